This is an optimization exercise on Yosys and OpenROAD, whose aim is small area, a short achievable clock period and few clock cycles per item, not a production implementation. RTL that was checked went through simulation tests only; none was proved equivalent to the original. Runs are listed by start time; runs that overlapped did not see each other's results, and the first one shown may already differ from the original design. Some runs may be left out. An edit can pass the tests and still lose a function that they never use. Only the layout flow was run in run 1; the RTL was not checked for function there.

$ cat design/flow/run.sh
#!/bin/bash
# synth_recipe.tcl (not shown) runs the flow's synth.tcl, then flattens the netlist and writes it again
# the make line also repeats each setting of config.mk as NAME=value (left out here)
make -C /OpenROAD-flow-scripts/flow DESIGN_CONFIG=/design/flow/config.mk WORK_HOME=/design/flow/orfs CLKGATE_MAP_FILE= SYNTH_SCRIPT=/design/flow/synth_recipe.tcl finish
$ cat design/flow/config.mk
export PLATFORM = sky130hd
export DESIGN_NAME = cle_current_loop
export DESIGN_NICKNAME = cle_current_loop
export VERILOG_FILES = /design/flow/design.v
export SDC_FILE = /design/flow/constraint.sdc
export NUM_CORES = 4
export LEC_CHECK = 0
export CAP_MARGIN = 20
export CORE_MARGIN = 2
export CORE_UTILIZATION = 30
export PLACE_DENSITY = 0.45
export SLEW_MARGIN = 20
$ cat design/flow/constraint.sdc
create_clock -name core_clock -period 25.0 [get_ports {clk}]
set_input_delay 5.0000 -clock core_clock [delete_from_list [all_inputs] [get_ports {clk}]]
set_output_delay 5.0000 -clock core_clock [all_outputs]
set_load 0.01 [all_outputs]
$ cat design/flow/design.v
module cle_current_loop (
    input  wire        clk,
    input  wire        rst,
    input  wire        start,
    output wire        ready,
    output reg         done,
    input  wire        init,          
    input  wire [1:0]  phase_pair,    
    input  wire        svm_mode,      
    input  wire [31:0] i_x,           
    input  wire [31:0] i_y,           
    input  wire [31:0] cos_t,         
    input  wire [31:0] sin_t,         
    input  wire [31:0] id_ref,        
    input  wire [31:0] iq_ref,        
    input  wire [31:0] kp_d,          
    input  wire [31:0] ki_d,
    input  wire [31:0] kp_q,
    input  wire [31:0] ki_q,
    input  wire [31:0] k_dc,          
    input  wire [31:0] v_lim,         
    input  wire [23:0] period,        
    input  wire [12:0] dt,            
    output reg  [31:0] id_meas,
    output reg  [31:0] iq_meas,
    output reg  [31:0] m_d,
    output reg  [31:0] m_q,
    output reg  [26:0] rise_a,
    output reg  [26:0] fall_a,
    output reg  [26:0] rise_b,
    output reg  [26:0] fall_b,
    output reg  [26:0] rise_c,
    output reg  [26:0] fall_c,
    output reg  [26:0] orise_a,
    output reg  [26:0] ofall_a,
    output reg  [26:0] orise_b,
    output reg  [26:0] ofall_b,
    output reg  [26:0] orise_c,
    output reg  [26:0] ofall_c,
    output reg  [5:0]  sat,           
    output reg  [1:0]  vlim_d,        
    output reg  [1:0]  vlim_q
);
    localparam signed [35:0] INV_SQRT3 = 36'sd1239850262;   
    localparam signed [35:0] SQRT3_2   = 36'sd1859775393;   
    localparam signed [71:0] MAX31     = 72'sd2147483647;
    localparam signed [71:0] MIN31     = -72'sd2147483648;
    localparam [26:0]        NEVER     = 27'h7FF_FFF8;
    localparam [5:0]
        S_IDLE   = 6'd0,
        S_PHASE  = 6'd1,
        S_BETA   = 6'd2,
        S_ID1    = 6'd3,
        S_ID2    = 6'd4,
        S_IQ1    = 6'd5,
        S_IQ2    = 6'd6,
        S_PD     = 6'd7,
        S_ID     = 6'd8,
        S_PQ     = 6'd9,
        S_IQ     = 6'd10,
        S_MD     = 6'd11,
        S_MQ     = 6'd12,
        S_VV     = 6'd13,
        S_MM     = 6'd14,
        S_SQRT   = 6'd15,
        S_LIMQ   = 6'd16,
        S_AL1    = 6'd17,
        S_AL2    = 6'd18,
        S_BE1    = 6'd19,
        S_BE2    = 6'd20,
        S_T      = 6'd21,
        S_ZERO   = 6'd22,
        S_DA     = 6'd23,
        S_DB     = 6'd24,
        S_DC     = 6'd25,
        S_DCLAMP = 6'd26,
        S_RA     = 6'd27,
        S_FA     = 6'd28,
        S_RB     = 6'd29,
        S_FB     = 6'd30,
        S_RC     = 6'd31,
        S_FC     = 6'd32,
        S_OUT    = 6'd33;
    reg [5:0] state;
    assign ready = (state == S_IDLE);
    reg [1:0]         r_pair;
    reg               r_svm;
    reg signed [31:0] r_x, r_y, r_cos, r_sin, r_idref, r_iqref;
    reg signed [31:0] r_kpd, r_kid, r_kpq, r_kiq, r_kdc, r_vlim;
    reg [23:0]        r_period;
    reg [12:0]        r_dt;
    reg signed [47:0] acc_d, acc_q;        
    reg [1:0]         limp_d, limp_q;      
    reg               init_hold;           
    reg signed [31:0] ia, ib;
    reg signed [31:0] ialpha, ibeta;
    reg signed [31:0] idm, iqm;
    reg signed [39:0] p_term;              
    reg signed [31:0] vd, vq;
    reg signed [31:0] md, mq;
    reg signed [31:0] malpha, mbeta;
    reg signed [31:0] tb;                  
    reg signed [34:0] ua, ub, uc;          
    reg signed [33:0] da, db, dc;          
    reg [26:0]        ra, fa, rb, fb, rc, fc;
    reg [5:0]         flags;
    reg [1:0]         cut_d, cut_q;
    reg [61:0]        sq_rad;
    reg [63:0]        sq_rem;
    reg [30:0]        sq_root;
    reg [4:0]         sq_cnt;
    function signed [31:0] sat32;
        input signed [71:0] v;
        begin
            if (v > MAX31)      sat32 = 32'sh7FFF_FFFF;
            else if (v < MIN31) sat32 = 32'sh8000_0000;
            else                sat32 = v[31:0];
        end
    endfunction
    function is_sat32;
        input signed [71:0] v;
        begin
            is_sat32 = (v > MAX31) || (v < MIN31);
        end
    endfunction
    function signed [71:0] rnd;
        input signed [71:0] v;
        input integer       sh;
        reg   signed [71:0] h;
        begin
            h   = 72'sd1 <<< (sh - 1);
            rnd = (v + h) >>> sh;
        end
    endfunction
    reg signed [35:0] mul_a, mul_b;
    reg               acc_keep;       
    reg               acc_sub;        
    reg signed [71:0] macc;
    wire signed [71:0] prod    = mul_a * mul_b;
    wire signed [71:0] macc_in = acc_keep ? macc : 72'sd0;
    wire signed [71:0] macc_nx = acc_sub ? (macc_in - prod) : (macc_in + prod);
    wire signed [32:0] ed_w = {r_idref[31], r_idref} - {idm[31], idm};
    wire signed [32:0] eq_w = {r_iqref[31], r_iqref} - {iqm[31], iqm};
    wire signed [31:0] e_d  = sat32({{39{ed_w[32]}}, ed_w});
    wire signed [31:0] e_q  = sat32({{39{eq_w[32]}}, eq_w});
    wire signed [35:0] p_steps = {9'd0, r_period, 3'd0};
    always @(*) begin
        mul_a    = 36'sd0;
        mul_b    = 36'sd0;
        acc_keep = 1'b0;
        acc_sub  = 1'b0;
        case (state)
            S_BETA: begin
                mul_a = {{4{ia[31]}}, ia} + ({{4{ib[31]}}, ib} <<< 1);
                mul_b = INV_SQRT3;
            end
            S_ID1: begin mul_a = ialpha; mul_b = r_cos; end
            S_ID2: begin mul_a = ibeta;  mul_b = r_sin; acc_keep = 1'b1; end
            S_IQ1: begin mul_a = ialpha; mul_b = r_sin; acc_sub = 1'b1; end
            S_IQ2: begin mul_a = ibeta;  mul_b = r_cos; acc_keep = 1'b1; end
            S_PD:  begin mul_a = r_kpd;  mul_b = e_d; end
            S_ID:  begin mul_a = r_kid;  mul_b = e_d; end
            S_PQ:  begin mul_a = r_kpq;  mul_b = e_q; end
            S_IQ:  begin mul_a = r_kiq;  mul_b = e_q; end
            S_MD:  begin mul_a = r_kdc;  mul_b = vd; end
            S_MQ:  begin mul_a = r_kdc;  mul_b = vq; end
            S_VV:  begin mul_a = r_vlim; mul_b = r_vlim; end
            S_MM:  begin mul_a = md;     mul_b = md; acc_keep = 1'b1; acc_sub = 1'b1; end
            S_AL1: begin mul_a = md;     mul_b = r_cos; end
            S_AL2: begin mul_a = mq;     mul_b = r_sin; acc_keep = 1'b1; acc_sub = 1'b1; end
            S_BE1: begin mul_a = md;     mul_b = r_sin; end
            S_BE2: begin mul_a = mq;     mul_b = r_cos; acc_keep = 1'b1; end
            S_T:   begin mul_a = mbeta;  mul_b = SQRT3_2; end
            S_DA:  begin mul_a = ua;     mul_b = INV_SQRT3; end
            S_DB:  begin mul_a = ub;     mul_b = INV_SQRT3; end
            S_DC:  begin mul_a = uc;     mul_b = INV_SQRT3; end
            S_RA:  begin mul_a = p_steps; mul_b = (36'sd1 <<< 31) - da; end
            S_FA:  begin mul_a = p_steps; mul_b = (36'sd1 <<< 31) + da; end
            S_RB:  begin mul_a = p_steps; mul_b = (36'sd1 <<< 31) - db; end
            S_FB:  begin mul_a = p_steps; mul_b = (36'sd1 <<< 31) + db; end
            S_RC:  begin mul_a = p_steps; mul_b = (36'sd1 <<< 31) - dc; end
            S_FC:  begin mul_a = p_steps; mul_b = (36'sd1 <<< 31) + dc; end
            default: ;
        endcase
    end
    wire signed [33:0] neg_sum = -({{2{r_x[31]}}, r_x} + {{2{r_y[31]}}, r_y});
    wire signed [71:0] ki_term = rnd(prod, 24);
    wire signed [47:0] acc_d_i = init_hold ? 48'sd0 : acc_d;
    wire signed [47:0] acc_q_i = init_hold ? 48'sd0 : acc_q;
    wire [1:0]         limp_d_i = init_hold ? 2'b00 : limp_d;
    wire [1:0]         limp_q_i = init_hold ? 2'b00 : limp_q;
    wire               hold_d  = (limp_d_i[0] && e_d > 0) || (limp_d_i[1] && e_d < 0);
    wire               hold_q  = (limp_q_i[0] && e_q > 0) || (limp_q_i[1] && e_q < 0);
    wire signed [71:0] accd_up = hold_d ? {{24{acc_d_i[47]}}, acc_d_i}
                                        : {{24{acc_d_i[47]}}, acc_d_i} + ki_term;
    wire signed [71:0] accq_up = hold_q ? {{24{acc_q_i[47]}}, acc_q_i}
                                        : {{24{acc_q_i[47]}}, acc_q_i} + ki_term;
    wire signed [71:0] m_rnd  = rnd(prod, 24);
    wire signed [31:0] m_sat  = sat32(m_rnd);
    wire signed [31:0] neg_vlim = -r_vlim;
    wire signed [33:0] pa     = malpha;
    wire signed [33:0] t_w    = tb;
    wire signed [33:0] half_a = pa >>> 1;
    wire signed [33:0] pb     = t_w - half_a;
    wire signed [33:0] pc     = -half_a - t_w;
    wire signed [33:0] pmax   = (pa >= pb) ? ((pa >= pc) ? pa : pc) : ((pb >= pc) ? pb : pc);
    wire signed [33:0] pmin   = (pa <= pb) ? ((pa <= pc) ? pa : pc) : ((pb <= pc) ? pb : pc);
    wire signed [33:0] amax   = (pmax < 0) ? -pmax : pmax;
    wire signed [33:0] amin   = (pmin < 0) ? -pmin : pmin;
    wire signed [34:0] sum_mm = {pmax[33], pmax} + {pmin[33], pmin};
    wire signed [34:0] k_s32  = SQRT3_2[34:0];
    wire signed [34:0] pmax_w = {pmax[33], pmax};
    wire signed [34:0] pmin_w = {pmin[33], pmin};
    wire signed [34:0] m0_sym = -(sum_mm >>> 1);
    wire signed [34:0] m0     = (r_svm == 1'b0) ? m0_sym
                              : (amax >= amin)  ? (k_s32 - pmax_w)
                                                : (-k_s32 - pmin_w);
    wire signed [71:0] d_raw  = rnd(prod, 31) + (72'sd1 <<< 30);
    wire [26:0] edge_v = rnd(prod, 32);
    wire [63:0] sq_rem_sh = {sq_rem[61:0], sq_rad[61:60]};
    wire [63:0] sq_trial  = {31'd0, sq_root, 2'b01};
    wire        sq_take   = sq_rem_sh >= sq_trial;
    wire [15:0] dead = {r_dt, 3'd0};
    wire [27:0] p_m1 = {1'b0, r_period, 3'd0} - 28'd1;
    function [26:0] odd_rise;
        input [26:0] er, ef;
        reg   [27:0] s;
        begin
            s = {1'b0, ef} + {12'd0, dead};
            if (er == NEVER)      odd_rise = 27'd0;      
            else if (ef == NEVER) odd_rise = NEVER;
            else                  odd_rise = (s > p_m1) ? p_m1[26:0] : s[26:0];
        end
    endfunction
    function [26:0] odd_fall;
        input [26:0] er, ef;
        reg signed [28:0] s;
        begin
            s = $signed({2'b0, er}) - $signed({13'd0, dead});
            if (er == NEVER)      odd_fall = NEVER;
            else if (ef == NEVER) odd_fall = 27'd0;
            else if (s < 0)       odd_fall = 27'd0;
            else                  odd_fall = ({1'b0, s[27:0]} > {1'b0, p_m1}) ? p_m1[26:0] : s[26:0];
        end
    endfunction
    always @(posedge clk) begin
        if (rst) begin
            state   <= S_IDLE;
            done    <= 1'b0;
            acc_d   <= 48'sd0;
            acc_q   <= 48'sd0;
            limp_d  <= 2'b00;
            limp_q  <= 2'b00;
            init_hold <= 1'b0;
        end else begin
            done <= 1'b0;
            macc <= macc_nx;
            case (state)
                S_IDLE: if (start) begin
                    r_pair   <= phase_pair;
                    r_svm    <= svm_mode;
                    r_x      <= i_x;
                    r_y      <= i_y;
                    r_cos    <= cos_t;
                    r_sin    <= sin_t;
                    r_idref  <= id_ref;
                    r_iqref  <= iq_ref;
                    r_kpd    <= kp_d;
                    r_kid    <= ki_d;
                    r_kpq    <= kp_q;
                    r_kiq    <= ki_q;
                    r_kdc    <= k_dc;
                    r_vlim   <= v_lim;
                    r_period <= period;
                    r_dt     <= dt;
                    init_hold <= init;
                    flags    <= 6'd0;
                    state    <= S_PHASE;
                end
                S_PHASE: begin
                    case (r_pair)
                        2'd0: begin ia <= r_x; ib <= r_y; end
                        2'd1: begin ia <= sat32({{38{neg_sum[33]}}, neg_sum}); ib <= r_x; end
                        default: begin ia <= r_y; ib <= sat32({{38{neg_sum[33]}}, neg_sum}); end
                    endcase
                    if (r_pair != 2'd0 && is_sat32({{38{neg_sum[33]}}, neg_sum}))
                        flags[0] <= 1'b1;
                    state <= S_BETA;
                end
                S_BETA: begin
                    ialpha <= ia;
                    state  <= S_ID1;
                end
                S_ID1: begin
                    ibeta <= sat32(rnd(macc, 31));
                    if (is_sat32(rnd(macc, 31))) flags[0] <= 1'b1;
                    state <= S_ID2;
                end
                S_ID2: state <= S_IQ1;
                S_IQ1: begin
                    idm <= sat32(rnd(macc, 31));
                    if (is_sat32(rnd(macc, 31))) flags[0] <= 1'b1;
                    state <= S_IQ2;
                end
                S_IQ2: state <= S_PD;
                S_PD: begin
                    iqm <= sat32(rnd(macc, 31));
                    if (is_sat32(rnd(macc, 31))) flags[0] <= 1'b1;
                    p_term <= rnd(prod, 24);
                    state  <= S_ID;
                end
                S_ID: begin
                    if (accd_up > MAX31) begin
                        acc_d <= 48'sh0000_7FFF_FFFF;
                        flags[1] <= 1'b1;
                    end else if (accd_up < MIN31) begin
                        acc_d <= -48'sh0000_8000_0000;
                        flags[1] <= 1'b1;
                    end else begin
                        acc_d <= accd_up[47:0];
                    end
                    state <= S_PQ;
                end
                S_PQ: begin
                    vd <= sat32({{32{p_term[39]}}, p_term} + {{24{acc_d[47]}}, acc_d});
                    if (is_sat32({{32{p_term[39]}}, p_term} + {{24{acc_d[47]}}, acc_d}))
                        flags[1] <= 1'b1;
                    p_term <= rnd(prod, 24);
                    state  <= S_IQ;
                end
                S_IQ: begin
                    if (accq_up > MAX31) begin
                        acc_q <= 48'sh0000_7FFF_FFFF;
                        flags[2] <= 1'b1;
                    end else if (accq_up < MIN31) begin
                        acc_q <= -48'sh0000_8000_0000;
                        flags[2] <= 1'b1;
                    end else begin
                        acc_q <= accq_up[47:0];
                    end
                    state <= S_MD;
                end
                S_MD: begin
                    vq <= sat32({{32{p_term[39]}}, p_term} + {{24{acc_q[47]}}, acc_q});
                    if (is_sat32({{32{p_term[39]}}, p_term} + {{24{acc_q[47]}}, acc_q}))
                        flags[2] <= 1'b1;
                    if (is_sat32(m_rnd)) flags[3] <= 1'b1;
                    if (m_sat > r_vlim) begin
                        md <= r_vlim;    cut_d <= 2'b01;
                    end else if (m_sat < neg_vlim) begin
                        md <= neg_vlim;  cut_d <= 2'b10;
                    end else begin
                        md <= m_sat;     cut_d <= 2'b00;
                    end
                    state <= S_MQ;
                end
                S_MQ: begin
                    if (is_sat32(m_rnd)) flags[3] <= 1'b1;
                    mq    <= m_sat;
                    state <= S_VV;
                end
                S_VV: state <= S_MM;
                S_MM: begin
                    sq_rad  <= macc_nx[61:0];
                    sq_rem  <= 64'd0;
                    sq_root <= 31'd0;
                    sq_cnt  <= 5'd0;
                    state   <= S_SQRT;
                end
                S_SQRT: begin
                    sq_rad  <= {sq_rad[59:0], 2'b00};
                    sq_rem  <= sq_take ? (sq_rem_sh - sq_trial) : sq_rem_sh;
                    sq_root <= {sq_root[29:0], sq_take};
                    sq_cnt  <= sq_cnt + 5'd1;
                    if (sq_cnt == 5'd30) state <= S_LIMQ;
                end
                S_LIMQ: begin
                    if (mq > $signed({1'b0, sq_root})) begin
                        mq <= $signed({1'b0, sq_root});    cut_q <= 2'b01;
                    end else if (mq < -$signed({1'b0, sq_root})) begin
                        mq <= -$signed({1'b0, sq_root});   cut_q <= 2'b10;
                    end else begin
                        cut_q <= 2'b00;
                    end
                    state <= S_AL1;
                end
                S_AL1: state <= S_AL2;
                S_AL2: begin
                    malpha <= sat32(rnd(macc_nx, 31));
                    if (is_sat32(rnd(macc_nx, 31))) flags[4] <= 1'b1;
                    state <= S_BE1;
                end
                S_BE1: state <= S_BE2;
                S_BE2: begin
                    mbeta <= sat32(rnd(macc_nx, 31));
                    if (is_sat32(rnd(macc_nx, 31))) flags[4] <= 1'b1;
                    state <= S_T;
                end
                S_T: begin
                    tb    <= rnd(macc_nx, 31);
                    state <= S_ZERO;
                end
                S_ZERO: begin
                    ua    <= {pa[33], pa} + m0;
                    ub    <= {pb[33], pb} + m0;
                    uc    <= {pc[33], pc} + m0;
                    state <= S_DA;
                end
                S_DA: begin da <= d_raw[33:0]; state <= S_DB; end
                S_DB: begin db <= d_raw[33:0]; state <= S_DC; end
                S_DC: begin dc <= d_raw[33:0]; state <= S_DCLAMP; end
                S_DCLAMP: begin
                    if (da < 0) begin da <= 34'sd0; flags[5] <= 1'b1; end
                    else if (da > (34'sd1 <<< 31)) begin da <= 34'sd1 <<< 31; flags[5] <= 1'b1; end
                    if (db < 0) begin db <= 34'sd0; flags[5] <= 1'b1; end
                    else if (db > (34'sd1 <<< 31)) begin db <= 34'sd1 <<< 31; flags[5] <= 1'b1; end
                    if (dc < 0) begin dc <= 34'sd0; flags[5] <= 1'b1; end
                    else if (dc > (34'sd1 <<< 31)) begin dc <= 34'sd1 <<< 31; flags[5] <= 1'b1; end
                    state <= S_RA;
                end
                S_RA: begin ra <= (da == 0) ? NEVER : edge_v;         state <= S_FA; end
                S_FA: begin fa <= (da == (34'sd1 <<< 31)) ? NEVER : edge_v; state <= S_RB; end
                S_RB: begin rb <= (db == 0) ? NEVER : edge_v;         state <= S_FB; end
                S_FB: begin fb <= (db == (34'sd1 <<< 31)) ? NEVER : edge_v; state <= S_RC; end
                S_RC: begin rc <= (dc == 0) ? NEVER : edge_v;         state <= S_FC; end
                S_FC: begin fc <= (dc == (34'sd1 <<< 31)) ? NEVER : edge_v; state <= S_OUT; end
                S_OUT: begin
                    id_meas <= idm;
                    iq_meas <= iqm;
                    m_d     <= md;
                    m_q     <= mq;
                    rise_a  <= ra;  fall_a <= fa;
                    rise_b  <= rb;  fall_b <= fb;
                    rise_c  <= rc;  fall_c <= fc;
                    orise_a <= odd_rise(ra, fa);  ofall_a <= odd_fall(ra, fa);
                    orise_b <= odd_rise(rb, fb);  ofall_b <= odd_fall(rb, fb);
                    orise_c <= odd_rise(rc, fc);  ofall_c <= odd_fall(rc, fc);
                    sat     <= flags;
                    vlim_d  <= cut_d;
                    vlim_q  <= cut_q;
                    limp_d  <= cut_d;
                    limp_q  <= cut_q;
                    init_hold <= 1'b0;
                    done    <= 1'b1;
                    state   <= S_IDLE;
                end
                default: state <= S_IDLE;
            endcase
        end
    end
endmodule
==> results.sh, run 1 <==
export IMPL_status="no timing/DRC/antenna violations"
export IMPL_ant_nets=0
export IMPL_cts_setup_buffers=0
export IMPL_avgRoutedWirePerCell_um=33.19
export IMPL_start_kind="flip-flop"
export IMPL_multi_input_area_um2=115500
export IMPL_synth_ff_type="edfxtp_1"
export IMPL_synthToLayoutAreaGrowth_pct=16.47
export IMPL_synth_edff_count=1953
export IMPL_grt_pass1_vias=156230
export IMPL_holdPathEnd="sat[5]$_DFFE_PP_"
export IMPL_num_vias=159773
export IMPL_pin_count=892
export IMPL_slew_headroom=0.07090
export IMPL_hold_class="reg2reg"
export IMPL_dieArea_um2=626900
export IMPL_crit_fanout=25
export IMPL_period_needed_ps=22430
export IMPL_rows=289
export IMPL_tritoncts="done"
export IMPL_grt_ovfl_total=0
export IMPL_final_nets=23437
export IMPL_async_flop_share=0
export IMPL_crit_slowest_cell="xor2_1"
export IMPL_skew_ps=138.6
export IMPL_antenna_found_initial=111
export IMPL_dr_pass1_iters=6
export IMPL_hold_violations=0
export IMPL_place_area_um2=207800
export IMPL_cp_buffers_inverters=9
export IMPL_slew_violations=0
export IMPL_ys_warnings_count=1
export IMPL_path_clk_slew_ps=60
export IMPL_place_congestion=1.014
export IMPL_die_y_um=791.8
export IMPL_fin_cells=28801
export IMPL_ys_seq_area_frac=0.3266
export IMPL_cp_data_required_time_ps=25590
export IMPL_syn_inst=19335
export IMPL_post_route_period_util=0.8973
export IMPL_grt_pass1_wl_mm=1298
export IMPL_cts_sinks=2061
export IMPL_regArea_um2=60810
export IMPL_drive_above_1_share=0.06671
export IMPL_worstRegToRegCells=63
export IMPL_cts_htree_levels=5
export IMPL_tightest_slew_ps=1394
export IMPL_setup_tns_ps=0
export IMPL_syn_nets=22527
export IMPL_grt_usage=0.2962
export IMPL_r2r_start="idm[1]$_DFFE_PP_"
export IMPL_routed_via_density=5.547
export IMPL_post_cts_resize_count=0
export IMPL_fp_dieW_um=791.8
export IMPL_r2r_end="malpha[3]$_DFFE_PP_"
export IMPL_design_area_um2=216800
export IMPL_port_buffers=891
export IMPL_cpLargestDelayFamily="simple AND/OR/NAND/NOR gates"
export IMPL_netlist_area_um2=186200
export IMPL_syn_area_per_cell_um2=9.629
export IMPL_fmax_mhz=44.58
export IMPL_clkLatencyLatePin_ps=1040
export IMPL_core_area_um2=618700
export IMPL_setup_viol=0
export IMPL_clockBufferDepth=4
export IMPL_cpPeakStageDelay_ps=940
export IMPL_synthDistinctLibCells=120
export IMPL_rsz0062_at_grt="no"
export IMPL_cp_arrival_ps=23020
export IMPL_crit_type="reg2reg"
export IMPL_hold_start="flags[5]$_DFFE_PP_"
export IMPL_drt_iter0_markers=17107
export IMPL_grt_max_degree=96
export IMPL_end_kind="flip-flop"
export IMPL_nFillCells=63116
export IMPL_cts_root_buf="clkbuf_16"
export IMPL_reg2reg_slack_ps=2570
export IMPL_drc=0
export IMPL_ys_ff_latch=2061
export IMPL_maxCapViolCount=0
export IMPL_floorplan_initialDensity=0.3009
export IMPL_place_hpwl_mm=781.4
export IMPL_dp_cells=28267
export IMPL_cts_made_buffers=269
export IMPL_whs_path_depth=0
export IMPL_drt_wl_total_mm=955.8
export IMPL_cts_hold_buf=0
## flip-flops by register name (all words and copies together) (netlist names), 35 cells and up
register,count
macc,72
ua,35
p_term,40
acc_d,48
sq_rad,62
sq_rem,62
acc_q,48
uc,35
ub,35
## worst max path at each step
stage	from	end	slack, ps	cells past startpoint
finish	idm[1]$_DFFE_PP_	malpha[3]$_DFFE_PP_	2570	63
CTS	ia[1]$_DFFE_PP_	md[3]$_DFFE_PP_	2990	69
detailed placement	ia[1]$_DFFE_PP_	md[3]$_DFFE_PP_	3190	69
global placement	idm[1]$_DFFE_PP_	malpha[3]$_DFFE_PP_	2870	63
global route	idm[1]$_DFFE_PP_	md[18]$_DFFE_PP_	1610	64
floorplan	rst	flags[4]$_DFFE_PP_	760	3
## worst register-to-register path: cells and delay by family, from the launching register on
family,cells,cell delay [ps]
flip-flops,1,440
adder cells (fa/ha/maj),11,4820
AND/OR/NAND/NOR,26,7290
AO/OA/AOI/OAI,14,5620
buffers and inverters,9,1750
XOR/XNOR,3,2140
## final cells by class
class                           instances  share of cell area
Sequential cell                      2061              0.2805
Clock buffer                          326             0.03363
Timing Repair Buffer                 1417             0.06003
Inverter                             2177             0.03770
Tap cell                             8293             0.04785
Multi-Input combinational cell      14319              0.5328
Antenna cell                           46           0.0005309
Clock inverter                        162            0.007028
## synth_stat cells, types with 156 or more instances
| cell | instances | area (um^2) |
|---|---|---|
| nand4_1 | 260 | 1627 |
| and3_1 | 168 | 1051 |
| o21a_1 | 156 | 1171 |
| edfxtp_1 | 1953 | 58650 |
| a21oi_1 | 1179 | 5901 |
| a22oi_1 | 190 | 1426 |
| ha_1 | 1388 | 17370 |
| xnor2_1 | 937 | 8207 |
| nor2_1 | 1511 | 5672 |
| o21ai_0 | 701 | 3508 |
| inv_1 | 2168 | 8138 |
| clkbuf_1 | 665 | 2496 |
| nor2b_1 | 308 | 1927 |
| nand3_1 | 331 | 1657 |
| xor2_1 | 386 | 3381 |
| nand2_1 | 1928 | 7237 |
| nand2b_1 | 184 | 1151 |
| fa_1 | 1376 | 27550 |
| mux2i_1 | 254 | 2542 |
| and2_1 | 230 | 1439 |
| a21o_1 | 410 | 3078 |
| nor3_1 | 338 | 1692 |
## layer usage
| metal | vias to the layer above | GRT usage | wire, um |
|---|---|---|---|
| li1 | 69507 | - | - |
| met1 | 81147 | 0.3767 | 382800 |
| met2 | 7336 | 0.4643 | 423000 |
| met3 | 1745 | 0.06078 | 78490 |
| met4 | 38 | 0.1777 | 71230 |
| met5 | - | 0 | 265 |
## kinds of logic (layout without fill, tap and decap cells)
group / Yosys count / in the layout / synth area share
AO/OA/AOI/OAI: 4078 / 4078 / 0.1445
flip-flops: 2061 / 2061 / 0.3266
buffers and inverters: 2955 / 4082 / 0.06008
multiplexers: 279 / 279 / 0.01517
adder cells (fa/ha/maj): 2764 / 2764 / 0.2412
AND/OR/NAND/NOR: 5873 / 5873 / 0.1499
XOR/XNOR: 1325 / 1325 / 0.06242
other: 0 / 46 / 0
## cell usage in the layout, fill, tap and decap left out, types with 139 or more instances in the layout
cell	synthesis	final
inv_1	2168	2167
edfxtp_1	1953	1953
nand2_1	1928	1922
nor2_1	1511	1471
ha_1	1388	1388
fa_1	1376	1376
a21oi_1	1179	1168
xnor2_1	937	903
clkdlybuf4s50_1	0	890
o21ai_0	701	680
buf_4	6	516
a21o_1	410	410
xor2_1	386	379
nand3_1	331	328
nor3_1	338	325
nor2b_1	308	305
clkbuf_16	0	282
nand4_1	260	260
mux2i_1	254	252
and2_1	230	230
a22oi_1	190	190
nand2b_1	184	184
and3_1	168	164
o21a_1	156	156
or3_1	152	151
o21bai_1	139	139
## metrics by stage
step	setup WS (ps)	util	hold WS [ps]
3_3_place_gp	2867	0.3355	410.0
4_1_cts	2991	0.3502	431.0
5_1_grt	1605	0.3503	448.9
2_1_floorplan	761.2	-	400.3
3_5_place_dp	3187	0.3359	415.7
6_report	2569	0.3505	426.3
Power of run 1 is not shown: default switching activity piles up to over one toggle a cycle in this logic, so the estimate is an artifact.
==> run 2: changes to the inputs <==
==> design/flow/design.v (replaced) <==
module cle_current_loop (
    input  wire        clk,
    input  wire        rst,
    input  wire        start,
    output wire        ready,
    output wire        done,
    input  wire        init,
    input  wire [1:0]  phase_pair,
    input  wire        svm_mode,
    input  wire [31:0] i_x,
    input  wire [31:0] i_y,
    input  wire [31:0] cos_t,
    input  wire [31:0] sin_t,
    input  wire [31:0] id_ref,
    input  wire [31:0] iq_ref,
    input  wire [31:0] kp_d,
    input  wire [31:0] ki_d,
    input  wire [31:0] kp_q,
    input  wire [31:0] ki_q,
    input  wire [31:0] k_dc,
    input  wire [31:0] v_lim,
    input  wire [23:0] period,
    input  wire [12:0] dt,
    output wire [31:0] id_meas,
    output wire [31:0] iq_meas,
    output wire [31:0] m_d,
    output wire [31:0] m_q,
    output wire [26:0] rise_a,
    output wire [26:0] fall_a,
    output wire [26:0] rise_b,
    output wire [26:0] fall_b,
    output wire [26:0] rise_c,
    output wire [26:0] fall_c,
    output wire [26:0] orise_a,
    output wire [26:0] ofall_a,
    output wire [26:0] orise_b,
    output wire [26:0] ofall_b,
    output wire [26:0] orise_c,
    output wire [26:0] ofall_c,
    output wire [5:0]  sat,
    output wire [1:0]  vlim_d,
    output wire [1:0]  vlim_q
);
    localparam [32:0] INV_B = 33'd1239850262;    
    localparam [32:0] S32_B = 33'd1859775393;    
    localparam [26:0] NEVER = 27'h7FF_FFF8;
    reg [4:0]  k;             
    reg [4:0]  kd;            
    reg        done_r;
    reg [31:0] r_cos, r_sin, r_idr, r_iqr, r_kpd, r_kid, r_kpq, r_kiq, r_kdc, r_vlim;
    reg [23:0] r_per;
    reg [12:0] r_dt;
    reg        r_svm, r_init;
    reg [31:0] r_ia;
    reg [35:0] aop;
    reg [32:0] bop;
    reg [68:0] P;
    reg [31:0] r_id, r_iq, r_md, r_mq;
    reg [31:0] r_eq;          
    reg        ed_pos, ed_neg;
    reg [33:0] pt_q;          
    reg [33:0] pt_d;          
    reg [31:0] acc_d, acc_q;
    reg [1:0]  cut_d, cut_q;
    reg [34:0] r_ub, r_uc;    
    reg [26:0] r_ra, r_fa, r_rb, r_fb, r_rc, r_fc;
    reg [5:0]  fl, flo;
    reg [23:0] per_o;
    reg [12:0] dt_o;
    reg        need_sq;
    reg [63:0] sq_rad;
    reg [33:0] sq_rem;
    reg [31:0] sq_root;
    reg [2:0]  sq_cnt;
    reg        sq_run, sq_fin;
    assign ready = (k == 5'd0) || (k == 5'd26);
    assign done  = done_r;
    wire signed [33:0] nsum  = -($signed({{2{i_x[31]}}, i_x}) + $signed({{2{i_y[31]}}, i_y}));
    wire               n_ovf = ~(&nsum[33:31] | ~|nsum[33:31]);
    wire [31:0]        n_val = n_ovf ? (nsum[33] ? 32'h8000_0000 : 32'h7FFF_FFFF) : nsum[31:0];
    reg  [31:0]        ia_in, ib_in;
    always @(*) begin
        case (phase_pair)
            2'd0:    begin ia_in = i_x;   ib_in = i_y;   end
            2'd1:    begin ia_in = n_val; ib_in = i_x;   end
            default: begin ia_in = i_y;   ib_in = n_val; end
        endcase
    end
    wire        xf_in = (phase_pair != 2'd0) & n_ovf;
    wire [35:0] s_in  = {{4{ia_in[31]}}, ia_in} + {{3{ib_in[31]}}, ib_in, 1'b0};
    wire issue = (k >= 5'd1 && k <= 5'd17 && !(k == 5'd15 && need_sq)) ||
                 k == 5'd19 || (k >= 5'd21 && k <= 5'd26);
    wire m_neg = (k == 5'd2) || (k == 5'd13) || (k == 5'd15);
    wire m_acc = (k == 5'd3) || (k == 5'd5) || (k == 5'd13) || (k == 5'd15) || (k == 5'd17);
    wire [68:0] mac;
    cle_booth_mac u_mac (.a(aop), .b(bop), .neg(m_neg), .c(m_acc ? P : 69'd0), .p(mac));
    wire [38:0] r31 = P[68:30] + 39'd1;           
    wire [45:0] r24 = P[68:23] + 46'd1;           
    wire [37:0] q31 = r31[38:1];
    wire [44:0] q24 = r24[45:1];
    function [32:0] sat45;
        input [44:0] v;
        begin
            if (&v[44:31] || ~|v[44:31]) sat45 = {1'b0, v[31:0]};
            else                         sat45 = {1'b1, v[44] ? 32'h8000_0000 : 32'h7FFF_FFFF};
        end
    endfunction
    wire [32:0] s31 = sat45({{7{q31[37]}}, q31});
    wire [32:0] s24 = sat45(q24);
    wire [32:0] e_diff_q = {r_iqr[31], r_iqr} - {s31[31], s31[31:0]};
    wire [32:0] e_diff_d = {r_idr[31], r_idr} - {s31[31], s31[31:0]};
    wire [32:0] e_q_s = sat45({{12{e_diff_q[32]}}, e_diff_q});
    wire [32:0] e_d_s = sat45({{12{e_diff_d[32]}}, e_diff_d});
    wire [33:0] pt_in = (&q24[44:33] || ~|q24[44:33]) ? q24[33:0]
                                                       : (q24[44] ? 34'h2_0000_0000 : 34'h1_FFFF_FFFF);
    wire        is_q     = (kd == 5'd9);
    wire [31:0] acc_old  = r_init ? 32'd0 : (is_q ? acc_q : acc_d);
    wire [1:0]  lim_old  = r_init ? 2'd0 : (is_q ? cut_q : cut_d);
    wire        e_pos    = is_q ? (~r_eq[31] & |r_eq) : ed_pos;
    wire        e_neg    = is_q ? r_eq[31] : ed_neg;
    wire        hold     = (lim_old[0] & e_pos) | (lim_old[1] & e_neg);
    wire [44:0] acc_sum  = {{13{acc_old[31]}}, acc_old} + (hold ? 45'd0 : q24);
    wire [32:0] acc_cl   = sat45(acc_sum);
    wire [34:0] v_sum    = {(is_q ? {pt_q[33], pt_q} : {pt_d[33], pt_d})} + {{3{acc_cl[31]}}, acc_cl[31:0]};
    wire [32:0] v_s      = sat45({{10{v_sum[34]}}, v_sum});
    wire [31:0] neg_vlim = -r_vlim;
    wire        md_hi    = $signed(s24[31:0]) > $signed(r_vlim);
    wire        md_lo    = $signed(s24[31:0]) < $signed(neg_vlim);
    wire [31:0] md_v     = md_hi ? r_vlim : (md_lo ? neg_vlim : s24[31:0]);
    wire [32:0] u1       = {1'b0, r_vlim} - {md_v[31], md_v};
    wire [32:0] u2       = {1'b0, r_vlim} + {md_v[31], md_v};
    wire signed [33:0] t_w    = {{2{q31[31]}}, q31[31:0]};
    wire signed [33:0] pa     = {{2{pt_d[31]}}, pt_d[31:0]};
    wire signed [33:0] half_a = pa >>> 1;
    wire signed [33:0] pb     = t_w - half_a;
    wire signed [33:0] pc     = -half_a - t_w;
    wire signed [33:0] pmax   = (pa >= pb) ? ((pa >= pc) ? pa : pc) : ((pb >= pc) ? pb : pc);
    wire signed [33:0] pmin   = (pa <= pb) ? ((pa <= pc) ? pa : pc) : ((pb <= pc) ? pb : pc);
    wire signed [33:0] amax   = pmax[33] ? -pmax : pmax;
    wire signed [33:0] amin   = pmin[33] ? -pmin : pmin;
    wire signed [34:0] sum_mm = {pmax[33], pmax} + {pmin[33], pmin};
    wire signed [34:0] k_s32  = 35'sd1859775393;
    wire signed [34:0] pmax_w = {pmax[33], pmax};
    wire signed [34:0] pmin_w = {pmin[33], pmin};
    wire signed [34:0] m0_sym = -(sum_mm >>> 1);
    wire signed [34:0] m0     = (r_svm == 1'b0) ? m0_sym
                              : (amax >= amin)  ? (k_s32 - pmax_w)
                                                : (-k_s32 - pmin_w);
    wire [34:0] ua = {pa[33], pa} + m0;
    wire [34:0] ub = {pb[33], pb} + m0;
    wire [34:0] uc = {pc[33], pc} + m0;
    wire signed [38:0] d_raw = $signed({q31[37], q31}) + 39'sd1073741824;
    wire        d_lo  = d_raw[38];
    wire        d_hi  = !d_raw[38] && (d_raw > 39'sd2147483648);
    wire [31:0] w_v   = d_lo ? 32'h8000_0000 : (d_hi ? 32'd0 : (32'h8000_0000 - d_raw[31:0]));
    wire [26:0] p8     = {per_o, 3'd0};
    wire [26:0] e_h    = P[55:29];
    wire [26:0] e_rise = e_h + {26'd0, P[28]};
    wire [26:0] e_fall = p8 - e_h - {26'd0, P[28] & |P[27:0]};
    reg  [31:0] w_cur;
    always @(*) begin
        case (kd)
            5'd24:   w_cur = r_ub[31:0];
            5'd25:   w_cur = r_uc[31:0];
            default: w_cur = r_eq;
        endcase
    end
    wire [26:0] rise_v = (w_cur == 32'h8000_0000) ? NEVER : e_rise;
    wire [26:0] fall_v = (w_cur == 32'd0) ? NEVER : e_fall;
    reg [63:0] sq_rad_n;
    reg [33:0] sq_rem_n;
    reg [31:0] sq_root_n;
    reg [35:0] sq_sh, sq_tr;
    integer    si;
    always @(*) begin
        sq_rad_n  = sq_rad;
        sq_rem_n  = sq_rem;
        sq_root_n = sq_root;
        for (si = 0; si < 4; si = si + 1) begin
            sq_sh = {sq_rem_n, sq_rad_n[63:62]};
            sq_tr = {2'b00, sq_root_n, 2'b01};
            sq_rad_n = {sq_rad_n[61:0], 2'b00};
            if (sq_sh >= sq_tr) begin
                sq_rem_n  = sq_sh[33:0] - sq_tr[33:0];
                sq_root_n = {sq_root_n[30:0], 1'b1};
            end else begin
                sq_rem_n  = sq_sh[33:0];
                sq_root_n = {sq_root_n[30:0], 1'b0};
            end
        end
    end
    wire [31:0] lq = cut_q[0] ? sq_root : -sq_root;
    wire [27:0] pm1  = {1'b0, per_o, 3'd0} - 28'd1;
    wire [15:0] dead = {dt_o, 3'd0};
    function [26:0] odd_rise;
        input [26:0] er, ef;
        input [15:0] dead;
        input [27:0] pm1;
        reg   [27:0] s;
        begin
            s = {1'b0, ef} + {12'd0, dead};
            if (er == NEVER)      odd_rise = 27'd0;
            else if (ef == NEVER) odd_rise = NEVER;
            else                  odd_rise = (s > pm1) ? pm1[26:0] : s[26:0];
        end
    endfunction
    function [26:0] odd_fall;
        input [26:0] er, ef;
        input [15:0] dead;
        input [27:0] pm1;
        reg   [28:0] s;
        begin
            s = {2'b0, er} - {13'd0, dead};
            if (er == NEVER)      odd_fall = NEVER;
            else if (ef == NEVER) odd_fall = 27'd0;
            else if (s[28])       odd_fall = 27'd0;
            else                  odd_fall = (s[27:0] > pm1) ? pm1[26:0] : s[26:0];
        end
    endfunction
    assign id_meas = r_id;
    assign iq_meas = r_iq;
    assign m_d     = r_md;
    assign m_q     = r_mq;
    assign rise_a  = r_ra;  assign fall_a = r_fa;
    assign rise_b  = r_rb;  assign fall_b = r_fb;
    assign rise_c  = r_rc;  assign fall_c = r_fc;
    assign orise_a = odd_rise(r_ra, r_fa, dead, pm1);  assign ofall_a = odd_fall(r_ra, r_fa, dead, pm1);
    assign orise_b = odd_rise(r_rb, r_fb, dead, pm1);  assign ofall_b = odd_fall(r_rb, r_fb, dead, pm1);
    assign orise_c = odd_rise(r_rc, r_fc, dead, pm1);  assign ofall_c = odd_fall(r_rc, r_fc, dead, pm1);
    assign sat     = flo;
    assign vlim_d  = cut_d;
    assign vlim_q  = cut_q;
    wire capture = start && (k == 5'd0 || k == 5'd26);
    always @(posedge clk) begin
        if (rst) begin
            k       <= 5'd0;
            kd      <= 5'd0;
            done_r  <= 1'b0;
            acc_d   <= 32'd0;
            acc_q   <= 32'd0;
            cut_d   <= 2'd0;
            cut_q   <= 2'd0;
            need_sq <= 1'b0;
            sq_run  <= 1'b0;
            sq_fin  <= 1'b0;
        end else begin
            kd     <= issue ? k : 5'd0;
            done_r <= (kd == 5'd26);
            if (issue) P <= mac;
            case (k)
                5'd1:  begin aop <= {{4{r_ia[31]}}, r_ia}; bop <= {r_sin[31], r_sin}; end
                5'd2:  begin aop <= {{4{s31[31]}}, s31[31:0]}; bop <= {r_cos[31], r_cos}; end
                5'd3:  begin bop <= {r_sin[31], r_sin}; end
                5'd4:  begin aop <= {{4{r_ia[31]}}, r_ia}; bop <= {r_cos[31], r_cos}; end
                5'd5:  begin aop <= {{4{r_eq[31]}}, r_eq}; bop <= {1'b0, r_kpq}; end
                5'd6:  begin aop <= {{4{e_d_s[31]}}, e_d_s[31:0]}; bop <= {1'b0, r_kpd}; end
                5'd7:  begin bop <= {1'b0, r_kid}; end
                5'd8:  begin aop <= {{4{r_eq[31]}}, r_eq}; bop <= {1'b0, r_kiq}; end
                5'd9:  begin aop <= {{4{v_s[31]}}, v_s[31:0]}; bop <= {1'b0, r_kdc}; end
                5'd10: begin aop <= {{4{v_s[31]}}, v_s[31:0]}; end
                5'd11: begin aop <= {3'd0, u1}; bop <= u2; end
                5'd12: begin aop <= {{4{s24[31]}}, s24[31:0]}; bop <= {s24[31], s24[31:0]}; end
                5'd13: begin aop <= {{4{r_md[31]}}, r_md}; bop <= {r_cos[31], r_cos}; end
                5'd14: begin aop <= {{4{r_mq[31]}}, r_mq}; bop <= {r_sin[31], r_sin}; end
                5'd15: begin
                    if (sq_fin && need_sq) aop <= {{4{lq[31]}}, lq};
                    else if (!need_sq) begin aop <= {{4{r_md[31]}}, r_md}; bop <= {r_sin[31], r_sin}; end
                end
                5'd16: begin aop <= {{4{r_mq[31]}}, r_mq}; bop <= {r_cos[31], r_cos}; end
                5'd18: begin aop <= {{4{s31[31]}}, s31[31:0]}; bop <= S32_B; end
                5'd20: begin aop <= {ua[34], ua}; bop <= INV_B; end
                5'd21: begin aop <= {r_ub[34], r_ub}; end
                5'd22: begin aop <= {r_uc[34], r_uc}; end
                5'd23: begin aop <= {4'd0, r_ub[31:0]}; bop <= {9'd0, r_per}; end
                5'd24: begin aop <= {4'd0, r_uc[31:0]}; per_o <= r_per; dt_o <= r_dt; end
                5'd25: begin aop <= {4'd0, r_eq}; flo <= fl; end
                default: ;
            endcase
            if (capture) begin
                k      <= 5'd1;
                r_cos  <= cos_t;  r_sin <= sin_t;
                r_idr  <= id_ref; r_iqr <= iq_ref;
                r_kpd  <= kp_d;   r_kid <= ki_d;
                r_kpq  <= kp_q;   r_kiq <= ki_q;
                r_kdc  <= k_dc;   r_vlim <= v_lim;
                r_per  <= period; r_dt  <= dt;
                r_svm  <= svm_mode;
                r_init <= init;
                r_ia   <= ia_in;
                aop    <= s_in;
                bop    <= INV_B;
                fl     <= {5'd0, xf_in};
            end else if (k == 5'd26) begin
                k <= 5'd0;
            end else if (k == 5'd15) begin
                if (!need_sq) k <= 5'd16;
            end else if (k != 5'd0) begin
                k <= k + 5'd1;
            end
            case (kd)
                5'd1: fl[0] <= fl[0] | s31[32];
                5'd3: begin
                    r_iq  <= s31[31:0];
                    fl[0] <= fl[0] | s31[32];
                    r_eq  <= e_q_s[31:0];
                end
                5'd5: begin
                    r_id   <= s31[31:0];
                    fl[0]  <= fl[0] | s31[32];
                    ed_pos <= ~e_d_s[31] & |e_d_s[31:0];
                    ed_neg <= e_d_s[31];
                end
                5'd6: pt_q <= pt_in;
                5'd7: pt_d <= pt_in;
                5'd8: begin
                    acc_d <= acc_cl[31:0];
                    fl[1] <= fl[1] | acc_cl[32] | v_s[32];
                end
                5'd9: begin
                    acc_q <= acc_cl[31:0];
                    fl[2] <= fl[2] | acc_cl[32] | v_s[32];
                end
                5'd10: begin
                    fl[3] <= fl[3] | s24[32];
                    r_md  <= md_v;
                    cut_d <= {md_lo & ~md_hi, md_hi};
                end
                5'd11: begin
                    fl[3] <= fl[3] | s24[32];
                    r_mq  <= s24[31:0];
                end
                5'd13: begin
                    if (P[68]) begin
                        cut_q   <= r_mq[31] ? 2'b10 : 2'b01;
                        need_sq <= 1'b1;
                    end else begin
                        cut_q   <= 2'b00;
                    end
                end
                5'd15: begin
                    pt_d  <= {s31[31], s31[31], s31[31:0]};
                    fl[4] <= fl[4] | s31[32];
                end
                5'd17: fl[4] <= fl[4] | s31[32];
                5'd19: begin
                    r_ub <= ub;
                    r_uc <= uc;
                end
                5'd21: begin r_ub <= {3'd0, w_v}; fl[5] <= fl[5] | d_lo | d_hi; end
                5'd22: begin r_uc <= {3'd0, w_v}; fl[5] <= fl[5] | d_lo | d_hi; end
                5'd23: begin r_eq <= w_v;         fl[5] <= fl[5] | d_lo | d_hi; end
                5'd24: begin r_ra <= rise_v; r_fa <= fall_v; end
                5'd25: begin r_rb <= rise_v; r_fb <= fall_v; end
                5'd26: begin r_rc <= rise_v; r_fc <= fall_v; end
                default: ;
            endcase
            if (kd == 5'd12) begin
                sq_rad  <= {2'b00, P[61:0]};
                sq_rem  <= 34'd0;
                sq_root <= 32'd0;
                sq_cnt  <= 3'd0;
                sq_run  <= 1'b1;
                sq_fin  <= 1'b0;
            end else if (sq_run) begin
                sq_rad  <= sq_rad_n;
                sq_rem  <= sq_rem_n;
                sq_root <= sq_root_n;
                sq_cnt  <= sq_cnt + 3'd1;
                if (sq_cnt == 3'd7) begin
                    sq_run <= 1'b0;
                    sq_fin <= 1'b1;
                end
            end else if (sq_fin) begin
                sq_fin <= 1'b0;
                if (need_sq) begin
                    r_mq    <= lq;
                    need_sq <= 1'b0;
                end
            end
        end
    end
endmodule
module cle_booth_mac (
    input  wire [35:0] a,
    input  wire [32:0] b,
    input  wire        neg,
    input  wire [68:0] c,
    output wire [68:0] p
);
    wire [35:0] bx = {b[32], b[32], b, 1'b0};
    wire [37:0] a1 = {a[35], a[35], a};
    wire [37:0] a2 = {a[35], a, 1'b0};
    function [68:0] corr;
        input dummy;
        integer j;
        begin
            corr = 69'd0;
            for (j = 0; j < 17; j = j + 1) corr = corr + (69'd1 << (37 + 2 * j));
        end
    endfunction
    reg [68:0] sum;
    reg [2:0]  d;
    reg [37:0] sel, row;
    reg        sg;
    integer    i;
    always @(*) begin
        sum = c - corr(1'b0);
        for (i = 0; i < 17; i = i + 1) begin
            d   = bx[2 * i +: 3];
            case (d)
                3'b001, 3'b010, 3'b101, 3'b110: sel = a1;
                3'b011, 3'b100:                 sel = a2;
                default:                        sel = 38'd0;
            endcase
            sg  = d[2] ^ neg;
            row = sg ? ~sel : sel;
            sum = sum + ({31'd0, ~row[37], row[36:0]} << (2 * i)) + ({68'd0, sg} << (2 * i));
        end
    end
    assign p = sum;
endmodule
==> run 2 against run 1 <==
Against the previous run: cell area fell by 25%; maximum frequency decreased by 1.2%; die area shrank 25%; worst hold slack got worse by 5.5 ps; via count fell by 19%; first-iteration DRC count fell by 9.1%; count of clock-buffer cells in the layout fell by 133; cell count decreased by 21%; utilization increased by 0.28 points.
==> results.sh, run 2 <==
export IMPL_status="no timing/DRC/antenna violations"
export IMPL_synth_compound_area_frac=0.1991
export IMPL_crit_fanout=20
export IMPL_slew_violations=0
export IMPL_grt_pass1_vias=123174
export IMPL_period_needed_ps=22710
export IMPL_cts_hold_buf=0
export IMPL_design_area_um2=162600
export IMPL_synthToLayoutAreaGrowth_pct=17.24
export IMPL_fmax_mhz=44.04
export IMPL_tritoncts="done"
export IMPL_rsz0062_at_grt="no"
export IMPL_top_regs="P: 69 flops, sq_rad: 64 flops"
export IMPL_place_congestion=1.003
export IMPL_crit_slowest_cell="a211oi_1"
export IMPL_routed_via_density=5.699
export IMPL_grt_ovfl_total=0
export IMPL_cts_htree_levels=4
export IMPL_dr_pass1_iters=10
export IMPL_cpPeakStageDelay_ps=1070
export IMPL_ys_seq_area_frac=0.2656
export IMPL_yosysTopAreaCellShare=0.2538
export IMPL_syn_area_per_cell_um2=8.842
export IMPL_end_kind="flip-flop"
export IMPL_num_vias=130132
export IMPL_nFillCells=47829
export IMPL_crit_type="reg2reg"
export IMPL_synthAdderAreaFrac=0.2101
export IMPL_place_area_um2=156800
export IMPL_start_kind="flip-flop"
export IMPL_synth_mux_area_fraction=0.02241
export IMPL_syn_inst=15683
export IMPL_dp_cells=22395
export IMPL_grt_usage=0.3127
export IMPL_slew_headroom=0.1300
export IMPL_async_flop_share=0
export IMPL_post_cts_resize_count=0
export IMPL_maxCapViolCount=0
export IMPL_avgRoutedWirePerCell_um=33.29
export IMPL_cp_buffers_inverters=4
export IMPL_syn_nets=18066
export IMPL_drt_iter0_markers=15556
export IMPL_critical_path_most_common_cell="o21ai_0"
export IMPL_rows=249
export IMPL_ant_nets=0
export IMPL_tightest_slew_ps=1305
export IMPL_hold_class="reg2reg"
export IMPL_cts_root_buf="clkbuf_16"
export IMPL_ys_ff_latch=1254
export IMPL_synthSimpleGateAreaFrac=0.1321
export IMPL_largest_reg_flops=69
export IMPL_die_y_um=683.9
export IMPL_cpLargestDelayFamily="compound AO/OA/AOI/OAI gates"
export IMPL_grt_max_degree=78
export IMPL_drt_wl_total_mm=760.2
export IMPL_grt_pass1_wl_mm=1035
export IMPL_cts_setup_buffers=0
export IMPL_core_area_um2=460200
export IMPL_fin_cells=22836
export IMPL_port_buffers=891
export IMPL_antenna_found_initial=95
export IMPL_top_register="P"
export IMPL_clkLatencyLatePin_ps=930
export IMPL_synth_comb_area_leader="adder cells"
export IMPL_cts_made_buffers=161
export IMPL_synthXorXnorAreaFrac=0.1086
export IMPL_final_common_cell="inv_1"
export IMPL_place_hpwl_mm=612.8
export IMPL_synthDistinctLibCells=129
export IMPL_netlist_area_um2=138700
export IMPL_synthTopCellsByCount="inv_1 (1440), ha_1 (1353), a21oi_1 (1172), edfxtp_1 (1172), nand2_1 (1161)"
export IMPL_fp_dieW_um=683.9
export IMPL_yosys_area_top_type="edfxtp_1"
export IMPL_pin_count=892
export IMPL_skew_ps=85.84
export IMPL_floorplan_initialDensity=0.3013
export IMPL_cp_arrival_ps=23320
export IMPL_clockBufferDepth=4
export IMPL_drc=0
export IMPL_cts_sinks=1254
export IMPL_synth_edff_count=1172
export IMPL_cp_data_required_time_ps=25610
export IMPL_yosysMostFrequentCell="inv_1"
export IMPL_post_route_period_util=0.9083
export IMPL_dieArea_um2=467700
export IMPL_setup_tns_ps=0
export IMPL_ys_warnings_count=2
export IMPL_hold_ws_ps=420.8
export IMPL_synth_area_top_cells="edfxtp_1 (25%), ha_1 (12%), fa_1 (8.7%)"
export IMPL_setup_viol=0
export IMPL_path_clk_slew_ps=60
export IMPL_final_cell_mix="inv_1 (1439), ha_1 (1349), edfxtp_1 (1172)"
export IMPL_final_nets=18797
export IMPL_drive_above_1_share=0.06443
export IMPL_synth_ff_type="edfxtp_1"
export IMPL_hold_violations=0
run 2: cell types whose count changed after synthesis, sizes merged, moves of 425 or more:
cell    before   now
edfxtp    1953  1172
fa        1376   602
nand2     1930  1162
inv       2169  1445
nor2      1514  1078
a22oi      191   616
run 2: worst register-to-register path: cells and delay by family (launching register included):
family,cells,cell delay (ps)
simple gates,21,3670
compound gates,51,13800
xor+xnor,2,920
fa+ha+maj,6,2110
mux,1,230
buf+inv,4,940
flops,1,770
run 2: final timing paths:
path,startpoint,to,slack (ps),depth (start not counted)
max,P[32]$_DFFE_PP_,r_ub[34]$_SDFFCE_PP0P_,2290,85
min,r_dt[3]$_DFFE_PP_,dt_o[3]$_DFFE_PP_,420,0
max reg2reg,P[32]$_DFFE_PP_,r_ub[34]$_SDFFCE_PP0P_,2290,85
min reg2reg,r_dt[3]$_DFFE_PP_,dt_o[3]$_DFFE_PP_,420,0
run 2: area by class of cell:
| cell class | count | area [um^2] | share of cell area |
|---|---|---|---|
| Multi-Input combinational cell | 12158 | 94240 | 0.5797 |
| Clock inverter | 100 | 1084 | 0.006665 |
| Sequential cell | 1254 | 36840 | 0.2266 |
| Clock buffer | 193 | 4232 | 0.02603 |
| Tap cell | 6149 | 7694 | 0.04733 |
| Antenna cell | 143 | 357.8 | 0.002201 |
| Inverter | 1451 | 5446 | 0.03350 |
| Timing Repair Buffer | 1388 | 12670 | 0.07794 |
run 2: cells by family after synthesis:
| family | Yosys count |
|---|---|
| AOI/OAI and AO/OA | 4281 |
| xor gates and xnor gates | 1707 |
| adders and majority gates | 1970 |
| buffers and inverters | 2271 |
| DFF | 1254 |
| muxes | 305 |
| and+or+nand+nor | 3895 |
run 2: per-stage QoR:
| stage | setup WS (ps) | util |
|---|---|---|
| floorplan | 2224 | - |
| global placement | 3225 | 0.3406 |
| detailed placement | 3182 | 0.3407 |
| CTS | 3019 | 0.3523 |
| global route | 574.4 | 0.3531 |
| finish | 2292 | 0.3533 |
run 2: metal layers:
layer / GRT usage / up-vias / wire length, um
met4: 0.1618 / 42 / 47520
met3: 0.05707 / 1185 / 63280
met1: 0.4066 / 64993 / 311300
met2: 0.4947 / 6419 / 337700
met5: 0 / - / 295
li1: - / 57493 / -
Testbench counts for the RTL of run 2, summed over its fixed seeds: cycles 63,840, items 2,048.
Power of run 2 is left out for the same reason.
## Run 3: large edit since run 2, in outline
design/flow/design.v: 421 -> 1739 lines; modules unchanged: 0
  cle_current_loop: edited, 382 -> 437 lines
  cle_booth_mac: edited, 39 -> 1302 lines, shown in part
==> module cle_current_loop as of run 3 <==
module cle_current_loop (
    input  wire        clk,
    input  wire        rst,
    input  wire        start,
    output wire        ready,
    output wire        done,
    input  wire        init,
    input  wire [1:0]  phase_pair,
    input  wire        svm_mode,
    input  wire [31:0] i_x,
    input  wire [31:0] i_y,
    input  wire [31:0] cos_t,
    input  wire [31:0] sin_t,
    input  wire [31:0] id_ref,
    input  wire [31:0] iq_ref,
    input  wire [31:0] kp_d,
    input  wire [31:0] ki_d,
    input  wire [31:0] kp_q,
    input  wire [31:0] ki_q,
    input  wire [31:0] k_dc,
    input  wire [31:0] v_lim,
    input  wire [23:0] period,
    input  wire [12:0] dt,
    output wire [31:0] id_meas,
    output wire [31:0] iq_meas,
    output wire [31:0] m_d,
    output wire [31:0] m_q,
    output wire [26:0] rise_a,
    output wire [26:0] fall_a,
    output wire [26:0] rise_b,
    output wire [26:0] fall_b,
    output wire [26:0] rise_c,
    output wire [26:0] fall_c,
    output wire [26:0] orise_a,
    output wire [26:0] ofall_a,
    output wire [26:0] orise_b,
    output wire [26:0] ofall_b,
    output wire [26:0] orise_c,
    output wire [26:0] ofall_c,
    output wire [5:0]  sat,
    output wire [1:0]  vlim_d,
    output wire [1:0]  vlim_q
);
    localparam [32:0] INV_B = 33'd1239850262;    
    localparam [32:0] S32_B = 33'd1859775393;    
    localparam [26:0] NEVER = 27'h7FF_FFF8;
    localparam integer SQ_K0 = 3;                 
    reg [4:0]  k;             
    reg [4:0]  kd;            
    reg        done_r;
    reg [31:0] r_cos, r_sin, r_idr, r_iqr, r_kpd, r_kid, r_kpq, r_kiq, r_kdc, r_vlim;
    reg [23:0] r_per;
    reg [12:0] r_dt;
    reg        r_svm, r_init;
    reg [31:0] r_ia;
    reg [33:0] aop;
    reg [32:0] bop;
    reg [65:0] P;
    reg [31:0] r_id, r_iq, r_md, r_mq;
    reg [31:0] r_eq;          
    reg [33:0] pt_q;          
    reg [33:0] pt_d;          
    reg [31:0] acc_d, acc_q;
    reg [1:0]  cut_d, cut_q;
    reg [34:0] r_ub, r_uc;    
    reg [26:0] r_ra, r_fa, r_rb, r_fb, r_rc, r_fc;
    reg [26:0] r_ora, r_ofa, r_orb, r_ofb, r_orc, r_ofc;
    reg [5:0]  fl, flo;
    reg [23:0] per_o;
    reg [12:0] dt_o;
    reg        need_sq;
    reg [2:0]  svm_c;          
    reg [2*((32+SQ_K0-1)/SQ_K0)*SQ_K0-1:0] sq_rad;
    reg [33:0] sq_rem;
    reg [31:0] sq_root;
    reg [4:0]  sq_cnt;
    reg        sq_run, sq_fin;
    assign ready = (k == 5'd0) || (k == 5'd26);
    assign done  = done_r;
    wire signed [33:0] nsum  = -($signed({{2{i_x[31]}}, i_x}) + $signed({{2{i_y[31]}}, i_y}));
    wire               n_ovf = ~(&nsum[33:31] | ~|nsum[33:31]);
    wire [31:0]        n_val = n_ovf ? (nsum[33] ? 32'h8000_0000 : 32'h7FFF_FFFF) : nsum[31:0];
    reg  [31:0]        ia_in, ib_in;
    always @(*) begin
        case (phase_pair)
            2'd0:    begin ia_in = i_x;   ib_in = i_y;   end
            2'd1:    begin ia_in = n_val; ib_in = i_x;   end
            default: begin ia_in = i_y;   ib_in = n_val; end
        endcase
    end
    wire        xf_in = (phase_pair != 2'd0) & n_ovf;
    wire signed [35:0] x36   = {{4{i_x[31]}}, i_x};
    wire signed [35:0] y36   = {{4{i_y[31]}}, i_y};
    wire signed [35:0] s_p0  = x36 + (y36 <<< 1);                  
    wire signed [35:0] s_p1  = x36 - y36;                          
    wire signed [35:0] s_p1h = (x36 <<< 1) + 36'sd2147483647;      
    wire signed [35:0] s_p1l = (x36 <<< 1) - 36'sd2147483648;      
    wire signed [35:0] s_p2  = -(x36 <<< 1) - y36;                 
    wire signed [35:0] s_p2h = y36 + 36'sd4294967294;
    wire signed [35:0] s_p2l = y36 - 36'sd4294967296;
    wire               n_hi  = n_ovf & ~nsum[33];
    wire signed [35:0] s_in  = (phase_pair == 2'd0) ? s_p0 :
                               (phase_pair == 2'd1) ? (n_ovf ? (n_hi ? s_p1h : s_p1l) : s_p1) :
                                                      (n_ovf ? (n_hi ? s_p2h : s_p2l) : s_p2);
    wire issue = (k >= 5'd1 && k <= 5'd18 && !(k == 5'd15 && need_sq)) ||
                 (k >= 5'd21 && k <= 5'd26);
    wire m_neg = mc[5];
    wire m_acc = mc[4];
    function [5:0] mac_ctl;       
        input [4:0] st;
        begin
            mac_ctl[5] = (st == 5'd2) || (st == 5'd13) || (st == 5'd17) || (st >= 5'd21 && st <= 5'd23);
            mac_ctl[4] = (st == 5'd3) || (st == 5'd5) || (st == 5'd13) || (st == 5'd15) || (st == 5'd17);
            mac_ctl[3] = (st <= 5'd5) || (st >= 5'd14 && st <= 5'd18);
            mac_ctl[2] = (st >= 5'd6 && st <= 5'd11);
            mac_ctl[1] = (st >= 5'd24);
            mac_ctl[0] = (st >= 5'd21 && st <= 5'd23);
        end
    endfunction
    reg  [5:0]  mc;
    wire        r_31 = mc[3];
    wire        r_24 = mc[2];
    wire        r_28 = mc[1];
    wire        r_w  = mc[0];
    wire [65:0] rconst = {4'd0, r_w, 30'd0, r_31, r_w, r_28 | r_w, {4{r_w}}, r_24 | r_w, {23{r_w}}};
    wire [65:0] mac;
    cle_booth_mac u_mac (.a(aop), .b(bop), .neg(m_neg), .c(m_acc ? P : rconst), .p(mac));
    wire [37:0] q31 = {{3{P[65]}}, P[65:31]};    
    wire [44:0] q24 = {{3{P[65]}}, P[65:24]};    
    function [32:0] sat45;
        input [44:0] v;
        begin
            if (&v[44:31] || ~|v[44:31]) sat45 = {1'b0, v[31:0]};
            else                         sat45 = {1'b1, v[44] ? 32'h8000_0000 : 32'h7FFF_FFFF};
        end
    endfunction
    wire [32:0] s31 = sat45({{7{q31[37]}}, q31});
    wire [32:0] s24 = sat45(q24);
    reg         kd_is3, kd_is6, kd_is9;
    reg         hold_d, hold_q;
    wire [31:0] e_ref  = kd_is3 ? r_iqr : r_idr;
    wire [32:0] e_diff = {e_ref[31], e_ref} - {s31[31], s31[31:0]};
    wire [32:0] e_s    = sat45({{12{e_diff[32]}}, e_diff});
    wire        acc_is_q = kd_is6;
    wire [31:0] acc_old  = r_init ? 32'd0 : (acc_is_q ? acc_q : acc_d);
    wire        hold     = acc_is_q ? hold_q : hold_d;
    wire [44:0] acc_sum  = {{13{acc_old[31]}}, acc_old} + (hold ? 45'd0 : q24);
    wire [32:0] acc_cl   = sat45(acc_sum);
    wire [31:0] acc_v    = kd_is9 ? acc_q : acc_d;
    wire [44:0] v_sum    = q24 + {{13{acc_v[31]}}, acc_v};
    wire [32:0] v_s      = sat45(v_sum);
    wire [1:0]  lim_new  = r_init ? 2'd0 : (kd_is3 ? cut_q : cut_d);
    wire        hold_new = (lim_new[0] & ~e_s[31] & |e_s[31:0]) | (lim_new[1] & e_s[31]);
    wire [31:0] neg_vlim = -r_vlim;
    wire [33:0] u1r      = {2'b0, r_vlim} - {{2{s24[31]}}, s24[31:0]};
    wire [33:0] u2r      = {2'b0, r_vlim} + {{2{s24[31]}}, s24[31:0]};
    wire        md_hi    = u1r[33];
    wire        md_lo    = u2r[33];
    wire [31:0] md_v     = md_hi ? r_vlim : (md_lo ? neg_vlim : s24[31:0]);
    wire [32:0] u1       = md_hi ? 33'd0 : (md_lo ? {r_vlim, 1'b0} : u1r[32:0]);
    wire [32:0] u2       = md_lo ? 33'd0 : (md_hi ? {r_vlim, 1'b0} : u2r[32:0]);
    wire signed [33:0] t_w    = {{2{q31[31]}}, q31[31:0]};
    wire signed [33:0] nh     = pt_q;
    wire signed [33:0] pa     = {{2{pt_d[31]}}, pt_d[31:0]};
    wire signed [33:0] pb     = t_w + nh;
    wire signed [33:0] pc     = nh - t_w;
    wire               c_ab   = pa >= pb;
    wire               c_ac   = pa >= pc;
    wire               c_bc   = pb >= pc;
    wire signed [33:0] pb_r   = r_ub[33:0];
    wire signed [33:0] pc_r   = r_uc[33:0];
    wire signed [33:0] pmax   = svm_c[0] ? (svm_c[1] ? pa : pc_r) : (svm_c[2] ? pb_r : pc_r);
    wire signed [33:0] pmin   = svm_c[0] ? (svm_c[2] ? pc_r : pb_r) : (svm_c[1] ? pc_r : pa);
    wire signed [34:0] pmax_w = {pmax[33], pmax};
    wire signed [34:0] pmin_w = {pmin[33], pmin};
    wire signed [34:0] sum_mm = pmax_w + pmin_w;
    wire signed [34:0] k_s32  = 35'sd1859775393;
    wire signed [34:0] m1_a   = k_s32 - pmax_w;
    wire signed [34:0] m1_b   = -k_s32 - pmin_w;
    wire signed [34:0] m0p    = r_svm ? (sum_mm[34] ? m1_b : m1_a) : ~(sum_mm >>> 1);
    wire               m0c    = ~r_svm;           
    wire [34:0] ua = {pa[33], pa} + m0p + {34'd0, m0c};
    wire [34:0] ub = {pb_r[33], pb_r} + m0p + {34'd0, m0c};
    wire [34:0] uc = {pc_r[33], pc_r} + m0p + {34'd0, m0c};
    wire        w_neg = q31[37];
    wire        w_big = !q31[37] && ((|q31[36:32]) || (q31[31] && |q31[30:0]));
    wire [31:0] w_v   = w_neg ? 32'd0 : (w_big ? 32'h8000_0000 : q31[31:0]);
    wire [27:0] pm1  = {1'b0, per_o, 3'd0} - 28'd1;
    wire [15:0] dead = {dt_o, 3'd0};
    function [26:0] odd_rise;
        input [26:0] er, ef;
        input [15:0] dead;
        input [27:0] pm1;
        reg   [27:0] s;
        begin
            s = {1'b0, ef} + {12'd0, dead};
            if (er == NEVER)      odd_rise = 27'd0;
            else if (ef == NEVER) odd_rise = NEVER;
            else                  odd_rise = (s > pm1) ? pm1[26:0] : s[26:0];
        end
    endfunction
    function [26:0] odd_fall;
        input [26:0] er, ef;
        input [15:0] dead;
        input [27:0] pm1;
        reg   [28:0] s;
        begin
            s = {2'b0, er} - {13'd0, dead};
            if (er == NEVER)      odd_fall = NEVER;
            else if (ef == NEVER) odd_fall = 27'd0;
            else if (s[28])       odd_fall = 27'd0;
            else                  odd_fall = (s[27:0] > pm1) ? pm1[26:0] : s[26:0];
        end
    endfunction
    wire [26:0] p8     = {per_o, 3'd0};
    wire [26:0] e_rise = P[55:29];
    wire [26:0] e_fall = p8 - e_rise + {26'd0, ~|P[28:0]};
    reg  [31:0] w_cur;
    always @(*) begin
        case (kd)
            5'd24:   w_cur = r_ub[31:0];
            5'd25:   w_cur = r_uc[31:0];
            default: w_cur = r_eq;
        endcase
    end
    wire [26:0] rise_v = (w_cur == 32'h8000_0000) ? NEVER : e_rise;
    wire [26:0] fall_v = (w_cur == 32'd0) ? NEVER : e_fall;
    wire [26:0] orise_v = odd_rise(rise_v, fall_v, dead, pm1);
    wire [26:0] ofall_v = odd_fall(rise_v, fall_v, dead, pm1);
    localparam integer SQ_K = SQ_K0;
    localparam integer SQ_C = (32 + SQ_K - 1) / SQ_K;     
    localparam integer SQ_N = SQ_K * SQ_C;                
    reg [2*SQ_N-1:0] sq_rad_n;
    reg [33:0] sq_rem_n;
    reg [31:0] sq_root_n;
    reg [35:0] sq_sh, sq_tr;
    reg [36:0] sq_df;
    integer    si;
    always @(*) begin
        sq_rad_n  = sq_rad;
        sq_rem_n  = sq_rem;
        sq_root_n = sq_root;
        for (si = 0; si < SQ_K; si = si + 1) begin
            sq_sh = {sq_rem_n, sq_rad_n[2*SQ_N-1:2*SQ_N-2]};
            sq_tr = {2'b00, sq_root_n, 2'b01};
            sq_df = {1'b0, sq_sh} - {1'b0, sq_tr};
            sq_rad_n = sq_rad_n << 2;
            if (!sq_df[36]) begin
                sq_rem_n  = sq_df[33:0];
                sq_root_n = {sq_root_n[30:0], 1'b1};
            end else begin
                sq_rem_n  = sq_sh[33:0];
                sq_root_n = {sq_root_n[30:0], 1'b0};
            end
        end
    end
    wire [31:0] lq = cut_q[0] ? sq_root : -sq_root;
    assign id_meas = r_id;
    assign iq_meas = r_iq;
    assign m_d     = r_md;
    assign m_q     = r_mq;
    assign rise_a  = r_ra;  assign fall_a = r_fa;
    assign rise_b  = r_rb;  assign fall_b = r_fb;
    assign rise_c  = r_rc;  assign fall_c = r_fc;
    assign orise_a = r_ora; assign ofall_a = r_ofa;
    assign orise_b = r_orb; assign ofall_b = r_ofb;
    assign orise_c = r_orc; assign ofall_c = r_ofc;
    assign sat     = flo;
    assign vlim_d  = cut_d;
    assign vlim_q  = cut_q;
    wire capture = start && (k == 5'd0 || k == 5'd26);
    reg  [4:0] k_next;
    always @(*) begin
        if (capture)                k_next = 5'd1;
        else if (k == 5'd26)        k_next = 5'd0;
        else if (k == 5'd15)        k_next = need_sq ? 5'd15 : 5'd16;
        else if (k != 5'd0)         k_next = k + 5'd1;
        else                        k_next = 5'd0;
    end
    always @(posedge clk) begin
        if (rst) begin
            k       <= 5'd0;
            kd      <= 5'd0;
            mc      <= 6'd0;
            done_r  <= 1'b0;
            acc_d   <= 32'd0;
            acc_q   <= 32'd0;
            cut_d   <= 2'd0;
            cut_q   <= 2'd0;
            need_sq <= 1'b0;
            sq_run  <= 1'b0;
            sq_fin  <= 1'b0;
        end else begin
            kd     <= issue ? k : 5'd0;
            kd_is3 <= issue && k == 5'd3;
            kd_is6 <= issue && k == 5'd6;
            kd_is9 <= issue && k == 5'd9;
            done_r <= (kd == 5'd26);
            if (issue) P <= mac;
            case (k)
                5'd1:  begin aop <= {{2{r_ia[31]}}, r_ia}; bop <= {r_sin[31], r_sin}; end
                5'd2:  begin aop <= {{2{s31[31]}}, s31[31:0]}; bop <= {r_cos[31], r_cos}; end
                5'd3:  begin bop <= {r_sin[31], r_sin}; end
                5'd4:  begin aop <= {{2{r_ia[31]}}, r_ia}; bop <= {r_cos[31], r_cos}; end
                5'd5:  begin aop <= {{2{r_eq[31]}}, r_eq}; bop <= {1'b0, r_kiq}; end
                5'd6:  begin aop <= {{2{e_s[31]}}, e_s[31:0]}; bop <= {1'b0, r_kid}; end
                5'd7:  begin bop <= {1'b0, r_kpd}; end
                5'd8:  begin aop <= {{2{r_eq[31]}}, r_eq}; bop <= {1'b0, r_kpq}; end
                5'd9:  begin aop <= {{2{v_s[31]}}, v_s[31:0]}; bop <= {1'b0, r_kdc}; end
                5'd10: begin aop <= {{2{v_s[31]}}, v_s[31:0]}; end
                5'd11: begin aop <= {1'b0, u1}; bop <= u2; end
                5'd12: begin aop <= {{2{s24[31]}}, s24[31:0]}; bop <= {s24[31], s24[31:0]}; end
                5'd13: begin aop <= {{2{r_md[31]}}, r_md}; bop <= {r_sin[31], r_sin}; end
                5'd14: begin aop <= {{2{r_mq[31]}}, r_mq}; bop <= {r_cos[31], r_cos}; end
                5'd15: begin
                    if (sq_fin && need_sq) aop <= {{2{lq[31]}}, lq};
                    else if (!need_sq) begin aop <= {{2{r_md[31]}}, r_md}; bop <= {r_cos[31], r_cos}; end
                end
                5'd16: begin aop <= {{2{r_mq[31]}}, r_mq}; bop <= {r_sin[31], r_sin}; end
                5'd17: begin aop <= r_ub[33:0]; bop <= S32_B; end
                5'd20: begin
                    aop  <= ua[33:0];
                    bop  <= INV_B;
                    r_ub <= ub;
                    r_uc <= uc;
                end
                5'd21: begin aop <= r_ub[33:0]; end
                5'd22: begin aop <= r_uc[33:0]; end
                5'd23: begin aop <= {2'd0, r_ub[31:0]}; bop <= {9'd0, r_per}; end
                5'd24: begin aop <= {2'd0, r_uc[31:0]}; per_o <= r_per; dt_o <= r_dt; end
                5'd25: begin aop <= {2'd0, r_eq}; flo <= fl; end
                default: ;
            endcase
            k  <= k_next;
            mc <= mac_ctl(k_next);
            if (capture) begin
                r_cos  <= cos_t;  r_sin <= sin_t;
                r_idr  <= id_ref; r_iqr <= iq_ref;
                r_kpd  <= kp_d;   r_kid <= ki_d;
                r_kpq  <= kp_q;   r_kiq <= ki_q;
                r_kdc  <= k_dc;   r_vlim <= v_lim;
                r_per  <= period; r_dt  <= dt;
                r_svm  <= svm_mode;
                r_init <= init;
                r_ia   <= ia_in;
                aop    <= s_in[33:0];
                bop    <= INV_B;
                fl     <= {5'd0, xf_in};
            end
            case (kd)
                5'd1: fl[0] <= fl[0] | s31[32];
                5'd3: begin
                    r_iq   <= s31[31:0];
                    fl[0]  <= fl[0] | s31[32];
                    r_eq   <= e_s[31:0];
                    hold_q <= hold_new;
                end
                5'd5: begin
                    r_id   <= s31[31:0];
                    fl[0]  <= fl[0] | s31[32];
                    hold_d <= hold_new;
                end
                5'd6: begin
                    acc_q <= acc_cl[31:0];
                    fl[2] <= fl[2] | acc_cl[32];
                end
                5'd7: begin
                    acc_d <= acc_cl[31:0];
                    fl[1] <= fl[1] | acc_cl[32];
                end
                5'd8: fl[1] <= fl[1] | v_s[32];
                5'd9: fl[2] <= fl[2] | v_s[32];
                5'd10: begin
                    fl[3] <= fl[3] | s24[32];
                    r_md  <= md_v;
                    cut_d <= {md_lo & ~md_hi, md_hi};
                end
                5'd11: begin
                    fl[3] <= fl[3] | s24[32];
                    r_mq  <= s24[31:0];
                end
                5'd13: begin
                    if (P[65]) begin
                        cut_q   <= r_mq[31] ? 2'b10 : 2'b01;
                        need_sq <= 1'b1;
                    end else begin
                        cut_q   <= 2'b00;
                    end
                end
                5'd15: begin
                    r_ub  <= {{3{s31[31]}}, s31[31:0]};
                    fl[4] <= fl[4] | s31[32];
                end
                5'd17: begin
                    pt_d  <= {s31[31], s31[31], s31[31:0]};
                    pt_q  <= -{{3{s31[31]}}, s31[31:1]};
                    fl[4] <= fl[4] | s31[32];
                end
                5'd18: begin
                    r_ub  <= {pb[33], pb};
                    r_uc  <= {pc[33], pc};
                    svm_c <= {c_bc, c_ac, c_ab};
                end
                5'd21: begin r_ub <= {3'd0, w_v}; fl[5] <= fl[5] | w_neg | w_big; end
                5'd22: begin r_uc <= {3'd0, w_v}; fl[5] <= fl[5] | w_neg | w_big; end
                5'd23: begin r_eq <= w_v;         fl[5] <= fl[5] | w_neg | w_big; end
                5'd24: begin r_ra <= rise_v; r_fa <= fall_v; r_ora <= orise_v; r_ofa <= ofall_v; end
                5'd25: begin r_rb <= rise_v; r_fb <= fall_v; r_orb <= orise_v; r_ofb <= ofall_v; end
                5'd26: begin r_rc <= rise_v; r_fc <= fall_v; r_orc <= orise_v; r_ofc <= ofall_v; end
                default: ;
            endcase
            if (kd == 5'd12) begin
                sq_rad  <= {{(2*SQ_N-62){1'b0}}, P[61:0]};
                sq_rem  <= 34'd0;
                sq_root <= 32'd0;
                sq_cnt  <= 5'd0;
                sq_run  <= 1'b1;
                sq_fin  <= 1'b0;
            end else if (sq_run) begin
                sq_rad  <= sq_rad_n;
                sq_rem  <= sq_rem_n;
                sq_root <= sq_root_n;
                sq_cnt  <= sq_cnt + 5'd1;
                if (sq_cnt == SQ_C - 1) begin
                    sq_run <= 1'b0;
                    sq_fin <= 1'b1;
                end
            end else if (sq_fin) begin
                sq_fin <= 1'b0;
                if (need_sq) begin
                    r_mq    <= lq;
                    need_sq <= 1'b0;
                end
            end
        end
    end
endmodule
==> module cle_booth_mac, changes in run 3, first 52 of 1337 lines <==
@@ -1,39 +1,1302 @@
 module cle_booth_mac (
-    input  wire [35:0] a,
+    input  wire [33:0] a,
     input  wire [32:0] b,
     input  wire        neg,
-    input  wire [68:0] c,
-    output wire [68:0] p
+    input  wire [65:0] c,
+    output wire [65:0] p
 );
-    wire [35:0] bx = {b[32], b[32], b, 1'b0};
-    wire [37:0] a1 = {a[35], a[35], a};
-    wire [37:0] a2 = {a[35], a, 1'b0};
-    function [68:0] corr;
-        input dummy;
-        integer j;
-        begin
-            corr = 69'd0;
-            for (j = 0; j < 17; j = j + 1) corr = corr + (69'd1 << (37 + 2 * j));
-        end
-    endfunction
-    reg [68:0] sum;
-    reg [2:0]  d;
-    reg [37:0] sel, row;
-    reg        sg;
-    integer    i;
-    always @(*) begin
-        sum = c - corr(1'b0);
-        for (i = 0; i < 17; i = i + 1) begin
-            d   = bx[2 * i +: 3];
-            case (d)
-                3'b001, 3'b010, 3'b101, 3'b110: sel = a1;
-                3'b011, 3'b100:                 sel = a2;
-                default:                        sel = 38'd0;
-            endcase
-            sg  = d[2] ^ neg;
-            row = sg ? ~sel : sel;
-            sum = sum + ({31'd0, ~row[37], row[36:0]} << (2 * i)) + ({68'd0, sg} << (2 * i));
-        end
-    end
-    assign p = sum;
+    wire [34:0] bx = {{1{b[32]}}, b, 1'b0};
+    wire [34:0] a1 = {a[33], a};
+    wire [34:0] a2 = {a, 1'b0};
+    wire one0 = bx[0] ^ bx[1];
+    wire two0 = (bx[2] & ~bx[1] & ~bx[0]) | (~bx[2] & bx[1] & bx[0]);
+    wire sg0 = bx[2] ^ neg;
+    wire [34:0] pp0 = ({35{one0}} & a1 | {35{two0}} & a2) ^ {35{sg0}};
+    wire one1 = bx[2] ^ bx[3];
+    wire two1 = (bx[4] & ~bx[3] & ~bx[2]) | (~bx[4] & bx[3] & bx[2]);
+    wire sg1 = bx[4] ^ neg;
==> run 3 against run 2 <==
Against the previous run: count of clock-buffer cells in the layout is 39 higher; worst setup slack better by 11000 ps; sequential share of layout area is 3.9 points higher; clock skew is 15 ps higher; worst hold slack worse by 72 ps; synthesized area is 3.9% lower; first-iteration DRC count is 4.5% higher; via count is 4.8% lower; die area is 3.9% lower; register-to-register slack better by 11000 ps; critical path depth is 48 lower; critical path type unchanged.
==> results.sh, run 3 <==
export IMPL_grt_ovfl_total=0
export IMPL_reg2reg_slack_ps=13420
export IMPL_ys_seq_area_frac=0.3142
export IMPL_clkLatencyLatePin_ps=990
export IMPL_crit_slowest_cell="a31o_2"
export IMPL_crit_type="reg2reg"
export IMPL_worstRegToRegCells=37
export IMPL_grt_usage=0.3097
export IMPL_yosysTopAreaCellShare=0.3010
export IMPL_synth_edff_count=1335
export IMPL_critPathCapture="sq_rem[29]$_SDFFCE_PP0P_"
export IMPL_drt_iter0_markers=16249
export IMPL_final_common_cell="edfxtp_1"
export IMPL_r2r_start="sq_root[15]$_SDFFCE_PP0P_"
export IMPL_num_vias=123932
export IMPL_maxCapViolCount=0
export IMPL_syn_area_per_cell_um2=9.267
export IMPL_post_route_period_util=0.4631
export IMPL_fmax_mhz=86.37
export IMPL_synthTopCellsByCount="edfxtp_1 (1335), inv_1 (1124), nand2_1 (1022)"
export IMPL_synth_mux_area_fraction=0.02259
export IMPL_grt_pass1_wl_mm=977.9
export IMPL_synth_ff_type="edfxtp_1"
export IMPL_synth_comb_area_leader="compound AO/OA/AOI/OAI gates"
export IMPL_hold_class="reg2reg"
export IMPL_cp_data_required_time_ps=25750
export IMPL_status="no timing/DRC/antenna violations"
export IMPL_cp_arrival_ps=12330
export IMPL_routed_via_density=5.840
export IMPL_final_cell_mix="edfxtp_1 (1335), inv_1 (1121), nand2_1 (1019)"
export IMPL_dieArea_um2=449300
export IMPL_cts_hold_buf=0
export IMPL_cts_setup_buffers=0
export IMPL_drt_wl_total_mm=723.2
export IMPL_tightest_slew_ps=1402
export IMPL_syn_nets=16366
export IMPL_hold_violations=0
export IMPL_port_buffers=891
export IMPL_synthSimpleGateAreaFrac=0.1242
export IMPL_place_hpwl_mm=556.4
export IMPL_die_y_um=670.3
export IMPL_r2r_end="sq_rem[29]$_SDFFCE_PP0P_"
export IMPL_async_flop_share=0
export IMPL_syn_inst=14373
export IMPL_critical_path_most_common_cell="o21ai_0"
export IMPL_ant_nets=0
export IMPL_antenna_found_initial=122
export IMPL_grt_max_degree=82
export IMPL_post_cts_resize_count=0
export IMPL_skew_ps=100.9
export IMPL_cpPeakStageDelay_ps=970
export IMPL_synth_area_top_cells="edfxtp_1 (30%), ha_1 (9.4%), fa_1 (8.4%)"
export IMPL_dr_pass1_iters=13
export IMPL_cts_sinks=1423
export IMPL_path_clk_slew_ps=70
export IMPL_pin_count=892
export IMPL_netlist_area_um2=133200
export IMPL_synthDistinctLibCells=101
export IMPL_grt_pass1_vias=114918
export IMPL_start_kind="flip-flop"
export IMPL_ys_warnings_count=1
export IMPL_slew_violations=0
export IMPL_top_regs="P: 66 flops, sq_rad: 66 flops"
export IMPL_end_kind="flip-flop"
export IMPL_final_nets=17066
export IMPL_synthAdderAreaFrac=0.1786
export IMPL_setup_viol=0
export IMPL_ys_ff_latch=1423
export IMPL_setup_tns_ps=0
export IMPL_synth_compound_area_frac=0.2099
export IMPL_synthToLayoutAreaGrowth_pct=18.13
export IMPL_yosysMostFrequentCell="edfxtp_1"
export IMPL_rows=244
export IMPL_core_area_um2=441800
export IMPL_tritoncts="done"
export IMPL_crit_fanout=41
export IMPL_place_congestion=1.028
export IMPL_synthXorXnorAreaFrac=0.09477
export IMPL_rsz0062_at_grt="no"
export IMPL_fp_dieW_um=670.3
export IMPL_yosys_area_top_type="edfxtp_1"
export IMPL_cts_made_buffers=187
export IMPL_drc=0
export IMPL_floorplan_initialDensity=0.3015
export IMPL_avgRoutedWirePerCell_um=34.08
export IMPL_startpoint="sq_root[15]$_SDFFCE_PP0P_"
export IMPL_clockBufferDepth=4
export IMPL_cts_htree_levels=4
export IMPL_period_needed_ps=11580
export IMPL_cts_root_buf="clkbuf_16"
export IMPL_slew_headroom=0.06559
export IMPL_drive_above_1_share=0.07034
-- run 3: cell types whose count changed after synthesis, sizes merged, moves of 66 or more --
cell / before / now
ha: 1353 / 1005
inv: 1445 / 1128
xnor2: 1058 / 864
a21oi: 1178 / 1006
edfxtp: 1172 / 1335
nand2: 1162 / 1022
o21ai: 957 / 819
a21o: 279 / 403
nor2: 1078 / 976
xor2: 647 / 572
nand4: 194 / 122
o21bai: 188 / 118
nand3: 284 / 218
-- run 3: routing by layer --
layer  track usage  routed length (um)  vias up
li1              -                   -    53683
met1        0.4134              299000    61647
met2        0.4514              302600     7151
met3       0.08125               73910     1423
met4        0.1754               47550       28
met5             0                 185        -
-- run 3: through the flow --
| step | hold WS (ps) | utilization | std cells | instance area (um^2) | worst slack [ps] |
|---|---|---|---|---|---|
| after detailed placement | 405.2 | 0.3417 | 20782 | 150900 | 12950 |
| after floorplan | 400.3 | - | 14373 | 133200 | 2117 |
| after global routing | 362.2 | 0.3557 | 21144 | 157200 | 12600 |
| after global placement | 401.1 | 0.3414 | 20776 | 150800 | 12850 |
| final | 348.4 | 0.3562 | 21220 | 157300 | 13420 |
| after CTS | 347.3 | 0.3555 | 21123 | 157000 | 13560 |
-- run 3: worst min path at each step --
stage | startpoint | end | slack, ps | cells after the start
floorplan | r_dt[0]$_DFFE_PP_ | dt_o[0]$_DFFE_PP_ | 400 | 0
global placement | r_dt[9]$_DFFE_PP_ | dt_o[9]$_DFFE_PP_ | 400 | 0
detailed placement | r_dt[3]$_DFFE_PP_ | dt_o[3]$_DFFE_PP_ | 410 | 0
CTS | r_dt[9]$_DFFE_PP_ | dt_o[9]$_DFFE_PP_ | 350 | 0
global route | r_dt[7]$_DFFE_PP_ | dt_o[7]$_DFFE_PP_ | 360 | 0
finish | r_dt[9]$_DFFE_PP_ | dt_o[9]$_DFFE_PP_ | 350 | 0
-- run 3: cells by family (layout without fill, tap and decap cells) --
family                     count (synthesis)  after routing
AOI/OAI and AO/OA                       4213           4213
xor gates and xnor gates                1438           1438
adders and majority gates               1565           1565
buffers and inverters                   1969           2821
DFF                                     1423           1423
muxes                                    289            289
other                                      0             91
and+or+nand+nor                         3476           3476
-- run 3: area by class of cell --
class | instances | area [um^2]
multi-input cells | 10981 | 85120
well taps | 5904 | 7387
clock inverters | 109 | 1217
flip-flops and latches | 1423 | 41860
fillers | 45260 | 284400
repair buffers | 1349 | 12410
clock buffers | 232 | 4878
diodes | 91 | 227.7
inverters | 1131 | 4245
-- run 3: worst max-delay path: cells and delay by family, from the launching register on --
family | cells | cell delay, ps
compound gates | 21 | 6490
simple gates | 8 | 1680
buf+inv | 4 | 1540
fa+ha+maj | 3 | 1090
flops | 1 | 430
xor+xnor | 1 | 160
Testbench counts for the RTL of run 3, summed over its fixed seeds: cycles 67,803, items 2,048.
Power of run 3 is left out for the same reason.
==> run 4: changes to the inputs <==
--- a/design/flow/design.v
+++ b/design/flow/design.v
@@ -44,7 +44,7 @@
     localparam [32:0] INV_B = 33'd1239850262;    
     localparam [32:0] S32_B = 33'd1859775393;    
     localparam [26:0] NEVER = 27'h7FF_FFF8;
-    localparam integer SQ_K0 = 3;                 
+    localparam integer SQ_K = 3;                  
     reg [4:0]  k;             
     reg [4:0]  kd;            
     reg        done_r;
@@ -70,11 +70,11 @@
     reg [12:0] dt_o;
     reg        need_sq;
     reg [2:0]  svm_c;          
-    reg [2*((32+SQ_K0-1)/SQ_K0)*SQ_K0-1:0] sq_rad;
-    reg [33:0] sq_rem;
-    reg [31:0] sq_root;
-    reg [4:0]  sq_cnt;
-    reg        sq_run, sq_fin;
+    reg [65:0] sq_rad;        
+    reg [33:0] sq_r;          
+    reg [31:0] sq_q;          
+    reg [3:0]  sq_cnt;
+    reg        sq_run;
     assign ready = (k == 5'd0) || (k == 5'd26);
     assign done  = done_r;
     wire signed [33:0] nsum  = -($signed({{2{i_x[31]}}, i_x}) + $signed({{2{i_y[31]}}, i_y}));
@@ -104,11 +104,12 @@
                                                       (n_ovf ? (n_hi ? s_p2h : s_p2l) : s_p2);
     wire issue = (k >= 5'd1 && k <= 5'd18 && !(k == 5'd15 && need_sq)) ||
                  (k >= 5'd21 && k <= 5'd26);
-    wire m_neg = mc[5];
+    wire m_neg = mc[5] ^ (mc[6] & cut_q[1]);    
     wire m_acc = mc[4];
-    function [5:0] mac_ctl;       
+    function [6:0] mac_ctl;       
         input [4:0] st;
         begin
+            mac_ctl[6] = (st == 5'd15) || (st == 5'd17);
             mac_ctl[5] = (st == 5'd2) || (st == 5'd13) || (st == 5'd17) || (st >= 5'd21 && st <= 5'd23);
             mac_ctl[4] = (st == 5'd3) || (st == 5'd5) || (st == 5'd13) || (st == 5'd15) || (st == 5'd17);
             mac_ctl[3] = (st <= 5'd5) || (st >= 5'd14 && st <= 5'd18);
@@ -117,7 +118,7 @@
             mac_ctl[0] = (st >= 5'd21 && st <= 5'd23);
         end
     endfunction
-    reg  [5:0]  mc;
+    reg  [6:0]  mc;
     wire        r_31 = mc[3];
     wire        r_24 = mc[2];
     wire        r_28 = mc[1];
@@ -227,34 +228,31 @@
     wire [26:0] fall_v = (w_cur == 32'd0) ? NEVER : e_fall;
     wire [26:0] orise_v = odd_rise(rise_v, fall_v, dead, pm1);
     wire [26:0] ofall_v = odd_fall(rise_v, fall_v, dead, pm1);
-    localparam integer SQ_K = SQ_K0;
-    localparam integer SQ_C = (32 + SQ_K - 1) / SQ_K;     
-    localparam integer SQ_N = SQ_K * SQ_C;                
-    reg [2*SQ_N-1:0] sq_rad_n;
-    reg [33:0] sq_rem_n;
-    reg [31:0] sq_root_n;
-    reg [35:0] sq_sh, sq_tr;
-    reg [36:0] sq_df;
-    integer    si;
+    localparam integer SQ_C = 11;                         
+    reg [65:0]  sq_rad_n;
+    reg [33:0]  sq_r_n;
+    reg [31:0]  sq_q_n;
+    reg [35:0]  sq_sh;
+    reg [36:0]  sq_df;
+    integer     si;
     always @(*) begin
-        sq_rad_n  = sq_rad;
-        sq_rem_n  = sq_rem;
-        sq_root_n = sq_root;
+        sq_rad_n = sq_rad;
+        sq_r_n   = sq_r;
+        sq_q_n   = sq_q;
         for (si = 0; si < SQ_K; si = si + 1) begin
-            sq_sh = {sq_rem_n, sq_rad_n[2*SQ_N-1:2*SQ_N-2]};
-            sq_tr = {2'b00, sq_root_n, 2'b01};
-            sq_df = {1'b0, sq_sh} - {1'b0, sq_tr};
-            sq_rad_n = sq_rad_n << 2;
+            sq_sh    = {sq_r_n, sq_rad_n[65:64]};
+            sq_df    = {1'b0, sq_sh} - {3'b000, sq_q_n, 2'b01};
+            sq_rad_n = {sq_rad_n[63:0], 2'b00};
             if (!sq_df[36]) begin
-                sq_rem_n  = sq_df[33:0];
-                sq_root_n = {sq_root_n[30:0], 1'b1};
+                sq_r_n = sq_df[33:0];
+                sq_q_n = {sq_q_n[30:0], 1'b1};
             end else begin
-                sq_rem_n  = sq_sh[33:0];
-                sq_root_n = {sq_root_n[30:0], 1'b0};
+                sq_r_n = sq_sh[33:0];
+                sq_q_n = {sq_q_n[30:0], 1'b0};
             end
         end
     end
-    wire [31:0] lq = cut_q[0] ? sq_root : -sq_root;
+    wire        sq_last = sq_run && (sq_cnt == SQ_C - 1);
     assign id_meas = r_id;
     assign iq_meas = r_iq;
     assign m_d     = r_md;
@@ -281,7 +279,7 @@
         if (rst) begin
             k       <= 5'd0;
             kd      <= 5'd0;
-            mc      <= 6'd0;
+            mc      <= 7'd0;
             done_r  <= 1'b0;
             acc_d   <= 32'd0;
             acc_q   <= 32'd0;
@@ -289,7 +287,6 @@
             cut_q   <= 2'd0;
             need_sq <= 1'b0;
             sq_run  <= 1'b0;
-            sq_fin  <= 1'b0;
         end else begin
             kd     <= issue ? k : 5'd0;
             kd_is3 <= issue && k == 5'd3;
@@ -312,12 +309,10 @@
                 5'd12: begin aop <= {{2{s24[31]}}, s24[31:0]}; bop <= {s24[31], s24[31:0]}; end
                 5'd13: begin aop <= {{2{r_md[31]}}, r_md}; bop <= {r_sin[31], r_sin}; end
                 5'd14: begin aop <= {{2{r_mq[31]}}, r_mq}; bop <= {r_cos[31], r_cos}; end
-                5'd15: begin
-                    if (sq_fin && need_sq) aop <= {{2{lq[31]}}, lq};
-                    else if (!need_sq) begin aop <= {{2{r_md[31]}}, r_md}; bop <= {r_cos[31], r_cos}; end
-                end
+                5'd15: if (!need_sq) begin aop <= {{2{r_md[31]}}, r_md}; bop <= {r_cos[31], r_cos}; end
                 5'd16: begin aop <= {{2{r_mq[31]}}, r_mq}; bop <= {r_sin[31], r_sin}; end
                 5'd17: begin aop <= r_ub[33:0]; bop <= S32_B; end
+                5'd18: if (cut_q[1]) r_mq <= -r_mq;        
                 5'd20: begin
                     aop  <= ua[33:0];
                     bop  <= INV_B;
@@ -410,27 +405,22 @@
                 default: ;
             endcase
             if (kd == 5'd12) begin
-                sq_rad  <= {{(2*SQ_N-62){1'b0}}, P[61:0]};
-                sq_rem  <= 34'd0;
-                sq_root <= 32'd0;
-                sq_cnt  <= 5'd0;
-                sq_run  <= 1'b1;
-                sq_fin  <= 1'b0;
+                sq_rad <= {4'd0, P[61:0]};
+                sq_r   <= 34'd0;
+                sq_q   <= 32'd0;
+                sq_cnt <= 4'd0;
+                sq_run <= 1'b1;
             end else if (sq_run) begin
-                sq_rad  <= sq_rad_n;
-                sq_rem  <= sq_rem_n;
-                sq_root <= sq_root_n;
-                sq_cnt  <= sq_cnt + 5'd1;
-                if (sq_cnt == SQ_C - 1) begin
-                    sq_run <= 1'b0;
-                    sq_fin <= 1'b1;
-                end
-            end else if (sq_fin) begin
-                sq_fin <= 1'b0;
-                if (need_sq) begin
-                    r_mq    <= lq;
-                    need_sq <= 1'b0;
-                end
+                sq_rad <= sq_rad_n;
+                sq_r   <= sq_r_n;
+                sq_q   <= sq_q_n;
+                sq_cnt <= sq_cnt + 4'd1;
+                sq_run <= !sq_last;
+            end
+            if (sq_last && need_sq) begin
+                aop     <= {2'b00, sq_q_n};
+                r_mq    <= sq_q_n;
+                need_sq <= 1'b0;
             end
         end
     end
--- a/design/flow/config.mk
+++ b/design/flow/config.mk
@@ -5,8 +5,8 @@
 export SDC_FILE = /design/flow/constraint.sdc
 export NUM_CORES = 4
 export LEC_CHECK = 0
-export CAP_MARGIN = 20
+export CAP_MARGIN = 35
 export CORE_MARGIN = 2
 export CORE_UTILIZATION = 30
 export PLACE_DENSITY = 0.45
-export SLEW_MARGIN = 20
+export SLEW_MARGIN = 35
==> run 4 against run 3 <==
Against the previous run: count of clock-buffer cells in the layout increased by 3; via count decreased by 2.0%; first-iteration DRC count decreased by 5.6%; register-to-register slack got worse by 210 ps; critical path depth decreased by 1; global-route usage increased by 0.15 points; die area decreased by 1.0%; largest cell class unchanged.
==> results.sh, run 4 <==
export IMPL_synth_edff_count=1334
export IMPL_hold_class="reg2reg"
export IMPL_hold_violations=0
export IMPL_period_needed_ps=11790
export IMPL_start_kind="flip-flop"
export IMPL_dp_cells=20484
export IMPL_setup_tns_ps=0
export IMPL_yosysTopAreaCellShare=0.3038
export IMPL_clkLatencyLatePin_ps=990
export IMPL_grt_max_degree=83
export IMPL_tritoncts="done"
export IMPL_dieArea_um2=444800
export IMPL_final_nets=16915
export IMPL_post_cts_resize_count=0
export IMPL_regArea_um2=41820
export IMPL_cp_data_required_time_ps=25590
export IMPL_fin_cells=20879
export IMPL_cts_htree_levels=4
export IMPL_syn_nets=16244
export IMPL_syn_area_per_cell_um2=9.252
export IMPL_critical_path_most_common_cell="o21ai_0"
export IMPL_drive_above_1_share=0.06880
export IMPL_core_area_um2=437800
export IMPL_path_clk_slew_ps=60
export IMPL_synth_area_top_cells="edfxtp_1 (30%), ha_1 (9.5%), fa_1 (8.5%)"
export IMPL_syn_inst=14251
export IMPL_multi_input_area_um2=84020
export IMPL_yosysMostFrequentCell="edfxtp_1"
export IMPL_end_kind="flip-flop"
export IMPL_crit_type="reg2reg"
export IMPL_fmax_mhz=84.83
export IMPL_skew_ps=111.8
export IMPL_netlist_area_um2=131900
export IMPL_final_cell_mix="edfxtp_1 (1334), inv_1 (1142), a21oi_1 (1048)"
export IMPL_cts_hold_buf=0
export IMPL_drt_wl_total_mm=719.4
export IMPL_place_congestion=1.008
export IMPL_grt_ovfl_total=0
export IMPL_clockBufferDepth=4
export IMPL_slew_headroom=0.2397
export IMPL_ys_ff_latch=1422
export IMPL_post_route_period_util=0.4715
export IMPL_rows=243
export IMPL_synthDistinctLibCells=96
export IMPL_ys_warnings_count=1
export IMPL_status="no timing/DRC/antenna violations"
export IMPL_drc=0
export IMPL_top_regs="P: 66 flops, sq_rad: 66 flops"
export IMPL_die_y_um=667.0
export IMPL_ys_seq_area_frac=0.3172
export IMPL_crit_fanout=42
export IMPL_grt_pass1_wl_mm=968.6
export IMPL_synthTopCellsByCount="edfxtp_1 (1334), inv_1 (1144), a21oi_1 (1062)"
export IMPL_ant_nets=0
export IMPL_setup_viol=0
export IMPL_cp_arrival_ps=12370
export IMPL_rsz0062_at_grt="no"
export IMPL_final_common_cell="edfxtp_1"
export IMPL_tightest_slew_ps=1128
export IMPL_drt_iter0_markers=15344
export IMPL_fp_dieW_um=667.0
export IMPL_grt_pass1_vias=114510
export IMPL_avgRoutedWirePerCell_um=34.46
export IMPL_nFillCells=44941
export IMPL_crit_slowest_cell="o41ai_1"
export IMPL_cts_setup_buffers=0
export IMPL_yosys_area_top_type="edfxtp_1"
export IMPL_cts_root_buf="clkbuf_16"
export IMPL_dr_pass1_iters=9
export IMPL_cts_sinks=1422
export IMPL_antenna_found_initial=93
export IMPL_synthToLayoutAreaGrowth_pct=18.20
export IMPL_grt_usage=0.3111
export IMPL_maxCapViolCount=0
export IMPL_slew_violations=0
export IMPL_async_flop_share=0
export IMPL_synth_ff_type="edfxtp_1"
export IMPL_floorplan_initialDensity=0.3012
export IMPL_port_buffers=891
export IMPL_num_vias=121449
export IMPL_routed_via_density=5.817
export IMPL_cpPeakStageDelay_ps=730
export IMPL_place_hpwl_mm=554.2
export IMPL_cts_made_buffers=189
export IMPL_pin_count=892
## run 4: worst paths after layout
check        cells after the start  slack [ps]                     end                   from
min reg2reg                      0         420       dt_o[2]$_DFFE_PP_      r_dt[2]$_DFFE_PP_
max reg2reg                     36       13210  sq_r[30]$_SDFFCE_PP0P_  sq_q[3]$_SDFFCE_PP0P_
min                              0         420       dt_o[2]$_DFFE_PP_      r_dt[2]$_DFFE_PP_
max                             36       13210  sq_r[30]$_SDFFCE_PP0P_  sq_q[3]$_SDFFCE_PP0P_
## run 4: final cells by class
type,count,area share
antenna,50,0.0008028
clock buffer,235,0.03198
clock inverter,106,0.007835
inverter,1150,0.02770
multi-input combinational,10852,0.5391
sequential,1422,0.2683
tap,5757,0.04622
timing repair buffer,1307,0.07803
## run 4: per-layer routing
| layer | up-vias | global-route usage | share of wire |
|---|---|---|---|
| met5 | - | 0 | 0.00041 |
| met4 | 44 | 0.1662 | 0.064 |
| met3 | 1379 | 0.09255 | 0.11 |
| met2 | 6538 | 0.4593 | 0.42 |
| met1 | 60566 | 0.4072 | 0.41 |
| li1 | 52922 | - | - |
## run 4: worst max-delay path, delay by kind of cell, from the launching register on
kind,cells,cell delay [ps]
fa+ha+maj,3,1140
flops,1,370
compound gates,19,6010
simple gates,5,610
buf+inv,5,1990
mux,4,1280
## run 4: kinds of logic after synthesis
kind of cell             after synthesis  synth area share
AO/OA/AOI/OAI                       4253            0.2099
AND/OR/NAND/NOR                     3341            0.1205
XOR/XNOR                            1459           0.09708
adder cells (fa/ha/maj)             1572            0.1809
buffers and inverters               1977           0.05636
flip-flops                          1422            0.3172
multiplexers                         227           0.01812
## run 4: per-stage QoR
step | worst slack [ps] | hold slack, ps | cell area [um^2] | util
after global routing | 12320 | 417.6 | 155700 | 0.3557
after floorplan | 2033 | 400.3 | 131900 | -
after CTS | 13150 | 416.3 | 155600 | 0.3554
final | 13210 | 419.8 | 155900 | 0.3560
after global placement | 12880 | 403.0 | 149100 | 0.3405
after detailed placement | 12920 | 406.5 | 149400 | 0.3412
Testbench counts for the RTL of run 4, summed over its fixed seeds: cycles 66,482, items 2,048.
Power of run 4 is left out for the same reason.
==> run 5: changes to the inputs <==
--- a/design/flow/design.v
+++ b/design/flow/design.v
@@ -44,7 +44,7 @@
     localparam [32:0] INV_B = 33'd1239850262;    
     localparam [32:0] S32_B = 33'd1859775393;    
     localparam [26:0] NEVER = 27'h7FF_FFF8;
-    localparam integer SQ_K = 3;                  
+    localparam integer SQ_K = 2;                  
     reg [4:0]  k;             
     reg [4:0]  kd;            
     reg        done_r;
@@ -70,7 +70,7 @@
     reg [12:0] dt_o;
     reg        need_sq;
     reg [2:0]  svm_c;          
-    reg [65:0] sq_rad;        
+    reg [63:0] sq_rad;        
     reg [33:0] sq_r;          
     reg [31:0] sq_q;          
     reg [3:0]  sq_cnt;
@@ -228,27 +228,35 @@
     wire [26:0] fall_v = (w_cur == 32'd0) ? NEVER : e_fall;
     wire [26:0] orise_v = odd_rise(rise_v, fall_v, dead, pm1);
     wire [26:0] ofall_v = odd_fall(rise_v, fall_v, dead, pm1);
-    localparam integer SQ_C = 11;                         
-    reg [65:0]  sq_rad_n;
+    localparam integer SQ_C = 16 / SQ_K;                  
+    reg [63:0]  sq_rad_n;
     reg [33:0]  sq_r_n;
     reg [31:0]  sq_q_n;
-    reg [35:0]  sq_sh;
-    reg [36:0]  sq_df;
+    reg [37:0]  sq_t;
+    reg [38:0]  sq_s1, sq_s2, sq_s3;
     integer     si;
     always @(*) begin
         sq_rad_n = sq_rad;
         sq_r_n   = sq_r;
         sq_q_n   = sq_q;
         for (si = 0; si < SQ_K; si = si + 1) begin
-            sq_sh    = {sq_r_n, sq_rad_n[65:64]};
-            sq_df    = {1'b0, sq_sh} - {3'b000, sq_q_n, 2'b01};
-            sq_rad_n = {sq_rad_n[63:0], 2'b00};
-            if (!sq_df[36]) begin
-                sq_r_n = sq_df[33:0];
-                sq_q_n = {sq_q_n[30:0], 1'b1};
+            sq_t  = {sq_r_n, sq_rad_n[63:60]};
+            sq_s1 = {1'b0, sq_t} - {4'd0, sq_q_n, 3'd1};
+            sq_s2 = {1'b0, sq_t} - {3'd0, sq_q_n, 4'd4};
+            sq_s3 = {1'b0, sq_t} - {3'd0, sq_q_n, 4'd0} - {4'd0, sq_q_n, 3'd0} - 39'd9;
+            sq_rad_n = {sq_rad_n[59:0], 4'd0};
+            if (!sq_s3[38]) begin
+                sq_r_n = sq_s3[33:0];
+                sq_q_n = {sq_q_n[29:0], 2'd3};
+            end else if (!sq_s2[38]) begin
+                sq_r_n = sq_s2[33:0];
+                sq_q_n = {sq_q_n[29:0], 2'd2};
+            end else if (!sq_s1[38]) begin
+                sq_r_n = sq_s1[33:0];
+                sq_q_n = {sq_q_n[29:0], 2'd1};
             end else begin
-                sq_r_n = sq_sh[33:0];
-                sq_q_n = {sq_q_n[30:0], 1'b0};
+                sq_r_n = sq_t[33:0];
+                sq_q_n = {sq_q_n[29:0], 2'd0};
             end
         end
     end
@@ -405,7 +413,7 @@
                 default: ;
             endcase
             if (kd == 5'd12) begin
-                sq_rad <= {4'd0, P[61:0]};
+                sq_rad <= {2'd0, P[61:0]};
                 sq_r   <= 34'd0;
                 sq_q   <= 32'd0;
                 sq_cnt <= 4'd0;
--- a/design/flow/config.mk
+++ b/design/flow/config.mk
@@ -7,6 +7,6 @@
 export LEC_CHECK = 0
 export CAP_MARGIN = 35
 export CORE_MARGIN = 2
-export CORE_UTILIZATION = 30
-export PLACE_DENSITY = 0.45
+export CORE_UTILIZATION = 35
+export PLACE_DENSITY = 0.55
 export SLEW_MARGIN = 35
==> run 5 against run 4 <==
Against the previous run: first-iteration DRC count is 28% higher; synthesized area is 7.9% higher; register-to-register slack better by 1000 ps; maximum frequency grew 3.1%; utilization is 5.2 points higher; global-route usage up 3.6 points; synthesized cell count rose by 8.9%; critical path type is now in2reg; routed wire length up 3.0%; worst setup slack improved by 350 ps; critical endpoint is now aop[21]$_DFFE_PP_; worst hold slack worse by 44 ps.
==> results.sh, run 5 <==
export IMPL_hold_class="reg2reg"
export IMPL_final_common_cell="edfxtp_1"
export IMPL_synth_ff_type="edfxtp_1"
export IMPL_yosysTopAreaCellShare=0.2811
export IMPL_post_cts_resize_count=0
export IMPL_synthTopCellsByCount="edfxtp_1 (1332), inv_1 (1293), a21oi_1 (1166)"
export IMPL_port_buffers=891
export IMPL_synthToLayoutAreaGrowth_pct=16.21
export IMPL_tritoncts="done"
export IMPL_period_needed_ps=11430
export IMPL_core_area_um2=405500
export IMPL_cts_root_buf="clkbuf_16"
export IMPL_synth_comb_area_leader="compound AO/OA/AOI/OAI gates"
export IMPL_yosysMostFrequentCell="edfxtp_1"
export IMPL_drt_iter0_markers=19567
export IMPL_netlist_area_um2=142300
export IMPL_syn_nets=17728
export IMPL_clkLatencyLatePin_ps=980
export IMPL_synthAdderAreaFrac=0.1908
export IMPL_slew_headroom=0.2374
export IMPL_status="no timing/DRC/antenna violations"
export IMPL_dr_pass1_iters=8
export IMPL_yosys_area_top_type="edfxtp_1"
export IMPL_drc=0
export IMPL_rsz0062_at_grt="no"
export IMPL_hold_ws_ps=376.2
export IMPL_grtUsageMet2=0.5030
export IMPL_synth_mux_area_fraction=0.02266
export IMPL_ys_warnings_count=1
export IMPL_post_route_period_util=0.4574
export IMPL_crit_type="in2reg"
export IMPL_place_hpwl_mm=574.4
export IMPL_cp_data_required_time_ps=25680
export IMPL_synthSimpleGateAreaFrac=0.1231
export IMPL_final_nets=18354
export IMPL_path_clk_slew_ps=60
export IMPL_ys_seq_area_frac=0.2935
export IMPL_num_vias=134604
export IMPL_grt_max_degree=90
export IMPL_fin_cells=21778
export IMPL_synth_compound_area_frac=0.2174
export IMPL_synth_area_top_cells="edfxtp_1 (28%), ha_1 (10%), fa_1 (8.8%)"
export IMPL_place_congestion=1.054
export IMPL_antenna_found_initial=137
export IMPL_floorplan_initialDensity=0.3509
export IMPL_rows=234
export IMPL_syn_inst=15522
export IMPL_grt_usage=0.3473
export IMPL_syn_area_per_cell_um2=9.167
export IMPL_cts_setup_buffers=0
export IMPL_drt_wl_total_mm=740.7
export IMPL_grt_pass1_wl_mm=1012
export IMPL_top_usage_layer="met2"
export IMPL_avgRoutedWirePerCell_um=34.01
export IMPL_ys_ff_latch=1420
export IMPL_synth_edff_count=1332
export IMPL_setup_tns_ps=0
export IMPL_fmax_mhz=87.46
export IMPL_grt_pass1_vias=125026
export IMPL_start_kind="primary input"
export IMPL_maxCapViolCount=0
export IMPL_cp_arrival_ps=12110
export IMPL_ant_nets=0
export IMPL_largest_reg_flops=66
export IMPL_cts_made_buffers=182
export IMPL_async_flop_share=0
export IMPL_final_cell_mix="edfxtp_1 (1332), inv_1 (1288), a21oi_1 (1158)"
export IMPL_cts_sinks=1420
export IMPL_dp_cells=21386
export IMPL_setup_viol=0
export IMPL_skew_ps=82.61
export IMPL_crit_fanout=48
export IMPL_tightest_slew_ps=1144
export IMPL_drive_above_1_share=0.06501
export IMPL_fp_dieW_um=641.6
export IMPL_grt_ovfl_total=0
export IMPL_synthXorXnorAreaFrac=0.09486
export IMPL_synthDistinctLibCells=110
export IMPL_pin_count=892
export IMPL_hold_violations=0
export IMPL_top_register="P"
export IMPL_dieArea_um2=411600
export IMPL_routed_via_density=6.181
export IMPL_cts_hold_buf=0
export IMPL_clockBufferDepth=4
export IMPL_nFillCells=40141
export IMPL_die_y_um=641.6
export IMPL_top_regs="P: 66 flops, sq_rad: 64 flops"
export IMPL_end_kind="flip-flop"
export IMPL_cts_htree_levels=4
export IMPL_grtUsageMet3=0.1126
export IMPL_grt_use_met1=0.4455
export IMPL_slew_violations=0
## run 5: metal layers
layer | up-vias | routed length (um) | part of all wire
li1 | 57816 | - | -
met1 | 66175 | 289100 | 0.39
met2 | 8681 | 305000 | 0.41
met3 | 1818 | 90630 | 0.12
met4 | 114 | 55190 | 0.075
met5 | - | 783 | 0.0011
## run 5: cell families after synthesis
kind of cell               count (synthesis)
AOI/OAI and AO/OA                       4658
and+or+nand+nor                         3632
buffers and inverters                   2161
adders and majority gates               1799
xor gates and xnor gates                1541
DFF                                     1420
muxes                                    311
## run 5: through the flow
step	worst slack (ps)	util	area (um^2)
floorplan	1930	-	142300
global placement	12620	0.3912	158600
detailed placement	12830	0.3925	159200
CTS	13770	0.4068	165000
global route	13400	0.4074	165200
finish	13570	0.4078	165400
## run 5: layout make-up
| class | instances | area, um^2 | area share |
|---|---|---|---|
| clock buffers | 224 | 4887 | 0.02956 |
| inverters | 1298 | 4872 | 0.02946 |
| clock inverters | 101 | 935.9 | 0.005660 |
| diodes | 61 | 152.6 | 0.0009231 |
| repair buffers | 1305 | 12320 | 0.07449 |
| multi-input cells | 11941 | 93640 | 0.5663 |
| well taps | 5428 | 6792 | 0.04107 |
| flip-flops and latches | 1420 | 41760 | 0.2526 |
## run 5: path summary, 6_finish.rpt
check | start | to | slack (ps) | cells past startpoint
worst min-delay path | fl[2]$_SDFFCE_PN0P_ | flo[2]$_DFFE_PP_ | 380 | 0
worst max register to register | sq_q[0]$_SDFFCE_PP0P_ | sq_r[32]$_SDFFCE_PP0P_ | 14240 | 29
worst min register to register | fl[2]$_SDFFCE_PN0P_ | flo[2]$_DFFE_PP_ | 380 | 0
worst max-delay path | i_x[2] | aop[21]$_DFFE_PP_ | 13570 | 17
## run 5: worst max-delay path, cell delays in order
cell and delay (ps):
clkdlybuf4s50_1 850, inv_1 280, ha_1 460, ha_1 340, a211oi_1 100, o21a_1 230, o311ai_1 680, a21oi_1 300
o21ai_0 360, xor2_1 560, o21a_1 570, mux2_2 770, buf_4 570, nand2_1 110, o211ai_1 120, o2111ai_1 360
a32o_1 390
Testbench counts for the RTL of run 5, summed over its fixed seeds: cycles 62,519, items 2,048.
Power of run 5 is left out for the same reason.
==> run 6: changes to the inputs <==
--- a/design/flow/design.v
+++ b/design/flow/design.v
@@ -55,9 +55,10 @@
     reg [31:0] r_ia;
     reg [33:0] aop;
     reg [32:0] bop;
-    reg [65:0] P;
+    reg [65:0] P;             
+    reg [65:0] P2;            
     reg [31:0] r_id, r_iq, r_md, r_mq;
-    reg [31:0] r_eq;          
+    reg [31:0] r_e;          
     reg [33:0] pt_q;          
     reg [33:0] pt_d;          
     reg [31:0] acc_d, acc_q;
@@ -102,32 +103,37 @@
     wire signed [35:0] s_in  = (phase_pair == 2'd0) ? s_p0 :
                                (phase_pair == 2'd1) ? (n_ovf ? (n_hi ? s_p1h : s_p1l) : s_p1) :
                                                       (n_ovf ? (n_hi ? s_p2h : s_p2l) : s_p2);
-    wire issue = (k >= 5'd1 && k <= 5'd18 && !(k == 5'd15 && need_sq)) ||
+    wire issue = (k >= 5'd1 && k <= 5'd18 && !(k == 5'd16 && need_sq)) ||
                  (k >= 5'd21 && k <= 5'd26);
     wire m_neg = mc[5] ^ (mc[6] & cut_q[1]);    
     wire m_acc = mc[4];
-    function [6:0] mac_ctl;       
+    function [8:0] mac_ctl;       
         input [4:0] st;
         begin
-            mac_ctl[6] = (st == 5'd15) || (st == 5'd17);
-            mac_ctl[5] = (st == 5'd2) || (st == 5'd13) || (st == 5'd17) || (st >= 5'd21 && st <= 5'd23);
-            mac_ctl[4] = (st == 5'd3) || (st == 5'd5) || (st == 5'd13) || (st == 5'd15) || (st == 5'd17);
-            mac_ctl[3] = (st <= 5'd5) || (st >= 5'd14 && st <= 5'd18);
-            mac_ctl[2] = (st >= 5'd6 && st <= 5'd11);
+            mac_ctl[8] = (st == 5'd3) || (st == 5'd14) || (st == 5'd17);
+            mac_ctl[7] = (st == 5'd2) || (st == 5'd3) || (st == 5'd5) || (st == 5'd7) || (st == 5'd9) ||
+                         (st == 5'd11) || (st == 5'd14) || (st == 5'd15) || (st == 5'd17);
+            mac_ctl[6] = (st == 5'd16) || (st == 5'd17);
+            mac_ctl[5] = (st == 5'd6) || (st == 5'd14) || (st == 5'd17) || (st >= 5'd21 && st <= 5'd23);
+            mac_ctl[4] = (st == 5'd3) || (st == 5'd6) || (st == 5'd14) || (st == 5'd16) || (st == 5'd17);
+            mac_ctl[3] = (st == 5'd1) || (st == 5'd2) || (st == 5'd4) || (st == 5'd13) || (st == 5'd15) || (st == 5'd18);
+            mac_ctl[2] = (st == 5'd5) || (st >= 5'd7 && st <= 5'd10) || (st == 5'd12);
             mac_ctl[1] = (st >= 5'd24);
             mac_ctl[0] = (st >= 5'd21 && st <= 5'd23);
         end
     endfunction
-    reg  [6:0]  mc;
+    reg  [8:0]  mc;
     wire        r_31 = mc[3];
     wire        r_24 = mc[2];
     wire        r_28 = mc[1];
     wire        r_w  = mc[0];
     wire [65:0] rconst = {4'd0, r_w, 30'd0, r_31, r_w, r_28 | r_w, {4{r_w}}, r_24 | r_w, {23{r_w}}};
     wire [65:0] mac;
-    cle_booth_mac u_mac (.a(aop), .b(bop), .neg(m_neg), .c(m_acc ? P : rconst), .p(mac));
-    wire [37:0] q31 = {{3{P[65]}}, P[65:31]};    
-    wire [44:0] q24 = {{3{P[65]}}, P[65:24]};    
+    cle_booth_mac u_mac (.a(aop), .b(bop), .neg(m_neg), .c(m_acc ? (mc[8] ? P2 : P) : rconst), .p(mac));
+    reg         kd_p2;
+    wire [65:0] PP  = kd_p2 ? P2 : P;
+    wire [37:0] q31 = {{3{PP[65]}}, PP[65:31]};   
+    wire [44:0] q24 = {{3{PP[65]}}, PP[65:24]};   
     function [32:0] sat45;
         input [44:0] v;
         begin
@@ -137,20 +143,20 @@
     endfunction
     wire [32:0] s31 = sat45({{7{q31[37]}}, q31});
     wire [32:0] s24 = sat45(q24);
-    reg         kd_is3, kd_is6, kd_is9;
+    reg         kd_is6, kd_is8, kd_is10;
     reg         hold_d, hold_q;
-    wire [31:0] e_ref  = kd_is3 ? r_iqr : r_idr;
+    wire [31:0] e_ref  = kd_is6 ? r_iqr : r_idr;
     wire [32:0] e_diff = {e_ref[31], e_ref} - {s31[31], s31[31:0]};
     wire [32:0] e_s    = sat45({{12{e_diff[32]}}, e_diff});
-    wire        acc_is_q = kd_is6;
+    wire        acc_is_q = kd_is8;
     wire [31:0] acc_old  = r_init ? 32'd0 : (acc_is_q ? acc_q : acc_d);
     wire        hold     = acc_is_q ? hold_q : hold_d;
     wire [44:0] acc_sum  = {{13{acc_old[31]}}, acc_old} + (hold ? 45'd0 : q24);
     wire [32:0] acc_cl   = sat45(acc_sum);
-    wire [31:0] acc_v    = kd_is9 ? acc_q : acc_d;
+    wire [31:0] acc_v    = kd_is10 ? acc_q : acc_d;
     wire [44:0] v_sum    = q24 + {{13{acc_v[31]}}, acc_v};
     wire [32:0] v_s      = sat45(v_sum);
-    wire [1:0]  lim_new  = r_init ? 2'd0 : (kd_is3 ? cut_q : cut_d);
+    wire [1:0]  lim_new  = r_init ? 2'd0 : (kd_is6 ? cut_q : cut_d);
     wire        hold_new = (lim_new[0] & ~e_s[31] & |e_s[31:0]) | (lim_new[1] & e_s[31]);
     wire [31:0] neg_vlim = -r_vlim;
     wire [33:0] u1r      = {2'b0, r_vlim} - {{2{s24[31]}}, s24[31:0]};
@@ -221,7 +227,7 @@
         case (kd)
             5'd24:   w_cur = r_ub[31:0];
             5'd25:   w_cur = r_uc[31:0];
-            default: w_cur = r_eq;
+            default: w_cur = r_e;
         endcase
     end
     wire [26:0] rise_v = (w_cur == 32'h8000_0000) ? NEVER : e_rise;
@@ -279,7 +285,7 @@
     always @(*) begin
         if (capture)                k_next = 5'd1;
         else if (k == 5'd26)        k_next = 5'd0;
-        else if (k == 5'd15)        k_next = need_sq ? 5'd15 : 5'd16;
+        else if (k == 5'd16)        k_next = need_sq ? 5'd16 : 5'd17;
         else if (k != 5'd0)         k_next = k + 5'd1;
         else                        k_next = 5'd0;
     end
@@ -287,7 +293,7 @@
         if (rst) begin
             k       <= 5'd0;
             kd      <= 5'd0;
-            mc      <= 7'd0;
+            mc      <= 9'd0;
             done_r  <= 1'b0;
             acc_d   <= 32'd0;
             acc_q   <= 32'd0;
@@ -297,29 +303,31 @@
             sq_run  <= 1'b0;
         end else begin
             kd     <= issue ? k : 5'd0;
-            kd_is3 <= issue && k == 5'd3;
             kd_is6 <= issue && k == 5'd6;
-            kd_is9 <= issue && k == 5'd9;
+            kd_is8 <= issue && k == 5'd8;
+            kd_is10 <= issue && k == 5'd10;
+            kd_p2  <= issue && mc[7];
             done_r <= (kd == 5'd26);
-            if (issue) P <= mac;
+            if (issue && mc[7])  P2 <= mac;
+            if (issue && !mc[7]) P  <= mac;
             case (k)
-                5'd1:  begin aop <= {{2{r_ia[31]}}, r_ia}; bop <= {r_sin[31], r_sin}; end
-                5'd2:  begin aop <= {{2{s31[31]}}, s31[31:0]}; bop <= {r_cos[31], r_cos}; end
-                5'd3:  begin bop <= {r_sin[31], r_sin}; end
-                5'd4:  begin aop <= {{2{r_ia[31]}}, r_ia}; bop <= {r_cos[31], r_cos}; end
-                5'd5:  begin aop <= {{2{r_eq[31]}}, r_eq}; bop <= {1'b0, r_kiq}; end
-                5'd6:  begin aop <= {{2{e_s[31]}}, e_s[31:0]}; bop <= {1'b0, r_kid}; end
-                5'd7:  begin bop <= {1'b0, r_kpd}; end
-                5'd8:  begin aop <= {{2{r_eq[31]}}, r_eq}; bop <= {1'b0, r_kpq}; end
-                5'd9:  begin aop <= {{2{v_s[31]}}, v_s[31:0]}; bop <= {1'b0, r_kdc}; end
-                5'd10: begin aop <= {{2{v_s[31]}}, v_s[31:0]}; end
-                5'd11: begin aop <= {1'b0, u1}; bop <= u2; end
-                5'd12: begin aop <= {{2{s24[31]}}, s24[31:0]}; bop <= {s24[31], s24[31:0]}; end
-                5'd13: begin aop <= {{2{r_md[31]}}, r_md}; bop <= {r_sin[31], r_sin}; end
-                5'd14: begin aop <= {{2{r_mq[31]}}, r_mq}; bop <= {r_cos[31], r_cos}; end
-                5'd15: if (!need_sq) begin aop <= {{2{r_md[31]}}, r_md}; bop <= {r_cos[31], r_cos}; end
-                5'd16: begin aop <= {{2{r_mq[31]}}, r_mq}; bop <= {r_sin[31], r_sin}; end
-                5'd17: begin aop <= r_ub[33:0]; bop <= S32_B; end
+                5'd1:  begin aop <= {{2{r_ia[31]}}, r_ia}; bop <= {r_cos[31], r_cos}; end
+                5'd2:  begin aop <= {{2{s31[31]}}, s31[31:0]}; bop <= {r_sin[31], r_sin}; end
+                5'd3:  begin bop <= {r_cos[31], r_cos}; end
+                5'd4:  begin aop <= {{2{e_s[31]}}, e_s[31:0]}; bop <= {1'b0, r_kid}; end
+                5'd5:  begin aop <= {{2{r_ia[31]}}, r_ia}; bop <= {r_sin[31], r_sin}; end
+                5'd6:  begin aop <= {{2{r_e[31]}}, r_e}; bop <= {1'b0, r_kpd}; end
+                5'd7:  begin aop <= {{2{e_s[31]}}, e_s[31:0]}; bop <= {1'b0, r_kiq}; end
+                5'd8:  begin aop <= {{2{v_s[31]}}, v_s[31:0]}; bop <= {1'b0, r_kdc}; end
+                5'd9:  begin aop <= {{2{r_e[31]}}, r_e}; bop <= {1'b0, r_kpq}; end
+                5'd10: begin aop <= {1'b0, u1}; bop <= u2; end
+                5'd11: begin aop <= {{2{v_s[31]}}, v_s[31:0]}; bop <= {1'b0, r_kdc}; end
+                5'd12: begin aop <= {{2{r_md[31]}}, r_md}; bop <= {r_sin[31], r_sin}; end
+                5'd13: begin aop <= {{2{s24[31]}}, s24[31:0]}; bop <= {s24[31], s24[31:0]}; end
+                5'd14: begin aop <= {{2{r_md[31]}}, r_md}; bop <= {r_cos[31], r_cos}; end
+                5'd15: begin aop <= {{2{r_mq[31]}}, r_mq}; bop <= {r_cos[31], r_cos}; end
+                5'd16: if (!need_sq) begin aop <= {{2{r_mq[31]}}, r_mq}; bop <= {r_sin[31], r_sin}; end
+                5'd17: begin aop <= {{2{s31[31]}}, s31[31:0]}; bop <= S32_B; end
                 5'd18: if (cut_q[1]) r_mq <= -r_mq;        
                 5'd20: begin
                     aop  <= ua[33:0];
@@ -331,7 +339,7 @@
                 5'd22: begin aop <= r_uc[33:0]; end
                 5'd23: begin aop <= {2'd0, r_ub[31:0]}; bop <= {9'd0, r_per}; end
                 5'd24: begin aop <= {2'd0, r_uc[31:0]}; per_o <= r_per; dt_o <= r_dt; end
-                5'd25: begin aop <= {2'd0, r_eq}; flo <= fl; end
+                5'd25: begin aop <= {2'd0, r_e}; flo <= fl; end
                 default: ;
             endcase
             k  <= k_next;
@@ -353,47 +361,45 @@
             case (kd)
                 5'd1: fl[0] <= fl[0] | s31[32];
                 5'd3: begin
-                    r_iq   <= s31[31:0];
-                    fl[0]  <= fl[0] | s31[32];
-                    r_eq   <= e_s[31:0];
-                    hold_q <= hold_new;
-                end
-                5'd5: begin
                     r_id   <= s31[31:0];
                     fl[0]  <= fl[0] | s31[32];
+                    r_e    <= e_s[31:0];
                     hold_d <= hold_new;
                 end
+                5'd5: begin
+                    acc_d <= acc_cl[31:0];
+                    fl[1] <= fl[1] | acc_cl[32];
+                end
                 5'd6: begin
+                    r_iq   <= s31[31:0];
+                    fl[0]  <= fl[0] | s31[32];
+                    r_e    <= e_s[31:0];
+                    hold_q <= hold_new;
+                end
+                5'd7: fl[1] <= fl[1] | v_s[32];
+                5'd8: begin
                     acc_q <= acc_cl[31:0];
                     fl[2] <= fl[2] | acc_cl[32];
                 end
-                5'd7: begin
-                    acc_d <= acc_cl[31:0];
-                    fl[1] <= fl[1] | acc_cl[32];
-                end
-                5'd8: fl[1] <= fl[1] | v_s[32];
-                5'd9: fl[2] <= fl[2] | v_s[32];
-                5'd10: begin
+                5'd9: begin
                     fl[3] <= fl[3] | s24[32];
                     r_md  <= md_v;
                     cut_d <= {md_lo & ~md_hi, md_hi};
                 end
-                5'd11: begin
+                5'd10: fl[2] <= fl[2] | v_s[32];
+                5'd12: begin
                     fl[3] <= fl[3] | s24[32];
                     r_mq  <= s24[31:0];
                 end
-                5'd13: begin
-                    if (P[65]) begin
+                5'd14: begin
+                    if (PP[65]) begin
                         cut_q   <= r_mq[31] ? 2'b10 : 2'b01;
                         need_sq <= 1'b1;
                     end else begin
                         cut_q   <= 2'b00;
                     end
                 end
-                5'd15: begin
-                    r_ub  <= {{3{s31[31]}}, s31[31:0]};
-                    fl[4] <= fl[4] | s31[32];
-                end
+                5'd16: fl[4] <= fl[4] | s31[32];
                 5'd17: begin
                     pt_d  <= {s31[31], s31[31], s31[31:0]};
                     pt_q  <= -{{3{s31[31]}}, s31[31:1]};
@@ -406,14 +412,14 @@
                 end
                 5'd21: begin r_ub <= {3'd0, w_v}; fl[5] <= fl[5] | w_neg | w_big; end
                 5'd22: begin r_uc <= {3'd0, w_v}; fl[5] <= fl[5] | w_neg | w_big; end
-                5'd23: begin r_eq <= w_v;         fl[5] <= fl[5] | w_neg | w_big; end
+                5'd23: begin r_e <= w_v;         fl[5] <= fl[5] | w_neg | w_big; end
                 5'd24: begin r_ra <= rise_v; r_fa <= fall_v; r_ora <= orise_v; r_ofa <= ofall_v; end
                 5'd25: begin r_rb <= rise_v; r_fb <= fall_v; r_orb <= orise_v; r_ofb <= ofall_v; end
                 5'd26: begin r_rc <= rise_v; r_fc <= fall_v; r_orc <= orise_v; r_ofc <= ofall_v; end
                 default: ;
             endcase
-            if (kd == 5'd12) begin
-                sq_rad <= {2'd0, P[61:0]};
+            if (kd == 5'd11) begin
+                sq_rad <= {2'd0, PP[61:0]};
                 sq_r   <= 34'd0;
                 sq_q   <= 32'd0;
                 sq_cnt <= 4'd0;
==> design/flow/flow/run.sh (new file) <==
#!/bin/bash
# The standard layout (standard.sh: the standard synthesis, then ORFS
# through finish at the design's clock period and constraints), with a larger
# setup margin for ORFS's timing repair, so that repair_timing also sizes the
# paths that set the achieved period. ORFS's output goes to standard.log; each
# ORFS step also keeps its own log under orfs/logs.
set -euo pipefail
bash standard.sh SETUP_SLACK_MARGIN=14.5 finish > standard.log 2>&1
==> design/flow/standard.sh (new file) <==
#!/bin/bash
# synth_recipe.tcl (not shown) runs the flow's synth.tcl, then flattens the netlist and writes it again
# the make line also repeats each setting of config.mk as NAME=value (left out here)
make -C /OpenROAD-flow-scripts/flow DESIGN_CONFIG=/design/flow/config.mk WORK_HOME=/design/flow/orfs CLKGATE_MAP_FILE= SYNTH_SCRIPT=/design/flow/synth_recipe.tcl "${@:-finish}"
removed: design/flow/run.sh
==> run 6 against run 5 <==
Against the previous run: die area is 2.1% higher; critical endpoint is now aop[13]$_DFFE_PP_; cell area up 2.7%; cell count up 2.3%; sequential share of layout area up 0.54 points; critical path type unchanged; highest routed layer unchanged; critical path depth increased by 1.
==> results.sh, run 6 <==
export IMPL_syn_nets=18058
export IMPL_cp_cell_sequence="clkdlybuf4s50_1, inv_1, ha_1, ha_1, nand3_1, nor4b_1, a311oi_1, a21o_1, a2111oi_0, a211oi_2, o21a_1, or2_2, buf_6, a21oi_1, a21oi_1, a211oi_1, a2111oi_0, a211o_1"
export IMPL_place_hpwl_mm=595.4
export IMPL_dieArea_um2=420300
export IMPL_synth_edff_count=1399
export IMPL_core_area_um2=413400
export IMPL_hold_class="reg2reg"
export IMPL_status="no timing/DRC/antenna violations"
export IMPL_period_needed_ps=10300
export IMPL_synth_area_top_cells="edfxtp_1 (29%), ha_1 (9.9%), fa_1 (8.6%)"
export IMPL_ant_nets=0
export IMPL_cts_sinks=1489
export IMPL_critPathCapture="aop[13]$_DFFE_PP_"
export IMPL_port_buffers=891
export IMPL_final_common_cell="edfxtp_1"
export IMPL_routed_via_density=6.158
export IMPL_skew_ps=126.9
export IMPL_top_regs="P2: 66 flops, P: 66 flops, sq_rad: 64 flops"
export IMPL_cts_htree_levels=4
export IMPL_yosys_area_top_type="edfxtp_1"
export IMPL_antenna_found_initial=125
export IMPL_cts_made_buffers=187
export IMPL_grt_ovfl_total=0
export IMPL_slew_headroom=0.2258
export IMPL_maxCapViolCount=0
export IMPL_r2r_start="svm_c[2]$_DFFE_PP_"
export IMPL_worstRegToRegCells=32
export IMPL_crit_slowest_cell="clkdlybuf4s50_1"
export IMPL_r2r_end="aop[30]$_DFFE_PP_"
export IMPL_async_flop_share=0
export IMPL_post_route_period_util=0.4119
export IMPL_final_nets=18787
export IMPL_cpLargestDelayFamily="compound AO/OA/AOI/OAI gates"
export IMPL_yosysTopAreaCellShare=0.2891
export IMPL_crit_fanout=70
export IMPL_synth_ff_type="edfxtp_1"
export IMPL_slew_violations=0
export IMPL_drt_iter0_markers=19276
export IMPL_cpPeakStageDelay_ps=820
export IMPL_crit_type="in2reg"
export IMPL_grt_max_degree=109
export IMPL_tritoncts="done"
export IMPL_dr_pass1_iters=9
export IMPL_pin_count=892
export IMPL_num_vias=137242
export IMPL_final_cell_mix="edfxtp_1 (1399), inv_1 (1328), a21oi_1 (1193)"
export IMPL_fmax_mhz=97.12
export IMPL_cp_buffers_inverters=3
export IMPL_cts_hold_buf=0
export IMPL_synthDistinctLibCells=104
export IMPL_floorplan_initialDensity=0.3515
export IMPL_drive_above_1_share=0.07429
export IMPL_clockBufferDepth=4
export IMPL_drt_wl_total_mm=769.1
export IMPL_rsz0062_at_grt="no"
export IMPL_place_congestion=1.059
export IMPL_yosysMostFrequentCell="edfxtp_1"
export IMPL_cp_depth=18
export IMPL_cp_arrival_ps=11000
export IMPL_setup_tns_ps=0
export IMPL_drc=0
export IMPL_fp_dieW_um=648.3
export IMPL_synthToLayoutAreaGrowth_pct=16.91
export IMPL_path_clk_slew_ps=60
export IMPL_cp_data_required_time_ps=25700
export IMPL_reg2reg_slack_ps=14830
export IMPL_end_kind="flip-flop"
export IMPL_syn_area_per_cell_um2=9.167
export IMPL_grt_usage=0.3514
export IMPL_die_y_um=648.3
export IMPL_grt_pass1_wl_mm=1039
export IMPL_ys_ff_latch=1489
export IMPL_synthTopCellsByCount="edfxtp_1 (1399), inv_1 (1328), a21oi_1 (1207)"
export IMPL_grt_pass1_vias=126623
export IMPL_avgRoutedWirePerCell_um=34.51
export IMPL_start_kind="primary input"
export IMPL_startpoint="i_x[17]"
export IMPL_tightest_slew_ps=1161
export IMPL_ys_seq_area_frac=0.3015
export IMPL_syn_inst=15851
export IMPL_hold_start="r_per[22]$_DFFE_PP_"
export IMPL_cts_root_buf="clkbuf_16"
export IMPL_rows=236
export IMPL_ys_warnings_count=1
export IMPL_setup_viol=0
export IMPL_hold_violations=0
export IMPL_netlist_area_um2=145300
export IMPL_clkLatencyLatePin_ps=980
==> run 6: timing repair <==
action                     in CTS  in global routing
pin swaps                       0                  2
gates resized for setup         7                 28
setup buffers                   0                  1
setup endpoints to repair      23                 81
cloned                          0                  1
==> run 6: how the worst min path moves through the flow <==
stage / endpoint / slack (ps) / depth (start not counted)
after CTS: per_o[22]$_DFFE_PP_ / 410 / 0
after detailed placement: dt_o[4]$_DFFE_PP_ / 410 / 0
after floorplan: dt_o[0]$_DFFE_PP_ / 400 / 0
after global placement: dt_o[1]$_DFFE_PP_ / 400 / 0
final: per_o[22]$_DFFE_PP_ / 400 / 0
after global routing: per_o[22]$_DFFE_PP_ / 410 / 0
==> run 6: cell families (layout without fill, tap and decap cells) <==
kind of cell | after synthesis | in the layout | synth area share
adders and majority gates | 1796 | 1796 | 0.1866
muxes | 374 | 374 | 0.02663
buffers and inverters | 2197 | 3076 | 0.05750
DFF | 1489 | 1489 | 0.3015
AOI/OAI and AO/OA | 4740 | 4741 | 0.2130
other | 0 | 81 | 0
xor gates and xnor gates | 1526 | 1526 | 0.09208
and+or+nand+nor | 3729 | 3729 | 0.1227
==> run 6: worst reg2reg max path, delay by kind of cell, from the launching register on <==
| kind | cells | cell delay [ps] |
|---|---|---|
| AOI/OAI and AO/OA | 20 | 5900 |
| adders and majority gates | 3 | 1200 |
| buffers and inverters | 2 | 1020 |
| and+or+nand+nor | 6 | 960 |
| muxes | 1 | 460 |
| DFF | 1 | 400 |
==> run 6: per-stage QoR <==
stage               utilization  cells  worst slack [ps]  cell area, um^2  hold WS (ps)
floorplan                     -  15851             13320           145400         400.3
global placement         0.3932  21842             13240           162500         403.6
detailed placement       0.3944  21859             13510           163000         405.6
CTS                      0.4098  22199             14510           169400         405.1
global route             0.4106  22231             14500           169700         410.3
finish                   0.4109  22286             14700           169900         396.6
==> run 6: metal layers <==
layer | vias to the layer above | share of wire | wire length (um) | GRT usage
met4 | 46 | 0.063 | 48820 | 0.1875
met2 | 8407 | 0.42 | 320200 | 0.5125
met5 | - | 0.00041 | 319 | 0
met3 | 1602 | 0.11 | 87870 | 0.09788
li1 | 59088 | - | - | -
met1 | 68099 | 0.41 | 311900 | 0.4695
==> run 6: area by class of cell <==
class / count / area (um^2)
fill: 41083 / 243500
multi-input combinational: 12166 / 94700
timing repair buffer: 1392 / 12880
clock inverter: 104 / 1257
tap: 5474 / 6849
antenna: 81 / 202.7
clock buffer: 236 / 5116
sequential: 1489 / 43820
inverter: 1344 / 5045
Testbench counts for the RTL of run 6, summed over its fixed seeds: cycles 59,877, items 2,048.
Power of run 6 is left out for the same reason.
==> run 7: changes to the inputs <==
--- a/design/flow/design.v
+++ b/design/flow/design.v
@@ -59,11 +59,8 @@
     reg [65:0] P2;            
     reg [31:0] r_id, r_iq, r_md, r_mq;
     reg [31:0] r_e;          
-    reg [33:0] pt_q;          
-    reg [33:0] pt_d;          
     reg [31:0] acc_d, acc_q;
     reg [1:0]  cut_d, cut_q;
-    reg [34:0] r_ub, r_uc;    
     reg [26:0] r_ra, r_fa, r_rb, r_fb, r_rc, r_fc;
     reg [26:0] r_ora, r_ofa, r_orb, r_ofb, r_orc, r_ofc;
     reg [5:0]  fl, flo;
@@ -71,9 +68,14 @@
     reg [12:0] dt_o;
     reg        need_sq;
     reg [2:0]  svm_c;          
-    reg [63:0] sq_rad;        
-    reg [33:0] sq_r;          
-    reg [31:0] sq_q;          
+    reg [1:0]  sq_rh, ub_h, uc_h;
+    wire [63:0] sq_rad = {r_kpd, r_kid};      
+    wire [33:0] sq_r   = {sq_rh, r_kpq};      
+    wire [31:0] sq_q   = r_kiq;               
+    wire [31:0] pt_d   = r_idr;               
+    wire [31:0] pt_q   = r_iqr;               
+    wire [33:0] r_ub   = {ub_h, r_kdc};       
+    wire [33:0] r_uc   = {uc_h, r_vlim};      
     reg [3:0]  sq_cnt;
     reg        sq_run;
     assign ready = (k == 5'd0) || (k == 5'd26);
@@ -167,7 +169,7 @@
     wire [32:0] u1       = md_hi ? 33'd0 : (md_lo ? {r_vlim, 1'b0} : u1r[32:0]);
     wire [32:0] u2       = md_lo ? 33'd0 : (md_hi ? {r_vlim, 1'b0} : u2r[32:0]);
     wire signed [33:0] t_w    = {{2{q31[31]}}, q31[31:0]};
-    wire signed [33:0] nh     = pt_q;
+    wire signed [33:0] nh     = {{2{pt_q[31]}}, pt_q};
     wire signed [33:0] pa     = {{2{pt_d[31]}}, pt_d[31:0]};
     wire signed [33:0] pb     = t_w + nh;
     wire signed [33:0] pc     = nh - t_w;
@@ -332,8 +334,8 @@
                 5'd20: begin
                     aop  <= ua[33:0];
                     bop  <= INV_B;
-                    r_ub <= ub;
-                    r_uc <= uc;
+                    {ub_h, r_kdc} <= ub[33:0];
+                    {uc_h, r_vlim} <= uc[33:0];
                 end
                 5'd21: begin aop <= r_ub[33:0]; end
                 5'd22: begin aop <= r_uc[33:0]; end
@@ -401,17 +403,17 @@
                 end
                 5'd16: fl[4] <= fl[4] | s31[32];
                 5'd17: begin
-                    pt_d  <= {s31[31], s31[31], s31[31:0]};
-                    pt_q  <= -{{3{s31[31]}}, s31[31:1]};
+                    r_idr <= s31[31:0];
+                    r_iqr <= -{s31[31], s31[31:1]};
                     fl[4] <= fl[4] | s31[32];
                 end
                 5'd18: begin
-                    r_ub  <= {pb[33], pb};
-                    r_uc  <= {pc[33], pc};
+                    {ub_h, r_kdc}  <= pb;
+                    {uc_h, r_vlim} <= pc;
                     svm_c <= {c_bc, c_ac, c_ab};
                 end
-                5'd21: begin r_ub <= {3'd0, w_v}; fl[5] <= fl[5] | w_neg | w_big; end
-                5'd22: begin r_uc <= {3'd0, w_v}; fl[5] <= fl[5] | w_neg | w_big; end
+                5'd21: begin {ub_h, r_kdc} <= {2'd0, w_v}; fl[5] <= fl[5] | w_neg | w_big; end
+                5'd22: begin {uc_h, r_vlim} <= {2'd0, w_v}; fl[5] <= fl[5] | w_neg | w_big; end
                 5'd23: begin r_e <= w_v;         fl[5] <= fl[5] | w_neg | w_big; end
                 5'd24: begin r_ra <= rise_v; r_fa <= fall_v; r_ora <= orise_v; r_ofa <= ofall_v; end
                 5'd25: begin r_rb <= rise_v; r_fb <= fall_v; r_orb <= orise_v; r_ofb <= ofall_v; end
@@ -419,15 +421,15 @@
                 default: ;
             endcase
             if (kd == 5'd11) begin
-                sq_rad <= {2'd0, PP[61:0]};
-                sq_r   <= 34'd0;
-                sq_q   <= 32'd0;
+                {r_kpd, r_kid} <= {2'd0, PP[61:0]};
+                {sq_rh, r_kpq} <= 34'd0;
+                r_kiq          <= 32'd0;
                 sq_cnt <= 4'd0;
                 sq_run <= 1'b1;
             end else if (sq_run) begin
-                sq_rad <= sq_rad_n;
-                sq_r   <= sq_r_n;
-                sq_q   <= sq_q_n;
+                {r_kpd, r_kid} <= sq_rad_n;
+                {sq_rh, r_kpq} <= sq_r_n;
+                r_kiq          <= sq_q_n;
                 sq_cnt <= sq_cnt + 4'd1;
                 sq_run <= !sq_last;
             end
--- a/design/flow/flow/run.sh
+++ b/design/flow/flow/run.sh
@@ -5,4 +5,4 @@
 # paths that set the achieved period. ORFS's output goes to standard.log; each
 # ORFS step also keeps its own log under orfs/logs.
 set -euo pipefail
-bash standard.sh SETUP_SLACK_MARGIN=14.5 finish > standard.log 2>&1
+bash standard.sh SETUP_SLACK_MARGIN=15.5 finish > standard.log 2>&1
==> run 7 against run 6 <==
Against the previous run: flip-flop and latch count down 257; global-route usage up 2.4 points; synthesized cell count down 0.12%; cell area down 4.3%; critical endpoint is now aop[1]$_DFFE_PP_; via count up 0.37%; utilization about the same; critical path depth up 1; register-to-register slack better by 740 ps; count of clock-buffer cells in the layout down 55; still clean.
==> results.sh, run 7 <==
export IMPL_cts_hold_buf=0
export IMPL_syn_nets=18036
export IMPL_fp_dieW_um=633.4
export IMPL_maxCapViolCount=0
export IMPL_drt_iter0_markers=19578
export IMPL_design_area_um2=162500
export IMPL_yosys_area_top_type="edfxtp_1"
export IMPL_fin_cells=21959
export IMPL_ant_nets=0
export IMPL_final_nets=18745
export IMPL_slew_violations=0
export IMPL_crit_slowest_cell="clkdlybuf4s50_1"
export IMPL_hold_violations=0
export IMPL_ys_warnings_count=1
export IMPL_place_area_um2=155800
export IMPL_final_cell_mix="inv_1 (1359), a21oi_1 (1215), ha_1 (1146)"
export IMPL_grt_pass1_wl_mm=1053
export IMPL_place_hpwl_mm=605.2
export IMPL_netlist_area_um2=138600
export IMPL_avgRoutedWirePerCell_um=35.68
export IMPL_cts_made_buffers=156
export IMPL_skew_ps=122.1
export IMPL_yosysMostFrequentCell="inv_1"
export IMPL_grt_ovfl_total=0
export IMPL_cts_sinks=1232
export IMPL_tightest_slew_ps=1103
export IMPL_slew_headroom=0.2591
export IMPL_synthToLayoutAreaGrowth_pct=17.23
export IMPL_top_regs="P2: 66 flops, P: 66 flops, aop: 34 flops"
export IMPL_syn_area_per_cell_um2=8.758
export IMPL_core_area_um2=395100
export IMPL_clockBufferDepth=4
export IMPL_syn_inst=15832
export IMPL_worst_slack_ps=15510
export IMPL_place_ws_ps=13250
export IMPL_setup_viol=0
export IMPL_floorplan_initialDensity=0.3509
export IMPL_dp_cells=21569
export IMPL_cts_root_buf="clkbuf_16"
export IMPL_rows=231
export IMPL_cp_cell_sequence="clkdlybuf4s50_1, inv_1, ha_1, ha_1, a211oi_1, o21ai_0, a2111o_1, o21ai_4, a211o_1, a21oi_2, buf_4, and4_1, buf_12, nand2b_2, buf_12, o221ai_1, o21ai_0, a21oi_1, o31ai_1"
export IMPL_hold_class="reg2reg"
export IMPL_async_flop_share=0
export IMPL_num_vias=137748
export IMPL_pin_count=892
export IMPL_synth_ff_type="edfxtp_1"
export IMPL_setup_tns_ps=0
export IMPL_synth_edff_count=1142
export IMPL_cp_data_required_time_ps=25590
export IMPL_dr_pass1_iters=10
export IMPL_crit_type="in2reg"
export IMPL_grt_max_degree=84
export IMPL_synthTopCellsByCount="inv_1 (1360), a21oi_1 (1242), ha_1 (1152)"
export IMPL_synthDistinctLibCells=113
export IMPL_period_needed_ps=9489
export IMPL_rsz0062_at_grt="yes"
export IMPL_cts_htree_levels=4
export IMPL_ys_seq_area_frac=0.2603
export IMPL_crit_fanout=33
export IMPL_grt_pass1_vias=126976
export IMPL_place_congestion=1.064
export IMPL_die_y_um=633.4
export IMPL_grt_usage=0.3753
export IMPL_port_buffers=891
export IMPL_status="no timing/DRC/antenna violations"
export IMPL_end_kind="flip-flop"
export IMPL_clkLatencyLatePin_ps=970
export IMPL_start_kind="primary input"
export IMPL_synth_area_top_cells="edfxtp_1 (25%), ha_1 (10%), fa_1 (9.0%)"
export IMPL_antenna_found_initial=115
export IMPL_path_clk_slew_ps=60
export IMPL_dieArea_um2=401200
export IMPL_drt_wl_total_mm=783.4
export IMPL_ys_ff_latch=1232
export IMPL_drive_above_1_share=0.08005
export IMPL_drc=0
export IMPL_yosysTopAreaCellShare=0.2473
export IMPL_fmax_mhz=105.4
export IMPL_final_common_cell="inv_1"
export IMPL_routed_via_density=6.273
export IMPL_nFillCells=39814
export IMPL_post_route_period_util=0.3796
export IMPL_cpPeakStageDelay_ps=570
export IMPL_cp_arrival_ps=10080
export IMPL_tritoncts="done"
[run 7: what timing repair did]
| item | 4_1_cts | 5_1_grt |
|---|---|---|
| endpoints found under the setup margin | 345 | 222 |
| gates resized for setup | 112 | 119 |
| setup buffers | 15 | 28 |
| pin swaps | 7 | 10 |
| gates cloned | 3 | 4 |
[run 7: layout make-up]
type	count	area [um^2]	area share
tap	5242	6559	0.04035
inverter	1371	5150	0.03168
sequential	1232	36100	0.2221
antenna	53	132.6	0.0008160
clock buffer	181	4040	0.02486
multi-input combinational	12336	95910	0.5901
timing repair buffer	1444	13540	0.08332
clock inverter	100	1102	0.006782
[run 7: final timing paths]
check	cells past startpoint	slack, ps	startpoint	to
worst min register to register	0	430	r_dt[11]$_DFFE_PP_	dt_o[11]$_DFFE_PP_
worst max register to register	27	15570	kd_p2$_DFFE_PN_	bop[8]$_SDFFCE_PP1P_
worst min-delay path	0	430	r_dt[11]$_DFFE_PP_	dt_o[11]$_DFFE_PP_
worst max-delay path	19	15510	i_y[10]	aop[1]$_DFFE_PP_
[run 7: routing by layer]
metal	GRT usage	routed length (um)	vias to the layer above	share of wire
li1	-	-	58693	-
met1	0.4727	298700	67416	0.38
met2	0.5334	315500	9412	0.40
met3	0.1268	99670	2137	0.13
met4	0.2687	68770	90	0.088
met5	0.0006039	790	-	0.0010
[run 7: metrics by stage]
stage | hold slack (ps) | utilization
detailed placement | 418.5 | 0.3942
CTS | 432.2 | 0.4089
floorplan | 400.3 | -
finish | 427.9 | 0.4114
global route | 435.4 | 0.4111
global placement | 417.7 | 0.3932
[run 7: worst max-delay path: cells and delay by family]
family	cells	cell delay, ps
buffers and inverters	5	1330
and+or+nand+nor	2	500
adders and majority gates	2	750
AOI/OAI and AO/OA	10	2450
[run 7: cells by family after synthesis]
logic type                 count (synthesis)  share of synthesized area
AOI/OAI and AO/OA                       4882                     0.2302
and+or+nand+nor                         3774                     0.1288
buffers and inverters                   2267                    0.06203
adders and majority gates               1782                     0.1945
xor gates and xnor gates                1520                    0.09602
DFF                                     1232                     0.2603
muxes                                    375                    0.02805
Testbench counts for the RTL of run 7, summed over its fixed seeds: cycles 59,877, items 2,048.
Power of run 7 is left out for the same reason.
==> run 8: changes to the inputs <==
==> design/flow/run.sh (new file) <==
#!/bin/bash
# synth_recipe.tcl (not shown) runs the flow's synth.tcl, then flattens the netlist and writes it again
# the make line also repeats each setting of config.mk as NAME=value (left out here)
make -C /OpenROAD-flow-scripts/flow DESIGN_CONFIG=/design/flow/config.mk WORK_HOME=/design/flow/orfs CLKGATE_MAP_FILE= SYNTH_SCRIPT=/design/flow/synth_recipe.tcl finish
removed: design/flow/flow/run.sh
removed: design/flow/standard.sh
==> run 8 against run 7 <==
Against the previous run: worst hold slack got worse by 2.1 ps; clock skew rose by 19 ps; global-route usage rose by 0.18 points; non-clock buffer count fell by 43; first-iteration DRC count rose by 0.66%; critical endpoint is now r_kpq[25]$_SDFFCE_PP0P_; highest routed layer unchanged.
==> results.sh, run 8 <==
export IMPL_synth_area_top_cells="edfxtp_1 (25%), ha_1 (10%), fa_1 (9.0%)"
export IMPL_syn_area_per_cell_um2=8.758
export IMPL_post_route_period_util=0.4463
export IMPL_r2r_start="r_kiq[3]$_SDFFCE_PP0P_"
export IMPL_pin_count=892
export IMPL_cts_hold_buf=0
export IMPL_nFillCells=39809
export IMPL_design_area_um2=161400
export IMPL_rows=231
export IMPL_top_regs="P2: 66 flops, P: 66 flops, aop: 34 flops"
export IMPL_netlist_area_um2=138600
export IMPL_skew_ps=140.7
export IMPL_synthToLayoutAreaGrowth_pct=16.38
export IMPL_grtUsageMet2=0.5452
export IMPL_drt_wl_total_mm=786.4
export IMPL_routed_via_density=6.285
export IMPL_holdPathEnd="dt_o[4]$_DFFE_PP_"
export IMPL_cp_data_required_time_ps=25640
export IMPL_synthTopCellsByCount="inv_1 (1360), a21oi_1 (1242), ha_1 (1152)"
export IMPL_yosysMostFrequentCell="inv_1"
export IMPL_synth_ff_type="edfxtp_1"
export IMPL_syn_nets=18036
export IMPL_grt_max_degree=83
export IMPL_cp_arrival_ps=11800
export IMPL_clockBufferDepth=4
export IMPL_grt_pass1_vias=126638
export IMPL_drt_iter0_markers=19707
export IMPL_slew_headroom=0.2291
export IMPL_setup_tns_ps=0
export IMPL_final_common_cell="inv_1"
export IMPL_drive_above_1_share=0.07046
export IMPL_place_area_um2=155800
export IMPL_place_congestion=1.053
export IMPL_syn_inst=15832
export IMPL_core_area_um2=395100
export IMPL_die_y_um=633.4
export IMPL_grt_pass1_wl_mm=1058
export IMPL_avgRoutedWirePerCell_um=35.88
export IMPL_cts_setup_buffers=0
export IMPL_status="no timing/DRC/antenna violations"
export IMPL_crit_fanout=47
export IMPL_fmax_mhz=89.63
export IMPL_hold_start="r_dt[4]$_DFFE_PP_"
export IMPL_ant_nets=0
export IMPL_dr_pass1_iters=9
export IMPL_cpPeakStageDelay_ps=740
export IMPL_period_needed_ps=11160
export IMPL_rsz0062_at_grt="no"
export IMPL_synth_edff_count=1142
export IMPL_cts_htree_levels=4
export IMPL_hold_class="reg2reg"
export IMPL_async_flop_share=0
export IMPL_clkLatencyLatePin_ps=970
export IMPL_post_cts_resize_count=0
export IMPL_ys_ff_latch=1232
export IMPL_fp_dieW_um=633.4
export IMPL_grtUsageMet3=0.1128
export IMPL_crit_type="reg2reg"
export IMPL_cts_sinks=1232
export IMPL_multi_input_area_um2=95280
export IMPL_hold_violations=0
export IMPL_slew_violations=0
export IMPL_grt_use_met1=0.4835
export IMPL_drc=0
export IMPL_maxCapViolCount=0
export IMPL_crit_slowest_cell="inv_1"
export IMPL_tritoncts="done"
export IMPL_grt_ovfl_total=0
export IMPL_antenna_found_initial=94
export IMPL_cts_made_buffers=159
export IMPL_worstRegToRegCells=33
export IMPL_path_clk_slew_ps=60
export IMPL_dieArea_um2=401200
export IMPL_reg2reg_slack_ps=13840
export IMPL_top_usage_layer="met2"
export IMPL_place_hpwl_mm=613.0
export IMPL_floorplan_initialDensity=0.3509
export IMPL_regArea_um2=36100
export IMPL_utilization=0.4084
export IMPL_port_buffers=891
export IMPL_setup_viol=0
export IMPL_ys_seq_area_frac=0.2603
export IMPL_grt_usage=0.3772
export IMPL_final_cell_mix="inv_1 (1359), a21oi_1 (1228), ha_1 (1152)"
export IMPL_whs_path_depth=0
export IMPL_cts_root_buf="clkbuf_16"
export IMPL_final_nets=18702
export IMPL_yosys_area_top_type="edfxtp_1"
export IMPL_num_vias=137745
export IMPL_yosysTopAreaCellShare=0.2473
export IMPL_tightest_slew_ps=1147
export IMPL_synthDistinctLibCells=113
export IMPL_r2r_end="r_kpq[25]$_SDFFCE_PP0P_"
export IMPL_ys_warnings_count=1
export IMPL_start_kind="flip-flop"
export IMPL_end_kind="flip-flop"
run 8: changes by cell type in the layout (fill, tap and decap cells not counted), moves of 10 or more:
| cell | change |
|---|---|
| buf_6 | -14 |
| a21oi_1 | +13 |
| a211oi_1 | +11 |
| o21ai_1 | -17 |
| clkdlybuf4s50_1 | +10 |
| clkinv_2 | -11 |
| o21ai_2 | -11 |
| o21ai_0 | +29 |
run 8: worst max path at each step:
stage,slack (ps),from,depth (start not counted),to
4_1_cts,14100,i_y[1],18,aop[30]$_DFFE_PP_
6_report,13840,r_kiq[3]$_SDFFCE_PP0P_,33,r_kpq[25]$_SDFFCE_PP0P_
3_3_place_gp,13230,i_y[1],18,aop[30]$_DFFE_PP_
5_1_grt,13610,svm_c[0]$_DFFE_PP_,32,aop[26]$_DFFE_PP_
2_1_floorplan,12340,start,6,r_kid[0]$_DFFE_PP_
3_5_place_dp,13120,i_y[1],18,aop[30]$_DFFE_PP_
run 8: final cells by class:
| cell class | count | share of cell area |
|---|---|---|
| Multi-Input combinational cell | 12333 | 0.5905 |
| Sequential cell | 1232 | 0.2238 |
| Timing Repair Buffer | 1401 | 0.07976 |
| Tap cell | 5242 | 0.04065 |
| Inverter | 1371 | 0.03190 |
| Clock buffer | 191 | 0.02572 |
| Clock inverter | 92 | 0.006925 |
| Antenna cell | 53 | 0.0008220 |
run 8: logic make-up after synthesis:
group / Yosys count / synth area share
mux: 375 / 0.02805
fa+ha+maj: 1782 / 0.1945
simple gates: 3774 / 0.1288
flops: 1232 / 0.2603
compound gates: 4882 / 0.2302
xor+xnor: 1520 / 0.09602
buf+inv: 2267 / 0.06203
run 8: metrics by stage:
step                      worst slack (ps)  std cells  hold slack [ps]
final                                13840      21915            425.8
after global routing                 13610      21872            433.1
after CTS                            14100      21856            431.0
after detailed placement             13120      21573            405.7
after global placement               13230      21553            412.0
after floorplan                      12340      15832            400.3
run 8: worst max-delay path, delay by kind of cell, from the launching register on:
kind            cells  cell delay, ps
buf+inv             8            2310
flops               1             600
fa+ha+maj           5            2110
compound gates     13            3510
simple gates        7            2320
run 8: per-layer routing:
metal  vias up  share of wire
met2      9311           0.41
met5         -        0.00034
met3      1947           0.12
met1     67852           0.39
met4        40          0.082
li1      58595              -
Power of run 8 is left out for the same reason.

## re-timing with driven ports
Ports are ideal in the flow. The routed layouts listed here were re-timed in OpenROAD.
Step 1 sets driving cells, clkbuf_16 on the clock port and buf_2 on the other inputs (assumed; they add their load-dependent delay and slew).
Step 2 times the ports against the registers' clock, not the clock port: input delays grow and output delays shrink by t, the midpoint of the rising clock arrivals with the driver on.
Three values: no drivers, after step 1, after step 2; two values: the first two.
run | t, ns | slack for setup (ns) | hold WS [ns]
run 1 | 1.119 | 2.569 / 2.569 / 2.569 | 0.426 / 0.426 / 0.426
run 2 | 1.006 | 2.292 / 2.292 / 2.292 | 0.421 / 0.421 / 0.421
run 3 | 1.060 | 13.422 / 13.422 / 12.765 | 0.348 / 0.348 / 0.348
run 4 | 1.062 | 13.212 / 13.212 / 12.723 | 0.420 / 0.420 / 0.420
run 5 | 1.071 | 13.566 / 13.670 / 12.599 | 0.376 / 0.376 / 0.376
run 6 | 1.036 | 14.704 / 14.799 / 13.762 | 0.397 / 0.397 / 0.397
run 7 | 1.032 | 15.511 / 15.568 / 14.579 | 0.428 / 0.428 / 0.428
run 8 | 1.030 | 13.843 / 13.843 / 13.055 | 0.426 / 0.426 / 0.426
After both steps setup and hold are still met in every run listed. For run 5, which loses most, drivers alone change the setup slack by +0.104 ns; drivers and shift together by -0.967 ns.
